Context: an optimization exercise on an open-source flow, tuned for small area and a short achievable clock period. The choices shown serve that exercise and are no tape-out recipe. Where RTL was checked, it was by simulation tests only, not by an equivalence proof against the original. Order is by start time. A run may have started before the one above it ended, and the first run may already hold edits. Some runs may be left out. An edit can pass the tests and still lose a function that they never use. Only the layout flow was run in runs 3 to 7, 10, 11, 13, 15 and 16; the RTL was not checked for function there.

### run.sh
#!/bin/bash
# synth_recipe.tcl (not shown) runs the flow's synth.tcl, then flattens the netlist and writes it again
# the make line also repeats each setting of config.mk as NAME=value (left out here)
make -C /OpenROAD-flow-scripts/flow DESIGN_CONFIG=/design/flow/config.mk WORK_HOME=/design/flow/orfs CLKGATE_MAP_FILE= SYNTH_SCRIPT=/design/flow/synth_recipe.tcl finish
### config.mk
export PLATFORM = sky130hd
export DESIGN_NAME = fpfma
export DESIGN_NICKNAME = fpfma
export VERILOG_FILES = /design/flow/design.v
export SDC_FILE = /design/flow/constraint.sdc
export NUM_CORES = 4
export LEC_CHECK = 0
export CAP_MARGIN = 20
export CORE_MARGIN = 2
export CORE_UTILIZATION = 30
export SLEW_MARGIN = 20
### constraint.sdc
create_clock -name core_clock -period 28.0 [get_ports {clk}]
set_input_delay 5.6000 -clock core_clock [delete_from_list [all_inputs] [get_ports {clk}]]
set_output_delay 5.6000 -clock core_clock [all_outputs]
set_load 0.01 [all_outputs]
### design.v
module fpfma (
    input  wire        clk,
    input  wire        rst_n,
    input  wire        in_valid,
    input  wire [1:0]  in_op,
    input  wire [1:0]  in_rnd,
    input  wire        in_ftz,
    input  wire        in_canon,
    input  wire [31:0] in_a,
    input  wire [31:0] in_b,
    input  wire [31:0] in_c,
    output reg         out_valid,
    output reg  [31:0] out_result,
    output reg  [4:0]  out_flags
);
    localparam [1:0] OP_ADD = 2'd0, OP_SUB = 2'd1, OP_MUL = 2'd2, OP_FMA = 2'd3;
    localparam [31:0] ONE  = 32'h3F80_0000;
    localparam [31:0] DNAN = 32'h7FC0_0000;
    localparam [31:0] MAXF = 32'h7F7F_FFFF;
    localparam [31:0] INF  = 32'h7F80_0000;
    reg        r_valid;
    reg [1:0]  r_op;
    reg [1:0]  r_rnd;
    reg        r_ftz;
    reg        r_canon;
    reg [31:0] r_a, r_b, r_c;
    always @(posedge clk) begin
        if (!rst_n) r_valid <= 1'b0;
        else        r_valid <= in_valid;
        r_op    <= in_op;
        r_rnd   <= in_rnd;
        r_ftz   <= in_ftz;
        r_canon <= in_canon;
        r_a     <= in_a;
        r_b     <= in_b;
        r_c     <= in_c;
    end
    wire        is_addsub = (r_op == OP_ADD) || (r_op == OP_SUB);
    wire        has_z     = (r_op != OP_MUL);
    wire [31:0] x_raw     = r_a;
    wire [31:0] y_raw     = is_addsub ? ONE : r_b;
    wire [31:0] z_raw     = is_addsub ? r_b : r_c;    
    wire        y_used    = !is_addsub;
    wire       sx = x_raw[31], sy = y_raw[31];
    wire       sz = z_raw[31] ^ (r_op == OP_SUB);
    wire [7:0] ex_f = x_raw[30:23], ey_f = y_raw[30:23], ez_f = z_raw[30:23];
    wire [22:0] fx = x_raw[22:0], fy = y_raw[22:0], fz = z_raw[22:0];
    wire x_nan = (ex_f == 8'hFF) && (fx != 0);
    wire y_nan = (ey_f == 8'hFF) && (fy != 0);
    wire z_nan = has_z && (ez_f == 8'hFF) && (fz != 0);
    wire x_snan = x_nan && !fx[22];
    wire y_snan = y_nan && !fy[22];
    wire z_snan = z_nan && !fz[22];
    wire x_inf = (ex_f == 8'hFF) && (fx == 0);
    wire y_inf = (ey_f == 8'hFF) && (fy == 0);
    wire z_inf = has_z && (ez_f == 8'hFF) && (fz == 0);
    wire x_sub = (ex_f == 8'h00) && (fx != 0);
    wire y_sub = (ey_f == 8'h00) && (fy != 0);
    wire z_sub = has_z && (ez_f == 8'h00) && (fz != 0);
    wire den_in = r_ftz && (x_sub || (y_used && y_sub) || z_sub);
    wire [23:0] mx = (ex_f == 0) ? ((r_ftz) ? 24'd0 : {1'b0, fx}) : {1'b1, fx};
    wire [23:0] my = (ey_f == 0) ? ((r_ftz) ? 24'd0 : {1'b0, fy}) : {1'b1, fy};
    wire [23:0] mz = !has_z ? 24'd0 :
                     (ez_f == 0) ? ((r_ftz) ? 24'd0 : {1'b0, fz}) : {1'b1, fz};
    wire [8:0] ex = (ex_f == 0) ? 9'd1 : {1'b0, ex_f};
    wire [8:0] ey = (ey_f == 0) ? 9'd1 : {1'b0, ey_f};
    wire [8:0] ez = (ez_f == 0) ? 9'd1 : {1'b0, ez_f};
    wire x_zero = !x_nan && !x_inf && (mx == 0);
    wire y_zero = !y_nan && !y_inf && (my == 0);
    wire z_zero = !z_nan && !z_inf && (mz == 0);    
    wire sp      = sx ^ sy;                              
    wire any_nan = x_nan || y_nan || z_nan;
    wire any_snan = x_snan || y_snan || z_snan;
    wire zinf    = (x_inf && y_zero) || (y_inf && x_zero);
    wire p_inf   = (x_inf || y_inf) && !zinf;
    wire infsub  = p_inf && z_inf && (sp != sz);
    wire [31:0] first_nan = x_nan ? x_raw : (y_nan ? y_raw : z_raw);
    wire [47:0] prod = mx * my;
    wire        p_zero = (prod == 0);
    wire signed [12:0] sh_raw = $signed({4'd0, ex}) + $signed({4'd0, ey})
                              - $signed({4'd0, ez}) - 13'sd99;
    wire        clamp   = p_zero || (!z_zero && (sh_raw <= 0));
    wire [6:0]  sh      = clamp ? 7'd0 :
                          (z_zero ? 7'd0 : ((sh_raw > 13'sd127) ? 7'd127 : sh_raw[6:0]));
    wire signed [12:0] wl = clamp ? ($signed({4'd0, ez}) - 13'sd228)
                                  : ($signed({4'd0, ex}) + $signed({4'd0, ey}) - 13'sd327);
    wire [205:0] zext = {mz, 182'd0} >> sh;
    wire [101:0] zwin = zext[205:104];
    wire         zstk = |zext[103:0];
    wire [101:0] pwin = {27'd0, prod, 27'd0};
    wire [103:0] aop = {1'b0, pwin, 1'b0};
    wire [103:0] bop = {1'b0, zwin, zstk};
    wire         eff_sub = (sp != sz);
    wire [103:0] diff = aop - bop;
    wire         neg  = eff_sub && diff[103];
    wire [103:0] mag  = !eff_sub ? (aop + bop) : (neg ? (bop - aop) : diff);
    wire         rsign = neg ? sz : sp;
    wire         mag_zero = (mag == 0);
    wire [127:0] m2 = {mag, 24'd0};
    reg  [6:0]   lzc;
    integer i;
    always @(*) begin
        lzc = 7'd0;
        for (i = 0; i < 128; i = i + 1)
            if (m2[i]) lzc = 7'd127 - i[6:0];
    end
    wire [127:0] nrm = m2 << lzc;
    wire signed [12:0] e_unb = wl + 13'sd102 - $signed({6'd0, lzc});
    wire [23:0] n_mant  = nrm[127:104];
    wire        n_guard = nrm[103];
    wire        n_stk   = |nrm[102:0];
    function rnd_inc;
        input [1:0] mode;
        input       s, lsb, g, st;
        begin
            case (mode)
                2'd0: rnd_inc = g && (st || lsb);
                2'd1: rnd_inc = 1'b0;
                2'd2: rnd_inc = !s && (g || st);
                default: rnd_inc = s && (g || st);
            endcase
        end
    endfunction
    wire inc24  = rnd_inc(r_rnd, rsign, n_mant[0], n_guard, n_stk);
    wire carry24 = inc24 && (n_mant == 24'hFF_FFFF);
    wire tiny   = (e_unb < -13'sd126) && !((e_unb == -13'sd127) && carry24);
    wire         is_sub_range = (e_unb < -13'sd126);
    wire signed [12:0] dsh_raw = -13'sd126 - e_unb;
    wire [5:0]   dsh = (dsh_raw > 13'sd26) ? 6'd26 : dsh_raw[5:0];
    wire [51:0]  dext = {n_mant, n_guard, n_stk, 26'd0} >> dsh;
    wire [23:0]  d_mant  = dext[51:28];
    wire         d_guard = dext[27];
    wire         d_stk   = |dext[26:0];
    wire [23:0]  f_mant  = is_sub_range ? d_mant  : n_mant;
    wire         f_guard = is_sub_range ? d_guard : n_guard;
    wire         f_stk   = is_sub_range ? d_stk   : n_stk;
    wire         inexact = f_guard || f_stk;
    wire         inc     = rnd_inc(r_rnd, rsign, f_mant[0], f_guard, f_stk);
    wire [24:0]  r_mant  = {1'b0, f_mant} + {24'd0, inc};
    wire signed [12:0] e_b = is_sub_range ? {12'd0, r_mant[23]}
                                          : (e_unb + 13'sd127 + {12'd0, r_mant[24]});
    wire [22:0]  frac    = r_mant[24] ? 23'd0 : r_mant[22:0];
    wire         ovf     = !is_sub_range && (e_b >= 13'sd255);
    wire         to_max  = (r_rnd == 2'd1) || (r_rnd == 2'd3 && !rsign) || (r_rnd == 2'd2 && rsign);
    reg [31:0] res;
    reg [4:0]  flg;    
    always @(*) begin
        flg = {den_in, 4'b0000};
        if (any_nan) begin
            res = r_canon ? DNAN : (first_nan | 32'h0040_0000);
            flg[0] = any_snan || zinf;
        end else if (zinf || infsub) begin
            res = DNAN;
            flg[0] = 1'b1;
        end else if (p_inf) begin
            res = {sp, INF[30:0]};
        end else if (z_inf) begin
            res = {sz, INF[30:0]};
        end else if (p_zero && z_zero) begin
            if (!has_z)        res = {sp, 31'd0};
            else if (sp == sz) res = {sp, 31'd0};
            else               res = {(r_rnd == 2'd3), 31'd0};
        end else if (mag_zero) begin
            res = {(r_rnd == 2'd3), 31'd0};
        end else if (r_ftz && tiny) begin
            res = {rsign, 31'd0};
            flg[3:2] = 2'b11;
            flg[4] = 1'b1;
        end else if (ovf) begin
            res = to_max ? {rsign, MAXF[30:0]} : {rsign, INF[30:0]};
            flg[3] = 1'b1;
            flg[1] = 1'b1;
        end else begin
            res = {rsign, e_b[7:0], frac};
            flg[3] = inexact;
            flg[2] = tiny && inexact;
        end
    end
    always @(posedge clk) begin
        if (!rst_n) out_valid <= 1'b0;
        else        out_valid <= r_valid;
        out_result <= res;
        out_flags  <= flg;
    end
endmodule
==> results of run 1 <==
==> kinds of logic after synthesis <==
group                      after synthesis  synth area share
and+or+nand+nor                       3385            0.2657
AOI/OAI and AO/OA                     2681            0.2976
buffers and inverters                 1263           0.08275
adders and majority gates              857            0.2365
muxes                                  226           0.04604
xor gates and xnor gates               172           0.02502
DFF                                    141           0.04643
==> synth_stat cells, types with 27 or more instances <==
library cell	n
o21ai_0	512
a32oi_1	27
o21a_1	72
xnor2_1	115
o211ai_1	116
nor4_1	111
or2_2	55
nand2_1	844
nand4_1	124
o21bai_1	85
xor2_1	55
inv_1	696
buf_2	99
o31ai_1	62
a31oi_1	93
ha_1	370
o22ai_1	81
dfxtp_1	141
a221oi_1	47
a22oi_1	48
a2111oi_0	32
nor2b_1	31
mux2i_1	124
nor2_1	1087
or3_1	89
mux2_2	63
mux4_2	35
nand2b_1	62
a211oi_1	88
clkbuf_1	384
buf_1	50
o221ai_1	54
nor3_1	267
a21boi_0	40
and2_1	127
a211o_1	35
fa_1	487
o2111ai_1	42
a21oi_1	649
o21ai_1	54
nand3_1	316
a21o_1	149
and3_1	90
==> state kept, by name, summed over array words and instances, names as in the netlist <==
| name | cells |
|---|---|
| out_flags | 5 |
| out_result | 32 |
| out_valid | 1 |
| r_a | 32 |
| r_b | 32 |
| r_c | 32 |
| r_canon | 1 |
| r_ftz | 1 |
| r_op | 2 |
| r_rnd | 2 |
| r_valid | 1 |
==> cell usage in the layout, fill, tap and decap left out, types with 104 or more instances in the layout <==
cell	synthesis	routed
nand3_1	316	314
and2_1	127	127
nor2_1	1087	1084
dfxtp_1	141	140
xnor2_1	115	108
mux2i_1	124	123
inv_1	696	696
o211ai_1	116	116
nand2_1	844	831
ha_1	370	370
nor4_1	111	104
a21o_1	149	148
buf_4	8	1531
fa_1	487	487
nand4_1	124	124
clkdlybuf4s50_1	0	142
a21oi_1	649	643
o21ai_0	512	505
nor3_1	267	263
==> per-layer routing <==
layer,wire [um],GRT usage,part of all wire,up-vias
met2,157000,0.5310,0.40,6174
met4,29970,0.2129,0.077,24
met5,172,0,0.00044,-
met1,151700,0.4692,0.39,38661
met3,51320,0.1124,0.13,1447
li1,-,-,-,33828
==> area by class of cell <==
cell class / count / area [um2] / share of cell area
Clock buffer: 19 / 442.9 / 0.005814
Tap cell: 2672 / 3343 / 0.04388
Inverter: 704 / 2646 / 0.03474
Clock inverter: 13 / 155.1 / 0.002037
Timing Repair Buffer: 1697 / 13400 / 0.1758
Antenna cell: 9 / 22.52 / 0.0002956
Sequential cell: 141 / 2824 / 0.03707
Multi-Input combinational cell: 7322 / 53350 / 0.7003
==> worst register-to-register path, delay by kind of cell, from the launching register on <==
family	cells	cell delay, ns
buffers and inverters	21	3.90
xor gates and xnor gates	2	0.48
AOI/OAI and AO/OA	38	10.73
muxes	3	1.21
DFF	1	0.34
adders and majority gates	12	5.20
and+or+nand+nor	21	5.20
==> through the flow <==
step                setup TNS, ns  cells  instance area (um2)
detailed placement              0  12532                75360
global placement                0  12532                75360
global route             -0.03618  12569                76160
finish                          0  12577                76180
CTS                             0  12564                75960
floorplan                       0   8725                60800
==> timing repair <==
item	4_1_cts	5_1_grt
setup buffers	0	2
endpoints found under the setup margin	0	33
gates resized for setup	0	40
==> how the worst max path moves through the flow <==
stage | from | depth (start not counted) | to | slack, ns
6_report | r_b[30] | 97 | out_result[11] | 0.77
5_1_grt | r_b[30] | 107 | out_result[3] | -0.02
4_1_cts | r_a[29] | 99 | out_result[5] | 0.70
3_5_place_dp | r_a[29] | 100 | out_result[11] | 0.82
3_3_place_gp | r_a[29] | 96 | out_result[19] | 0.90
2_1_floorplan | r_op[1] | 115 | out_result[11] | 2.23
==> results.toml, run 1 <==
[run_status]
status = "timing/DRC/antenna clean"

[timing]
setup_viol = 0
finalCritPeriodShare = 0.9725
slew_headroom = 0.1097
period_needed_ns = 27.23
maxSlewViolCount = 0
finalHoldViolations = 0
hold_ws_ns = 0.4303
skew_ns = 0.01525
setup_ws_ns = 0.7688
tightest_slew_ns = 1.321
fmax_mhz = 36.72

[critical_path]
cp_num_buf_inv = 21
reg2reg_depth = 97
cp_slowest_stage_delay_ns = 0.87
worstReg2RegEnd = "out_result[11]"
path_class = "register to register"
crit_top_cell = "buf_4"
end_kind = "register"
startpoint_type = "register"
ff2ff_setup_slack_ns = 0.77
crit_family = "compound AO/OA/AOI/OAI gates"
cp_slowest_cell = "a2111oi_0"
crit_arrival_ns = 27.54
cp_max_fo = 58
r2r_start = "r_b[30]"
crit_required_ns = 28.31

[yosys]
synth.top_cell.area_share = 0.1604
synth-edff-count = 0
ys_types = 138
synth_nets = 9687
synth_area_leaders = "fa_1, ha_1, nor2_1, a21oi_1, nand2_1"
avgSynthCellArea_um2 = 6.968
synth_ff_type = "dfxtp_1"
synth-seq-area-share = 0.04643
synthCells = 8725
synth.ff_latch_count = 141
netlist_area_um2 = 60800
async_reset_ff_frac = 0
synth_top_area_cell = "fa_1"
ys_warn_count = 1

[clock_tree]
insertion_delay_ns = 0.46
holdBufCountCts = 0
cts_tree = "done"
root_buffer = "clkbuf_16"
clk_pin_slew_ns = 0.07
cts_buffer_depth = 2
cts_buffers = 17
clkSinkCount = 141
htree_num_levels = 4

[layout]
syn_to_final_growth_pct = 25.30
final_nets = 10845
final_core_util = 0.3773
nFillCells = 21480
drive_above_1_share = 0.1958

[worst_hold_path]
min_from = "r_valid"
hold_end = "out_valid"
hold_class = "register to register"
worstHoldPathCells = 1

[routing]
vias = 80134
post-route-drc-count = 0
dr.pass1.iters = 9
vias_per_cell = 6.371
antenna_left = 0
wire_per_inst_um = 31.02
drtIter0Drc = 12402
wl_um = 390200

[place]
gp_congestion = 1.122
dp_slack_ns = 0.8190
place_hpwl_um = 324500
io_buffers = 142

[job]
maxCapViolCount = 0

[grt]
grt_max_degree = 61
antenna_found_initial = 21
grtUsageTotal = 0.3637
grt_first_pass_wirelength_um = 553200
overflow = 0
grt_pass1_vias = 76630

[floorplanning]
rows = 165
fp.dieH_um = 454.2
core_area_um2 = 201900
pin_count = 143
initial_core_util = 0.3011
chipWidth_um = 454.2
dieArea_um2 = 206300
Power of run 1 is left out: the tool's default activity adds up to more than one toggle a clock period on the data nets, which glitch-free logic cannot reach.
## Run 2: large edit since run 1, in outline
design.v: 185 -> 1929 lines; modules unchanged: 0
  fpfma: edited, 185 -> 238 lines
  fpfma_mt: new, 1305 lines, shown in part
  fpfma_lzc: new, 386 lines
==> module fpfma as of run 2 <==
module fpfma (
    input  wire        clk,
    input  wire        rst_n,
    input  wire        in_valid,
    input  wire [1:0]  in_op,
    input  wire [1:0]  in_rnd,
    input  wire        in_ftz,
    input  wire        in_canon,
    input  wire [31:0] in_a,
    input  wire [31:0] in_b,
    input  wire [31:0] in_c,
    output reg         out_valid,
    output reg  [31:0] out_result,
    output reg  [4:0]  out_flags
);
    localparam integer B = 2;
    localparam integer W = B + 74;
    wire        in_addsub = ~in_op[1];
    wire        in_mul    = (in_op == 2'd2);
    wire [31:0] in_y = in_addsub ? 32'h3F80_0000 : in_b;
    wire [31:0] in_z = in_addsub ? in_b : (in_mul ? {in_a[31] ^ in_b[31], 31'd0} : in_c);
    wire        in_xe0 = (in_a[30:23] == 8'd0);
    wire        in_ye0 = (in_y[30:23] == 8'd0);
    wire        in_ze0 = (in_z[30:23] == 8'd0);
    reg        r_valid;
    reg [1:0]  r_rnd;
    reg        r_ftz, r_canon, r_zneg;
    reg        r_sx, r_sy, r_xe0, r_ye0, r_xe1, r_ye1;
    reg [22:0] r_fx, r_fy;
    reg [7:0]  r_ex, r_ey;
    reg        r_ze0;
    reg [31:0] r_z;
    always @(posedge clk) begin
        r_valid <= rst_n & in_valid;
        r_rnd   <= in_rnd;
        r_ftz   <= in_ftz;
        r_canon <= in_canon;
        r_zneg  <= (in_op == 2'd1);
        r_sx    <= in_a[31];
        r_sy    <= in_y[31];
        r_xe0   <= in_xe0;
        r_ye0   <= in_ye0;
        r_xe1   <= &in_a[30:23];
        r_ye1   <= &in_y[30:23];
        r_fx    <= in_a[22:0];
        r_fy    <= in_y[22:0];
        r_ex    <= in_a[30:23];
        r_ey    <= in_y[30:23];
        r_ze0   <= in_ze0;
        r_z     <= in_z;
    end
    wire sx = r_sx, sy = r_sy;
    wire sz = r_z[31] ^ r_zneg;
    wire [7:0]  ezf = r_z[30:23];
    wire [22:0] fx = r_fx, fy = r_fy, fz = r_z[22:0];
    wire x_e0 = r_xe0, y_e0 = r_ye0, z_e0 = r_ze0;
    wire x_e1 = r_xe1, y_e1 = r_ye1, z_e1 = &ezf;
    wire x_f0 = (fx == 23'd0), y_f0 = (fy == 23'd0), z_f0 = (fz == 23'd0);
    wire x_nan = x_e1 & ~x_f0, y_nan = y_e1 & ~y_f0, z_nan = z_e1 & ~z_f0;
    wire x_inf = x_e1 & x_f0,  y_inf = y_e1 & y_f0,  z_inf = z_e1 & z_f0;
    wire x_sub = x_e0 & ~x_f0, y_sub = y_e0 & ~y_f0, z_sub = z_e0 & ~z_f0;
    wire x_zero = x_e0 & (x_f0 | r_ftz);
    wire y_zero = y_e0 & (y_f0 | r_ftz);
    wire z_zero = z_e0 & (z_f0 | r_ftz);
    wire [23:0] mx = {~x_e0, fx & {23{~(x_e0 & r_ftz)}}};
    wire [23:0] my = {~y_e0, fy & {23{~(y_e0 & r_ftz)}}};
    wire [23:0] mz = {~z_e0, fz & {23{~(z_e0 & r_ftz)}}};
    wire [10:0] exy = {3'd0, r_ex[7:1], r_ex[0] | x_e0} + {3'd0, r_ey[7:1], r_ey[0] | y_e0};
    wire [10:0] ez  = {3'd0, ezf[7:1], ezf[0] | z_e0};
    wire den_in = r_ftz & (x_sub | y_sub | z_sub);
    wire sp       = sx ^ sy;
    wire eff_sub  = sp ^ sz;
    wire any_nan  = x_nan | y_nan | z_nan;
    wire any_snan = (x_nan & ~fx[22]) | (y_nan & ~fy[22]) | (z_nan & ~fz[22]);
    wire zinf     = (x_inf & y_zero) | (y_inf & x_zero);
    wire p_inf    = (x_inf | y_inf) & ~zinf;
    wire infsub   = p_inf & z_inf & eff_sub;
    wire p_zero   = x_zero | y_zero;
    reg        spec;
    reg [24:0] spec_res;
    always @(*) begin
        spec = 1'b1;
        if (any_nan) begin
            if (r_canon)    spec_res = {3'b011, 22'd0};
            else if (x_nan) spec_res = {sx, 2'b11, fx[21:0]};
            else if (y_nan) spec_res = {sy, 2'b11, fy[21:0]};
            else            spec_res = {r_z[31], 2'b11, fz[21:0]};
        end
        else if (zinf | infsub)    spec_res = {3'b011, 22'd0};
        else if (p_inf)            spec_res = {sp, 2'b10, 22'd0};
        else if (z_inf)            spec_res = {sz, 2'b10, 22'd0};
        else if (p_zero & z_zero)  spec_res = {eff_sub ? (r_rnd == 2'd3) : sp, 24'd0};
        else begin                 spec_res = 25'd0; spec = 1'b0; end
    end
    wire spec_inv = (any_nan & (any_snan | zinf)) | (~any_nan & (zinf | infsub));
    wire signed [10:0] sh_raw = $signed(exy - ez) - 11'sd100;
    wire        anchor_z = p_zero | (~z_zero & (sh_raw <= 11'sd0));
    wire [6:0]  sh = (anchor_z | sh_raw[10]) ? 7'd0 :
                     ((sh_raw > 11'sd100) ? 7'd100 : sh_raw[6:0]);
    wire signed [10:0] tb = anchor_z ? $signed(ez - 11'd1) : $signed(exy - 11'd101);
    wire [W+24:0] zext = {mz, {(W+1){1'b0}}} >> sh;
    wire [W-1:0]  zwin = zext[W+24:25];
    reg  [4:0]    ztz;
    integer q;
    always @(*) begin
        ztz = 5'd24;
        for (q = 23; q >= 0; q = q - 1)
            if (mz[q]) ztz = q;
    end
    wire          zstk = ~anchor_z & (ztz != 5'd24) & (sh_raw >= $signed({6'd0, ztz}) + (W - 23));
    wire [W+1:0] zrow0 = {1'b0, zwin, zstk};
    wire [W+1:0] zrow  = eff_sub ? ~zrow0 : zrow0;
    wire [W+1:0] s1_s, s1_c;
    fpfma_mt tree (.a(mx), .b(my), .z(zrow), .s(s1_s), .c(s1_c));
    reg         m_valid;
    reg [W+1:0] m_s, m_c;
    reg signed [10:0] m_tb;
    reg         m_sp, m_effsub, m_ftz, m_den, m_spec, m_inv;
    reg [1:0]   m_rnd;
    reg [24:0]  m_specres;
    always @(posedge clk) begin
        m_valid   <= rst_n & r_valid;
        m_s       <= s1_s;
        m_c       <= s1_c;
        m_tb      <= tb;
        m_sp      <= sp;
        m_effsub  <= eff_sub;
        m_ftz     <= r_ftz;
        m_den     <= den_in;
        m_spec    <= spec;
        m_inv     <= spec_inv;
        m_rnd     <= r_rnd;
        m_specres <= spec_res;
    end
    wire [W+1:0] cp_p = m_s ^ m_c;
    wire [W+1:0] cp_g = m_s & m_c;
    reg  [W+1:0] gg, pp;    
    integer k, lv;
    always @(*) begin
        gg = cp_g;
        pp = cp_p;
        for (lv = 1; lv < 128; lv = lv * 2)
            for (k = 0; k <= W + 1; k = k + 1)
                if ((k / lv) % 2 == 1) begin
                    gg[k] = gg[k] | (pp[k] & gg[(k / lv) * lv - 1]);
                    pp[k] = pp[k] & pp[(k / lv) * lv - 1];
                end
    end
    wire [W+1:0] c0 = {gg[W:0], 1'b0};
    wire [W+1:0] c1 = {gg[W:0] | pp[W:0], 1'b1};
    wire         neg = m_effsub & (cp_p[W+1] ^ c0[W+1]);
    wire [W:0]   csel = ~m_effsub ? c0[W:0] : (neg ? ~c0[W:0] : c1[W:0]);
    wire [W:0]   mag = cp_p[W:0] ^ csel;
    wire         rsign = m_sp ^ neg;
    wire [6:0]   lim = m_tb[10] ? 7'd0 : ((m_tb > W) ? 7'd127 : m_tb[6:0]);
    wire [W:0]   stopper = (lim > W) ? {(W+1){1'b0}} : ({{W{1'b0}}, 1'b1} << (W - lim));
    wire [6:0]   lzc, tzc;
    fpfma_lzc lz (.x(mag | stopper), .z(lzc));
    reg  [W:0]   mag_rev;
    integer r;
    always @(*) for (r = 0; r <= W; r = r + 1) mag_rev[r] = mag[W - r];
    fpfma_lzc tz (.x(mag_rev), .z(tzc));
    reg         n_valid;
    reg [W:0]   n_mag;
    reg [6:0]   n_lzc, n_tzc;
    reg signed [10:0] n_tb;
    reg         n_rsign, n_ftz, n_den, n_spec, n_inv;
    reg [1:0]   n_rnd;
    reg [24:0]  n_specres;
    always @(posedge clk) begin
        n_valid   <= rst_n & m_valid;
        n_mag     <= mag;
        n_lzc     <= lzc;
        n_tzc     <= tzc;
        n_tb      <= m_tb;
        n_rsign   <= rsign;
        n_ftz     <= m_ftz;
        n_den     <= m_den;
        n_spec    <= m_spec;
        n_inv     <= m_inv;
        n_rnd     <= m_rnd;
        n_specres <= m_specres;
    end
    wire         mag_zero = (n_tzc == W + 1);
    wire [W:0]   nrm  = n_mag << n_lzc;
    wire [23:0]  n_m  = nrm[W:W-23];
    wire         n_g  = nrm[W-24];
    wire         n_g2 = nrm[W-25];
    wire [7:0]   tzl  = {1'b0, n_tzc} + {1'b0, n_lzc};
    wire         n_st = (tzl <= W - 26);
    function rnd_inc;
        input [1:0] mode;
        input       s, lsb, g, st;
        begin
            case (mode)
                2'd0: rnd_inc = g & (st | lsb);
                2'd1: rnd_inc = 1'b0;
                2'd2: rnd_inc = ~s & (g | st);
                default: rnd_inc = s & (g | st);
            endcase
        end
    endfunction
    wire         inc    = rnd_inc(n_rnd, n_rsign, n_m[0], n_g, n_g2 | n_st);
    wire         inc24  = rnd_inc(n_rnd, n_rsign, n_g, n_g2, n_st);
    wire         inexact = n_g | n_g2 | n_st;
    wire         tiny   = ~n_m[23] & ~(n_m[22] & (&n_m[21:0]) & n_g & inc24);
    wire signed [10:0] eb = n_m[23] ? (n_tb - $signed({4'd0, n_lzc}) + 11'sd1) : 11'sd0;
    wire [33:0]  rr = {eb, n_m[22:0]} + {33'd0, inc};
    wire         ovf = ~rr[33] & (rr[32:23] >= 10'd255);
    wire         to_max = (n_rnd == 2'd1) | (n_rnd == 2'd3 & ~n_rsign) | (n_rnd == 2'd2 & n_rsign);
    reg [31:0] res;
    reg [4:0]  flg;
    always @(*) begin
        flg = {n_den, 4'b0000};
        if (n_spec) begin
            res = {n_specres[24], {8{n_specres[23]}}, n_specres[22:0]};
            flg[0] = n_inv;
        end else if (mag_zero) begin
            res = {(n_rnd == 2'd3), 31'd0};
        end else if (n_ftz & tiny) begin
            res = {n_rsign, 31'd0};
            flg[4:2] = 3'b111;
        end else if (ovf) begin
            res = to_max ? {n_rsign, 31'h7F7F_FFFF} : {n_rsign, 31'h7F80_0000};
            flg[3] = 1'b1;
            flg[1] = 1'b1;
        end else begin
            res = {n_rsign, rr[30:0]};
            flg[3] = inexact;
            flg[2] = tiny & inexact;
        end
    end
    always @(posedge clk) begin
        out_valid  <= rst_n & n_valid;
        out_result <= res;
        out_flags  <= flg;
    end
endmodule
==> module fpfma_mt as of run 2, first 50 of 1305 lines <==
module fpfma_mt (
    input  wire [23:0] a,
    input  wire [23:0] b,
    input  wire [77:0] z,
    output wire [77:0] s,
    output wire [77:0] c
);
    wire one0, two0, neg0;
    wire [24:0] pp0;
    wire one1, two1, neg1;
    wire [24:0] pp1;
    wire one2, two2, neg2;
    wire [24:0] pp2;
    wire one3, two3, neg3;
    wire [24:0] pp3;
    wire one4, two4, neg4;
    wire [24:0] pp4;
    wire one5, two5, neg5;
    wire [24:0] pp5;
    wire one6, two6, neg6;
    wire [24:0] pp6;
    wire one7, two7, neg7;
    wire [24:0] pp7;
    wire one8, two8, neg8;
    wire [24:0] pp8;
    wire one9, two9, neg9;
    wire [24:0] pp9;
    wire one10, two10, neg10;
    wire [24:0] pp10;
    wire one11, two11, neg11;
    wire [24:0] pp11;
    wire one12, two12, neg12;
    wire [23:0] pp12;
    assign one0 = b[0] ^ 1'b0;
    assign two0 = (b[1] & ~b[0] & ~1'b0) | (~b[1] & b[0] & 1'b0);
    assign neg0 = b[1];
    assign pp0[0] = ((one0 & a[0]) | (two0 & 1'b0)) ^ neg0;
    assign pp0[1] = ((one0 & a[1]) | (two0 & a[0])) ^ neg0;
    assign pp0[2] = ((one0 & a[2]) | (two0 & a[1])) ^ neg0;
    assign pp0[3] = ((one0 & a[3]) | (two0 & a[2])) ^ neg0;
    assign pp0[4] = ((one0 & a[4]) | (two0 & a[3])) ^ neg0;
    assign pp0[5] = ((one0 & a[5]) | (two0 & a[4])) ^ neg0;
    assign pp0[6] = ((one0 & a[6]) | (two0 & a[5])) ^ neg0;
    assign pp0[7] = ((one0 & a[7]) | (two0 & a[6])) ^ neg0;
    assign pp0[8] = ((one0 & a[8]) | (two0 & a[7])) ^ neg0;
    assign pp0[9] = ((one0 & a[9]) | (two0 & a[8])) ^ neg0;
    assign pp0[10] = ((one0 & a[10]) | (two0 & a[9])) ^ neg0;
    assign pp0[11] = ((one0 & a[11]) | (two0 & a[10])) ^ neg0;
    assign pp0[12] = ((one0 & a[12]) | (two0 & a[11])) ^ neg0;
    assign pp0[13] = ((one0 & a[13]) | (two0 & a[12])) ^ neg0;
==> module fpfma_lzc as of run 2 <==
module fpfma_lzc (input wire [76:0] x, output wire [6:0] z);
    wire [127:0] xp = {x, 51'd0};
    wire v0_0 = xp[127];
    wire v0_1 = xp[126];
    wire v0_2 = xp[125];
    wire v0_3 = xp[124];
    wire v0_4 = xp[123];
    wire v0_5 = xp[122];
    wire v0_6 = xp[121];
    wire v0_7 = xp[120];
    wire v0_8 = xp[119];
    wire v0_9 = xp[118];
    wire v0_10 = xp[117];
    wire v0_11 = xp[116];
    wire v0_12 = xp[115];
    wire v0_13 = xp[114];
    wire v0_14 = xp[113];
    wire v0_15 = xp[112];
    wire v0_16 = xp[111];
    wire v0_17 = xp[110];
    wire v0_18 = xp[109];
    wire v0_19 = xp[108];
    wire v0_20 = xp[107];
    wire v0_21 = xp[106];
    wire v0_22 = xp[105];
    wire v0_23 = xp[104];
    wire v0_24 = xp[103];
    wire v0_25 = xp[102];
    wire v0_26 = xp[101];
    wire v0_27 = xp[100];
    wire v0_28 = xp[99];
    wire v0_29 = xp[98];
    wire v0_30 = xp[97];
    wire v0_31 = xp[96];
    wire v0_32 = xp[95];
    wire v0_33 = xp[94];
    wire v0_34 = xp[93];
    wire v0_35 = xp[92];
    wire v0_36 = xp[91];
    wire v0_37 = xp[90];
    wire v0_38 = xp[89];
    wire v0_39 = xp[88];
    wire v0_40 = xp[87];
    wire v0_41 = xp[86];
    wire v0_42 = xp[85];
    wire v0_43 = xp[84];
    wire v0_44 = xp[83];
    wire v0_45 = xp[82];
    wire v0_46 = xp[81];
    wire v0_47 = xp[80];
    wire v0_48 = xp[79];
    wire v0_49 = xp[78];
    wire v0_50 = xp[77];
    wire v0_51 = xp[76];
    wire v0_52 = xp[75];
    wire v0_53 = xp[74];
    wire v0_54 = xp[73];
    wire v0_55 = xp[72];
    wire v0_56 = xp[71];
    wire v0_57 = xp[70];
    wire v0_58 = xp[69];
    wire v0_59 = xp[68];
    wire v0_60 = xp[67];
    wire v0_61 = xp[66];
    wire v0_62 = xp[65];
    wire v0_63 = xp[64];
    wire v0_64 = xp[63];
    wire v0_65 = xp[62];
    wire v0_66 = xp[61];
    wire v0_67 = xp[60];
    wire v0_68 = xp[59];
    wire v0_69 = xp[58];
    wire v0_70 = xp[57];
    wire v0_71 = xp[56];
    wire v0_72 = xp[55];
    wire v0_73 = xp[54];
    wire v0_74 = xp[53];
    wire v0_75 = xp[52];
    wire v0_76 = xp[51];
    wire v0_77 = xp[50];
    wire v0_78 = xp[49];
    wire v0_79 = xp[48];
    wire v0_80 = xp[47];
    wire v0_81 = xp[46];
    wire v0_82 = xp[45];
    wire v0_83 = xp[44];
    wire v0_84 = xp[43];
    wire v0_85 = xp[42];
    wire v0_86 = xp[41];
    wire v0_87 = xp[40];
    wire v0_88 = xp[39];
    wire v0_89 = xp[38];
    wire v0_90 = xp[37];
    wire v0_91 = xp[36];
    wire v0_92 = xp[35];
    wire v0_93 = xp[34];
    wire v0_94 = xp[33];
    wire v0_95 = xp[32];
    wire v0_96 = xp[31];
    wire v0_97 = xp[30];
    wire v0_98 = xp[29];
    wire v0_99 = xp[28];
    wire v0_100 = xp[27];
    wire v0_101 = xp[26];
    wire v0_102 = xp[25];
    wire v0_103 = xp[24];
    wire v0_104 = xp[23];
    wire v0_105 = xp[22];
    wire v0_106 = xp[21];
    wire v0_107 = xp[20];
    wire v0_108 = xp[19];
    wire v0_109 = xp[18];
    wire v0_110 = xp[17];
    wire v0_111 = xp[16];
    wire v0_112 = xp[15];
    wire v0_113 = xp[14];
    wire v0_114 = xp[13];
    wire v0_115 = xp[12];
    wire v0_116 = xp[11];
    wire v0_117 = xp[10];
    wire v0_118 = xp[9];
    wire v0_119 = xp[8];
    wire v0_120 = xp[7];
    wire v0_121 = xp[6];
    wire v0_122 = xp[5];
    wire v0_123 = xp[4];
    wire v0_124 = xp[3];
    wire v0_125 = xp[2];
    wire v0_126 = xp[1];
    wire v0_127 = xp[0];
    wire v1_0 = v0_0 | v0_1;
    wire [0:0] p1_0 = ~v0_0;
    wire v1_1 = v0_2 | v0_3;
    wire [0:0] p1_1 = ~v0_2;
    wire v1_2 = v0_4 | v0_5;
    wire [0:0] p1_2 = ~v0_4;
    wire v1_3 = v0_6 | v0_7;
    wire [0:0] p1_3 = ~v0_6;
    wire v1_4 = v0_8 | v0_9;
    wire [0:0] p1_4 = ~v0_8;
    wire v1_5 = v0_10 | v0_11;
    wire [0:0] p1_5 = ~v0_10;
    wire v1_6 = v0_12 | v0_13;
    wire [0:0] p1_6 = ~v0_12;
    wire v1_7 = v0_14 | v0_15;
    wire [0:0] p1_7 = ~v0_14;
    wire v1_8 = v0_16 | v0_17;
    wire [0:0] p1_8 = ~v0_16;
    wire v1_9 = v0_18 | v0_19;
    wire [0:0] p1_9 = ~v0_18;
    wire v1_10 = v0_20 | v0_21;
    wire [0:0] p1_10 = ~v0_20;
    wire v1_11 = v0_22 | v0_23;
    wire [0:0] p1_11 = ~v0_22;
    wire v1_12 = v0_24 | v0_25;
    wire [0:0] p1_12 = ~v0_24;
    wire v1_13 = v0_26 | v0_27;
    wire [0:0] p1_13 = ~v0_26;
    wire v1_14 = v0_28 | v0_29;
    wire [0:0] p1_14 = ~v0_28;
    wire v1_15 = v0_30 | v0_31;
    wire [0:0] p1_15 = ~v0_30;
    wire v1_16 = v0_32 | v0_33;
    wire [0:0] p1_16 = ~v0_32;
    wire v1_17 = v0_34 | v0_35;
    wire [0:0] p1_17 = ~v0_34;
    wire v1_18 = v0_36 | v0_37;
    wire [0:0] p1_18 = ~v0_36;
    wire v1_19 = v0_38 | v0_39;
    wire [0:0] p1_19 = ~v0_38;
    wire v1_20 = v0_40 | v0_41;
    wire [0:0] p1_20 = ~v0_40;
    wire v1_21 = v0_42 | v0_43;
    wire [0:0] p1_21 = ~v0_42;
    wire v1_22 = v0_44 | v0_45;
    wire [0:0] p1_22 = ~v0_44;
    wire v1_23 = v0_46 | v0_47;
    wire [0:0] p1_23 = ~v0_46;
    wire v1_24 = v0_48 | v0_49;
    wire [0:0] p1_24 = ~v0_48;
    wire v1_25 = v0_50 | v0_51;
    wire [0:0] p1_25 = ~v0_50;
    wire v1_26 = v0_52 | v0_53;
    wire [0:0] p1_26 = ~v0_52;
    wire v1_27 = v0_54 | v0_55;
    wire [0:0] p1_27 = ~v0_54;
    wire v1_28 = v0_56 | v0_57;
    wire [0:0] p1_28 = ~v0_56;
    wire v1_29 = v0_58 | v0_59;
    wire [0:0] p1_29 = ~v0_58;
    wire v1_30 = v0_60 | v0_61;
    wire [0:0] p1_30 = ~v0_60;
    wire v1_31 = v0_62 | v0_63;
    wire [0:0] p1_31 = ~v0_62;
    wire v1_32 = v0_64 | v0_65;
    wire [0:0] p1_32 = ~v0_64;
    wire v1_33 = v0_66 | v0_67;
    wire [0:0] p1_33 = ~v0_66;
    wire v1_34 = v0_68 | v0_69;
    wire [0:0] p1_34 = ~v0_68;
    wire v1_35 = v0_70 | v0_71;
    wire [0:0] p1_35 = ~v0_70;
    wire v1_36 = v0_72 | v0_73;
    wire [0:0] p1_36 = ~v0_72;
    wire v1_37 = v0_74 | v0_75;
    wire [0:0] p1_37 = ~v0_74;
    wire v1_38 = v0_76 | v0_77;
    wire [0:0] p1_38 = ~v0_76;
    wire v1_39 = v0_78 | v0_79;
    wire [0:0] p1_39 = ~v0_78;
    wire v1_40 = v0_80 | v0_81;
    wire [0:0] p1_40 = ~v0_80;
    wire v1_41 = v0_82 | v0_83;
    wire [0:0] p1_41 = ~v0_82;
    wire v1_42 = v0_84 | v0_85;
    wire [0:0] p1_42 = ~v0_84;
    wire v1_43 = v0_86 | v0_87;
    wire [0:0] p1_43 = ~v0_86;
    wire v1_44 = v0_88 | v0_89;
    wire [0:0] p1_44 = ~v0_88;
    wire v1_45 = v0_90 | v0_91;
    wire [0:0] p1_45 = ~v0_90;
    wire v1_46 = v0_92 | v0_93;
    wire [0:0] p1_46 = ~v0_92;
    wire v1_47 = v0_94 | v0_95;
    wire [0:0] p1_47 = ~v0_94;
    wire v1_48 = v0_96 | v0_97;
    wire [0:0] p1_48 = ~v0_96;
    wire v1_49 = v0_98 | v0_99;
    wire [0:0] p1_49 = ~v0_98;
    wire v1_50 = v0_100 | v0_101;
    wire [0:0] p1_50 = ~v0_100;
    wire v1_51 = v0_102 | v0_103;
    wire [0:0] p1_51 = ~v0_102;
    wire v1_52 = v0_104 | v0_105;
    wire [0:0] p1_52 = ~v0_104;
    wire v1_53 = v0_106 | v0_107;
    wire [0:0] p1_53 = ~v0_106;
    wire v1_54 = v0_108 | v0_109;
    wire [0:0] p1_54 = ~v0_108;
    wire v1_55 = v0_110 | v0_111;
    wire [0:0] p1_55 = ~v0_110;
    wire v1_56 = v0_112 | v0_113;
    wire [0:0] p1_56 = ~v0_112;
    wire v1_57 = v0_114 | v0_115;
    wire [0:0] p1_57 = ~v0_114;
    wire v1_58 = v0_116 | v0_117;
    wire [0:0] p1_58 = ~v0_116;
    wire v1_59 = v0_118 | v0_119;
    wire [0:0] p1_59 = ~v0_118;
    wire v1_60 = v0_120 | v0_121;
    wire [0:0] p1_60 = ~v0_120;
    wire v1_61 = v0_122 | v0_123;
    wire [0:0] p1_61 = ~v0_122;
    wire v1_62 = v0_124 | v0_125;
    wire [0:0] p1_62 = ~v0_124;
    wire v1_63 = v0_126 | v0_127;
    wire [0:0] p1_63 = ~v0_126;
    wire v2_0 = v1_0 | v1_1;
    wire [1:0] p2_0 = v1_0 ? {1'b0, p1_0} : {1'b1, p1_1};
    wire v2_1 = v1_2 | v1_3;
    wire [1:0] p2_1 = v1_2 ? {1'b0, p1_2} : {1'b1, p1_3};
    wire v2_2 = v1_4 | v1_5;
    wire [1:0] p2_2 = v1_4 ? {1'b0, p1_4} : {1'b1, p1_5};
    wire v2_3 = v1_6 | v1_7;
    wire [1:0] p2_3 = v1_6 ? {1'b0, p1_6} : {1'b1, p1_7};
    wire v2_4 = v1_8 | v1_9;
    wire [1:0] p2_4 = v1_8 ? {1'b0, p1_8} : {1'b1, p1_9};
    wire v2_5 = v1_10 | v1_11;
    wire [1:0] p2_5 = v1_10 ? {1'b0, p1_10} : {1'b1, p1_11};
    wire v2_6 = v1_12 | v1_13;
    wire [1:0] p2_6 = v1_12 ? {1'b0, p1_12} : {1'b1, p1_13};
    wire v2_7 = v1_14 | v1_15;
    wire [1:0] p2_7 = v1_14 ? {1'b0, p1_14} : {1'b1, p1_15};
    wire v2_8 = v1_16 | v1_17;
    wire [1:0] p2_8 = v1_16 ? {1'b0, p1_16} : {1'b1, p1_17};
    wire v2_9 = v1_18 | v1_19;
    wire [1:0] p2_9 = v1_18 ? {1'b0, p1_18} : {1'b1, p1_19};
    wire v2_10 = v1_20 | v1_21;
    wire [1:0] p2_10 = v1_20 ? {1'b0, p1_20} : {1'b1, p1_21};
    wire v2_11 = v1_22 | v1_23;
    wire [1:0] p2_11 = v1_22 ? {1'b0, p1_22} : {1'b1, p1_23};
    wire v2_12 = v1_24 | v1_25;
    wire [1:0] p2_12 = v1_24 ? {1'b0, p1_24} : {1'b1, p1_25};
    wire v2_13 = v1_26 | v1_27;
    wire [1:0] p2_13 = v1_26 ? {1'b0, p1_26} : {1'b1, p1_27};
    wire v2_14 = v1_28 | v1_29;
    wire [1:0] p2_14 = v1_28 ? {1'b0, p1_28} : {1'b1, p1_29};
    wire v2_15 = v1_30 | v1_31;
    wire [1:0] p2_15 = v1_30 ? {1'b0, p1_30} : {1'b1, p1_31};
    wire v2_16 = v1_32 | v1_33;
    wire [1:0] p2_16 = v1_32 ? {1'b0, p1_32} : {1'b1, p1_33};
    wire v2_17 = v1_34 | v1_35;
    wire [1:0] p2_17 = v1_34 ? {1'b0, p1_34} : {1'b1, p1_35};
    wire v2_18 = v1_36 | v1_37;
    wire [1:0] p2_18 = v1_36 ? {1'b0, p1_36} : {1'b1, p1_37};
    wire v2_19 = v1_38 | v1_39;
    wire [1:0] p2_19 = v1_38 ? {1'b0, p1_38} : {1'b1, p1_39};
    wire v2_20 = v1_40 | v1_41;
    wire [1:0] p2_20 = v1_40 ? {1'b0, p1_40} : {1'b1, p1_41};
    wire v2_21 = v1_42 | v1_43;
    wire [1:0] p2_21 = v1_42 ? {1'b0, p1_42} : {1'b1, p1_43};
    wire v2_22 = v1_44 | v1_45;
    wire [1:0] p2_22 = v1_44 ? {1'b0, p1_44} : {1'b1, p1_45};
    wire v2_23 = v1_46 | v1_47;
    wire [1:0] p2_23 = v1_46 ? {1'b0, p1_46} : {1'b1, p1_47};
    wire v2_24 = v1_48 | v1_49;
    wire [1:0] p2_24 = v1_48 ? {1'b0, p1_48} : {1'b1, p1_49};
    wire v2_25 = v1_50 | v1_51;
    wire [1:0] p2_25 = v1_50 ? {1'b0, p1_50} : {1'b1, p1_51};
    wire v2_26 = v1_52 | v1_53;
    wire [1:0] p2_26 = v1_52 ? {1'b0, p1_52} : {1'b1, p1_53};
    wire v2_27 = v1_54 | v1_55;
    wire [1:0] p2_27 = v1_54 ? {1'b0, p1_54} : {1'b1, p1_55};
    wire v2_28 = v1_56 | v1_57;
    wire [1:0] p2_28 = v1_56 ? {1'b0, p1_56} : {1'b1, p1_57};
    wire v2_29 = v1_58 | v1_59;
    wire [1:0] p2_29 = v1_58 ? {1'b0, p1_58} : {1'b1, p1_59};
    wire v2_30 = v1_60 | v1_61;
    wire [1:0] p2_30 = v1_60 ? {1'b0, p1_60} : {1'b1, p1_61};
    wire v2_31 = v1_62 | v1_63;
    wire [1:0] p2_31 = v1_62 ? {1'b0, p1_62} : {1'b1, p1_63};
    wire v3_0 = v2_0 | v2_1;
    wire [2:0] p3_0 = v2_0 ? {1'b0, p2_0} : {1'b1, p2_1};
    wire v3_1 = v2_2 | v2_3;
    wire [2:0] p3_1 = v2_2 ? {1'b0, p2_2} : {1'b1, p2_3};
    wire v3_2 = v2_4 | v2_5;
    wire [2:0] p3_2 = v2_4 ? {1'b0, p2_4} : {1'b1, p2_5};
    wire v3_3 = v2_6 | v2_7;
    wire [2:0] p3_3 = v2_6 ? {1'b0, p2_6} : {1'b1, p2_7};
    wire v3_4 = v2_8 | v2_9;
    wire [2:0] p3_4 = v2_8 ? {1'b0, p2_8} : {1'b1, p2_9};
    wire v3_5 = v2_10 | v2_11;
    wire [2:0] p3_5 = v2_10 ? {1'b0, p2_10} : {1'b1, p2_11};
    wire v3_6 = v2_12 | v2_13;
    wire [2:0] p3_6 = v2_12 ? {1'b0, p2_12} : {1'b1, p2_13};
    wire v3_7 = v2_14 | v2_15;
    wire [2:0] p3_7 = v2_14 ? {1'b0, p2_14} : {1'b1, p2_15};
    wire v3_8 = v2_16 | v2_17;
    wire [2:0] p3_8 = v2_16 ? {1'b0, p2_16} : {1'b1, p2_17};
    wire v3_9 = v2_18 | v2_19;
    wire [2:0] p3_9 = v2_18 ? {1'b0, p2_18} : {1'b1, p2_19};
    wire v3_10 = v2_20 | v2_21;
    wire [2:0] p3_10 = v2_20 ? {1'b0, p2_20} : {1'b1, p2_21};
    wire v3_11 = v2_22 | v2_23;
    wire [2:0] p3_11 = v2_22 ? {1'b0, p2_22} : {1'b1, p2_23};
    wire v3_12 = v2_24 | v2_25;
    wire [2:0] p3_12 = v2_24 ? {1'b0, p2_24} : {1'b1, p2_25};
    wire v3_13 = v2_26 | v2_27;
    wire [2:0] p3_13 = v2_26 ? {1'b0, p2_26} : {1'b1, p2_27};
    wire v3_14 = v2_28 | v2_29;
    wire [2:0] p3_14 = v2_28 ? {1'b0, p2_28} : {1'b1, p2_29};
    wire v3_15 = v2_30 | v2_31;
    wire [2:0] p3_15 = v2_30 ? {1'b0, p2_30} : {1'b1, p2_31};
    wire v4_0 = v3_0 | v3_1;
    wire [3:0] p4_0 = v3_0 ? {1'b0, p3_0} : {1'b1, p3_1};
    wire v4_1 = v3_2 | v3_3;
    wire [3:0] p4_1 = v3_2 ? {1'b0, p3_2} : {1'b1, p3_3};
    wire v4_2 = v3_4 | v3_5;
    wire [3:0] p4_2 = v3_4 ? {1'b0, p3_4} : {1'b1, p3_5};
    wire v4_3 = v3_6 | v3_7;
    wire [3:0] p4_3 = v3_6 ? {1'b0, p3_6} : {1'b1, p3_7};
    wire v4_4 = v3_8 | v3_9;
    wire [3:0] p4_4 = v3_8 ? {1'b0, p3_8} : {1'b1, p3_9};
    wire v4_5 = v3_10 | v3_11;
    wire [3:0] p4_5 = v3_10 ? {1'b0, p3_10} : {1'b1, p3_11};
    wire v4_6 = v3_12 | v3_13;
    wire [3:0] p4_6 = v3_12 ? {1'b0, p3_12} : {1'b1, p3_13};
    wire v4_7 = v3_14 | v3_15;
    wire [3:0] p4_7 = v3_14 ? {1'b0, p3_14} : {1'b1, p3_15};
    wire v5_0 = v4_0 | v4_1;
    wire [4:0] p5_0 = v4_0 ? {1'b0, p4_0} : {1'b1, p4_1};
    wire v5_1 = v4_2 | v4_3;
    wire [4:0] p5_1 = v4_2 ? {1'b0, p4_2} : {1'b1, p4_3};
    wire v5_2 = v4_4 | v4_5;
    wire [4:0] p5_2 = v4_4 ? {1'b0, p4_4} : {1'b1, p4_5};
    wire v5_3 = v4_6 | v4_7;
    wire [4:0] p5_3 = v4_6 ? {1'b0, p4_6} : {1'b1, p4_7};
    wire v6_0 = v5_0 | v5_1;
    wire [5:0] p6_0 = v5_0 ? {1'b0, p5_0} : {1'b1, p5_1};
    wire v6_1 = v5_2 | v5_3;
    wire [5:0] p6_1 = v5_2 ? {1'b0, p5_2} : {1'b1, p5_3};
    wire v7_0 = v6_0 | v6_1;
    wire [6:0] p7_0 = v6_0 ? {1'b0, p6_0} : {1'b1, p6_1};
    assign z = v7_0 ? p7_0 : 7'd77;
endmodule
--- a/config.mk
+++ b/config.mk
@@ -6,6 +6,7 @@
 export NUM_CORES = 4
 export LEC_CHECK = 0
+export ABC_AREA = 1
 export CAP_MARGIN = 20
 export CORE_MARGIN = 2
-export CORE_UTILIZATION = 30
+export CORE_UTILIZATION = 45
 export SLEW_MARGIN = 20
==> run 2 against run 1 <==
Compared with the run above:
- still clean
- cell count fell by 34%
- worst hold slack got worse by 0.10 ns
- via count fell by 41%
- critical path depth fell by 61
- count of clock-buffer cells in the layout rose by 48
- utilization rose by 12 points
- synthesized area fell by 24%
- wire length fell by 52%
- synthesized cell count fell by 20%
- critical path type unchanged
- largest cell class unchanged
==> results.toml, run 2 <==
[clock_tree]
clk_pin_slew_ns = 0.06
holdBufCountCts = 0
post-cts-setup-buffer-count = 0
clkSinkCount = 475
cts_buffers = 53
cts_buffer_depth = 3
htree_num_levels = 2
cts_tree = "done"
insertion_delay_ns = 0.70
root_buffer = "clkbuf_16"
cts_resized = 0

[yosys]
synthCells = 6968
synth_compound_gate_area_share = 0.1150
synth_top_area_cell = "dfxtp_1"
synth-seq-area-share = 0.2062
synth-edff-count = 0
avgSynthCellArea_um2 = 6.619
synth_comb_area_leader = "simple AND/OR/NAND/NOR gates"
muxShareOfSynthArea = 0.0008681
yosys.area_share.adder = 0.1789
yosys.area_share.simple = 0.3178
ys_types = 62
yosysMostFrequentCell = "nand2_1"
synth_xor_xnor_area_share = 0.07498
ys_warn_count = 1
netlist_area_um2 = 46120
synth_ff_type = "dfxtp_1"
synth.ff_latch_count = 475
synth_area_leaders = "dfxtp_1, nand2_1, fa_1, nand3_1, inv_1"
yosys-top-cells-count = "nand2_1, inv_1, nand3_1, nor2_1, dfxtp_1"
synth.top_cell.area_share = 0.2062
async_reset_ff_frac = 0
synth_nets = 7552

[floorplanning]
rows = 117
chipWidth_um = 324.1
dieArea_um2 = 105100
core_area_um2 = 101700
initial_core_util = 0.4533
pin_count = 143
fp.dieH_um = 324.1

[critical_path]
worstReg2RegEnd = "m_s[20]"
path_class = "register to register"
r2r_start = "r_ye0"
cp_slowest_cell = "inv_1"
cp_max_fo = 37
cp_slowest_stage_delay_ns = 0.82
crit_family = "simple AND/OR/NAND/NOR gates"
crit_path_end = "m_s[20]"
end_kind = "register"
reg2reg_depth = 36
ff2ff_setup_slack_ns = 20.67
cp_num_cells = 36
crit_top_cell = "nand2_1"
crit_required_ns = 28.56
cp_num_buf_inv = 7
startpoint_type = "register"
crit_arrival_ns = 7.89
cp-startpoint = "r_ye0"

[routing]
vias_per_cell = 5.635
dr.pass1.iters = 9
post-route-drc-count = 0
vias = 46913
drtIter0Drc = 5207
wl_um = 187900
wire_per_inst_um = 22.56
antenna_left = 0

[layout]
nFillCells = 10646
largest_register_ffs = 78
final_cell_mix = "nand2_1, inv_1, nand3_1, nor2_1, dfxtp_1"
regMostFlops = "m_s"
final_nets = 7497
top_regs = "m_s x78, n_mag x77, m_c x74"
instances_no_fill = 8326
syn_to_final_growth_pct = 9.264
drive_above_1_share = 0.04270
final_cell_area_um2 = 50390
final_common_cell = "nand2_1"
final_core_util = 0.4953

[grt]
grt_first_pass_wirelength_um = 278300
grtUsageTotal = 0.3531
antenna_found_initial = 6
grt_max_degree = 74
overflow = 0
grt_pass1_vias = 43922

[job]
maxCapViolCount = 0

[worst_hold_path]
worstHoldPathCells = 0
hold_class = "register to register"

[place]
placed_cell_area_um2 = 48480
dp_cells = 8225
io_buffers = 142
place_hpwl_um = 146900
gp_congestion = 1.046

[timing]
setup_tns_ns = 0
tightest_slew_ns = 1.321
finalCritPeriodShare = 0.2617
period_needed_ns = 7.327
rsz0062_at_grt = "false"
fmax_mhz = 136.5
maxSlewViolCount = 0
finalHoldViolations = 0
slew_headroom = 0.1098
skew_ns = 0.08690
setup_viol = 0

[run_status]
status = "timing/DRC/antenna clean"
-- run 2: layout make-up --
| class | count | area (um2) | area share |
|---|---|---|---|
| well taps | 1368 | 1712 | 0.03396 |
| diodes | 3 | 7.507 | 0.0001490 |
| clock inverters | 30 | 431.7 | 0.008566 |
| multi-input cells | 5226 | 31750 | 0.6301 |
| flip-flops and latches | 475 | 9513 | 0.1888 |
| clock buffers | 67 | 1449 | 0.02875 |
| repair buffers | 219 | 2007 | 0.03982 |
| inverters | 938 | 3522 | 0.06989 |
-- run 2: worst min-delay path by stage --
stage                              from             to
after global routing           m_rnd[1]       n_rnd[1]
after global placement     m_specres[2]   n_specres[2]
after detailed placement  m_specres[17]  n_specres[17]
after floorplan                   m_den          n_den
after CTS                 m_specres[17]  n_specres[17]
final                      m_specres[3]   n_specres[3]
-- run 2: stage by stage --
step | hold slack, ns | setup slack (ns)
after floorplan | 0.3096 | 21.40
after global placement | 0.3114 | 20.18
after detailed placement | 0.3121 | 20.15
after CTS | 0.3268 | 20.55
after global routing | 0.3293 | 20.05
final | 0.3254 | 20.67
-- run 2: metal layers --
metal,track usage,part of all wire
met3,0.07286,0.087
met4,0.2228,0.078
met2,0.5579,0.44
met1,0.4393,0.40
met5,0,0
-- run 2: kinds of logic (layout without fill, tap and decap cells) --
kind of cell / count (synthesis) / after routing
AOI/OAI and AO/OA: 885 / 885
xor gates and xnor gates: 394 / 394
adders and majority gates: 479 / 479
buffers and inverters: 1267 / 1254
DFF: 475 / 475
muxes: 4 / 4
other: 0 / 3
and+or+nand+nor: 3464 / 3464
-- run 2: worst register-to-register path, delay by kind of cell (launching register included) --
| kind | cells | cell delay, ns |
|---|---|---|
| flip-flops | 1 | 0.30 |
| AO/OA/AOI/OAI | 7 | 1.01 |
| adder cells (fa/ha/maj) | 3 | 1.06 |
| buffers and inverters | 7 | 1.71 |
| AND/OR/NAND/NOR | 17 | 2.30 |
| XOR/XNOR | 2 | 0.87 |
Power of run 2 is not shown: the default activity estimate is doubtful for this run.
## Run 3: large edit since run 2, in outline
design.v: 1929 -> 1937 lines; modules unchanged: 1
  fpfma: edited, 238 -> 246 lines
  fpfma_mt: edited, 1305 -> 1305 lines, shown in part
==> module fpfma, changes in run 3 <==
@@ -20,7 +20,15 @@
     wire [31:0] in_y = in_addsub ? 32'h3F80_0000 : in_b;
     wire [31:0] in_z = in_addsub ? in_b : (in_mul ? {in_a[31] ^ in_b[31], 31'd0} : in_c);
-    wire        in_xe0 = (in_a[30:23] == 8'd0);
-    wire        in_ye0 = (in_y[30:23] == 8'd0);
-    wire        in_ze0 = (in_z[30:23] == 8'd0);
+    wire        a_e0 = (in_a[30:23] == 8'd0), a_e1 = &in_a[30:23];
+    wire        b_e0 = (in_b[30:23] == 8'd0), b_e1 = &in_b[30:23];
+    wire        c_e0 = (in_c[30:23] == 8'd0);
+    wire        in_xe0 = a_e0;
+    wire        in_ye0 = ~in_addsub & b_e0;
+    wire        in_ye1 = ~in_addsub & b_e1;
+    wire        in_ze0 = in_addsub ? b_e0 : (in_mul | c_e0);
+    wire        a_f0 = (in_a[22:0] == 23'd0), b_f0 = (in_b[22:0] == 23'd0), c_f0 = (in_c[22:0] == 23'd0);
+    wire        in_den = in_ftz & ((a_e0 & ~a_f0) | (b_e0 & ~b_f0) | (in_op == 2'd3 & c_e0 & ~c_f0));
+    wire [22:0] in_fx = in_a[22:0] & {23{~(in_ftz & in_xe0)}};
+    wire [22:0] in_fy = in_y[22:0] & {23{~(in_ftz & in_ye0)}};
     reg        r_valid;
     reg [1:0]  r_rnd;
@@ -29,5 +37,5 @@
     reg [22:0] r_fx, r_fy;
     reg [7:0]  r_ex, r_ey;
-    reg        r_ze0;
+    reg        r_ze0, r_den;
     reg [31:0] r_z;
     always @(posedge clk) begin
@@ -41,8 +49,9 @@
         r_xe0   <= in_xe0;
         r_ye0   <= in_ye0;
-        r_xe1   <= &in_a[30:23];
-        r_ye1   <= &in_y[30:23];
-        r_fx    <= in_a[22:0];
-        r_fy    <= in_y[22:0];
+        r_xe1   <= a_e1;
+        r_ye1   <= in_ye1;
+        r_fx    <= in_fx;
+        r_fy    <= in_fy;
+        r_den   <= in_den;
         r_ex    <= in_a[30:23];
         r_ey    <= in_y[30:23];
@@ -59,14 +68,13 @@
     wire x_nan = x_e1 & ~x_f0, y_nan = y_e1 & ~y_f0, z_nan = z_e1 & ~z_f0;
     wire x_inf = x_e1 & x_f0,  y_inf = y_e1 & y_f0,  z_inf = z_e1 & z_f0;
-    wire x_sub = x_e0 & ~x_f0, y_sub = y_e0 & ~y_f0, z_sub = z_e0 & ~z_f0;
-    wire x_zero = x_e0 & (x_f0 | r_ftz);
-    wire y_zero = y_e0 & (y_f0 | r_ftz);
+    wire x_zero = x_e0 & x_f0;
+    wire y_zero = y_e0 & y_f0;
     wire z_zero = z_e0 & (z_f0 | r_ftz);
-    wire [23:0] mx = {~x_e0, fx & {23{~(x_e0 & r_ftz)}}};
-    wire [23:0] my = {~y_e0, fy & {23{~(y_e0 & r_ftz)}}};
+    wire [23:0] mx = {~x_e0, fx};
+    wire [23:0] my = {~y_e0, fy};
     wire [23:0] mz = {~z_e0, fz & {23{~(z_e0 & r_ftz)}}};
     wire [10:0] exy = {3'd0, r_ex[7:1], r_ex[0] | x_e0} + {3'd0, r_ey[7:1], r_ey[0] | y_e0};
     wire [10:0] ez  = {3'd0, ezf[7:1], ezf[0] | z_e0};
-    wire den_in = r_ftz & (x_sub | y_sub | z_sub);
+    wire den_in = r_den;
     wire sp       = sx ^ sy;
     wire eff_sub  = sp ^ sz;
@@ -96,9 +104,9 @@
     wire signed [10:0] sh_raw = $signed(exy - ez) - 11'sd100;
     wire        anchor_z = p_zero | (~z_zero & (sh_raw <= 11'sd0));
-    wire [6:0]  sh = (anchor_z | sh_raw[10]) ? 7'd0 :
-                     ((sh_raw > 11'sd100) ? 7'd100 : sh_raw[6:0]);
+    wire        sh_big = ~sh_raw[10] & (sh_raw[9:7] != 3'd0);
     wire signed [10:0] tb = anchor_z ? $signed(ez - 11'd1) : $signed(exy - 11'd101);
-    wire [W+24:0] zext = {mz, {(W+1){1'b0}}} >> sh;
-    wire [W-1:0]  zwin = zext[W+24:25];
+    wire [W+24:0] zext = {mz, {(W+1){1'b0}}} >> sh_raw[6:0];
+    wire [W-1:0]  zwin = anchor_z ? {mz, {(W-24){1'b0}}} :
+                         (sh_big ? {W{1'b0}} : zext[W+24:25]);
     reg  [4:0]    ztz;
     integer q;
==> module fpfma_mt as of run 3, first 50 of 1305 lines <==
module fpfma_mt (
    input  wire [23:0] a,
    input  wire [23:0] b,
    input  wire [77:0] z,
    output wire [77:0] s,
    output wire [77:0] c
);
    wire one0, two0, neg0;
    wire [24:0] pp0;
    wire one1, two1, neg1;
    wire [24:0] pp1;
    wire one2, two2, neg2;
    wire [24:0] pp2;
    wire one3, two3, neg3;
    wire [24:0] pp3;
    wire one4, two4, neg4;
    wire [24:0] pp4;
    wire one5, two5, neg5;
    wire [24:0] pp5;
    wire one6, two6, neg6;
    wire [24:0] pp6;
    wire one7, two7, neg7;
    wire [24:0] pp7;
    wire one8, two8, neg8;
    wire [24:0] pp8;
    wire one9, two9, neg9;
    wire [24:0] pp9;
    wire one10, two10, neg10;
    wire [24:0] pp10;
    wire one11, two11, neg11;
    wire [24:0] pp11;
    wire one12, two12, neg12;
    wire [23:0] pp12;
    assign one0 = b[0] ^ 1'b0;
    assign two0 = (b[1] & ~b[0] & ~1'b0) | (~b[1] & b[0] & 1'b0);
    assign neg0 = b[1];
    assign pp0[0] = ((one0 & a[0]) | (two0 & 1'b0)) ^ neg0;
    assign pp0[1] = ((one0 & a[1]) | (two0 & a[0])) ^ neg0;
    assign pp0[2] = ((one0 & a[2]) | (two0 & a[1])) ^ neg0;
    assign pp0[3] = ((one0 & a[3]) | (two0 & a[2])) ^ neg0;
    assign pp0[4] = ((one0 & a[4]) | (two0 & a[3])) ^ neg0;
    assign pp0[5] = ((one0 & a[5]) | (two0 & a[4])) ^ neg0;
    assign pp0[6] = ((one0 & a[6]) | (two0 & a[5])) ^ neg0;
    assign pp0[7] = ((one0 & a[7]) | (two0 & a[6])) ^ neg0;
    assign pp0[8] = ((one0 & a[8]) | (two0 & a[7])) ^ neg0;
    assign pp0[9] = ((one0 & a[9]) | (two0 & a[8])) ^ neg0;
    assign pp0[10] = ((one0 & a[10]) | (two0 & a[9])) ^ neg0;
    assign pp0[11] = ((one0 & a[11]) | (two0 & a[10])) ^ neg0;
    assign pp0[12] = ((one0 & a[12]) | (two0 & a[11])) ^ neg0;
    assign pp0[13] = ((one0 & a[13]) | (two0 & a[12])) ^ neg0;
==> run 3 against run 2 <==
Compared with the run above:
- utilization barely moved
- clock skew fell by 0.055 ns
- sequential cell count rose by 1
- register-to-register slack got worse by 0.03 ns
- die area fell by 0.30%
- worst hold slack improved by 0.0016 ns
- non-clock buffer count rose by 9
- cell count fell by 1.1%
- synthesized cell count fell by 1.5%
- first-iteration DRC count fell by 1.5%
- synthesized area fell by 0.31%
- highest routed layer is now met5
==> results.toml, run 3 <==
[run_status]
status = "timing/DRC/antenna clean"

[worst_hold_path]
hold_class = "register to register"
min_from = "m_rnd[1]"

[critical_path]
end_kind = "register"
crit_arrival_ns = 7.89
r2r_start = "r_ye0"
startpoint_type = "register"
cp-startpoint = "r_ye0"
crit_required_ns = 28.53
path_class = "register to register"
cp_max_fo = 38

[job]
maxCapViolCount = 0

[layout]
drive_above_1_share = 0.04695
final_nets = 7390
syn_to_final_growth_pct = 9.353
final_core_util = 0.4949
multi_input_area_um2 = 31590
top_regs = "m_s x78, n_mag x77, m_c x74"
nFillCells = 10613
final_cell_mix = "nand2_1, inv_1, nand3_1, nor2_1, dfxtp_1"
regMostFlops = "m_s"
final_cell_area_um2 = 50280
regArea_um2 = 9533
largest_register_ffs = 78
final_common_cell = "nand2_1"

[yosys]
yosys-top-cells-count = "nand2_1, inv_1, nand3_1, nor2_1, dfxtp_1"
ys_types = 64
synth-edff-count = 0
synth_area_leaders = "dfxtp_1, nand2_1, fa_1, xor2_1, inv_1"
synth.ff_latch_count = 476
synth-seq-area-share = 0.2072
async_reset_ff_frac = 0
avgSynthCellArea_um2 = 6.700
netlist_area_um2 = 45980
synthCells = 6863
synth.top_cell.area_share = 0.2072
ys_warn_count = 1
synth_ff_type = "dfxtp_1"
synth_top_area_cell = "dfxtp_1"
yosysMostFrequentCell = "nand2_1"
synth_nets = 7440

[routing]
wl_um = 190700
wire_per_inst_um = 23.17
drtIter0Drc = 5128
antenna_left = 0
dr.pass1.iters = 8
vias = 46343
vias_per_cell = 5.630
post-route-drc-count = 0

[timing]
maxSlewViolCount = 0
skew_ns = 0.03181
slew_headroom = 0.2166
setup_viol = 0
tightest_slew_ns = 1.168
finalHoldViolations = 0
setup_tns_ns = 0
finalCritPeriodShare = 0.2627
period_needed_ns = 7.354
rsz0062_at_grt = "false"
fmax_mhz = 136.0

[place]
place_hpwl_um = 150100
io_buffers = 142
placed_cell_area_um2 = 48340
gp_congestion = 1.019

[clock_tree]
cts_buffers = 54
cts_buffer_depth = 3
root_buffer = "clkbuf_16"
holdBufCountCts = 0
insertion_delay_ns = 0.68
clkSinkCount = 476
post-cts-setup-buffer-count = 0
cts_resized = 0
htree_num_levels = 2
cts_tree = "done"
clk_pin_slew_ns = 0.06

[floorplanning]
core_area_um2 = 101600
fp.dieH_um = 323.7
pin_count = 143
initial_core_util = 0.4526
chipWidth_um = 323.7
rows = 117
dieArea_um2 = 104800

[grt]
grt_pass1_vias = 43193
grt_first_pass_wirelength_um = 279600
grtUsageTotal = 0.3592
antenna_found_initial = 12
grt_max_degree = 94
overflow = 0
==> run 3: changes by cell type after synthesis, moves of 16 or more <==
cell / before / now
nand2_1: 1937 / 1820
inv_1: 891 / 849
nor4_1: 14 / 36
o21ai_0: 238 / 311
nor2_1: 522 / 558
mux2i_1: 4 / 37
a22o_1: 23 / 1
o22ai_1: 291 / 307
o31ai_1: 10 / 27
nand3_1: 766 / 616
==> run 3: critical path: stages, from the launching register on <==
cell and delay, ns:
dfxtp_1 0.29, buf_4 0.26, or2_2 0.34, ha_1 0.23, fa_1 0.51, fa_1 0.46
xor2_2 0.17, buf_4 0.28, inv_2 0.24, ha_1 0.26, or2_2 0.29, nand2_1 0.06
buf_4 0.30, inv_1 0.52, nand4_1 0.27, nor3_1 0.07, o21ai_1 0.16, nand2_1 0.31
buf_4 0.37, inv_2 0.51, nand2_1 0.38, nor2_1 0.24, xor2_1 0.21, fa_1 0.44
==> run 3: cells by family (layout without fill, tap and decap cells) <==
kind of cell / count (synthesis) / count (layout) / synth area share
adders and majority gates: 472 / 472 / 0.1786
other: 0 / 4 / 0
buffers and inverters: 1248 / 1244 / 0.1061
AOI/OAI and AO/OA: 984 / 984 / 0.1260
and+or+nand+nor: 3238 / 3238 / 0.2961
xor gates and xnor gates: 408 / 408 / 0.07788
DFF: 476 / 476 / 0.2072
muxes: 37 / 37 / 0.008055
==> run 3: path summary, 6_finish.rpt <==
check	to	slack, ns	cells past startpoint
min	n_rnd[1]	0.33	0
max	m_s[47]	20.65	23
max reg2reg	m_s[47]	20.65	23
min reg2reg	n_rnd[1]	0.33	0
==> run 3: metrics by stage <==
step           std cells  hold WS [ns]  worst slack (ns)
2_1_floorplan       6863        0.3096             21.29
3_3_place_gp        8123        0.3110             20.16
3_5_place_dp        8124        0.3121             20.24
4_1_cts             8226        0.3266             20.75
5_1_grt             8227        0.3289             20.16
6_report            8231        0.3270             20.65
==> run 3: metal layers <==
| metal | part of all wire | vias up | global-route usage |
|---|---|---|---|
| met5 | 0.0018 | - | 0 |
| met4 | 0.075 | 22 | 0.2247 |
| met3 | 0.093 | 577 | 0.09090 |
| met2 | 0.44 | 2331 | 0.5638 |
| met1 | 0.39 | 21497 | 0.4409 |
| li1 | - | 21916 | - |
==> run 3: area by class of cell <==
type,instances,area share
multi-input cells,5139,0.6283
well taps,1368,0.03404
clock inverters,37,0.009257
clock buffers,65,0.02889
flip-flops and latches,476,0.1896
repair buffers,228,0.04141
inverters,914,0.06828
diodes,4,0.0001991
Power of run 3 is not shown: the default activity estimate is doubtful for this run.
==> inputs of run 4 (changes only) <==
--- a/design.v
+++ b/design.v
@@ -122,5 +122,7 @@
     fpfma_mt tree (.a(mx), .b(my), .z(zrow), .s(s1_s), .c(s1_c));
     reg         m_valid;
-    reg [W+1:0] m_s, m_c;
+    reg [51:0]  m_s;
+    reg [52:0]  m_c;
+    reg [W+1:52] m_zh;
     reg signed [10:0] m_tb;
     reg         m_sp, m_effsub, m_ftz, m_den, m_spec, m_inv;
@@ -129,6 +131,7 @@
     always @(posedge clk) begin
         m_valid   <= rst_n & r_valid;
-        m_s       <= s1_s;
-        m_c       <= s1_c;
+        m_s       <= s1_s[51:0];
+        m_c       <= s1_c[52:0];
+        m_zh      <= zrow[W+1:52];
         m_tb      <= tb;
         m_sp      <= sp;
@@ -141,6 +144,8 @@
         m_specres <= spec_res;
     end
-    wire [W+1:0] cp_p = m_s ^ m_c;
-    wire [W+1:0] cp_g = m_s & m_c;
+    wire [W+1:0] s2_s = {~m_zh, m_s};
+    wire [W+1:0] s2_c = {m_zh[W:52], m_c};
+    wire [W+1:0] cp_p = s2_s ^ s2_c;
+    wire [W+1:0] cp_g = s2_s & s2_c;
     reg  [W+1:0] gg, pp;    
     integer k, lv;
@@ -162,7 +167,7 @@
     wire         rsign = m_sp ^ neg;
     wire [6:0]   lim = m_tb[10] ? 7'd0 : ((m_tb > W) ? 7'd127 : m_tb[6:0]);
-    wire [W:0]   stopper = (lim > W) ? {(W+1){1'b0}} : ({{W{1'b0}}, 1'b1} << (W - lim));
-    wire [6:0]   lzc, tzc;
-    fpfma_lzc lz (.x(mag | stopper), .z(lzc));
+    wire [6:0]   lzc_raw, tzc;
+    fpfma_lzc lz (.x(mag), .z(lzc_raw));
+    wire [6:0]   lzc = (lzc_raw > lim) ? lim : lzc_raw;
     reg  [W:0]   mag_rev;
     integer r;
@@ -191,5 +196,11 @@
     end
     wire         mag_zero = (n_tzc == W + 1);
-    wire [W:0]   nrm  = n_mag << n_lzc;
+    wire [W:0]   nv6 = n_lzc[6] ? {n_mag[W-64:0], 64'd0} : n_mag;
+    wire [W:0]   nv5 = n_lzc[5] ? {nv6[W-32:0], 32'd0} : nv6;
+    wire [W:0]   nv4 = n_lzc[4] ? {nv5[W-16:0], 16'd0} : nv5;
+    wire [W:0]   nv3 = n_lzc[3] ? {nv4[W-8:0], 8'd0} : nv4;
+    wire [W:0]   nv2 = n_lzc[2] ? {nv3[W-4:0], 4'd0} : nv3;
+    wire [W:0]   nv1 = n_lzc[1] ? {nv2[W-2:0], 2'd0} : nv2;
+    wire [W:0]   nrm = n_lzc[0] ? {nv1[W-1:0], 1'd0} : nv1;
     wire [23:0]  n_m  = nrm[W:W-23];
     wire         n_g  = nrm[W-24];
==> run 4 against run 3 <==
Compared with the run above:
- largest cell class unchanged
- worst hold slack got worse by 0.0057 ns
- utilization grew 0.42 points
- first-iteration DRC count shrank 18%
- fmax shrank 3.3%
- critical path depth is 1 higher
- still clean on timing, DRC and antenna
- highest routed layer unchanged
- non-clock buffer count down 5
- sequential cell count decreased by 25
==> results.toml, run 4 <==
[worst_hold_path]
hold_class = "register to register"
min_from = "m_specres[18]"
hold_end = "n_specres[18]"
worstHoldPathCells = 0

[yosys]
ys_warn_count = 1
synth_nets = 6677
avgSynthCellArea_um2 = 6.987
synth_area_leaders = "dfxtp_1, fa_1, nand2_1, xor2_1, inv_1"
ys_types = 64
netlist_area_um2 = 42580
synth_ff_type = "dfxtp_1"
synth.top_cell.area_share = 0.2120
yosysMostFrequentCell = "nand2_1"
async_reset_ff_frac = 0
yosys-top-cells-count = "nand2_1, inv_1, nor2_1, dfxtp_1, nand3_1"
synth-edff-count = 0
synthCells = 6094
synth_top_area_cell = "dfxtp_1"
synth.ff_latch_count = 451
synth-seq-area-share = 0.2120

[critical_path]
end_kind = "register"
reg2reg_depth = 24
worstReg2RegEnd = "m_s[47]"
cp_slowest_stage_delay_ns = 0.52
cp-startpoint = "r_xe0"
startpoint_type = "register"
ff2ff_setup_slack_ns = 20.39
cp_slowest_cell = "clkinv_1"
path_class = "register to register"
r2r_start = "r_xe0"
crit_chain = "buf_4 -> or2_2 -> ha_1 -> fa_1 -> inv_1 -> fa_1 -> xnor2_2 -> buf_4 -> clkinv_1 -> ha_1 -> or2_2 -> nand2_1 -> buf_4 -> inv_1 -> nand2_1 -> nor3_1 -> o21ai_1 -> nand2_1 -> inv_2 -> buf_4 -> nand2_1 -> nor2_1 -> xor2_1 -> fa_1"
cp_max_fo = 59
crit_arrival_ns = 8.15
crit_required_ns = 28.55

[grt]
grt_first_pass_wirelength_um = 250200
grtUsageTotal = 0.3414
grt_pass1_vias = 39184
grt_max_degree = 82
overflow = 0
antenna_found_initial = 18

[routing]
wl_um = 170000
wire_per_inst_um = 23.04
antenna_left = 0
post-route-drc-count = 0
drtIter0Drc = 4190
dr.pass1.iters = 6
vias_per_cell = 5.603
vias = 41345

[timing]
finalHoldViolations = 0
period_needed_ns = 7.606
setup_viol = 0
skew_ns = 0.05988
setup_tns_ns = 0
tightest_slew_ns = 1.280
rsz0062_at_grt = "false"
finalCritPeriodShare = 0.2716
maxSlewViolCount = 0
fmax_mhz = 131.5
hold_ws_ns = 0.3213
slew_headroom = 0.1376

[place]
gp_congestion = 1.008
io_buffers = 142
placed_cell_area_um2 = 44940
place_hpwl_um = 134000

[clock_tree]
cts_buffer_depth = 3
clkSinkCount = 451
htree_num_levels = 2
insertion_delay_ns = 0.67
holdBufCountCts = 0
cts_resized = 0
cts_tree = "done"
clk_pin_slew_ns = 0.06
post-cts-setup-buffer-count = 0
cts_buffers = 51
root_buffer = "clkbuf_16"

[floorplanning]
pin_count = 143
core_area_um2 = 93610
chipWidth_um = 311.6
initial_core_util = 0.4548
fp.dieH_um = 311.6
dieArea_um2 = 97090
rows = 112

[layout]
regArea_um2 = 9030
largest_register_ffs = 77
final_nets = 6665
final_cell_area_um2 = 46720
drive_above_1_share = 0.05802
final_cell_mix = "nand2_1, inv_1, nor2_1, dfxtp_1, nand3_1"
final_common_cell = "nand2_1"
nFillCells = 9664
regMostFlops = "n_mag"
final_core_util = 0.4991
top_regs = "n_mag x77, m_s x52, m_c x49"
multi_input_area_um2 = 28960
syn_to_final_growth_pct = 9.738

[run_status]
status = "timing/DRC/antenna clean"

[job]
maxCapViolCount = 0
==> run 4: changes by cell type after synthesis, moves of 25 or more <==
cell,previous run,this run
dfxtp_1,476,451
nand2_1,1820,1401
nand3_1,616,441
nor2_1,558,459
==> run 4: logic make-up (layout without fill, tap and decap cells) <==
kind of cell | Yosys count | in the layout | share of synthesized area
buf+inv | 1184 | 1209 | 0.1088
simple gates | 2560 | 2560 | 0.2587
compound gates | 978 | 978 | 0.1342
fa+ha+maj | 478 | 478 | 0.1946
xor+xnor | 430 | 430 | 0.08863
mux | 13 | 13 | 0.003056
flops | 451 | 451 | 0.2120
other cells | 0 | 6 | 0
==> run 4: critical path, delay by kind of cell (launching register included) <==
kind	cells	cell delay, ns
buf+inv	8	2.71
fa+ha+maj	5	2.06
simple gates	8	1.87
xor+xnor	2	0.39
flops	1	0.30
compound gates	1	0.14
==> run 4: routing by layer <==
layer	vias up	track usage	wire [um]
li1	19532	-	-
met3	430	0.06249	14180
met2	1984	0.5353	74530
met5	-	0.008893	233
met1	19381	0.4499	71030
met4	18	0.1712	10030
==> run 4: metrics by stage <==
step                      instances  setup slack (ns)
final                          7379             20.39
after global routing           7374             19.82
after CTS                      7373             20.58
after detailed placement       7283             20.19
after global placement         7283             20.20
after floorplan                6094             21.20
==> run 4: worst max path at each step <==
stage                          end  slack [ns]  depth (start not counted)
final                      m_s[47]       20.39                         24
after global routing       m_s[50]       19.82                         24
after CTS                  m_s[45]       20.58                         24
after detailed placement   r_fx[5]       20.19                          4
after global placement     r_fx[5]       20.20                          4
after floorplan           r_fy[10]       21.20                          7
==> run 4: cell type report <==
cell class                 count  area share
multi-input combinational   4459      0.6198
clock buffer                  65     0.03037
tap                         1254     0.03358
inverter                     896     0.07201
clock inverter                25    0.007257
sequential                   451      0.1933
antenna                        6   0.0003213
timing repair buffer         223     0.04343
Power of run 4 is not shown: the default activity estimate is doubtful for this run.
==> inputs of run 5 (changes only) <==
--- a/config.mk
+++ b/config.mk
@@ -7,6 +7,6 @@
 export LEC_CHECK = 0
 export ABC_AREA = 1
-export CAP_MARGIN = 20
+export CAP_MARGIN = 40
 export CORE_MARGIN = 2
 export CORE_UTILIZATION = 45
-export SLEW_MARGIN = 20
+export SLEW_MARGIN = 60
==> run 5 against run 4 <==
Compared with the run above:
- still clean on timing, DRC and antenna
- count of clock-buffer cells in the layout decreased by 3
- cell count about the same
- clock skew decreased by 0.031 ns
- critical path depth unchanged
- global-route usage increased by 0.10 points
- via count increased by 0.32%
- fmax increased by 3.0%
- worst setup slack improved by 0.23 ns
- non-clock buffer count increased by 6
- final area increased by 0.61%
- wire length about the same
- utilization increased by 0.30 points
- critical path type unchanged
- critical endpoint is now m_s[23]
==> results.toml, run 5 <==
[place]
io_buffers = 142
gp_congestion = 1.008
place_hpwl_um = 134300

[layout]
final_nets = 6670
final_common_cell = "nand2_1"
final_core_util = 0.5022
syn_to_final_growth_pct = 10.40
drive_above_1_share = 0.06839
final_cell_mix = "nand2_1, inv_1, nor2_1, dfxtp_1, nand3_1"
largest_register_ffs = 77
top_regs = "n_mag x77, m_s x52, m_c x49"
regMostFlops = "n_mag"

[run_status]
status = "timing/DRC/antenna clean"

[yosys]
synth-edff-count = 0
synth_ff_type = "dfxtp_1"
synth_top_area_cell = "dfxtp_1"
synth_xor_xnor_area_share = 0.08863
synth_nets = 6677
synth.top_cell.area_share = 0.2120
synthCells = 6094
yosys-top-cells-count = "nand2_1, inv_1, nor2_1, dfxtp_1, nand3_1"
ys_warn_count = 1
synth_comb_area_leader = "simple AND/OR/NAND/NOR gates"
yosysMostFrequentCell = "nand2_1"
yosys.area_share.adder = 0.1946
synth.ff_latch_count = 451
avgSynthCellArea_um2 = 6.987
netlist_area_um2 = 42580
muxShareOfSynthArea = 0.003056
yosys.area_share.simple = 0.2587
async_reset_ff_frac = 0
synth-seq-area-share = 0.2120
ys_types = 64
synth_compound_gate_area_share = 0.1342
synth_area_leaders = "dfxtp_1, fa_1, nand2_1, xor2_1, inv_1"

[critical_path]
cp_max_fo = 39
crit_chain = "buf_4 -> or2_2 -> ha_1 -> fa_1 -> inv_1 -> fa_1 -> xnor2_2 -> buf_4 -> clkinv_1 -> ha_1 -> or2_2 -> nand2_1 -> buf_4 -> inv_2 -> nand2_1 -> nor3_1 -> o21ai_1 -> nand2_1 -> nor2_2 -> buf_4 -> nand2_1 -> nor3_1 -> xor2_1 -> fa_1"
cp_slowest_cell = "fa_1"
cp_slowest_stage_delay_ns = 0.52
crit_arrival_ns = 7.89
end_kind = "register"
reg2reg_depth = 24
ff2ff_setup_slack_ns = 20.62
path_class = "register to register"
crit_required_ns = 28.51
startpoint_type = "register"

[timing]
tightest_slew_ns = 0.6622
hold_ws_ns = 0.3261
setup_viol = 0
finalCritPeriodShare = 0.2636
setup_tns_ns = 0
rsz0062_at_grt = "false"
maxSlewViolCount = 0
finalHoldViolations = 0
fmax_mhz = 135.5
skew_ns = 0.02880
period_needed_ns = 7.381
slew_headroom = 0.5570

[clock_tree]
cts_resized = 0
clkSinkCount = 451
htree_num_levels = 2
root_buffer = "clkbuf_16"
holdBufCountCts = 0
cts_buffers = 50
insertion_delay_ns = 0.64
clk_pin_slew_ns = 0.06
post-cts-setup-buffer-count = 0
cts_tree = "done"
cts_buffer_depth = 3

[grt]
overflow = 0
grtUsageTotal = 0.3424
grt_first_pass_wirelength_um = 250800
antenna_found_initial = 15
grt_max_degree = 82
grt_pass1_vias = 39379

[floorplanning]
initial_core_util = 0.4548
dieArea_um2 = 97090
rows = 112
chipWidth_um = 311.6
core_area_um2 = 93610
pin_count = 143
fp.dieH_um = 311.6

[routing]
drtIter0Drc = 3869
antenna_left = 0
wire_per_inst_um = 23.01
dr.pass1.iters = 6
vias_per_cell = 5.617
met2_length_um = 75170
wl_met1_um = 70150
dr_wl_met3_um = 15170
vias = 41478
post-route-drc-count = 0
wl_um = 169900
highest_layer = "met5"

[job]
maxCapViolCount = 0

[worst_hold_path]
hold_class = "register to register"
worstHoldPathCells = 0
==> run 5: cell counts after synthesis <==
Identical to the previous run, type by type.
==> run 5: metal layers <==
metal | vias to the layer above | global-route usage
li1 | 19564 | -
met1 | 19527 | 0.4439
met5 | - | 0
met3 | 429 | 0.07474
met2 | 1942 | 0.5409
met4 | 16 | 0.1643
==> run 5: final cells by class <==
cell class | count | area (um2)
inverters | 896 | 3401
repair buffers | 229 | 2079
clock buffers | 62 | 1346
multi-input cells | 4459 | 29190
flip-flops and latches | 451 | 9041
fillers | 9681 | 46600
diodes | 4 | 10.01
clock inverters | 30 | 374.1
well taps | 1254 | 1569
==> run 5: worst paths after layout <==
| check | from | to |
|---|---|---|
| min | m_specres[14] | n_specres[14] |
| max reg2reg | r_xe0 | m_s[23] |
| min reg2reg | m_specres[14] | n_specres[14] |
| max | r_xe0 | m_s[23] |
==> run 5: worst max-delay path: cells and delay by family, from the launching register on <==
family                     cells  cell delay (ns)
buffers and inverters          7             2.16
adders and majority gates      5             2.11
and+or+nand+nor                9             2.05
xor gates and xnor gates       2             0.45
DFF                            1             0.30
AOI/OAI and AO/OA              1             0.14
==> run 5: cells by family after synthesis <==
family	count (synthesis)
AO/OA/AOI/OAI	978
flip-flops	451
XOR/XNOR	430
AND/OR/NAND/NOR	2560
multiplexers	13
adder cells (fa/ha/maj)	478
buffers and inverters	1184
==> run 5: stage by stage <==
stage               setup slack (ns)  instance area (um2)  instances
floorplan                      21.20                42580       6094
global placement               20.20                44930       7283
detailed placement             20.55                45230       7289
CTS                            20.75                46950       7381
global route                   20.09                47000       7382
finish                         20.62                47010       7385
Power of run 5 is not shown: the default activity estimate is doubtful for this run.
==> inputs of run 6 (changes only) <==
--- a/design.v
+++ b/design.v
@@ -117,12 +117,10 @@
     end
     wire          zstk = ~anchor_z & (ztz != 5'd24) & (sh_raw >= $signed({6'd0, ztz}) + (W - 23));
-    wire [W+1:0] zrow0 = {1'b0, zwin, zstk};
-    wire [W+1:0] zrow  = eff_sub ? ~zrow0 : zrow0;
-    wire [W+1:0] s1_s, s1_c;
-    fpfma_mt tree (.a(mx), .b(my), .z(zrow), .s(s1_s), .c(s1_c));
+    wire [W:0]   zrow = {zwin, zstk} ^ {(W+1){eff_sub}};
+    wire [W+1:0] px, py;
+    fpfma_pp tree (.a(mx), .b(my), .x(px), .y(py));
     reg         m_valid;
-    reg [51:0]  m_s;
-    reg [52:0]  m_c;
-    reg [W+1:52] m_zh;
+    reg [W+1:0] m_px, m_py;
+    reg [W:0]   m_z;
     reg signed [10:0] m_tb;
     reg         m_sp, m_effsub, m_ftz, m_den, m_spec, m_inv;
@@ -131,7 +129,7 @@
     always @(posedge clk) begin
         m_valid   <= rst_n & r_valid;
-        m_s       <= s1_s[51:0];
-        m_c       <= s1_c[52:0];
-        m_zh      <= zrow[W+1:52];
+        m_px      <= px;
+        m_py      <= py;
+        m_z       <= zrow;
         m_tb      <= tb;
         m_sp      <= sp;
@@ -144,6 +142,7 @@
         m_specres <= spec_res;
     end
-    wire [W+1:0] s2_s = {~m_zh, m_s};
-    wire [W+1:0] s2_c = {m_zh[W:52], m_c};
+    wire [W+1:0] zr2  = {m_effsub, m_z};
+    wire [W+1:0] s2_s = m_px ^ m_py ^ zr2;
+    wire [W+1:0] s2_c = {(m_px[W:0] & m_py[W:0]) | (m_px[W:0] & zr2[W:0]) | (m_py[W:0] & zr2[W:0]), 1'b0};
     wire [W+1:0] cp_p = s2_s ^ s2_c;
     wire [W+1:0] cp_g = s2_s & s2_c;
@@ -256,10 +255,9 @@
     end
 endmodule
-module fpfma_mt (
+module fpfma_pp (
     input  wire [23:0] a,
     input  wire [23:0] b,
-    input  wire [77:0] z,
-    output wire [77:0] s,
-    output wire [77:0] c
+    output wire [77:0] x,
+    output wire [77:0] y
 );
     wire one0, two0, neg0;
@@ -1248,316 +1246,160 @@
     wire fs297 = ~neg11 ^ pp12[23] ^ hc251;
     wire fc297 = (~neg11 & pp12[23]) | (~neg11 & hc251) | (pp12[23] & hc251);
-    wire ms0 = 1'b0 ^ 1'b0 ^ z[0];
-    wire mc0 = (1'b0 & 1'b0) | (1'b0 & z[0]) | (1'b0 & z[0]);
-    wire ms1 = 1'b0 ^ 1'b0 ^ z[1];
-    wire mc1 = (1'b0 & 1'b0) | (1'b0 & z[1]) | (1'b0 & z[1]);
-    wire ms2 = 1'b0 ^ 1'b0 ^ z[2];
-    wire mc2 = (1'b0 & 1'b0) | (1'b0 & z[2]) | (1'b0 & z[2]);
-    wire ms3 = neg0 ^ pp0[0] ^ z[3];
-    wire mc3 = (neg0 & pp0[0]) | (neg0 & z[3]) | (pp0[0] & z[3]);
-    wire ms4 = pp0[1] ^ 1'b0 ^ z[4];
-    wire mc4 = (pp0[1] & 1'b0) | (pp0[1] & z[4]) | (1'b0 & z[4]);
-    wire ms5 = pp1[0] ^ hs252 ^ z[5];
-    wire mc5 = (pp1[0] & hs252) | (pp1[0] & z[5]) | (hs252 & z[5]);
-    wire ms6 = hs253 ^ hc252 ^ z[6];
-    wire mc6 = (hs253 & hc252) | (hs253 & z[6]) | (hc252 & z[6]);
-    wire ms7 = hc253 ^ fs254 ^ z[7];
-    wire mc7 = (hc253 & fs254) | (hc253 & z[7]) | (fs254 & z[7]);
-    wire ms8 = fs255 ^ fc254 ^ z[8];
-    wire mc8 = (fs255 & fc254) | (fs255 & z[8]) | (fc254 & z[8]);
-    wire ms9 = fc255 ^ fs256 ^ z[9];
-    wire mc9 = (fc255 & fs256) | (fc255 & z[9]) | (fs256 & z[9]);
-    wire ms10 = fc256 ^ fs257 ^ z[10];
-    wire mc10 = (fc256 & fs257) | (fc256 & z[10]) | (fs257 & z[10]);
-    wire ms11 = fs258 ^ fc257 ^ z[11];
-    wire mc11 = (fs258 & fc257) | (fs258 & z[11]) | (fc257 & z[11]);
-    wire ms12 = fc258 ^ fs259 ^ z[12];
-    wire mc12 = (fc258 & fs259) | (fc258 & z[12]) | (fs259 & z[12]);
-    wire ms13 = fs260 ^ fc259 ^ z[13];
-    wire mc13 = (fs260 & fc259) | (fs260 & z[13]) | (fc259 & z[13]);
-    wire ms14 = fc260 ^ fs261 ^ z[14];
-    wire mc14 = (fc260 & fs261) | (fc260 & z[14]) | (fs261 & z[14]);
-    wire ms15 = fs262 ^ fc261 ^ z[15];
-    wire mc15 = (fs262 & fc261) | (fs262 & z[15]) | (fc261 & z[15]);
-    wire ms16 = fc262 ^ fs263 ^ z[16];
-    wire mc16 = (fc262 & fs263) | (fc262 & z[16]) | (fs263 & z[16]);
-    wire ms17 = fs264 ^ fc263 ^ z[17];
-    wire mc17 = (fs264 & fc263) | (fs264 & z[17]) | (fc263 & z[17]);
-    wire ms18 = fs265 ^ fc264 ^ z[18];
-    wire mc18 = (fs265 & fc264) | (fs265 & z[18]) | (fc264 & z[18]);
-    wire ms19 = fs266 ^ fc265 ^ z[19];
-    wire mc19 = (fs266 & fc265) | (fs266 & z[19]) | (fc265 & z[19]);
-    wire ms20 = fc266 ^ fs267 ^ z[20];
-    wire mc20 = (fc266 & fs267) | (fc266 & z[20]) | (fs267 & z[20]);
-    wire ms21 = fs268 ^ fc267 ^ z[21];
-    wire mc21 = (fs268 & fc267) | (fs268 & z[21]) | (fc267 & z[21]);
-    wire ms22 = fc268 ^ fs269 ^ z[22];
-    wire mc22 = (fc268 & fs269) | (fc268 & z[22]) | (fs269 & z[22]);
-    wire ms23 = fs270 ^ fc269 ^ z[23];
-    wire mc23 = (fs270 & fc269) | (fs270 & z[23]) | (fc269 & z[23]);
-    wire ms24 = fs271 ^ fc270 ^ z[24];
-    wire mc24 = (fs271 & fc270) | (fs271 & z[24]) | (fc270 & z[24]);
-    wire ms25 = fs272 ^ fc271 ^ z[25];
-    wire mc25 = (fs272 & fc271) | (fs272 & z[25]) | (fc271 & z[25]);
-    wire ms26 = fs273 ^ fc272 ^ z[26];
-    wire mc26 = (fs273 & fc272) | (fs273 & z[26]) | (fc272 & z[26]);
-    wire ms27 = fs274 ^ fc273 ^ z[27];
-    wire mc27 = (fs274 & fc273) | (fs274 & z[27]) | (fc273 & z[27]);
-    wire ms28 = fs275 ^ fc274 ^ z[28];
-    wire mc28 = (fs275 & fc274) | (fs275 & z[28]) | (fc274 & z[28]);
-    wire ms29 = fs276 ^ fc275 ^ z[29];
-    wire mc29 = (fs276 & fc275) | (fs276 & z[29]) | (fc275 & z[29]);
-    wire ms30 = fs277 ^ fc276 ^ z[30];
-    wire mc30 = (fs277 & fc276) | (fs277 & z[30]) | (fc276 & z[30]);
-    wire ms31 = fs278 ^ fc277 ^ z[31];
-    wire mc31 = (fs278 & fc277) | (fs278 & z[31]) | (fc277 & z[31]);
-    wire ms32 = fs279 ^ fc278 ^ z[32];
-    wire mc32 = (fs279 & fc278) | (fs279 & z[32]) | (fc278 & z[32]);
-    wire ms33 = fs280 ^ fc279 ^ z[33];
-    wire mc33 = (fs280 & fc279) | (fs280 & z[33]) | (fc279 & z[33]);
-    wire ms34 = fs281 ^ fc280 ^ z[34];
-    wire mc34 = (fs281 & fc280) | (fs281 & z[34]) | (fc280 & z[34]);
-    wire ms35 = fs282 ^ fc281 ^ z[35];
-    wire mc35 = (fs282 & fc281) | (fs282 & z[35]) | (fc281 & z[35]);
-    wire ms36 = fs283 ^ fc282 ^ z[36];
-    wire mc36 = (fs283 & fc282) | (fs283 & z[36]) | (fc282 & z[36]);
-    wire ms37 = fs284 ^ fc283 ^ z[37];
-    wire mc37 = (fs284 & fc283) | (fs284 & z[37]) | (fc283 & z[37]);
-    wire ms38 = fs285 ^ fc284 ^ z[38];
-    wire mc38 = (fs285 & fc284) | (fs285 & z[38]) | (fc284 & z[38]);
-    wire ms39 = fs286 ^ fc285 ^ z[39];
-    wire mc39 = (fs286 & fc285) | (fs286 & z[39]) | (fc285 & z[39]);
-    wire ms40 = fs287 ^ fc286 ^ z[40];
-    wire mc40 = (fs287 & fc286) | (fs287 & z[40]) | (fc286 & z[40]);
-    wire ms41 = fs288 ^ fc287 ^ z[41];
-    wire mc41 = (fs288 & fc287) | (fs288 & z[41]) | (fc287 & z[41]);
-    wire ms42 = fs289 ^ fc288 ^ z[42];
-    wire mc42 = (fs289 & fc288) | (fs289 & z[42]) | (fc288 & z[42]);
-    wire ms43 = fs290 ^ fc289 ^ z[43];
-    wire mc43 = (fs290 & fc289) | (fs290 & z[43]) | (fc289 & z[43]);
-    wire ms44 = fs291 ^ fc290 ^ z[44];
-    wire mc44 = (fs291 & fc290) | (fs291 & z[44]) | (fc290 & z[44]);
-    wire ms45 = fs292 ^ fc291 ^ z[45];
-    wire mc45 = (fs292 & fc291) | (fs292 & z[45]) | (fc291 & z[45]);
-    wire ms46 = fs293 ^ fc292 ^ z[46];
-    wire mc46 = (fs293 & fc292) | (fs293 & z[46]) | (fc292 & z[46]);
-    wire ms47 = fs294 ^ fc293 ^ z[47];
-    wire mc47 = (fs294 & fc293) | (fs294 & z[47]) | (fc293 & z[47]);
-    wire ms48 = fs295 ^ fc294 ^ z[48];
-    wire mc48 = (fs295 & fc294) | (fs295 & z[48]) | (fc294 & z[48]);
-    wire ms49 = fs296 ^ fc295 ^ z[49];
-    wire mc49 = (fs296 & fc295) | (fs296 & z[49]) | (fc295 & z[49]);
-    wire ms50 = fs297 ^ fc296 ^ z[50];
-    wire mc50 = (fs297 & fc296) | (fs297 & z[50]) | (fc296 & z[50]);
-    wire ms51 = 1'b1 ^ fc297 ^ z[51];
-    wire mc51 = (1'b1 & fc297) | (1'b1 & z[51]) | (fc297 & z[51]);
-    wire ms52 = 1'b1 ^ 1'b0 ^ z[52];
-    wire mc52 = (1'b1 & 1'b0) | (1'b1 & z[52]) | (1'b0 & z[52]);
-    wire ms53 = 1'b1 ^ 1'b0 ^ z[53];
-    wire mc53 = (1'b1 & 1'b0) | (1'b1 & z[53]) | (1'b0 & z[53]);
-    wire ms54 = 1'b1 ^ 1'b0 ^ z[54];
-    wire mc54 = (1'b1 & 1'b0) | (1'b1 & z[54]) | (1'b0 & z[54]);
-    wire ms55 = 1'b1 ^ 1'b0 ^ z[55];
-    wire mc55 = (1'b1 & 1'b0) | (1'b1 & z[55]) | (1'b0 & z[55]);
-    wire ms56 = 1'b1 ^ 1'b0 ^ z[56];
-    wire mc56 = (1'b1 & 1'b0) | (1'b1 & z[56]) | (1'b0 & z[56]);
-    wire ms57 = 1'b1 ^ 1'b0 ^ z[57];
-    wire mc57 = (1'b1 & 1'b0) | (1'b1 & z[57]) | (1'b0 & z[57]);
-    wire ms58 = 1'b1 ^ 1'b0 ^ z[58];
-    wire mc58 = (1'b1 & 1'b0) | (1'b1 & z[58]) | (1'b0 & z[58]);
-    wire ms59 = 1'b1 ^ 1'b0 ^ z[59];
-    wire mc59 = (1'b1 & 1'b0) | (1'b1 & z[59]) | (1'b0 & z[59]);
-    wire ms60 = 1'b1 ^ 1'b0 ^ z[60];
-    wire mc60 = (1'b1 & 1'b0) | (1'b1 & z[60]) | (1'b0 & z[60]);
-    wire ms61 = 1'b1 ^ 1'b0 ^ z[61];
-    wire mc61 = (1'b1 & 1'b0) | (1'b1 & z[61]) | (1'b0 & z[61]);
-    wire ms62 = 1'b1 ^ 1'b0 ^ z[62];
-    wire mc62 = (1'b1 & 1'b0) | (1'b1 & z[62]) | (1'b0 & z[62]);
-    wire ms63 = 1'b1 ^ 1'b0 ^ z[63];
-    wire mc63 = (1'b1 & 1'b0) | (1'b1 & z[63]) | (1'b0 & z[63]);
-    wire ms64 = 1'b1 ^ 1'b0 ^ z[64];
-    wire mc64 = (1'b1 & 1'b0) | (1'b1 & z[64]) | (1'b0 & z[64]);
-    wire ms65 = 1'b1 ^ 1'b0 ^ z[65];
-    wire mc65 = (1'b1 & 1'b0) | (1'b1 & z[65]) | (1'b0 & z[65]);
-    wire ms66 = 1'b1 ^ 1'b0 ^ z[66];
-    wire mc66 = (1'b1 & 1'b0) | (1'b1 & z[66]) | (1'b0 & z[66]);
-    wire ms67 = 1'b1 ^ 1'b0 ^ z[67];
-    wire mc67 = (1'b1 & 1'b0) | (1'b1 & z[67]) | (1'b0 & z[67]);
-    wire ms68 = 1'b1 ^ 1'b0 ^ z[68];
-    wire mc68 = (1'b1 & 1'b0) | (1'b1 & z[68]) | (1'b0 & z[68]);
-    wire ms69 = 1'b1 ^ 1'b0 ^ z[69];
-    wire mc69 = (1'b1 & 1'b0) | (1'b1 & z[69]) | (1'b0 & z[69]);
-    wire ms70 = 1'b1 ^ 1'b0 ^ z[70];
-    wire mc70 = (1'b1 & 1'b0) | (1'b1 & z[70]) | (1'b0 & z[70]);
-    wire ms71 = 1'b1 ^ 1'b0 ^ z[71];
-    wire mc71 = (1'b1 & 1'b0) | (1'b1 & z[71]) | (1'b0 & z[71]);
-    wire ms72 = 1'b1 ^ 1'b0 ^ z[72];
-    wire mc72 = (1'b1 & 1'b0) | (1'b1 & z[72]) | (1'b0 & z[72]);
-    wire ms73 = 1'b1 ^ 1'b0 ^ z[73];
-    wire mc73 = (1'b1 & 1'b0) | (1'b1 & z[73]) | (1'b0 & z[73]);
-    wire ms74 = 1'b1 ^ 1'b0 ^ z[74];
-    wire mc74 = (1'b1 & 1'b0) | (1'b1 & z[74]) | (1'b0 & z[74]);
-    wire ms75 = 1'b1 ^ 1'b0 ^ z[75];
-    wire mc75 = (1'b1 & 1'b0) | (1'b1 & z[75]) | (1'b0 & z[75]);
-    wire ms76 = 1'b1 ^ 1'b0 ^ z[76];
-    wire mc76 = (1'b1 & 1'b0) | (1'b1 & z[76]) | (1'b0 & z[76]);
-    wire ms77 = 1'b1 ^ 1'b0 ^ z[77];
-    wire mc77 = (1'b1 & 1'b0) | (1'b1 & z[77]) | (1'b0 & z[77]);
-    assign s[0] = ms0;
-    assign c[0] = 1'b0;
-    assign s[1] = ms1;
-    assign c[1] = mc0;
-    assign s[2] = ms2;
-    assign c[2] = mc1;
-    assign s[3] = ms3;
-    assign c[3] = mc2;
-    assign s[4] = ms4;
-    assign c[4] = mc3;
-    assign s[5] = ms5;
-    assign c[5] = mc4;
-    assign s[6] = ms6;
-    assign c[6] = mc5;
-    assign s[7] = ms7;
-    assign c[7] = mc6;
-    assign s[8] = ms8;
-    assign c[8] = mc7;
-    assign s[9] = ms9;
-    assign c[9] = mc8;
-    assign s[10] = ms10;
-    assign c[10] = mc9;
-    assign s[11] = ms11;
-    assign c[11] = mc10;
-    assign s[12] = ms12;
-    assign c[12] = mc11;
-    assign s[13] = ms13;
-    assign c[13] = mc12;
-    assign s[14] = ms14;
-    assign c[14] = mc13;
-    assign s[15] = ms15;
-    assign c[15] = mc14;
-    assign s[16] = ms16;
-    assign c[16] = mc15;
-    assign s[17] = ms17;
-    assign c[17] = mc16;
-    assign s[18] = ms18;
-    assign c[18] = mc17;
-    assign s[19] = ms19;
-    assign c[19] = mc18;
-    assign s[20] = ms20;
-    assign c[20] = mc19;
-    assign s[21] = ms21;
-    assign c[21] = mc20;
-    assign s[22] = ms22;
-    assign c[22] = mc21;
-    assign s[23] = ms23;
-    assign c[23] = mc22;
-    assign s[24] = ms24;
-    assign c[24] = mc23;
-    assign s[25] = ms25;
-    assign c[25] = mc24;
-    assign s[26] = ms26;
-    assign c[26] = mc25;
-    assign s[27] = ms27;
-    assign c[27] = mc26;
-    assign s[28] = ms28;
-    assign c[28] = mc27;
-    assign s[29] = ms29;
-    assign c[29] = mc28;
-    assign s[30] = ms30;
-    assign c[30] = mc29;
-    assign s[31] = ms31;
-    assign c[31] = mc30;
-    assign s[32] = ms32;
-    assign c[32] = mc31;
-    assign s[33] = ms33;
-    assign c[33] = mc32;
-    assign s[34] = ms34;
-    assign c[34] = mc33;
-    assign s[35] = ms35;
-    assign c[35] = mc34;
-    assign s[36] = ms36;
-    assign c[36] = mc35;
-    assign s[37] = ms37;
-    assign c[37] = mc36;
-    assign s[38] = ms38;
-    assign c[38] = mc37;
-    assign s[39] = ms39;
-    assign c[39] = mc38;
-    assign s[40] = ms40;
-    assign c[40] = mc39;
-    assign s[41] = ms41;
-    assign c[41] = mc40;
-    assign s[42] = ms42;
-    assign c[42] = mc41;
-    assign s[43] = ms43;
-    assign c[43] = mc42;
-    assign s[44] = ms44;
-    assign c[44] = mc43;
-    assign s[45] = ms45;
-    assign c[45] = mc44;
-    assign s[46] = ms46;
-    assign c[46] = mc45;
-    assign s[47] = ms47;
-    assign c[47] = mc46;
-    assign s[48] = ms48;
-    assign c[48] = mc47;
-    assign s[49] = ms49;
-    assign c[49] = mc48;
-    assign s[50] = ms50;
-    assign c[50] = mc49;
-    assign s[51] = ms51;
-    assign c[51] = mc50;
-    assign s[52] = ms52;
-    assign c[52] = mc51;
-    assign s[53] = ms53;
-    assign c[53] = mc52;
-    assign s[54] = ms54;
-    assign c[54] = mc53;
-    assign s[55] = ms55;
-    assign c[55] = mc54;
-    assign s[56] = ms56;
-    assign c[56] = mc55;
-    assign s[57] = ms57;
-    assign c[57] = mc56;
-    assign s[58] = ms58;
-    assign c[58] = mc57;
-    assign s[59] = ms59;
-    assign c[59] = mc58;
-    assign s[60] = ms60;
-    assign c[60] = mc59;
-    assign s[61] = ms61;
-    assign c[61] = mc60;
-    assign s[62] = ms62;
-    assign c[62] = mc61;
-    assign s[63] = ms63;
-    assign c[63] = mc62;
-    assign s[64] = ms64;
-    assign c[64] = mc63;
-    assign s[65] = ms65;
-    assign c[65] = mc64;
-    assign s[66] = ms66;
-    assign c[66] = mc65;
-    assign s[67] = ms67;
-    assign c[67] = mc66;
-    assign s[68] = ms68;
-    assign c[68] = mc67;
-    assign s[69] = ms69;
-    assign c[69] = mc68;
-    assign s[70] = ms70;
-    assign c[70] = mc69;
-    assign s[71] = ms71;
-    assign c[71] = mc70;
-    assign s[72] = ms72;
-    assign c[72] = mc71;
-    assign s[73] = ms73;
-    assign c[73] = mc72;
-    assign s[74] = ms74;
-    assign c[74] = mc73;
-    assign s[75] = ms75;
-    assign c[75] = mc74;
-    assign s[76] = ms76;
-    assign c[76] = mc75;
-    assign s[77] = ms77;
-    assign c[77] = mc76;
+    assign x[0] = 1'b0;
+    assign y[0] = 1'b0;
+    assign x[1] = 1'b0;
+    assign y[1] = 1'b0;
+    assign x[2] = 1'b0;
+    assign y[2] = 1'b0;
+    assign x[3] = neg0;
+    assign y[3] = pp0[0];
+    assign x[4] = pp0[1];
+    assign y[4] = 1'b0;
+    assign x[5] = pp1[0];
+    assign y[5] = hs252;
+    assign x[6] = hs253;
+    assign y[6] = hc252;
+    assign x[7] = hc253;
+    assign y[7] = fs254;
+    assign x[8] = fs255;
+    assign y[8] = fc254;
+    assign x[9] = fc255;
+    assign y[9] = fs256;
+    assign x[10] = fc256;
+    assign y[10] = fs257;
+    assign x[11] = fs258;
+    assign y[11] = fc257;
+    assign x[12] = fc258;
+    assign y[12] = fs259;
+    assign x[13] = fs260;
+    assign y[13] = fc259;
+    assign x[14] = fc260;
+    assign y[14] = fs261;
+    assign x[15] = fs262;
+    assign y[15] = fc261;
+    assign x[16] = fc262;
+    assign y[16] = fs263;
+    assign x[17] = fs264;
+    assign y[17] = fc263;
+    assign x[18] = fs265;
+    assign y[18] = fc264;
+    assign x[19] = fs266;
+    assign y[19] = fc265;
+    assign x[20] = fc266;
+    assign y[20] = fs267;
+    assign x[21] = fs268;
+    assign y[21] = fc267;
+    assign x[22] = fc268;
+    assign y[22] = fs269;
+    assign x[23] = fs270;
+    assign y[23] = fc269;
+    assign x[24] = fs271;
+    assign y[24] = fc270;
+    assign x[25] = fs272;
+    assign y[25] = fc271;
+    assign x[26] = fs273;
+    assign y[26] = fc272;
+    assign x[27] = fs274;
+    assign y[27] = fc273;
+    assign x[28] = fs275;
+    assign y[28] = fc274;
+    assign x[29] = fs276;
+    assign y[29] = fc275;
+    assign x[30] = fs277;
+    assign y[30] = fc276;
+    assign x[31] = fs278;
+    assign y[31] = fc277;
+    assign x[32] = fs279;
+    assign y[32] = fc278;
+    assign x[33] = fs280;
+    assign y[33] = fc279;
+    assign x[34] = fs281;
+    assign y[34] = fc280;
+    assign x[35] = fs282;
+    assign y[35] = fc281;
+    assign x[36] = fs283;
+    assign y[36] = fc282;
+    assign x[37] = fs284;
+    assign y[37] = fc283;
+    assign x[38] = fs285;
+    assign y[38] = fc284;
+    assign x[39] = fs286;
+    assign y[39] = fc285;
+    assign x[40] = fs287;
+    assign y[40] = fc286;
+    assign x[41] = fs288;
+    assign y[41] = fc287;
+    assign x[42] = fs289;
+    assign y[42] = fc288;
+    assign x[43] = fs290;
+    assign y[43] = fc289;
+    assign x[44] = fs291;
+    assign y[44] = fc290;
+    assign x[45] = fs292;
+    assign y[45] = fc291;
+    assign x[46] = fs293;
+    assign y[46] = fc292;
+    assign x[47] = fs294;
+    assign y[47] = fc293;
+    assign x[48] = fs295;
+    assign y[48] = fc294;
+    assign x[49] = fs296;
+    assign y[49] = fc295;
+    assign x[50] = fs297;
+    assign y[50] = fc296;
+    assign x[51] = 1'b1;
+    assign y[51] = fc297;
+    assign x[52] = 1'b1;
+    assign y[52] = 1'b0;
+    assign x[53] = 1'b1;
+    assign y[53] = 1'b0;
+    assign x[54] = 1'b1;
+    assign y[54] = 1'b0;
+    assign x[55] = 1'b1;
+    assign y[55] = 1'b0;
+    assign x[56] = 1'b1;
+    assign y[56] = 1'b0;
+    assign x[57] = 1'b1;
+    assign y[57] = 1'b0;
+    assign x[58] = 1'b1;
+    assign y[58] = 1'b0;
+    assign x[59] = 1'b1;
+    assign y[59] = 1'b0;
+    assign x[60] = 1'b1;
+    assign y[60] = 1'b0;
+    assign x[61] = 1'b1;
+    assign y[61] = 1'b0;
+    assign x[62] = 1'b1;
+    assign y[62] = 1'b0;
+    assign x[63] = 1'b1;
+    assign y[63] = 1'b0;
+    assign x[64] = 1'b1;
+    assign y[64] = 1'b0;
+    assign x[65] = 1'b1;
+    assign y[65] = 1'b0;
+    assign x[66] = 1'b1;
+    assign y[66] = 1'b0;
+    assign x[67] = 1'b1;
+    assign y[67] = 1'b0;
+    assign x[68] = 1'b1;
+    assign y[68] = 1'b0;
+    assign x[69] = 1'b1;
+    assign y[69] = 1'b0;
+    assign x[70] = 1'b1;
+    assign y[70] = 1'b0;
+    assign x[71] = 1'b1;
+    assign y[71] = 1'b0;
+    assign x[72] = 1'b1;
+    assign y[72] = 1'b0;
+    assign x[73] = 1'b1;
+    assign y[73] = 1'b0;
+    assign x[74] = 1'b1;
+    assign y[74] = 1'b0;
+    assign x[75] = 1'b1;
+    assign y[75] = 1'b0;
+    assign x[76] = 1'b1;
+    assign y[76] = 1'b0;
+    assign x[77] = 1'b1;
+    assign y[77] = 1'b0;
 endmodule
 module fpfma_lzc (input wire [76:0] x, output wire [6:0] z);
--- a/config.mk
+++ b/config.mk
@@ -10,3 +10,3 @@
 export CORE_MARGIN = 2
 export CORE_UTILIZATION = 45
-export SLEW_MARGIN = 60
+export SLEW_MARGIN = 80
==> run 6 against run 5 <==
Compared with the run above:
- fmax rose by 3.4%
- critical endpoint is now out_result[23]
- critical path type is now register to output port
- global-route usage shrank 0.12 points
- via count is 4.2% higher
- worst hold slack worse by 0.0029 ns
- wire length increased by 1.3%
- sequential share of layout area grew 0.063 points
- still clean
- sequential cell count rose by 46
==> results.toml, run 6 <==
[run_status]
status = "timing/DRC/antenna clean"

[timing]
setup_ws_ns = 20.86
tightest_slew_ns = 0.3402
setup_viol = 0
skew_ns = 0.05505
maxSlewViolCount = 0
hold_ws_ns = 0.3231
rsz0062_at_grt = "false"
period_needed_ns = 7.138
finalCritPeriodShare = 0.2549
setup_tns_ns = 0
fmax_mhz = 140.1
slew_headroom = 0.7713
finalHoldViolations = 0

[critical_path]
cp_slowest_stage_delay_ns = 0.54
crit_chain = "clkdlybuf4s50_1"
end_kind = "output port"
cp_num_buf_inv = 1
cp_slowest_cell = "clkdlybuf4s50_1"
crit_family = "buffers and inverters"
path_class = "register to output port"
crit_required_ns = 22.40
startpoint_type = "register"
cp_max_fo = 1
crit_arrival_ns = 1.54

[floorplanning]
pin_count = 143
initial_core_util = 0.4536
rows = 114
dieArea_um2 = 100000
chipWidth_um = 316.2
core_area_um2 = 96710
fp.dieH_um = 316.2

[clock_tree]
cts_buffers = 55
clk_pin_slew_ns = 0.07
cts_tree = "done"
htree_num_levels = 2
clkSinkCount = 497
cts_resized = 0
root_buffer = "clkbuf_16"
insertion_delay_ns = 0.68
post-cts-setup-buffer-count = 0
holdBufCountCts = 0
cts_buffer_depth = 3

[grt]
grtUsageTotal = 0.3412
overflow = 0
grt_pass1_vias = 41086
antenna_found_initial = 13
grt_max_degree = 45
grt_first_pass_wirelength_um = 256900

[layout]
final_nets = 6919
multi_input_area_um2 = 31380
final_cell_area_um2 = 51780
final_common_cell = "nand2_1"
nFillCells = 9398
top_regs = "m_z x77, n_mag x77"
regArea_um2 = 9991
syn_to_final_growth_pct = 18.03
final_cell_mix = "nand2_1, inv_1, nand3_1, dfxtp_1, nor2_1"
drive_above_1_share = 0.1237

[place]
io_buffers = 142
gp_congestion = 1.023
dp_slack_ns = 20.27
placed_cell_area_um2 = 49390
place_hpwl_um = 137000

[yosys]
synth-seq-area-share = 0.2268
ys_warn_count = 1
avgSynthCellArea_um2 = 7.007
synth_top_area_cell = "dfxtp_1"
synth_ff_type = "dfxtp_1"
synth_area_leaders = "dfxtp_1, fa_1, nand2_1, xor2_1, inv_1"
synth.ff_latch_count = 497
ys_types = 63
async_reset_ff_frac = 0
yosysMostFrequentCell = "nand2_1"
yosys-top-cells-count = "nand2_1, inv_1, nand3_1, nor2_1, dfxtp_1"
synth_nets = 6845
synthCells = 6261
synth-edff-count = 0
netlist_area_um2 = 43870
synth.top_cell.area_share = 0.2268

[routing]
wl_um = 172200
wire_per_inst_um = 22.49
dr.pass1.iters = 6
post-route-drc-count = 0
vias = 43212
vias_per_cell = 5.643
drtIter0Drc = 4803
antenna_left = 0

[worst_hold_path]
hold_class = "register to register"

[job]
maxCapViolCount = 0
[run 6: cell types whose count changed in the layout (fill, tap and decap cells not counted), moves of 34 or more]
cell     previous run  this run
o21ai_2             6        40
o21ai_1            43        92
o21ai_0           293       183
xor2_1            403       332
nor2_2             35        72
buf_4              81        31
nand2_1          1397      1340
buf_6               0        47
nand3_1           441       603
[run 6: logic make-up (layout without fill, tap and decap cells)]
| family | after synthesis | in the layout | synth area share |
|---|---|---|---|
| AND/OR/NAND/NOR | 2750 | 2750 | 0.2722 |
| buffers and inverters | 1197 | 1314 | 0.1062 |
| AO/OA/AOI/OAI | 931 | 931 | 0.1236 |
| flip-flops | 497 | 497 | 0.2268 |
| adder cells (fa/ha/maj) | 479 | 479 | 0.1893 |
| XOR/XNOR | 395 | 395 | 0.07903 |
| multiplexers | 12 | 12 | 0.002738 |
| other | 0 | 3 | 0 |
[run 6: through the flow]
stage	util	instances
after global placement	0.4787	7464
after floorplan	-	6261
after global routing	0.5353	7654
after CTS	0.5304	7646
after detailed placement	0.5107	7546
final	0.5354	7657
[run 6: final timing paths]
path,start,end,slack [ns],cells after the start
setup / recovery,out_result[23],out_result[23],20.86,1
hold reg to reg,m_den,n_den,0.32,0
setup reg to reg,m_py[29],n_lzc[2],21.41,39
hold / removal,m_den,n_den,0.32,0
[run 6: layout make-up]
| type | count | area share |
|---|---|---|
| diodes | 3 | 0.0001450 |
| inverters | 892 | 0.06882 |
| repair buffers | 322 | 0.06443 |
| well taps | 1276 | 0.03084 |
| multi-input cells | 4567 | 0.6061 |
| clock buffers | 75 | 0.02997 |
| clock inverters | 25 | 0.006694 |
| flip-flops and latches | 497 | 0.1930 |
[run 6: layer usage]
layer / vias up / track usage / share of wire
met2: 2267 / 0.5383 / 0.44
met1: 20042 / 0.4324 / 0.40
met3: 534 / 0.07724 / 0.095
met4: 20 / 0.1903 / 0.067
li1: 20349 / - / -
met5: - / 0 / 0.0011
Power of run 6 is left out: the tool's default activity adds up to more than one toggle a clock period on the data nets, which glitch-free logic cannot reach.
==> inputs of run 7 (changes only) <==
--- a/config.mk
+++ b/config.mk
@@ -10,3 +10,3 @@
 export CORE_MARGIN = 2
 export CORE_UTILIZATION = 45
-export SLEW_MARGIN = 80
+export SLEW_MARGIN = 60
==> run 7 against run 6 <==
Compared with the run above:
- clock skew shrank 0.038 ns
- still clean
- sequential cell count is the same
- first-iteration DRC count fell by 0.52%
==> results.toml, run 7 <==
[timing]
finalCritPeriodShare = 0.2547
fmax_mhz = 140.2
slew_headroom = 0.5724
setup_tns_ns = 0
setup_viol = 0
period_needed_ns = 7.132
maxSlewViolCount = 0
tightest_slew_ns = 0.6402
rsz0062_at_grt = "false"
skew_ns = 0.01698
finalHoldViolations = 0

[floorplanning]
initial_core_util = 0.4536
chipWidth_um = 316.2
core_area_um2 = 96710
dieArea_um2 = 100000
pin_count = 143
fp.dieH_um = 316.2
rows = 114

[critical_path]
reg2reg_depth = 35
end_kind = "output port"
cp_num_buf_inv = 1
crit_arrival_ns = 1.53
cp_max_fo = 1
crit_required_ns = 22.40
cp_slowest_cell = "clkdlybuf4s50_1"
crit_family = "buffers and inverters"
crit_chain = "clkdlybuf4s50_1"
cp_num_cells = 1
path_class = "register to output port"
startpoint_type = "register"
r2r_start = "m_py[29]"
cp-startpoint = "out_result[23]"
cp_slowest_stage_delay_ns = 0.54

[clock_tree]
insertion_delay_ns = 0.65
root_buffer = "clkbuf_16"
post-cts-setup-buffer-count = 0
cts_buffer_depth = 3
cts_buffers = 54
clk_pin_slew_ns = 0.06
cts_resized = 0
holdBufCountCts = 0
cts_tree = "done"
htree_num_levels = 2
clkSinkCount = 497

[place]
place_hpwl_um = 134500
dp_cells = 7469
gp_congestion = 1.023
io_buffers = 142

[yosys]
synthCells = 6261
netlist_area_um2 = 43870
synth.ff_latch_count = 497
async_reset_ff_frac = 0
avgSynthCellArea_um2 = 7.007
synth_area_leaders = "dfxtp_1, fa_1, nand2_1, xor2_1, inv_1"
ys_types = 63
synth_nets = 6845
ys_warn_count = 1
yosys-top-cells-count = "nand2_1, inv_1, nand3_1, nor2_1, dfxtp_1"
synth.top_cell.area_share = 0.2268
synth-edff-count = 0
yosysMostFrequentCell = "nand2_1"
synth_ff_type = "dfxtp_1"
synth-seq-area-share = 0.2268
synth_top_area_cell = "dfxtp_1"

[layout]
top_regs = "m_z x77, n_mag x77"
syn_to_final_growth_pct = 11.00
instances_no_fill = 7580
final_nets = 6833
final_cell_mix = "nand2_1, inv_1, nand3_1, nor2_1, dfxtp_1"
final_core_util = 0.5035
final_common_cell = "nand2_1"
drive_above_1_share = 0.06863

[job]
maxCapViolCount = 0

[routing]
antenna_left = 0
vias_per_cell = 5.635
vias = 42714
wl_um = 171700
dr.pass1.iters = 7
post-route-drc-count = 0
wire_per_inst_um = 22.65
drtIter0Drc = 4778

[run_status]
status = "timing/DRC/antenna clean"

[worst_hold_path]
worstHoldPathCells = 0
min_from = "m_specres[9]"
hold_class = "register to register"

[grt]
grt_first_pass_wirelength_um = 252200
grt_max_degree = 61
overflow = 0
grt_pass1_vias = 40246
antenna_found_initial = 14
grtUsageTotal = 0.3367
## run 7: cell counts after synthesis
No cell type changed its count.
## run 7: worst paths after layout
kind	slack, ns	end
worst min register to register	0.33	n_specres[9]
worst max register to register	21.12	n_lzc[2]
worst min-delay path	0.33	n_specres[9]
worst max-delay path	20.87	out_result[23]
## run 7: layer usage
metal	vias to the layer above	part of all wire	global-route usage
li1	20201	-	-
met4	16	0.062	0.1841
met1	19861	0.40	0.4226
met2	2135	0.44	0.5337
met3	501	0.096	0.08116
met5	-	0.00062	0
## run 7: final cells by class
cell class | count | area, um2
Multi-Input combinational cell | 4567 | 29620
Antenna cell | 9 | 22.52
Timing Repair Buffer | 237 | 2162
Tap cell | 1276 | 1597
Clock buffer | 71 | 1535
Inverter | 892 | 3391
Sequential cell | 497 | 9956
Clock inverter | 31 | 407.9
Fill cell | 9801 | 48010
## run 7: kinds of logic (layout without fill, tap and decap cells)
kind of cell	after synthesis	in the layout	synth area share
and+or+nand+nor	2750	2750	0.2722
adders and majority gates	479	479	0.1893
AOI/OAI and AO/OA	931	931	0.1236
other	0	9	0
xor gates and xnor gates	395	395	0.07903
buffers and inverters	1197	1231	0.1062
DFF	497	497	0.2268
muxes	12	12	0.002738
## run 7: per-stage QoR
| stage | worst slack [ns] | instance area (um2) | hold WS [ns] |
|---|---|---|---|
| after floorplan | 21.29 | 43870 | 0.3096 |
| after CTS | 20.67 | 48600 | 0.3263 |
| after global placement | 20.14 | 46290 | 0.3132 |
| final | 20.87 | 48690 | 0.3274 |
| after global routing | 20.67 | 48670 | 0.3334 |
| after detailed placement | 20.43 | 46660 | 0.3121 |
Power of run 7 is left out for the same reason.
==> inputs of run 8 (changes only) <==
--- a/design.v
+++ b/design.v
@@ -166,14 +166,12 @@
     wire         rsign = m_sp ^ neg;
     wire [6:0]   lim = m_tb[10] ? 7'd0 : ((m_tb > W) ? 7'd127 : m_tb[6:0]);
-    wire [6:0]   lzc_raw, tzc;
+    wire [6:0]   lzc_raw;
     fpfma_lzc lz (.x(mag), .z(lzc_raw));
     wire [6:0]   lzc = (lzc_raw > lim) ? lim : lzc_raw;
-    reg  [W:0]   mag_rev;
-    integer r;
-    always @(*) for (r = 0; r <= W; r = r + 1) mag_rev[r] = mag[W - r];
-    fpfma_lzc tz (.x(mag_rev), .z(tzc));
+    wire         mag_zero = (lzc_raw == W + 1);
     reg         n_valid;
     reg [W:0]   n_mag;
-    reg [6:0]   n_lzc, n_tzc;
+    reg [6:0]   n_lzc;
+    reg         n_zero;
     reg signed [10:0] n_tb;
     reg         n_rsign, n_ftz, n_den, n_spec, n_inv;
@@ -184,5 +182,5 @@
         n_mag     <= mag;
         n_lzc     <= lzc;
-        n_tzc     <= tzc;
+        n_zero    <= mag_zero;
         n_tb      <= m_tb;
         n_rsign   <= rsign;
@@ -194,5 +192,4 @@
         n_specres <= m_specres;
     end
-    wire         mag_zero = (n_tzc == W + 1);
     wire [W:0]   nv6 = n_lzc[6] ? {n_mag[W-64:0], 64'd0} : n_mag;
     wire [W:0]   nv5 = n_lzc[5] ? {nv6[W-32:0], 32'd0} : nv6;
@@ -205,6 +202,6 @@
     wire         n_g  = nrm[W-24];
     wire         n_g2 = nrm[W-25];
-    wire [7:0]   tzl  = {1'b0, n_tzc} + {1'b0, n_lzc};
-    wire         n_st = (tzl <= W - 26);
+    wire         n_st = (|nv5[W-57:0]) | (|nv4[W-41:W-56]) | (|nv3[W-33:W-40]) |
+                        (|nv2[W-29:W-32]) | (|nv1[W-27:W-28]) | nrm[W-26];
     function rnd_inc;
         input [1:0] mode;
@@ -234,5 +231,5 @@
             res = {n_specres[24], {8{n_specres[23]}}, n_specres[22:0]};
             flg[0] = n_inv;
-        end else if (mag_zero) begin
+        end else if (n_zero) begin
             res = {(n_rnd == 2'd3), 31'd0};
         end else if (n_ftz & tiny) begin
--- a/config.mk
+++ b/config.mk
@@ -9,4 +9,6 @@
 export CAP_MARGIN = 40
 export CORE_MARGIN = 2
-export CORE_UTILIZATION = 45
+export CORE_UTILIZATION = 55
+export CTS_CLUSTER_DIAMETER = 150
+export CTS_CLUSTER_SIZE = 30
 export SLEW_MARGIN = 60
==> run 8 against run 7 <==
Compared with the run above:
- register-to-register slack worse by 0.15 ns
- synthesized area fell by 2.5%
- sequential cell count is 6 lower
- sequential share of layout area rose by 1.1 points
==> results.toml, run 8 <==
[place]
dp_slack_ns = 20.53
dp_cells = 6964
place_hpwl_um = 123700
io_buffers = 142
gp_congestion = 1.019

[timing]
slew_headroom = 0.5477
tightest_slew_ns = 0.6739
finalHoldViolations = 0
fmax_mhz = 141.3
period_needed_ns = 7.076
maxSlewViolCount = 0
rsz0062_at_grt = "false"
hold_ws_ns = 0.3282
setup_ws_ns = 20.92
skew_ns = 0.05898
finalCritPeriodShare = 0.2527
setup_tns_ns = 0
setup_viol = 0

[floorplanning]
fp.dieH_um = 282.8
pin_count = 143
initial_core_util = 0.5538
chipWidth_um = 282.8
rows = 102
core_area_um2 = 77210
dieArea_um2 = 79990

[clock_tree]
cts_buffers = 21
holdBufCountCts = 0
cts_tree = "done"
post-cts-setup-buffer-count = 0
cts_buffer_depth = 3
clk_pin_slew_ns = 0.11
htree_num_levels = 1
root_buffer = "clkbuf_16"
insertion_delay_ns = 0.62
clkSinkCount = 491
cts_resized = 0

[yosys]
yosysMostFrequentCell = "nand2_1"
ys_warn_count = 1
synth-seq-area-share = 0.2299
synthCells = 6003
synth_area_leaders = "dfxtp_1, fa_1, nand2_1, xor2_1, inv_1"
ys_types = 64
avgSynthCellArea_um2 = 7.123
synth_nets = 6579
netlist_area_um2 = 42760
yosys-top-cells-count = "nand2_1, inv_1, nand3_1, dfxtp_1, xor2_1"
synth_top_area_cell = "dfxtp_1"
async_reset_ff_frac = 0
synth.ff_latch_count = 491
synth_ff_type = "dfxtp_1"
synth-edff-count = 0
synth.top_cell.area_share = 0.2299

[layout]
drive_above_1_share = 0.05426
final_nets = 6525
final_common_cell = "nand2_1"
syn_to_final_growth_pct = 6.964
top_regs = "m_z x77, n_mag x77"
instances_no_fill = 6997
final_cell_mix = "nand2_1, inv_1, nand3_1, dfxtp_1, xor2_1"

[routing]
dr.pass1.iters = 7
wire_per_inst_um = 22.56
wl_um = 157800
drtIter0Drc = 4461
vias_per_cell = 5.846
antenna_left = 0
vias = 40904
post-route-drc-count = 0

[critical_path]
crit_required_ns = 22.40
end_kind = "output port"
crit_chain = "clkdlybuf4s50_1"
cp_slowest_cell = "clkdlybuf4s50_1"
startpoint_type = "register"
path_class = "register to output port"
reg2reg_depth = 34
crit_family = "buffers and inverters"
cp_num_buf_inv = 1
cp_max_fo = 1
crit_arrival_ns = 1.48
cp_num_cells = 1
cp_slowest_stage_delay_ns = 0.54

[grt]
grtUsageTotal = 0.3894
grt_pass1_vias = 38704
grt_max_degree = 69
antenna_found_initial = 12
grt_first_pass_wirelength_um = 234700
overflow = 0

[run_status]
status = "timing/DRC/antenna clean"

[worst_hold_path]
hold_class = "register to register"
worstHoldPathCells = 0

[job]
maxCapViolCount = 0
run 8: cell families after synthesis:
kind of cell               synth area share
DFF                                  0.2299
buffers and inverters                0.1066
and+or+nand+nor                      0.2535
muxes                              0.002809
adders and majority gates            0.1917
AOI/OAI and AO/OA                    0.1278
xor gates and xnor gates            0.08767
run 8: stage by stage:
stage / utilization / area (um2)
6_report: 0.5924 / 45740
2_1_floorplan: - / 42760
3_3_place_gp: 0.5800 / 44780
3_5_place_dp: 0.5836 / 45060
5_1_grt: 0.5923 / 45730
4_1_cts: 0.5913 / 45660
run 8: worst paths after layout:
| check | start | endpoint | slack (ns) |
|---|---|---|---|
| hold / removal | m_specres[3] | n_specres[3] | 0.33 |
| setup / recovery | out_result[0] | out_result[0] | 20.92 |
| setup reg to reg | m_z[22] | n_lzc[2] | 20.97 |
| hold reg to reg | m_specres[3] | n_specres[3] | 0.33 |
run 8: area by class of cell:
| type | instances | area (um2) |
|---|---|---|
| fillers | 7387 | 31480 |
| multi-input cells | 4348 | 28640 |
| flip-flops and latches | 491 | 9834 |
| inverters | 865 | 3291 |
| repair buffers | 222 | 2061 |
| well taps | 1040 | 1301 |
| clock buffers | 22 | 529.3 |
| clock inverters | 5 | 70.07 |
| diodes | 4 | 10.01 |
run 8: metal layers:
metal | up-vias | part of all wire | wire length [um] | GRT usage
met4 | 18 | 0.068 | 10750 | 0.2336
met1 | 18943 | 0.40 | 63500 | 0.5011
met2 | 2228 | 0.43 | 68280 | 0.6005
met3 | 534 | 0.096 | 15110 | 0.08365
li1 | 19181 | - | - | -
met5 | - | 0.0013 | 205 | 0.007937
Power of run 8 is not shown: the default activity estimate is doubtful for this run.
==> inputs of run 9 (changes only) <==
--- a/config.mk
+++ b/config.mk
@@ -9,6 +9,4 @@
 export CAP_MARGIN = 40
 export CORE_MARGIN = 2
-export CORE_UTILIZATION = 55
-export CTS_CLUSTER_DIAMETER = 150
-export CTS_CLUSTER_SIZE = 30
+export CORE_UTILIZATION = 45
 export SLEW_MARGIN = 60
==> run 9 against run 8 <==
Compared with the run above:
- worst hold slack worse by 0.0031 ns
- worst setup slack worse by 0.036 ns
- sequential cell count unchanged
- fmax down 0.50%
- still clean on timing, DRC and antenna
- via count decreased by 0.30%
- synthesized area did not move
- sequential share of layout area down 0.70 points
- clock skew is 0.030 ns lower
- synthesized cell count is the same
- first-iteration DRC count down 8.2%
==> results.toml, run 9 <==
[layout]
final_nets = 6567
final_cell_area_um2 = 47290
top_regs = "m_z x77, n_mag x77"
final_common_cell = "nand2_1"
drive_above_1_share = 0.06445
nFillCells = 9520
final_cell_mix = "nand2_1, inv_1, nand3_1, dfxtp_1, xor2_1"
syn_to_final_growth_pct = 10.60

[worst_hold_path]
hold_class = "register to register"

[critical_path]
cp_slowest_stage_delay_ns = 0.54
end_kind = "output port"
crit_family = "buffers and inverters"
cp_slowest_cell = "clkdlybuf4s50_1"
cp_max_fo = 1
startpoint_type = "register"
crit_required_ns = 22.40
path_class = "register to output port"
crit_chain = "clkdlybuf4s50_1"
cp_num_buf_inv = 1
crit_arrival_ns = 1.51

[yosys]
netlist_area_um2 = 42760
synth-seq-area-share = 0.2299
yosysMostFrequentCell = "nand2_1"
async_reset_ff_frac = 0
avgSynthCellArea_um2 = 7.123
synth_ff_type = "dfxtp_1"
synthCells = 6003
synth_top_area_cell = "dfxtp_1"
synth_area_leaders = "dfxtp_1, fa_1, nand2_1, xor2_1, inv_1"
synth.ff_latch_count = 491
synth_nets = 6579
synth-edff-count = 0
ys_types = 64
yosys-top-cells-count = "nand2_1, inv_1, nand3_1, dfxtp_1, xor2_1"
synth.top_cell.area_share = 0.2299
ys_warn_count = 1

[clock_tree]
root_buffer = "clkbuf_16"
clkSinkCount = 491
cts_buffer_depth = 3
htree_num_levels = 2
cts_tree = "done"
insertion_delay_ns = 0.65
post-cts-setup-buffer-count = 0
cts_resized = 0
clk_pin_slew_ns = 0.06
cts_buffers = 56
holdBufCountCts = 0

[floorplanning]
dieArea_um2 = 97500
pin_count = 143
initial_core_util = 0.4521
core_area_um2 = 94590
fp.dieH_um = 312.3
chipWidth_um = 312.3
rows = 113

[place]
gp_congestion = 0.9973
io_buffers = 142
placed_cell_area_um2 = 45360
place_hpwl_um = 127400
dp_slack_ns = 20.55

[grt]
grt_max_degree = 75
overflow = 0
grtUsageTotal = 0.3277
antenna_found_initial = 10
grt_pass1_vias = 39519
grt_first_pass_wirelength_um = 242900

[timing]
maxSlewViolCount = 0
finalCritPeriodShare = 0.2540
skew_ns = 0.02860
setup_tns_ns = 0
fmax_mhz = 140.6
setup_ws_ns = 20.89
rsz0062_at_grt = "false"
finalHoldViolations = 0
slew_headroom = 0.5738
setup_viol = 0
tightest_slew_ns = 0.6385
period_needed_ns = 7.112

[routing]
vias_per_cell = 5.585
post-route-drc-count = 0
drtIter0Drc = 4097
dr.pass1.iters = 8
vias = 40782
wl_um = 162200
antenna_left = 0
wire_per_inst_um = 22.21

[job]
maxCapViolCount = 0

[run_status]
status = "timing/DRC/antenna clean"
==> run 9: cell counts after synthesis <==
Identical to the previous run, type by type.
==> run 9: worst register-to-register path, delay by kind of cell, from the launching register on <==
family	cells	cell delay, ns
buffers and inverters	1	0.15
AOI/OAI and AO/OA	4	1.01
and+or+nand+nor	28	4.03
adders and majority gates	3	1.15
DFF	1	0.54
==> run 9: metrics by stage <==
step           std cells    util  hold slack, ns
2_1_floorplan       6003       -          0.3096
3_3_place_gp        7196  0.4768          0.3120
3_5_place_dp        7196  0.4795          0.3121
4_1_cts             7299  0.4992          0.3258
5_1_grt             7301  0.4999          0.3294
6_report            7302  0.5000          0.3251
==> run 9: worst paths after layout <==
check                                     from              to  slack (ns)  cells past startpoint
worst min-delay path              m_specres[6]    n_specres[6]        0.33                      0
worst max register to register         m_z[25]        n_lzc[2]       21.08                     36
worst max-delay path            out_result[14]  out_result[14]       20.89                      1
worst min register to register    m_specres[6]    n_specres[6]        0.33                      0
==> run 9: final cells by class <==
cell class / count / area [um2] / area share
Sequential cell: 491 / 9836 / 0.2080
Multi-Input combinational cell: 4348 / 28600 / 0.6048
Antenna cell: 1 / 2.502 / 0.00005292
Tap cell: 1265 / 1583 / 0.03347
Timing Repair Buffer: 229 / 2125 / 0.04493
Inverter: 865 / 3287 / 0.06950
Clock buffer: 64 / 1471 / 0.03111
Clock inverter: 39 / 384.1 / 0.008123
==> run 9: per-layer routing <==
layer | GRT usage | part of all wire | vias up
met5 | 0 | 0.00031 | -
met4 | 0.1954 | 0.068 | 8
met3 | 0.06636 | 0.090 | 476
met2 | 0.5108 | 0.44 | 2009
met1 | 0.4197 | 0.40 | 18992
li1 | - | - | 19297
==> run 9: cells by family (layout without fill, tap and decap cells) <==
group / Yosys count / count (layout) / synth area share
other: 0 / 1 / 0
muxes: 12 / 12 / 0.002809
xor gates and xnor gates: 428 / 428 / 0.08767
and+or+nand+nor: 2512 / 2512 / 0.2535
buffers and inverters: 1164 / 1197 / 0.1066
adders and majority gates: 471 / 471 / 0.1917
DFF: 491 / 491 / 0.2299
AOI/OAI and AO/OA: 925 / 925 / 0.1278
Power of run 9 is not shown: the default activity estimate is doubtful for this run.
==> inputs of run 10 (changes only) <==
--- a/design.v
+++ b/design.v
@@ -166,8 +166,8 @@
     wire         rsign = m_sp ^ neg;
     wire [6:0]   lim = m_tb[10] ? 7'd0 : ((m_tb > W) ? 7'd127 : m_tb[6:0]);
-    wire [6:0]   lzc_raw;
-    fpfma_lzc lz (.x(mag), .z(lzc_raw));
-    wire [6:0]   lzc = (lzc_raw > lim) ? lim : lzc_raw;
-    wire         mag_zero = (lzc_raw == W + 1);
+    wire [W:0]   stopper = (lim > W) ? {(W+1){1'b0}} : ({{W{1'b0}}, 1'b1} << (W - lim));
+    wire [6:0]   lzc;
+    fpfma_lzc lz (.x(mag | stopper), .z(lzc));
+    wire         mag_zero = ~|mag;
     reg         n_valid;
     reg [W:0]   n_mag;
--- a/config.mk
+++ b/config.mk
@@ -9,4 +9,4 @@
 export CAP_MARGIN = 40
 export CORE_MARGIN = 2
-export CORE_UTILIZATION = 45
+export CORE_UTILIZATION = 62
 export SLEW_MARGIN = 60
==> run 10 against run 9 <==
Compared with the run above:
- global-route usage up 13 points
- register-to-register slack better by 0.68 ns
- first-iteration DRC count increased by 45%
- critical path type unchanged
- clock skew is 0.00089 ns higher
- cell count shrank 0.11%
- synthesized cell count is 5.9% higher
- worst hold slack improved by 0.00056 ns
- die area is 25% lower
- sequential share of layout area decreased by 0.22 points
- worst setup slack got worse by 0.061 ns
==> results.toml, run 10 <==
[floorplanning]
core_area_um2 = 70030
dieArea_um2 = 72820
pin_count = 143
fp.dieH_um = 269.9
rows = 97
chipWidth_um = 269.9
initial_core_util = 0.6258

[timing]
slew_headroom = 0.5363
fmax_mhz = 139.4
setup_tns_ns = 0
finalCritPeriodShare = 0.2562
maxSlewViolCount = 0
period_needed_ns = 7.173
skew_ns = 0.02948
rsz0062_at_grt = "false"
finalHoldViolations = 0
tightest_slew_ns = 0.6943
hold_ws_ns = 0.3256
setup_viol = 0

[layout]
final_cell_mix = "nand2_1, inv_1, nand3_1, nor2_1, dfxtp_1"
top_regs = "m_z x77, n_mag x77"
syn_to_final_growth_pct = 9.085
final_nets = 6869
drive_above_1_share = 0.05691
nFillCells = 6070
multi_input_area_um2 = 29700
regArea_um2 = 9839
final_common_cell = "nand2_1"

[critical_path]
startpoint_type = "register"
crit_arrival_ns = 1.57
cp_slowest_stage_delay_ns = 0.59
ff2ff_setup_slack_ns = 21.76
r2r_start = "r_xe0"
crit_family = "buffers and inverters"
crit_chain = "clkdlybuf4s50_1"
cp_num_buf_inv = 1
path_class = "register to output port"
end_kind = "output port"
cp_num_cells = 1
crit_required_ns = 22.40
cp_max_fo = 1
reg2reg_depth = 25
cp_slowest_cell = "clkdlybuf4s50_1"
cp-startpoint = "out_result[0]"

[grt]
grt_first_pass_wirelength_um = 255600
overflow = 0
grtUsageTotal = 0.4586
grt_max_degree = 73
grt_pass1_vias = 42773
antenna_found_initial = 18

[routing]
drtIter0Drc = 5953
wire_per_inst_um = 23.42
met2_length_um = 70910
dr.pass1.iters = 10
antenna_left = 0
vias_per_cell = 6.179
post-route-drc-count = 0
dr_wl_met3_um = 23140
wl_um = 170800
highest_layer = "met5"
vias = 45071
wl_met1_um = 62120

[clock_tree]
htree_num_levels = 2
cts_resized = 0
clk_pin_slew_ns = 0.06
insertion_delay_ns = 0.65
cts_buffer_depth = 3
cts_buffers = 53
holdBufCountCts = 0
root_buffer = "clkbuf_16"
post-cts-setup-buffer-count = 0
cts_tree = "done"
clkSinkCount = 491

[yosys]
synth_top_area_cell = "dfxtp_1"
yosysMostFrequentCell = "nand2_1"
netlist_area_um2 = 43820
synth_nets = 6925
synth.ff_latch_count = 491
avgSynthCellArea_um2 = 6.896
synth_ff_type = "dfxtp_1"
synthCells = 6355
yosys-top-cells-count = "nand2_1, inv_1, nand3_1, nor2_1, dfxtp_1"
synth-seq-area-share = 0.2243
synth-edff-count = 0
synth.top_cell.area_share = 0.2243
synth_area_leaders = "dfxtp_1, fa_1, nand2_1, xor2_1, nand3_1"
async_reset_ff_frac = 0
ys_types = 60
ys_warn_count = 1

[job]
maxCapViolCount = 0

[worst_hold_path]
worstHoldPathCells = 0
min_from = "m_specres[11]"
hold_class = "register to register"

[run_status]
status = "timing/DRC/antenna clean"

[place]
place_hpwl_um = 129200
io_buffers = 142
gp_congestion = 1.057
==> run 10: changes by cell type after synthesis, moves of 13 or more <==
cell,delta
nand3_1,+102
xor2_1,-34
o21ai_0,-68
nand2_2,-17
nand2_1,+201
clkbuf_1,+13
nand4_1,+43
nor2_1,+123
==> run 10: layer usage <==
metal / vias to the layer above / global-route usage
li1: 20368 / -
met1: 20683 / 0.5609
met2: 3156 / 0.6771
met3: 840 / 0.1607
met4: 24 / 0.3158
met5: - / 0
==> run 10: worst paths after layout <==
check / end
max: out_result[0]
min: n_specres[11]
max reg2reg: m_z[72]
min reg2reg: n_specres[11]
==> run 10: kinds of logic (layout without fill, tap and decap cells) <==
| group | Yosys count | after routing | synth area share |
|---|---|---|---|
| simple gates | 2964 | 2964 | 0.2895 |
| buf+inv | 1183 | 1171 | 0.1047 |
| compound gates | 837 | 837 | 0.1127 |
| flops | 491 | 491 | 0.2243 |
| fa+ha+maj | 465 | 465 | 0.1854 |
| xor+xnor | 401 | 401 | 0.08014 |
| mux | 14 | 14 | 0.003198 |
| other cells | 0 | 11 | 0 |
==> run 10: metrics by stage <==
| step | utilization | instance area, um2 | cells | setup WS [ns] |
|---|---|---|---|---|
| after floorplan | - | 43820 | 6355 | 21.32 |
| after global placement | 0.6506 | 45560 | 7181 | 20.15 |
| after detailed placement | 0.6543 | 45820 | 7182 | 20.38 |
| after CTS | 0.6804 | 47640 | 7281 | 20.80 |
| after global routing | 0.6824 | 47790 | 7287 | 20.81 |
| final | 0.6826 | 47800 | 7294 | 20.83 |
==> run 10: layout make-up <==
type	count	share of cell area
flip-flops and latches	491	0.2058
diodes	11	0.0005758
multi-input cells	4681	0.6212
inverters	866	0.06899
repair buffers	206	0.04057
clock inverters	35	0.008114
clock buffers	64	0.03007
well taps	940	0.02460
Power of run 10 is not shown: default switching activity piles up to over one toggle a cycle in this logic, so the estimate is an artifact.
==> inputs of run 11 (changes only) <==
==> flow/run.sh (new file) <==
#!/bin/bash
# The standard layout (standard.sh, standard synthesis included),
# with one change: the buffers that buffer_ports puts on the input and
# output ports are sky130_fd_sc_hd__buf_2 instead of the delay buffer
# (clkdlybuf4s50_1) the resizer picks by default.  Every port still gets
# its own buffer.  make's output goes to flow.log; each ORFS step keeps its
# own log under orfs/logs/.
set -euo pipefail
bash standard.sh "BUFFER_PORTS_ARGS=-buffer_cell sky130_fd_sc_hd__buf_2" finish > flow.log 2>&1
==> standard.sh (new file) <==
#!/bin/bash
# synth_recipe.tcl (not shown) runs the flow's synth.tcl, then flattens the netlist and writes it again
# the make line also repeats each setting of config.mk as NAME=value (left out here)
make -C /OpenROAD-flow-scripts/flow DESIGN_CONFIG=/design/flow/config.mk WORK_HOME=/design/flow/orfs CLKGATE_MAP_FILE= SYNTH_SCRIPT=/design/flow/synth_recipe.tcl "${@:-finish}"
--- a/config.mk
+++ b/config.mk
@@ -9,4 +9,4 @@
 export CAP_MARGIN = 40
 export CORE_MARGIN = 2
-export CORE_UTILIZATION = 62
+export CORE_UTILIZATION = 55
 export SLEW_MARGIN = 60
removed: run.sh
==> run 11 against run 10 <==
Compared with the run above:
- wire length increased by 1.4%
- still clean on timing, DRC and antenna
- critical path depth increased by 23
- non-clock buffer count increased by 17
- critical endpoint is now m_z[4]
- first-iteration DRC count decreased by 17%
- critical path type is now register to register
- global-route usage decreased by 4.5 points
- worst hold slack about the same
==> results.toml, run 11 <==
[grt]
antenna_found_initial = 14
grtUsageTotal = 0.4140
busiest_layer = "met2"
overflow = 0
grt_pass1_vias = 41172
grt_max_degree = 68
grt.met3_usage = 0.1141
grt_util_met2 = 0.6170
met1_usage = 0.5224
grt_first_pass_wirelength_um = 254900

[yosys]
netlist_area_um2 = 43820
ys_types = 60
synth_area_leaders = "dfxtp_1, fa_1, nand2_1, xor2_1, nand3_1"
synth-seq-area-share = 0.2243
synthCells = 6355
yosys-top-cells-count = "nand2_1, inv_1, nand3_1, nor2_1, dfxtp_1"
synth.top_cell.area_share = 0.2243
ys_warn_count = 1
synth_nets = 6925
synth-edff-count = 0
yosysMostFrequentCell = "nand2_1"
avgSynthCellArea_um2 = 6.896
synth_ff_type = "dfxtp_1"
async_reset_ff_frac = 0
synth.ff_latch_count = 491
synth_top_area_cell = "dfxtp_1"

[timing]
fmax_mhz = 145.8
setup_tns_ns = 0
setup_viol = 0
maxSlewViolCount = 0
setup_ws_ns = 21.14
period_needed_ns = 6.860
finalHoldViolations = 0
tightest_slew_ns = 0.6888
rsz0062_at_grt = "false"
slew_headroom = 0.5402
finalCritPeriodShare = 0.2450
skew_ns = 0.05048

[layout]
syn_to_final_growth_pct = 8.120
final_cell_area_um2 = 47380
regArea_um2 = 9842
nFillCells = 7580
drive_above_1_share = 0.07799
multi_input_area_um2 = 29680
final_nets = 6887
final_cell_mix = "nand2_1, inv_1, nand3_1, nor2_1, dfxtp_1"
top_regs = "m_z x77, n_mag x77"
final_common_cell = "nand2_1"

[critical_path]
crit_chain = "buf_4 -> or2_2 -> ha_1 -> fa_1 -> xor2_1 -> ha_1 -> xor2_1 -> buf_4 -> clkinv_2 -> nand3_1 -> inv_1 -> or2_2 -> nand2_1 -> clkinv_1 -> nor2_1 -> nand3_1 -> nor3_1 -> o21ai_0 -> nand2_1 -> buf_4 -> nor2_2 -> buf_4 -> nand2_1 -> xor2_1"
cp_slowest_stage_delay_ns = 0.60
crit_arrival_ns = 7.40
path_class = "register to register"
cp_slowest_cell = "clkinv_1"
crit_top_cell = "buf_4"
crit_required_ns = 28.54
startpoint_type = "register"
end_kind = "register"
cp_max_fo = 52

[place]
placed_cell_area_um2 = 45400
io_buffers = 142
place_hpwl_um = 134500
dp_slack_ns = 20.87
gp_congestion = 1.062

[clock_tree]
root_buffer = "clkbuf_16"
cts_buffers = 54
cts_buffer_depth = 3
clkSinkCount = 491
cts_tree = "done"
clk_pin_slew_ns = 0.07
cts_resized = 0
htree_num_levels = 2
post-cts-setup-buffer-count = 0
holdBufCountCts = 0
insertion_delay_ns = 0.65

[floorplanning]
dieArea_um2 = 81950
core_area_um2 = 78870
chipWidth_um = 286.3
fp.dieH_um = 286.3
rows = 103
initial_core_util = 0.5556
pin_count = 143

[routing]
drtIter0Drc = 4950
vias_per_cell = 5.941
post-route-drc-count = 0
dr.pass1.iters = 10
vias = 44053
wire_per_inst_um = 23.36
antenna_left = 0
wl_um = 173200

[run_status]
status = "timing/DRC/antenna clean"

[worst_hold_path]
hold_class = "register to register"

[job]
maxCapViolCount = 0
run 11: path summary, 6_finish.rpt:
check                startpoint             to  slack [ns]  cells after the start
setup reg to reg          r_ye0         m_z[4]       21.14                     24
hold reg to reg   m_specres[14]  n_specres[14]        0.33                      0
hold / removal    m_specres[14]  n_specres[14]        0.33                      0
setup / recovery          r_ye0         m_z[4]       21.14                     24
run 11: logic make-up (layout without fill, tap and decap cells):
family / after synthesis / count (layout) / share of synthesized area
other cells: 0 / 5 / 0
compound gates: 837 / 837 / 0.1127
buf+inv: 1183 / 1188 / 0.1047
fa+ha+maj: 465 / 465 / 0.1854
mux: 14 / 14 / 0.003198
flops: 491 / 491 / 0.2243
xor+xnor: 401 / 401 / 0.08014
simple gates: 2964 / 2964 / 0.2895
run 11: layer usage:
layer	up-vias	part of all wire
li1	20408	-
met1	20294	0.39
met2	2635	0.42
met3	702	0.11
met4	14	0.081
met5	-	0.00061
run 11: stage by stage:
step	std cells	utilization	hold slack, ns
detailed placement	7310	0.5757	0.3121
finish	7415	0.6008	0.3257
floorplan	6355	-	0.3096
CTS	7409	0.5998	0.3274
global placement	7309	0.5722	0.3117
global route	7413	0.6007	0.3291
run 11: worst max-delay path, delay by kind of cell, from the launching register on:
| family | cells | cell delay (ns) |
|---|---|---|
| flops | 1 | 0.30 |
| simple gates | 10 | 2.41 |
| compound gates | 1 | 0.09 |
| xor+xnor | 3 | 0.60 |
| fa+ha+maj | 3 | 0.98 |
| buf+inv | 7 | 2.34 |
run 11: final cells by class:
type,count,share of cell area
Antenna cell,5,0.0002641
Clock buffer,66,0.03010
Clock inverter,33,0.01017
Inverter,866,0.06932
Multi-Input combinational cell,4681,0.6264
Sequential cell,491,0.2077
Tap cell,1050,0.02773
Timing Repair Buffer,223,0.02828
Power of run 11 is left out for the same reason.
==> inputs of run 12 (changes only) <==
--- a/design.v
+++ b/design.v
@@ -166,8 +166,8 @@
     wire         rsign = m_sp ^ neg;
     wire [6:0]   lim = m_tb[10] ? 7'd0 : ((m_tb > W) ? 7'd127 : m_tb[6:0]);
-    wire [W:0]   stopper = (lim > W) ? {(W+1){1'b0}} : ({{W{1'b0}}, 1'b1} << (W - lim));
-    wire [6:0]   lzc;
-    fpfma_lzc lz (.x(mag | stopper), .z(lzc));
-    wire         mag_zero = ~|mag;
+    wire [6:0]   lzc_raw;
+    fpfma_lzc lz (.x(mag), .z(lzc_raw));
+    wire [6:0]   lzc = (lzc_raw > lim) ? lim : lzc_raw;
+    wire         mag_zero = (lzc_raw == W + 1);
     reg         n_valid;
     reg [W:0]   n_mag;
==> run.sh (new file) <==
#!/bin/bash
# synth_recipe.tcl (not shown) runs the flow's synth.tcl, then flattens the netlist and writes it again
# the make line also repeats each setting of config.mk as NAME=value (left out here)
make -C /OpenROAD-flow-scripts/flow DESIGN_CONFIG=/design/flow/config.mk WORK_HOME=/design/flow/orfs CLKGATE_MAP_FILE= SYNTH_SCRIPT=/design/flow/synth_recipe.tcl finish
removed: flow/run.sh
removed: standard.sh
==> run 12 against run 11 <==
Compared with the run above:
- register-to-register slack got worse by 0.16 ns
- sequential cell count is the same
- synthesized area fell by 2.4%
- non-clock buffer count fell by 1
- sequential share of layout area rose by 0.14 points
==> results.toml, run 12 <==
[layout]
multi_input_area_um2 = 28640
final_nets = 6557
syn_to_final_growth_pct = 9.996
top_regs = "m_z x77, n_mag x77"
nFillCells = 7261
final_common_cell = "nand2_1"
regArea_um2 = 9834
drive_above_1_share = 0.06456
final_cell_mix = "nand2_1, inv_1, nand3_1, dfxtp_1, xor2_1"

[critical_path]
end_kind = "output port"
crit_required_ns = 22.40
ff2ff_setup_slack_ns = 20.98
cp-startpoint = "out_result[3]"
startpoint_type = "register"
reg2reg_depth = 34
cp_num_buf_inv = 1
r2r_start = "m_z[22]"
crit_chain = "clkdlybuf4s50_1"
cp_slowest_cell = "clkdlybuf4s50_1"
worstReg2RegEnd = "n_lzc[2]"
path_class = "register to output port"
crit_family = "buffers and inverters"
crit_arrival_ns = 1.51
cp_max_fo = 1
cp_slowest_stage_delay_ns = 0.57

[yosys]
ys_types = 64
yosysMostFrequentCell = "nand2_1"
ys_warn_count = 1
yosys-top-cells-count = "nand2_1, inv_1, nand3_1, dfxtp_1, xor2_1"
netlist_area_um2 = 42760
synth_compound_gate_area_share = 0.1278
yosys.area_share.simple = 0.2535
synth.ff_latch_count = 491
async_reset_ff_frac = 0
synth_ff_type = "dfxtp_1"
synth_top_area_cell = "dfxtp_1"
synth_comb_area_leader = "simple AND/OR/NAND/NOR gates"
synth.top_cell.area_share = 0.2299
synth_area_leaders = "dfxtp_1, fa_1, nand2_1, xor2_1, inv_1"
yosys.area_share.adder = 0.1917
synth-seq-area-share = 0.2299
synthCells = 6003
synth-edff-count = 0
synth_xor_xnor_area_share = 0.08767
muxShareOfSynthArea = 0.002809
avgSynthCellArea_um2 = 7.123
synth_nets = 6579

[timing]
maxSlewViolCount = 0
hold_ws_ns = 0.3260
setup_tns_ns = 0
period_needed_ns = 7.114
slew_headroom = 0.5381
setup_ws_ns = 20.89
rsz0062_at_grt = "false"
finalHoldViolations = 0
setup_viol = 0
tightest_slew_ns = 0.6882
fmax_mhz = 140.6
skew_ns = 0.03918
finalCritPeriodShare = 0.2541

[grt]
antenna_found_initial = 16
grt_first_pass_wirelength_um = 236500
grtUsageTotal = 0.3932
grt_max_degree = 69
grt_pass1_vias = 39081
overflow = 0

[place]
place_hpwl_um = 123700
io_buffers = 142
gp_congestion = 1.019
dp_slack_ns = 20.53

[clock_tree]
root_buffer = "clkbuf_16"
clk_pin_slew_ns = 0.07
clkSinkCount = 491
post-cts-setup-buffer-count = 0
cts_resized = 0
cts_buffers = 53
htree_num_levels = 2
insertion_delay_ns = 0.64
cts_tree = "done"
cts_buffer_depth = 3
holdBufCountCts = 0

[floorplanning]
dieArea_um2 = 79990
chipWidth_um = 282.8
fp.dieH_um = 282.8
initial_core_util = 0.5538
core_area_um2 = 77210
rows = 102
pin_count = 143

[worst_hold_path]
hold_end = "n_specres[21]"
min_from = "m_specres[21]"
hold_class = "register to register"
worstHoldPathCells = 0

[routing]
vias = 41364
wl_um = 159500
drtIter0Drc = 4241
post-route-drc-count = 0
wire_per_inst_um = 22.55
dr.pass1.iters = 9
antenna_left = 0
vias_per_cell = 5.848

[job]
maxCapViolCount = 0

[run_status]
status = "timing/DRC/antenna clean"
[run 12: changes by cell type in the layout (fill, tap and decap cells not counted), moves of 79 or more]
cell / previous run / this run
nand2_1: 1525 / 1323
clkdlybuf4s50_1: 0 / 142
buf_2: 141 / 0
nor2_1: 530 / 405
nand3_1: 630 / 528
o21ai_0: 232 / 311
[run 12: worst max path at each step]
stage | cells after the start | endpoint
after global placement | 4 | r_fx[7]
after floorplan | 7 | r_fy[10]
after CTS | 1 | out_result[3]
final | 1 | out_result[3]
after detailed placement | 8 | r_den
after global routing | 34 | n_lzc[2]
[run 12: stage by stage]
stage | util | instance area [um2] | instances
floorplan | - | 42760 | 6003
CTS | 0.6079 | 46940 | 7063
global placement | 0.5800 | 44780 | 6964
detailed placement | 0.5836 | 45060 | 6964
finish | 0.6091 | 47030 | 7073
global route | 0.6089 | 47010 | 7065
[run 12: layout make-up]
| class | instances | area share |
|---|---|---|
| inverter | 865 | 0.06997 |
| clock buffer | 67 | 0.03126 |
| antenna | 8 | 0.0004256 |
| multi-input combinational | 4348 | 0.6089 |
| clock inverter | 32 | 0.008726 |
| tap | 1040 | 0.02767 |
| timing repair buffer | 222 | 0.04397 |
| sequential | 491 | 0.2091 |
[run 12: cells by family after synthesis]
logic type	after synthesis
simple gates	2512
buf+inv	1164
compound gates	925
flops	491
fa+ha+maj	471
xor+xnor	428
mux	12
[run 12: routing by layer]
layer	up-vias	track usage	part of all wire
li1	19269	-	-
met1	19174	0.4998	0.40
met2	2301	0.6060	0.43
met3	601	0.09131	0.099
met4	19	0.2407	0.072
met5	-	0.01038	0.0014
Power of run 12 is not shown: the default activity estimate is doubtful for this run.
==> inputs of run 13 (changes only) <==
--- a/design.v
+++ b/design.v
@@ -27,8 +27,4 @@
     wire        in_ye1 = ~in_addsub & b_e1;
     wire        in_ze0 = in_addsub ? b_e0 : (in_mul | c_e0);
-    wire        a_f0 = (in_a[22:0] == 23'd0), b_f0 = (in_b[22:0] == 23'd0), c_f0 = (in_c[22:0] == 23'd0);
-    wire        in_den = in_ftz & ((a_e0 & ~a_f0) | (b_e0 & ~b_f0) | (in_op == 2'd3 & c_e0 & ~c_f0));
-    wire [22:0] in_fx = in_a[22:0] & {23{~(in_ftz & in_xe0)}};
-    wire [22:0] in_fy = in_y[22:0] & {23{~(in_ftz & in_ye0)}};
     reg        r_valid;
     reg [1:0]  r_rnd;
@@ -37,5 +33,5 @@
     reg [22:0] r_fx, r_fy;
     reg [7:0]  r_ex, r_ey;
-    reg        r_ze0, r_den;
+    reg        r_ze0;
     reg [31:0] r_z;
     always @(posedge clk) begin
@@ -51,7 +47,6 @@
         r_xe1   <= a_e1;
         r_ye1   <= in_ye1;
-        r_fx    <= in_fx;
-        r_fy    <= in_fy;
-        r_den   <= in_den;
+        r_fx    <= in_a[22:0];
+        r_fy    <= in_y[22:0];
         r_ex    <= in_a[30:23];
         r_ey    <= in_y[30:23];
@@ -68,13 +63,14 @@
     wire x_nan = x_e1 & ~x_f0, y_nan = y_e1 & ~y_f0, z_nan = z_e1 & ~z_f0;
     wire x_inf = x_e1 & x_f0,  y_inf = y_e1 & y_f0,  z_inf = z_e1 & z_f0;
-    wire x_zero = x_e0 & x_f0;
-    wire y_zero = y_e0 & y_f0;
+    wire x_sub = x_e0 & ~x_f0, y_sub = y_e0 & ~y_f0, z_sub = z_e0 & ~z_f0;
+    wire x_zero = x_e0 & (x_f0 | r_ftz);
+    wire y_zero = y_e0 & (y_f0 | r_ftz);
     wire z_zero = z_e0 & (z_f0 | r_ftz);
-    wire [23:0] mx = {~x_e0, fx};
-    wire [23:0] my = {~y_e0, fy};
+    wire [23:0] mx = {~x_e0, fx & {23{~(x_e0 & r_ftz)}}};
+    wire [23:0] my = {~y_e0, fy & {23{~(y_e0 & r_ftz)}}};
     wire [23:0] mz = {~z_e0, fz & {23{~(z_e0 & r_ftz)}}};
     wire [10:0] exy = {3'd0, r_ex[7:1], r_ex[0] | x_e0} + {3'd0, r_ey[7:1], r_ey[0] | y_e0};
     wire [10:0] ez  = {3'd0, ezf[7:1], ezf[0] | z_e0};
-    wire den_in = r_den;
+    wire den_in = r_ftz & (x_sub | y_sub | z_sub);
     wire sp       = sx ^ sy;
     wire eff_sub  = sp ^ sz;
@@ -117,5 +113,5 @@
     end
     wire          zstk = ~anchor_z & (ztz != 5'd24) & (sh_raw >= $signed({6'd0, ztz}) + (W - 23));
-    wire [W:0]   zrow = {zwin, zstk} ^ {(W+1){eff_sub}};
+    wire [W:0]   zrow = {zwin, zstk};
     wire [W+1:0] px, py;
     fpfma_pp tree (.a(mx), .b(my), .x(px), .y(py));
@@ -126,8 +122,8 @@
     reg         m_sp, m_effsub, m_ftz, m_den, m_spec, m_inv;
     reg [1:0]   m_rnd;
-    reg [24:0]  m_specres;
+    reg [2:0]   m_specres;
     always @(posedge clk) begin
         m_valid   <= rst_n & r_valid;
-        m_px      <= px;
+        m_px      <= {px[W+1:26], spec ? spec_res[21:0] : px[25:4], px[3:0]};
         m_py      <= py;
         m_z       <= zrow;
@@ -140,7 +136,7 @@
         m_inv     <= spec_inv;
         m_rnd     <= r_rnd;
-        m_specres <= spec_res;
+        m_specres <= spec_res[24:22];
     end
-    wire [W+1:0] zr2  = {m_effsub, m_z};
+    wire [W+1:0] zr2  = {m_effsub, m_z ^ {(W+1){m_effsub}}};
     wire [W+1:0] s2_s = m_px ^ m_py ^ zr2;
     wire [W+1:0] s2_c = {(m_px[W:0] & m_py[W:0]) | (m_px[W:0] & zr2[W:0]) | (m_py[W:0] & zr2[W:0]), 1'b0};
@@ -166,8 +162,8 @@
     wire         rsign = m_sp ^ neg;
     wire [6:0]   lim = m_tb[10] ? 7'd0 : ((m_tb > W) ? 7'd127 : m_tb[6:0]);
-    wire [6:0]   lzc_raw;
-    fpfma_lzc lz (.x(mag), .z(lzc_raw));
-    wire [6:0]   lzc = (lzc_raw > lim) ? lim : lzc_raw;
-    wire         mag_zero = (lzc_raw == W + 1);
+    wire [W:0]   stopper = (lim > W) ? {(W+1){1'b0}} : ({{W{1'b0}}, 1'b1} << (W - lim));
+    wire [6:0]   lzc;
+    fpfma_lzc lz (.x(mag | stopper), .z(lzc));
+    wire         mag_zero = ~|mag;
     reg         n_valid;
     reg [W:0]   n_mag;
@@ -177,8 +173,8 @@
     reg         n_rsign, n_ftz, n_den, n_spec, n_inv;
     reg [1:0]   n_rnd;
-    reg [24:0]  n_specres;
+    reg [2:0]   n_specres;
     always @(posedge clk) begin
         n_valid   <= rst_n & m_valid;
-        n_mag     <= mag;
+        n_mag     <= {mag[W:23], m_spec ? m_px[25:4] : mag[22:1], mag[0]};
         n_lzc     <= lzc;
         n_zero    <= mag_zero;
@@ -229,5 +225,5 @@
         flg = {n_den, 4'b0000};
         if (n_spec) begin
-            res = {n_specres[24], {8{n_specres[23]}}, n_specres[22:0]};
+            res = {n_specres[2], {8{n_specres[1]}}, n_specres[0], n_mag[22:1]};
             flg[0] = n_inv;
         end else if (n_zero) begin
==> flow/run.sh (new file) <==
#!/bin/bash
# The standard layout (standard.sh, standard synthesis included),
# with two changes to how it is made:
#  - the buffers that buffer_ports puts on the input and output ports are
#    sky130_fd_sc_hd__buf_2 instead of the delay buffer (clkdlybuf4s50_1)
#    the resizer picks by default; every port still gets its own buffer;
#  - repair_timing works with a setup margin of 21.3 ns, so that it speeds
#    up every path slower than 6.7 ns instead of only those that miss the
#    28 ns clock.  The clock, its period and the SDC are unchanged.
# make's output goes to flow.log; each ORFS step keeps its own log under
# orfs/logs/.
set -euo pipefail
bash standard.sh "BUFFER_PORTS_ARGS=-buffer_cell sky130_fd_sc_hd__buf_2" \
    "SETUP_SLACK_MARGIN=21.3" finish > flow.log 2>&1
==> standard.sh (new file) <==
#!/bin/bash
# synth_recipe.tcl (not shown) runs the flow's synth.tcl, then flattens the netlist and writes it again
# the make line also repeats each setting of config.mk as NAME=value (left out here)
make -C /OpenROAD-flow-scripts/flow DESIGN_CONFIG=/design/flow/config.mk WORK_HOME=/design/flow/orfs CLKGATE_MAP_FILE= SYNTH_SCRIPT=/design/flow/synth_recipe.tcl "${@:-finish}"
--- a/config.mk
+++ b/config.mk
@@ -9,4 +9,4 @@
 export CAP_MARGIN = 40
 export CORE_MARGIN = 2
-export CORE_UTILIZATION = 55
+export CORE_UTILIZATION = 45
 export SLEW_MARGIN = 60
removed: run.sh
==> run 13 against run 12 <==
Compared with the run above:
- still clean on timing, DRC and antenna
- sequential cell count fell by 45
- wire length rose by 12%
- die area rose by 24%
- worst hold slack got worse by 0.0019 ns
- first-iteration DRC count rose by 18%
- global-route usage fell by 4.3 points
- fmax rose by 6.2%
- count of clock-buffer cells in the layout fell by 7
- via count rose by 5.3%
- critical path depth did not move
- critical endpoint is now out_result[6]
- highest routed layer is now met4
==> results.toml, run 13 <==
[timing]
rsz0062_at_grt = "true"
finalCritPeriodShare = 0.2391
maxSlewViolCount = 0
slew_headroom = 0.5587
tightest_slew_ns = 0.6572
setup_viol = 0
setup_tns_ns = 0
fmax_mhz = 149.4
period_needed_ns = 6.695
finalHoldViolations = 0
skew_ns = 0.04877

[yosys]
synth_compound_gate_area_share = 0.1267
synth_ff_type = "dfxtp_1"
synth-seq-area-share = 0.2045
synth_xor_xnor_area_share = 0.08664
yosysMostFrequentCell = "nand2_1"
async_reset_ff_frac = 0
synth_top_area_cell = "dfxtp_1"
yosys.area_share.adder = 0.1860
ys_warn_count = 1
muxShareOfSynthArea = 0.0009169
synth.ff_latch_count = 446
ys_types = 64
synth_area_leaders = "dfxtp_1, fa_1, nand2_1, inv_1, xor2_1"
yosys.area_share.simple = 0.2699
synth_comb_area_leader = "simple AND/OR/NAND/NOR gates"
synth_nets = 7035
synth-edff-count = 0
synthCells = 6465
netlist_area_um2 = 43670
avgSynthCellArea_um2 = 6.755
synth.top_cell.area_share = 0.2045
yosys-top-cells-count = "nand2_1, inv_1, nand3_1, nor2_1, dfxtp_1"

[critical_path]
crit_arrival_ns = 1.10
crit_required_ns = 22.40
reg2reg_depth = 21
cp_max_fo = 1
cp_slowest_stage_delay_ns = 0.31
end_kind = "output port"
crit_chain = "buf_2"
startpoint_type = "register"
crit_family = "flip-flops"
cp_num_cells = 1
path_class = "register to output port"
cp_slowest_cell = "dfxtp_1"
cp_num_buf_inv = 1

[layout]
multi_input_area_um2 = 29490
final_nets = 6998
top_regs = "m_z x77, n_mag x77"
n_antenna_cell = 0
final_common_cell = "nand2_1"
nFillCells = 10055
regArea_um2 = 8966
final_cell_mix = "nand2_1, inv_1, nand3_1, nor2_1, dfxtp_1"
drive_above_1_share = 0.08006
syn_to_final_growth_pct = 9.040

[job]
maxCapViolCount = 0

[place]
place_hpwl_um = 141300
gp_congestion = 1.037
io_buffers = 142

[routing]
antenna_left = 0
drtIter0Drc = 4992
dr.pass1.iters = 6
vias = 43537
post-route-drc-count = 0
vias_per_cell = 5.621
wire_per_inst_um = 23.00
wl_um = 178100

[floorplanning]
core_area_um2 = 96420
chipWidth_um = 315.5
dieArea_um2 = 99550
rows = 114
fp.dieH_um = 315.5
pin_count = 143
initial_core_util = 0.4529

[clock_tree]
cts_tree = "done"
htree_num_levels = 2
cts_buffers = 50
clkSinkCount = 446
holdBufCountCts = 0
clk_pin_slew_ns = 0.06
root_buffer = "clkbuf_16"
cts_buffer_depth = 3
insertion_delay_ns = 0.65

[run_status]
status = "timing/DRC/antenna clean"

[grt]
grt_max_degree = 77
grtUsageTotal = 0.3498
grt_pass1_vias = 40498
overflow = 0
grt_first_pass_wirelength_um = 261500
antenna_found_initial = 1

[worst_hold_path]
worstHoldPathCells = 0
hold_class = "register to register"
[run 13: cell count changes in the layout (fill, tap and decap cells not counted), sizes merged, moves of 22 or more]
cell,before,now
o21ai,332,354
xnor2,16,96
clkdlybuf4s50,142,0
o22ai,301,326
a211oi,34,3
inv,843,1087
xor2,412,336
nand2,1375,1438
buf,79,225
nand3,538,576
nor2,445,572
dfxtp,491,446
[run 13: routing by layer]
metal / part of all wire / vias to the layer above / wire, um / track usage
li1: - / 20459 / - / -
met1: 0.42 / 20457 / 74820 / 0.4708
met2: 0.43 / 2170 / 77090 / 0.5420
met3: 0.080 / 451 / 14320 / 0.04860
met4: 0.067 / 0 / 11880 / 0.1937
met5: 0 / - / 0 / 0
[run 13: path summary, 6_finish.rpt]
path	slack, ns	to	startpoint
worst max-delay path	21.30	out_result[6]	out_result[6]
worst min-delay path	0.32	n_ftz	m_ftz
worst max register to register	21.51	m_px[25]	r_ye0
worst min register to register	0.32	n_ftz	m_ftz
[run 13: area by class of cell]
type	instances	area share
multi-input cells	4611	0.6193
flip-flops and latches	446	0.1883
inverters	1093	0.08742
well taps	1276	0.03353
repair buffers	226	0.03282
clock buffers	60	0.02770
clock inverters	34	0.01098
[run 13: stage by stage]
stage	std cells	cell area [um2]	worst slack, ns	util	hold slack, ns
6_report	7746	47620	21.30	0.4938	0.3241
5_1_grt	7746	47620	21.23	0.4938	0.3292
4_1_cts	7740	47340	21.27	0.4910	0.3247
3_5_place_dp	7646	45430	20.98	0.4712	0.3121
3_3_place_gp	7641	45200	19.97	0.4687	0.3100
2_1_floorplan	6465	43670	21.65	-	0.3096
[run 13: cell families (layout without fill, tap and decap cells)]
kind of cell             count (synthesis)  after routing
AO/OA/AOI/OAI                          949            949
AND/OR/NAND/NOR                       2760           2761
adder cells (fa/ha/maj)                465            465
XOR/XNOR                               432            432
flip-flops                             446            446
multiplexers                             4              4
buffers and inverters                 1409           1413
[run 13: what timing repair did]
item                       4_1_cts  5_1_grt
setup endpoints to repair       48      126
setup buffers                    0        3
gates cloned                     0        2
resized for setup               19       32
pin swaps                        0        1
Power of run 13 is left out: the tool's default activity adds up to more than one toggle a clock period on the data nets, which glitch-free logic cannot reach.
==> inputs of run 14 (changes only) <==
--- a/design.v
+++ b/design.v
@@ -27,4 +27,8 @@
     wire        in_ye1 = ~in_addsub & b_e1;
     wire        in_ze0 = in_addsub ? b_e0 : (in_mul | c_e0);
+    wire        a_f0 = (in_a[22:0] == 23'd0), b_f0 = (in_b[22:0] == 23'd0), c_f0 = (in_c[22:0] == 23'd0);
+    wire        in_den = in_ftz & ((a_e0 & ~a_f0) | (b_e0 & ~b_f0) | (in_op == 2'd3 & c_e0 & ~c_f0));
+    wire [22:0] in_fx = in_a[22:0] & {23{~(in_ftz & in_xe0)}};
+    wire [22:0] in_fy = in_y[22:0] & {23{~(in_ftz & in_ye0)}};
     reg        r_valid;
     reg [1:0]  r_rnd;
@@ -33,5 +37,5 @@
     reg [22:0] r_fx, r_fy;
     reg [7:0]  r_ex, r_ey;
-    reg        r_ze0;
+    reg        r_ze0, r_den;
     reg [31:0] r_z;
     always @(posedge clk) begin
@@ -47,6 +51,7 @@
         r_xe1   <= a_e1;
         r_ye1   <= in_ye1;
-        r_fx    <= in_a[22:0];
-        r_fy    <= in_y[22:0];
+        r_fx    <= in_fx;
+        r_fy    <= in_fy;
+        r_den   <= in_den;
         r_ex    <= in_a[30:23];
         r_ey    <= in_y[30:23];
@@ -63,14 +68,13 @@
     wire x_nan = x_e1 & ~x_f0, y_nan = y_e1 & ~y_f0, z_nan = z_e1 & ~z_f0;
     wire x_inf = x_e1 & x_f0,  y_inf = y_e1 & y_f0,  z_inf = z_e1 & z_f0;
-    wire x_sub = x_e0 & ~x_f0, y_sub = y_e0 & ~y_f0, z_sub = z_e0 & ~z_f0;
-    wire x_zero = x_e0 & (x_f0 | r_ftz);
-    wire y_zero = y_e0 & (y_f0 | r_ftz);
+    wire x_zero = x_e0 & x_f0;
+    wire y_zero = y_e0 & y_f0;
     wire z_zero = z_e0 & (z_f0 | r_ftz);
-    wire [23:0] mx = {~x_e0, fx & {23{~(x_e0 & r_ftz)}}};
-    wire [23:0] my = {~y_e0, fy & {23{~(y_e0 & r_ftz)}}};
+    wire [23:0] mx = {~x_e0, fx};
+    wire [23:0] my = {~y_e0, fy};
     wire [23:0] mz = {~z_e0, fz & {23{~(z_e0 & r_ftz)}}};
     wire [10:0] exy = {3'd0, r_ex[7:1], r_ex[0] | x_e0} + {3'd0, r_ey[7:1], r_ey[0] | y_e0};
     wire [10:0] ez  = {3'd0, ezf[7:1], ezf[0] | z_e0};
-    wire den_in = r_ftz & (x_sub | y_sub | z_sub);
+    wire den_in = r_den;
     wire sp       = sx ^ sy;
     wire eff_sub  = sp ^ sz;
--- a/config.mk
+++ b/config.mk
@@ -9,4 +9,4 @@
 export CAP_MARGIN = 40
 export CORE_MARGIN = 2
-export CORE_UTILIZATION = 45
+export CORE_UTILIZATION = 55
 export SLEW_MARGIN = 60
==> run 14 against run 13 <==
Compared with the run above:
- still clean on timing, DRC and antenna
- synthesized cell count is 1.2% lower
- die area down 19%
- clock skew grew 0.019 ns
- register-to-register slack improved by 0.13 ns
- final area is 1.3% lower
- worst setup slack gained 0.0031 ns
- via count is 0.62% higher
- fmax barely moved
- critical path type unchanged
==> results.toml, run 14 <==
[floorplanning]
rows = 102
chipWidth_um = 284.7
pin_count = 143
initial_core_util = 0.5576
core_area_um2 = 77720
dieArea_um2 = 81060
fp.dieH_um = 284.7

[routing]
dr.pass1.iters = 7
wl_um = 170400
wire_per_inst_um = 22.94
drtIter0Drc = 5398
vias_per_cell = 5.897
post-route-drc-count = 0
antenna_left = 0
vias = 43808

[timing]
rsz0062_at_grt = "true"
setup_viol = 0
tightest_slew_ns = 0.6218
slew_headroom = 0.5823
skew_ns = 0.06731
setup_tns_ns = 0
finalHoldViolations = 0
period_needed_ns = 6.692
finalCritPeriodShare = 0.2390
maxSlewViolCount = 0
fmax_mhz = 149.4
setup_ws_ns = 21.31

[critical_path]
path_class = "register to output port"
crit_required_ns = 22.40
ff2ff_setup_slack_ns = 21.64
cp_num_buf_inv = 1
crit_family = "flip-flops"
cp_slowest_cell = "dfxtp_2"
end_kind = "output port"
reg2reg_depth = 33
cp_slowest_stage_delay_ns = 0.34
startpoint_type = "register"
crit_chain = "buf_6"
worstReg2RegEnd = "n_lzc[0]"
r2r_start = "m_effsub"
crit_arrival_ns = 1.09
cp_max_fo = 1

[yosys]
ys_types = 60
synthCells = 6385
synth.ff_latch_count = 447
synth_top_area_cell = "dfxtp_1"
ys_warn_count = 1
netlist_area_um2 = 43340
synth-edff-count = 0
async_reset_ff_frac = 0
synth_ff_type = "dfxtp_1"
yosys-top-cells-count = "nand2_1, inv_1, nor2_1, nand3_1, dfxtp_1"
avgSynthCellArea_um2 = 6.788
synth-seq-area-share = 0.2065
synth_area_leaders = "dfxtp_1, fa_1, nand2_1, inv_1, xor2_1"
synth_nets = 6955
synth.top_cell.area_share = 0.2065
yosysMostFrequentCell = "nand2_1"

[grt]
antenna_found_initial = 5
overflow = 0
grt_max_degree = 62
grt_pass1_vias = 41078
grtUsageTotal = 0.4113
grt_first_pass_wirelength_um = 254400

[clock_tree]
holdBufCountCts = 0
root_buffer = "clkbuf_16"
cts_buffer_depth = 3
insertion_delay_ns = 0.64
cts_tree = "done"
cts_buffers = 50
clk_pin_slew_ns = 0.06
clkSinkCount = 447
htree_num_levels = 2

[place]
placed_cell_area_um2 = 44890
io_buffers = 142
place_hpwl_um = 132900
dp_slack_ns = 20.89
gp_congestion = 1.045

[layout]
final_core_util = 0.6049
drive_above_1_share = 0.07875
final_common_cell = "nand2_1"
syn_to_final_growth_pct = 8.482
top_regs = "m_z x77, n_mag x77"
final_cell_area_um2 = 47020
final_cell_mix = "nand2_1, inv_1, nor2_1, nand3_1, dfxtp_1"
final_nets = 6917

[worst_hold_path]
min_from = "m_specres[2]"
hold_end = "n_specres[2]"
hold_class = "register to register"
worstHoldPathCells = 0

[job]
maxCapViolCount = 0

[run_status]
status = "timing/DRC/antenna clean"
-- run 14: cell types whose count changed after synthesis, moves of 13 or more --
cell,before,now
nand3_1,568,483
inv_1,1045,1003
nand2_1,1417,1383
nor2_1,540,569
nor4_1,29,58
o22ai_1,326,305
clkbuf_1,216,234
o211ai_1,28,46
nand3b_1,5,22
clkinv_1,8,23
a22oi_1,11,25
inv_2,38,24
o21ai_0,341,328
-- run 14: what timing repair did --
item / 4_1_cts / 5_1_grt
gates resized for setup: 19 / 30
gates cloned: 0 / 1
endpoints found under the setup margin: 30 / 105
setup buffers: 0 / 0
-- run 14: per-layer routing --
| layer | global-route usage | share of wire | routed length (um) |
|---|---|---|---|
| met4 | 0.2505 | 0.078 | 13290 |
| met2 | 0.6332 | 0.43 | 72940 |
| met5 | 0 | 0.00029 | 49 |
| met1 | 0.5360 | 0.39 | 66850 |
| met3 | 0.07681 | 0.10 | 17290 |
-- run 14: logic make-up after synthesis --
group / Yosys count / share of synthesized area
AOI/OAI and AO/OA: 969 / 0.1312
buffers and inverters: 1361 / 0.1207
and+or+nand+nor: 2709 / 0.2664
DFF: 447 / 0.2065
xor gates and xnor gates: 431 / 0.08710
muxes: 3 / 0.0006929
adders and majority gates: 465 / 0.1874
-- run 14: area by class of cell --
cell class	count	area, um2
Antenna cell	2	5.005
Clock buffer	62	1356
Clock inverter	30	533.0
Fill cell	7380	30710
Inverter	1051	3986
Multi-Input combinational cell	4578	29410
Sequential cell	447	8975
Tap cell	1040	1301
Timing Repair Buffer	219	1454
-- run 14: through the flow --
stage          instances  hold WS [ns]
6_report            7429        0.3063
3_3_place_gp        7331        0.3101
5_1_grt             7427        0.3115
3_5_place_dp        7334        0.3138
4_1_cts             7426        0.3142
2_1_floorplan       6385        0.3096
-- run 14: worst max-delay path by stage --
stage             startpoint       endpoint  slack, ns  depth (start not counted)
6_report       out_result[1]  out_result[1]      21.31                          1
5_1_grt        out_result[1]  out_result[1]      21.27                          1
3_3_place_gp           r_ye0        m_z[49]      20.26                         24
4_1_cts        out_result[5]  out_result[5]      21.29                          1
2_1_floorplan       in_b[28]       r_fy[10]      21.26                          9
3_5_place_dp        in_op[1]          r_den      20.89                          7
Power of run 14 is left out for the same reason.
==> inputs of run 15 (changes only) <==
--- a/design.v
+++ b/design.v
@@ -27,8 +27,4 @@
     wire        in_ye1 = ~in_addsub & b_e1;
     wire        in_ze0 = in_addsub ? b_e0 : (in_mul | c_e0);
-    wire        a_f0 = (in_a[22:0] == 23'd0), b_f0 = (in_b[22:0] == 23'd0), c_f0 = (in_c[22:0] == 23'd0);
-    wire        in_den = in_ftz & ((a_e0 & ~a_f0) | (b_e0 & ~b_f0) | (in_op == 2'd3 & c_e0 & ~c_f0));
-    wire [22:0] in_fx = in_a[22:0] & {23{~(in_ftz & in_xe0)}};
-    wire [22:0] in_fy = in_y[22:0] & {23{~(in_ftz & in_ye0)}};
     reg        r_valid;
     reg [1:0]  r_rnd;
@@ -37,5 +33,5 @@
     reg [22:0] r_fx, r_fy;
     reg [7:0]  r_ex, r_ey;
-    reg        r_ze0, r_den;
+    reg        r_ze0;
     reg [31:0] r_z;
     always @(posedge clk) begin
@@ -51,7 +47,6 @@
         r_xe1   <= a_e1;
         r_ye1   <= in_ye1;
-        r_fx    <= in_fx;
-        r_fy    <= in_fy;
-        r_den   <= in_den;
+        r_fx    <= in_a[22:0];
+        r_fy    <= in_y[22:0];
         r_ex    <= in_a[30:23];
         r_ey    <= in_y[30:23];
@@ -68,13 +63,14 @@
     wire x_nan = x_e1 & ~x_f0, y_nan = y_e1 & ~y_f0, z_nan = z_e1 & ~z_f0;
     wire x_inf = x_e1 & x_f0,  y_inf = y_e1 & y_f0,  z_inf = z_e1 & z_f0;
-    wire x_zero = x_e0 & x_f0;
-    wire y_zero = y_e0 & y_f0;
+    wire x_sub = x_e0 & ~x_f0, y_sub = y_e0 & ~y_f0, z_sub = z_e0 & ~z_f0;
+    wire x_zero = x_e0 & (x_f0 | r_ftz);
+    wire y_zero = y_e0 & (y_f0 | r_ftz);
     wire z_zero = z_e0 & (z_f0 | r_ftz);
-    wire [23:0] mx = {~x_e0, fx};
-    wire [23:0] my = {~y_e0, fy};
+    wire [23:0] mx = {~x_e0, fx & {23{~(x_e0 & r_ftz)}}};
+    wire [23:0] my = {~y_e0, fy & {23{~(y_e0 & r_ftz)}}};
     wire [23:0] mz = {~z_e0, fz & {23{~(z_e0 & r_ftz)}}};
     wire [10:0] exy = {3'd0, r_ex[7:1], r_ex[0] | x_e0} + {3'd0, r_ey[7:1], r_ey[0] | y_e0};
     wire [10:0] ez  = {3'd0, ezf[7:1], ezf[0] | z_e0};
-    wire den_in = r_den;
+    wire den_in = r_ftz & (x_sub | y_sub | z_sub);
     wire sp       = sx ^ sy;
     wire eff_sub  = sp ^ sz;
--- a/config.mk
+++ b/config.mk
@@ -7,6 +7,6 @@
 export LEC_CHECK = 0
 export ABC_AREA = 1
-export CAP_MARGIN = 40
+export CAP_MARGIN = 20
 export CORE_MARGIN = 2
-export CORE_UTILIZATION = 55
-export SLEW_MARGIN = 60
+export CORE_UTILIZATION = 45
+export SLEW_MARGIN = 20
==> run 15 against run 14 <==
Compared with the run above:
- sequential cell count down 1
- still clean
- first-iteration DRC count shrank 4.5%
- utilization shrank 11 points
- wire length increased by 5.0%
- cell count up 4.3%
==> results.toml, run 15 <==
[run_status]
status = "timing/DRC/antenna clean"

[yosys]
synth.top_cell.area_share = 0.2045
synth_nets = 7035
yosysMostFrequentCell = "nand2_1"
synth.ff_latch_count = 446
synth_ff_type = "dfxtp_1"
synthCells = 6465
synth-edff-count = 0
async_reset_ff_frac = 0
synth_compound_gate_area_share = 0.1267
yosys-top-cells-count = "nand2_1, inv_1, nand3_1, nor2_1, dfxtp_1"
synth_top_area_cell = "dfxtp_1"
avgSynthCellArea_um2 = 6.755
synth_area_leaders = "dfxtp_1, fa_1, nand2_1, inv_1, xor2_1"
yosys.area_share.adder = 0.1860
synth_comb_area_leader = "simple AND/OR/NAND/NOR gates"
ys_warn_count = 1
ys_types = 64
netlist_area_um2 = 43670
synth_xor_xnor_area_share = 0.08664
synth-seq-area-share = 0.2045
muxShareOfSynthArea = 0.0009169
yosys.area_share.simple = 0.2699

[critical_path]
cp_slowest_stage_delay_ns = 0.31
crit_family = "flip-flops"
startpoint_type = "register"
crit_required_ns = 22.40
cp_num_buf_inv = 1
cp_max_fo = 1
crit_arrival_ns = 1.08
end_kind = "output port"
cp_slowest_cell = "dfxtp_1"
path_class = "register to output port"
crit_chain = "buf_2"

[floorplanning]
dieArea_um2 = 99550
chipWidth_um = 315.5
initial_core_util = 0.4529
fp.dieH_um = 315.5
rows = 114
pin_count = 143
core_area_um2 = 96420

[clock_tree]
htree_num_levels = 2
clk_pin_slew_ns = 0.06
root_buffer = "clkbuf_16"
insertion_delay_ns = 0.64
clkSinkCount = 446
cts_buffers = 51
cts_tree = "done"
cts_buffer_depth = 3

[grt]
grt_first_pass_wirelength_um = 262200
antenna_found_initial = 4
grt_pass1_vias = 40487
overflow = 0
grtUsageTotal = 0.3510
grt_max_degree = 77

[routing]
vias_per_cell = 5.635
antenna_left = 0
drtIter0Drc = 5153
post-route-drc-count = 0
wl_um = 178900
dr.pass1.iters = 9
wire_per_inst_um = 23.08
vias = 43669

[timing]
finalHoldViolations = 0
period_needed_ns = 6.677
setup_viol = 0
setup_tns_ns = 0
tightest_slew_ns = 1.107
slew_headroom = 0.2614
skew_ns = 0.03564
rsz0062_at_grt = "true"
fmax_mhz = 149.8
maxSlewViolCount = 0
finalCritPeriodShare = 0.2385

[layout]
final_cell_mix = "nand2_1, inv_1, nand3_1, nor2_1, dfxtp_1"
top_regs = "m_z x77, n_mag x77"
final_nets = 7000
final_common_cell = "nand2_1"
syn_to_final_growth_pct = 8.487
drive_above_1_share = 0.07478

[job]
maxCapViolCount = 0

[place]
place_hpwl_um = 141200
gp_congestion = 1.037
io_buffers = 142

[worst_hold_path]
hold_class = "register to register"
[run 15: changes by cell type after synthesis, sizes merged, moves of 18 or more]
cell / before / now
nand2: 1409 / 1438
o211ai: 46 / 28
nor2: 596 / 572
o22ai: 306 / 326
buf: 76 / 100
clkbuf: 234 / 216
nand3: 490 / 575
inv: 1028 / 1084
nor4: 59 / 29
[run 15: area by class of cell]
| type | instances | area [um2] |
|---|---|---|
| Antenna cell | 1 | 2.502 |
| Clock buffer | 65 | 1430 |
| Clock inverter | 30 | 367.9 |
| Fill cell | 10082 | 49050 |
| Inverter | 1093 | 4141 |
| Multi-Input combinational cell | 4613 | 29370 |
| Sequential cell | 446 | 8961 |
| Tap cell | 1276 | 1597 |
| Timing Repair Buffer | 221 | 1481 |
| Timing Repair inverter | 4 | 20.02 |
[run 15: worst paths after layout]
| check | startpoint | end | slack [ns] | cells past startpoint |
|---|---|---|---|---|
| setup / recovery | out_result[21] | out_result[21] | 21.32 | 1 |
| setup reg to reg | r_ye0 | m_px[24] | 21.46 | 21 |
| hold reg to reg | m_ftz | n_ftz | 0.32 | 0 |
| hold / removal | m_ftz | n_ftz | 0.32 | 0 |
[run 15: timing repair]
| action | CTS | global route |
|---|---|---|
| setup buffers | 2 | 3 |
| pin swaps | 1 | 2 |
| gates resized for setup | 35 | 38 |
| hold buffers | 0 | 0 |
| setup endpoints to repair | 157 | 149 |
| gates cloned | 3 | 4 |
[run 15: per-stage QoR]
step | hold slack [ns] | util | area, um2 | cells | worst slack (ns)
after CTS | 0.3221 | 0.4893 | 47180 | 7741 | 21.29
after detailed placement | 0.3121 | 0.4687 | 45200 | 7641 | 19.77
after global placement | 0.3100 | 0.4687 | 45200 | 7641 | 19.97
after floorplan | 0.3096 | - | 43670 | 6465 | 21.65
final | 0.3223 | 0.4913 | 47380 | 7749 | 21.32
after global routing | 0.3272 | 0.4913 | 47370 | 7748 | 21.28
[run 15: per-layer routing]
layer / vias to the layer above / GRT usage / share of wire
met3: 457 / 0.04801 / 0.079
met1: 20532 / 0.4724 / 0.42
met5: - / 0 / 0.00017
met4: 4 / 0.1898 / 0.065
li1: 20490 / - / -
met2: 2186 / 0.5465 / 0.44
[run 15: kinds of logic (layout without fill, tap and decap cells)]
| group | Yosys count | after routing |
|---|---|---|
| buf+inv | 1409 | 1413 |
| fa+ha+maj | 465 | 465 |
| simple gates | 2760 | 2762 |
| compound gates | 949 | 949 |
| other cells | 0 | 1 |
| flops | 446 | 446 |
| xor+xnor | 432 | 433 |
| mux | 4 | 4 |
Power of run 15 is left out for the same reason.
==> inputs of run 16 (changes only) <==
==> flow/run.sh (replaced) <==
#!/bin/bash
# The standard layout (standard.sh) with three changes to how it is
# made:
#  - synthesis is ORFS's (synth_recipe.tcl, so -nofsm -noshare, flattening
#    and renaming as standard) with the ABC area script mapping for area
#    (map -a, flow/abc_area.script) instead of for delay; ABC maps only the
#    logic between registers, so the registers, their names and cell types
#    are those of the standard synthesis;
#  - the buffers that buffer_ports puts on the input and output ports are
#    sky130_fd_sc_hd__buf_2 instead of the delay buffer (clkdlybuf4s50_1)
#    the resizer picks by default; every port still gets its own buffer;
#  - repair_timing works with a setup margin of 21.3 ns, so that it speeds
#    up every path slower than 6.7 ns instead of only those that miss the
#    28 ns clock.  The clock, its period and the SDC are unchanged.
# Each make run's output goes to its own log (synth.log, flow.log); each
# ORFS step keeps its own log under orfs/logs/.
set -euo pipefail
here=$(pwd)
rm -rf "$here/scripts"
cp -r "$FLOW_HOME/scripts" "$here/scripts"
cp "$here/flow/abc_area.script" "$here/scripts/abc_area.script"
bash standard.sh "SCRIPTS_DIR=$here/scripts" synth > synth.log 2>&1
bash standard.sh "SCRIPTS_DIR=$here/scripts" \
    "BUFFER_PORTS_ARGS=-buffer_cell sky130_fd_sc_hd__buf_2" \
    "SETUP_SLACK_MARGIN=21.3" finish > flow.log 2>&1
==> flow/abc_area.script (new file) <==
strash
dch
map -a
topo
stime -c
buffer -c
upsize -c
dnsize -c
==> run 16 against run 15 <==
Compared with the run above:
- still clean
- via count shrank 9.1%
- fmax is 0.23% lower
- sequential share of layout area is 0.23 points higher
- wire length shrank 8.4%
- non-clock buffer count grew 81
- critical path depth stayed put
- die area is 5.7% lower
- count of clock-buffer cells in the layout is 1 lower
- register-to-register slack got worse by 0.13 ns
- worst hold slack better by 0.0025 ns
- utilization grew 2.7 points
- worst setup slack got worse by 0.015 ns
- largest cell class unchanged
==> results.toml, run 16 <==
[yosys]
synth-seq-area-share = 0.2171
yosysMostFrequentCell = "inv_1"
synth_ff_type = "dfxtp_1"
synth-edff-count = 0
async_reset_ff_frac = 0
synth_nets = 6204
ys_types = 81
ys_warn_count = 1
synth_area_leaders = "dfxtp_1, fa_1, inv_1, xor2_1, o21ai_0"
synth.top_cell.area_share = 0.2171
synth_top_area_cell = "dfxtp_1"
synthCells = 5634
netlist_area_um2 = 41130
yosys-top-cells-count = "inv_1, nand2_1, nor2_1, o21ai_0, dfxtp_1"
avgSynthCellArea_um2 = 7.300
synth.ff_latch_count = 446

[critical_path]
cp_max_fo = 1
end_kind = "output port"
ff2ff_setup_slack_ns = 21.33
crit_required_ns = 22.40
cp_slowest_cell = "dfxtp_2"
r2r_start = "r_ye0"
crit_arrival_ns = 1.09
cp_slowest_stage_delay_ns = 0.33
cp_num_buf_inv = 1
startpoint_type = "register"
crit_chain = "buf_6"
cp-startpoint = "out_result[14]"
worstReg2RegEnd = "m_px[25]"
path_class = "register to output port"
cp_num_cells = 1
reg2reg_depth = 23
crit_family = "flip-flops"

[place]
gp_congestion = 1.041
io_buffers = 142
place_hpwl_um = 124300

[worst_hold_path]
hold_class = "register to register"
worstHoldPathCells = 0
min_from = "m_specres[0]"
hold_end = "n_specres[0]"

[layout]
nFillCells = 8960
final_cell_mix = "inv_1, nand2_1, nor2_1, o21ai_0, dfxtp_1"
drive_above_1_share = 0.1347
final_core_util = 0.5183
final_common_cell = "inv_1"
syn_to_final_growth_pct = 13.78
final_nets = 6286
top_regs = "m_z x77, n_mag x77"

[clock_tree]
cts_buffer_depth = 3
root_buffer = "clkbuf_16"
htree_num_levels = 2
insertion_delay_ns = 0.65
clkSinkCount = 446
holdBufCountCts = 0
cts_buffers = 51
clk_pin_slew_ns = 0.07
cts_tree = "done"

[routing]
vias_per_cell = 5.724
post-route-drc-count = 0
vias = 39690
wl_um = 163900
antenna_left = 0
dr.pass1.iters = 6
wire_per_inst_um = 23.63
drtIter0Drc = 4865

[grt]
grt_first_pass_wirelength_um = 239500
grtUsageTotal = 0.3375
antenna_found_initial = 9
overflow = 0
grt_pass1_vias = 37049
grt_max_degree = 50

[timing]
finalHoldViolations = 0
rsz0062_at_grt = "true"
slew_headroom = 0.3057
setup_viol = 0
finalCritPeriodShare = 0.2390
period_needed_ns = 6.693
tightest_slew_ns = 1.040
maxSlewViolCount = 0
setup_tns_ns = 0
fmax_mhz = 149.4
skew_ns = 0.05135

[floorplanning]
fp.dieH_um = 306.3
initial_core_util = 0.4555
rows = 110
chipWidth_um = 306.3
core_area_um2 = 90290
dieArea_um2 = 93830
pin_count = 143

[run_status]
status = "timing/DRC/antenna clean"

[job]
maxCapViolCount = 0
-- run 16: how the worst max path moves through the flow --
stage / to / slack, ns
final: out_result[14] / 21.31
after global routing: n_lzc[1] / 21.04
after CTS: n_lzc[1] / 21.26
after detailed placement: n_lzc[1] / 19.40
after global placement: n_lzc[1] / 19.49
after floorplan: n_lzc[1] / 21.30
-- run 16: cell families after synthesis --
group                      share of synthesized area
buffers and inverters                         0.1294
DFF                                           0.2171
muxes                                       0.005111
adders and majority gates                     0.1975
AOI/OAI and AO/OA                             0.1900
xor gates and xnor gates                      0.1050
and+or+nand+nor                               0.1559
-- run 16: cell type report --
cell class | instances | area [um2] | share of cell area
Multi-Input combinational cell | 3803 | 27890 | 0.5960
Timing Repair Buffer | 302 | 2401 | 0.05131
Sequential cell | 446 | 8960 | 0.1915
Antenna cell | 3 | 7.507 | 0.0001604
Clock inverter | 28 | 340.3 | 0.007273
Clock buffer | 64 | 1416 | 0.03027
Timing Repair inverter | 13 | 81.33 | 0.001738
Inverter | 1099 | 4227 | 0.09032
Tap cell | 1176 | 1471 | 0.03144
-- run 16: per-stage QoR --
stage	std cells	cell area [um2]	worst slack (ns)	hold slack (ns)
4_1_cts	6870	45290	21.26	0.3267
3_3_place_gp	6729	42640	19.49	0.3114
5_1_grt	6931	46790	21.04	0.3312
2_1_floorplan	5634	41140	21.30	0.3096
6_report	6934	46800	21.31	0.3248
3_5_place_dp	6729	42640	19.40	0.3121
-- run 16: layer usage --
metal	share of wire	wire length [um]	vias to the layer above	GRT usage
met4	0.065	10630	10	0.1783
met3	0.081	13330	454	0.04576
li1	-	-	18302	-
met2	0.44	72850	2102	0.5361
met5	0.00041	68	-	0
met1	0.41	66990	18822	0.4467
-- run 16: what timing repair did --
action,CTS,global route
setup buffers,33,51
gates resized for setup,96,214
pin swaps,17,50
setup endpoints to repair,258,163
cloned,16,10
Power of run 16 is left out for the same reason.

## afterwards: timing with drivers on the ports
No port has a modelled driver above. Below, the same layouts with a new extraction and two added sets of constraints. Step 1 assumes that a clkbuf_16 drives the clock port and a buf_2 every other input. Step 2 also shifts input and output timing later by t, the mid clock arrival at the registers, as if the neighbouring blocks saw the same clock. Three values: no drivers, after step 1, after step 2; two values: the first two.
run | t (ns) | setup slack, ns | clock arrival spread, ns | worst register clock-pin slew, ns | pins driven straight from the clock port
run 1 | 0.501 | 0.769 / 0.769 / 0.769 | 0.016 / 0.016 | 0.07 / 0.07 | 1
run 2 | 0.734 | 20.673 / 20.673 / 20.073 | 0.087 / 0.087 | 0.07 / 0.07 | 1
run 3 | 0.740 | 20.646 / 20.646 / 20.185 | 0.033 / 0.033 | 0.07 / 0.07 | 1
run 4 | 0.710 | 20.394 / 20.394 / 20.250 | 0.060 / 0.059 | 0.06 / 0.06 | 1
run 5 | 0.699 | 20.619 / 20.619 / 20.533 | 0.029 / 0.028 | 0.07 / 0.07 | 1
run 6 | 0.728 | 20.862 / 20.787 / 20.267 | 0.055 / 0.055 | 0.07 / 0.07 | 1
run 7 | 0.718 | 20.868 / 20.794 / 20.383 | 0.018 / 0.018 | 0.07 / 0.07 | 1
run 8 | 0.661 | 20.924 / 20.853 / 20.538 | 0.059 / 0.059 | 0.13 / 0.13 | 1
run 9 | 0.712 | 20.888 / 20.815 / 20.539 | 0.028 / 0.029 | 0.07 / 0.07 | 1
run 10 | 0.710 | 20.827 / 20.755 / 20.304 | 0.032 / 0.031 | 0.08 / 0.08 | 1
run 11 | 0.697 | 21.140 / 21.140 / 20.785 | 0.051 / 0.050 | 0.08 / 0.08 | 1
run 12 | 0.696 | 20.886 / 20.812 / 20.491 | 0.039 / 0.040 | 0.08 / 0.08 | 1
run 13 | 0.697 | 21.305 / 21.237 / 20.992 | 0.051 / 0.051 | 0.07 / 0.07 | 1
run 14 | 0.681 | 21.308 / 21.236 / 20.905 | 0.068 / 0.068 | 0.07 / 0.07 | 1
run 15 | 0.694 | 21.323 / 21.254 / 21.097 | 0.036 / 0.035 | 0.07 / 0.07 | 1
run 16 | 0.697 | 21.307 / 21.236 / 20.826 | 0.052 / 0.051 | 0.07 / 0.07 | 1
After both steps setup and hold are still met in every run listed. For run 2, which loses most, drivers alone change the setup slack by 0.000 ns; drivers and shift together by -0.600 ns.
